Context: an optimization exercise on an open-source flow, tuned for small area, a short achievable clock period and few clock cycles per item. The choices shown serve that exercise and are no tape-out recipe.
Where RTL was checked, it was by simulation tests only, not by an equivalence proof against the original.
The runs stand in the order in which they began. Some may have run side by side, so a run need not build on the results above it, and the first need not be the original design.
Not every run is shown, and edits may drop behaviour that the tests do not exercise.
No functional check of the RTL was part of runs 2 to 6, 8 to 14, 20, 22 and 26 to 29.

## design/flow/constraint.sdc

```tcl
create_clock -name core_clock -period 7.0 [get_ports {clk}]
set_input_delay 1.4000 -clock core_clock [delete_from_list [all_inputs] [get_ports {clk}]]
set_output_delay 1.4000 -clock core_clock [all_outputs]
set_load 0.01 [all_outputs]
```

## design/flow/config.mk

```make
export PLATFORM = sky130hd
export DESIGN_NAME = div_sqrt
export DESIGN_NICKNAME = div_sqrt
export VERILOG_FILES = /design/flow/design.v
export SDC_FILE = /design/flow/constraint.sdc
export NUM_CORES = 4
export LEC_CHECK = 0
export CAP_MARGIN = 20
export CORE_MARGIN = 2
export CORE_UTILIZATION = 40
export SLEW_MARGIN = 20
```

## design/flow/design.v

```verilog
module div_sqrt (
    input  wire        clk,
    input  wire        rst,
    input  wire        in_valid,
    output wire        in_ready,
    input  wire        op,         
    input  wire [31:0] a,
    input  wire [31:0] b,
    input  wire [4:0]  s,
    output reg         out_valid,
    output reg  [31:0] result,
    output reg         sat
);
    localparam [1:0] S_IDLE = 2'd0, S_RUN = 2'd1, S_FIN = 2'd2;
    reg [1:0]  state;
    reg [5:0]  count;         
    reg        r_op;
    reg        r_neg;         
    reg        r_special;     
    reg [31:0] r_special_val;
    reg [63:0] nq;            
    reg [35:0] rem;           
    reg [31:0] den;           
    reg [31:0] root;          
    assign in_ready = (state == S_IDLE);
    wire accept = in_valid && in_ready;
    wire        a_neg = a[31];
    wire        b_neg = b[31];
    wire [31:0] a_mag = a_neg ? (~a + 32'd1) : a;
    wire [31:0] b_mag = b_neg ? (~b + 32'd1) : b;
    wire [63:0] n_mag = {32'd0, a_mag} << s;     
    wire [35:0] d_sh   = {rem[34:0], nq[62]};
    wire        d_ge   = (d_sh >= {4'd0, den});
    wire [35:0] d_next = d_ge ? (d_sh - {4'd0, den}) : d_sh;
    wire [35:0] q_sh    = {rem[33:0], nq[63:62]};
    wire [35:0] q_trial = {2'd0, root, 2'b01};
    wire        q_ge    = (q_sh >= q_trial);
    wire [35:0] q_next  = q_ge ? (q_sh - q_trial) : q_sh;
    wire [36:0] rem2     = {rem, 1'b0};
    wire        d_up     = (rem2 > {5'd0, den}) || ((rem2 == {5'd0, den}) && nq[0]);
    wire [63:0] d_mag    = {1'b0, nq[62:0]} + {63'd0, d_up};
    wire        d_sat    = r_neg ? (d_mag > 64'h0000_0000_8000_0000)
                                 : (d_mag > 64'h0000_0000_7FFF_FFFF);
    wire [31:0] d_res    = r_neg ? (~d_mag[31:0] + 32'd1) : d_mag[31:0];
    wire        s_up     = (rem > {4'd0, root});
    wire [32:0] s_root   = {1'b0, root} + {32'd0, s_up};
    wire        s_sat    = (s_root > 33'h0_7FFF_FFFF);
    always @(posedge clk) begin
        if (rst) begin
            state     <= S_IDLE;
            out_valid <= 1'b0;
        end else begin
            out_valid <= 1'b0;
            case (state)
                S_IDLE: begin
                    if (accept) begin
                        r_op <= op;
                        rem  <= 36'd0;
                        root <= 32'd0;
                        den  <= b_mag;
                        if (op == 1'b0) begin
                            r_neg         <= a_neg ^ b_neg;
                            r_special     <= (b == 32'd0);
                            r_special_val <= a_neg ? 32'h8000_0000 :
                                             (a == 32'd0) ? 32'h0000_0000 : 32'h7FFF_FFFF;
                            nq            <= n_mag;
                            count         <= 6'd62;
                        end else begin
                            r_neg         <= 1'b0;
                            r_special     <= a_neg;
                            r_special_val <= 32'h0000_0000;
                            nq            <= {32'd0, a} << s;
                            count         <= 6'd31;
                        end
                        state <= S_RUN;
                    end
                end
                S_RUN: begin
                    if (r_op == 1'b0) begin
                        rem <= d_next;
                        nq  <= {nq[62:0], d_ge};
                    end else begin
                        rem  <= q_next;
                        root <= {root[30:0], q_ge};
                        nq   <= {nq[61:0], 2'b00};
                    end
                    count <= count - 6'd1;
                    if (count == 6'd0)
                        state <= S_FIN;
                end
                default: begin
                    if (r_special) begin
                        result <= r_special_val;
                        sat    <= 1'b1;
                    end else if (r_op == 1'b0) begin
                        if (d_sat) begin
                            result <= r_neg ? 32'h8000_0000 : 32'h7FFF_FFFF;
                            sat    <= 1'b1;
                        end else begin
                            result <= d_res;
                            sat    <= 1'b0;
                        end
                    end else begin
                        if (s_sat) begin
                            result <= 32'h7FFF_FFFF;
                            sat    <= 1'b1;
                        end else begin
                            result <= s_root[31:0];
                            sat    <= 1'b0;
                        end
                    end
                    out_valid <= 1'b1;
                    state     <= S_IDLE;
                end
            endcase
        end
    end
endmodule
```

## design/flow/run.sh

```bash
#!/bin/bash
# synth_recipe.tcl (not shown) runs the flow's synth.tcl, then flattens the netlist and writes it again
# the make line also repeats each setting of config.mk as NAME=value (left out here)
make -C /OpenROAD-flow-scripts/flow DESIGN_CONFIG=/design/flow/config.mk WORK_HOME=/design/flow/orfs CLKGATE_MAP_FILE= SYNTH_SCRIPT=/design/flow/synth_recipe.tcl finish
```

==> results of run 1 <==
## kinds of logic (layout without fill, tap and decap cells)
family	Yosys count	in the layout	synth area share (%)
simple gates	816	816	20.1
compound gates	724	724	23.4
buf+inv	282	318	5.40
flops	211	211	30.7
xor+xnor	198	198	8.43
mux	139	139	7.26
fa+ha+maj	77	77	4.72
## layout by cell type (no fill, tap or decap), types with 69 or more instances in the layout
cell	instances
nor2_1	180
clkdlybuf4s50_1	104
edfxtp_1	208
xnor2_1	145
nand3_1	80
inv_1	126
nor3_1	69
nand2_1	215
mux2i_1	102
a21oi_1	174
o21ai_0	151
ha_1	75
## critical path: stages, from the launching register on
cell,delay (ns)
edfxtp_1,0.46
ha_1,0.35
nor2b_1,0.16
o21a_1,0.14
o21a_1,0.10
o21ai_0,0.08
a2111oi_1,0.49
nor2_1,0.09
a31oi_1,0.23
o21bai_1,0.13
a21o_1,0.19
nand3_1,0.24
ha_1,0.28
ha_2,0.30
and4_1,0.25
nand3_1,0.22
nor3_1,0.44
mux2_2,0.38
o31ai_1,0.34
and4b_1,0.31
a31oi_2,0.21
or4b_1,0.53
a221oi_1,0.25
o21ai_1,0.08
## per-layer routing
metal  vias to the layer above  GRT usage [%]  routed length (um)
li1                       9263              -                   -
met1                      9264           38.1               32700
met2                       813           36.8               28800
met3                        78           2.66                5170
met4                         0           6.65                1620
met5                         -              0                   0
## through the flow
step / worst slack [ns] / instances / hold WS (ns)
after floorplan: 1.04 / 2447 / 0.499
after global placement: 0.624 / 3114 / 0.563
after detailed placement: 0.307 / 3114 / 0.567
after CTS: 0.310 / 3161 / 0.580
after global routing: 0.0217 / 3163 / 0.591
final: 0.450 / 3163 / 0.578
## cell type report
class                      count  share of cell area (%)
multi-input combinational   1954                    57.2
tap                          680                    3.69
inverter                     129                    2.10
sequential                   211                    27.3
clock inverter                12                   0.824
timing repair buffer         142                    5.82
clock buffer                  35                    3.06
## synth_stat cells, drive strengths merged (18+ instances only)
cell type	n	area (sq um)
edfxtp	208	6250
a211oi	34	255
o211ai	24	180
nor3	72	383
inv	126	473
nor2	180	676
and3	39	244
xnor2	145	1270
nand4	50	332
nand3	81	410
a22oi	21	158
nor2b	22	138
buf	39	196
ha	76	951
a21o	58	435
o21a	19	143
nor4	33	234
a21oi	174	871
clkbuf	114	430
mux2i	102	1020
nand2	215	807
xor2	53	464
mux2	32	360
or4	18	139
a31oi	44	282
o22ai	28	175
and2	24	150
o21ai	154	771
## registers in the layout, summed over array words and instances (netlist names)
name           cells
count              6
den               32
nq                64
out_valid          1
r_neg              1
r_op               1
r_special          1
r_special_val      2
rem               36
result            32
root              32
sat                1
state              2
## worst paths after layout
kind,startpoint,endpoint
max,rem[0],result[30]
min,count[5],state[1]
max reg2reg,rem[0],result[30]
min reg2reg,count[5],state[1]
## timing repair
action | 4_1_cts | 5_1_grt
hold endpoints to repair | 0 | 0
setup endpoints to repair | 0 | 24
setup buffers | 0 | 0
gates resized for setup | 0 | 3
==> run notes, run 1 <==
- Status: finished clean
- Startpoint types: register
- CTS Buf Count: 26
- DIE HEIGHT: 231 um
- Initial antenna violation count: 0
- Final ANT Viol Nets: 0
- Vias per cell: 6.14
- H-tree levels: 1
- DR vias: 19400
- Period utilization: 93.6%
- Mapped Area: 0.0206 sq mm
- Tot GR Track Use: 24.9%
- Placer congestion estimate: 0.927
- Placed inst area: 0.0222 sq mm
- Worst min path class: reg -> reg
- Setup_tns: 0 ns
- Setup Viol. Count Final: 0
- Ant. Diodes: 0
- Library cells used by synthesis: 97
- # DRC: 0
- Vias in the first global route: 17800
- DP HPWL: 52.7 mm
- Post-synthesis sequential area ratio: 30.7%
- Critical path fanouts, max: 9
- Reg2Reg Setup Slack: 0.45 ns
- FF/Latch Area: 0.00631 sq mm
- CTS sink cnt: 211
- Share of layout cells above drive strength 1: 6.60%
- Crit. End Element: register
- I/O pins: 108
- Slew margin rel.: 24.8%
- Yosys warning total: 1
- Largest net degree at the start of global routing: 71
- Clock Path Buffers: 3
- Die area: 0.0533 sq mm
- Worst-path clk slew: 0.06 ns
- Worst Setup Path Type: reg -> reg
- Worst reg2reg path depth: 23
- Max-cap violations: 0
- Worst Tran Pin Value: 1.12 ns
- DRT iter0 DRCs: 2207
- P&R area growth vs syn: 12.2%
- Clk root buf: clkbuf_16
- Syn Area/Cell: 8.41 sq um
- Multi-input gate area: 0.0132 sq mm
- Hold Path Depth: 2
- Final #Nets: 2614
- Worst EP required: 7.27 ns
- RSZ-0062 raised after global routing: no
- Fin util: 45.2%
- Post-Route WL: 68.3 mm
- CTS tree: done
- Initial Util: 40.3%
- Async set-reset flop share out of synthesis: 0%
- Syn Nets: 2597
- Final min period: 6.55 ns
- DRT Pass-1 Iters: 6
- First-pass GRT wire length: 105 mm
- Worst EP arrival: 6.83 ns
- FMAX: 0.153 GHz
- Top FF cell, synth: edfxtp_1
- DR WL/cell: 21.6 um
- I/O Buffers: 107
- Layout filler cell count: 5080
- Row Count: 83
- Seq cells post-synth: 211
- Clk Latency, worst-skew pair: 0.56 ns
- Die width: 231 um
- EDFF count, synth: 208
- Congestion Overflow GR: 0
- Final hold vios: 0
- Core footprint: 0.0511 sq mm
- Slew Viols, Final: 0
- Cts hold-fix bufs: 0
- Post-synthesis instance total: 2447
- Clock skew: 0.0159 ns
- Design area: 0.0231 sq mm
Testbench counts, summed over its fixed seeds: cycles 137,470, items 2,400.
Power of run 1 is not shown: the default activity estimate is doubtful for this run.
==> run 2, diff against run 1 <==
==> design/flow/design.v (replaced) <==
module div_sqrt (
    input  wire        clk,
    input  wire        rst,
    input  wire        in_valid,
    output wire        in_ready,
    input  wire        op,         
    input  wire [31:0] a,
    input  wire [31:0] b,
    input  wire [4:0]  s,
    output reg         out_valid,
    output wire [31:0] result,
    output reg         sat
);
    localparam [1:0] S_IDLE = 2'd0, S_NORM = 2'd1, S_ITER = 2'd2, S_FIN = 2'd3;
    reg [1:0]  state;
    reg [5:0]  cnt;           
    reg        r_op;
    reg        r_aneg;        
    reg        r_neg;         
    reg [4:0]  r_s;
    reg        f_force;       
    reg        f_zero;        
    reg        f_sat;         
    reg [32:0] R;             
    reg [31:0] D;             
    reg [33:0] Q;             
    assign in_ready = (state == S_IDLE) || (state == S_FIN);
    wire   accept   = in_valid && in_ready;
    assign result   = Q[31:0];
    wire [31:0] a_abs = a[31] ? (32'd0 - a) : a;
    wire [31:0] b_abs = b[31] ? (32'd0 - b) : b;
    wire [31:0] r_in  = (op && s[0]) ? {a[30:0], 1'b0} : a_abs;
    wire        ra4 = ~|R[31:16];
    wire [31:0] ra1 = ra4 ? {R[15:0], 16'd0} : R[31:0];
    wire        ra3 = ~|ra1[31:24];
    wire [31:0] ra2 = ra3 ? {ra1[23:0], 8'd0} : ra1;
    wire        ra2s = ~|ra2[31:28];
    wire [31:0] ra3v = ra2s ? {ra2[27:0], 4'd0} : ra2;
    wire        ra1s = ~|ra3v[31:30];
    wire [31:0] ra4v = ra1s ? {ra3v[29:0], 2'd0} : ra3v;    
    wire        ra0s = ~ra4v[31];
    wire [31:0] ra5v = ra0s ? {ra4v[30:0], 1'b0} : ra4v;
    wire        a_zero = ~ra4v[31] & ~ra4v[30];
    wire [4:0]  za = {ra4, ra3, ra2s, ra1s, ra0s};
    wire        rb4 = ~|D[31:16];
    wire [31:0] rb1 = rb4 ? {D[15:0], 16'd0} : D;
    wire        rb3 = ~|rb1[31:24];
    wire [31:0] rb2 = rb3 ? {rb1[23:0], 8'd0} : rb1;
    wire        rb2s = ~|rb2[31:28];
    wire [31:0] rb3v = rb2s ? {rb2[27:0], 4'd0} : rb2;
    wire        rb1s = ~|rb3v[31:30];
    wire [31:0] rb4v = rb1s ? {rb3v[29:0], 2'd0} : rb3v;
    wire        rb0s = ~rb4v[31];
    wire [31:0] rb5v = rb0s ? {rb4v[30:0], 1'b0} : rb4v;
    wire        b_zero = ~rb4v[31] & ~rb4v[30];
    wire [4:0]  zb = {rb4, rb3, rb2s, rb1s, rb0s};
    wire signed [7:0] e_div = $signed({3'd0, r_s}) - $signed({3'd0, za}) + $signed({3'd0, zb});
    wire signed [7:0] n_div = e_div + 8'sd2;
    wire [5:0]  n_sqrt = 6'd17 + {2'd0, r_s[4:1]} - {2'd0, za[4:1]};
    wire [34:0] x_div  = {R, 2'b00};
    wire [34:0] x_sqrt = {R[32:0], Q[33:32]};
    wire [34:0] x      = r_op ? x_sqrt : x_div;
    wire [34:0] t      = {1'b0, D, 1'b0, r_op};
    wire [35:0] diff   = {1'b0, x} - {1'b0, t};
    wire        ge     = ~diff[35];
    wire [33:0] base   = r_op ? {2'd0, D} : Q;
    wire        sticky = |R;
    wire        up     = base[0] & (r_op | sticky | base[1]);
    wire [33:0] mag    = {1'b0, base[33:1]} + {33'd0, up};
    wire        ovf    = r_neg ? (mag > 34'h0_8000_0000) : (mag > 34'h0_7FFF_FFFF);
    wire [31:0] sres   = r_neg ? (32'd0 - mag[31:0]) : mag[31:0];
    wire [31:0] bound  = r_neg ? 32'h8000_0000 : 32'h7FFF_FFFF;
    always @(posedge clk) begin
        if (rst) begin
            state     <= S_IDLE;
            out_valid <= 1'b0;
        end else begin
            out_valid <= 1'b0;
            case (state)
                S_NORM: begin
                    f_force <= 1'b0;
                    f_zero  <= 1'b0;
                    f_sat   <= 1'b0;
                    state   <= S_ITER;
                    if (!r_op) begin
                        R   <= {1'b0, ra5v};
                        D   <= rb5v;
                        Q   <= 34'd0;
                        cnt <= n_div[5:0];
                        if (b_zero) begin
                            f_force <= 1'b1; f_zero <= a_zero; f_sat <= 1'b1;
                            r_neg   <= r_aneg;
                            state   <= S_FIN;
                        end else if (a_zero || n_div < 8'sd1) begin
                            f_force <= 1'b1; f_zero <= 1'b1;
                            state   <= S_FIN;
                        end else if (n_div > 8'sd34) begin
                            f_force <= 1'b1; f_sat <= 1'b1;
                            state   <= S_FIN;
                        end
                    end else begin
                        R   <= 33'd0;
                        D   <= 32'd0;
                        Q   <= {ra4v, 2'b00};
                        cnt <= n_sqrt;
                        if (r_aneg || a_zero) begin
                            f_force <= 1'b1; f_zero <= 1'b1; f_sat <= r_aneg;
                            state   <= S_FIN;
                        end
                    end
                end
                S_ITER: begin
                    if (!r_op) begin
                        R <= ge ? {diff[33:2], 1'b0} : {R[31:0], 1'b0};
                        Q <= {Q[32:0], ge};
                    end else begin
                        R <= ge ? diff[32:0] : x_sqrt[32:0];
                        D <= {D[30:0], ge};
                        Q <= {Q[31:0], 2'b00};
                    end
                    cnt <= cnt - 6'd1;
                    if (cnt == 6'd1)
                        state <= S_FIN;
                end
                default: begin   
                    if (state == S_FIN) begin
                        out_valid <= 1'b1;
                        if (f_force) begin
                            Q   <= {2'd0, f_zero ? 32'd0 : bound};
                            sat <= f_sat;
                        end else if (ovf) begin
                            Q   <= {2'd0, bound};
                            sat <= 1'b1;
                        end else begin
                            Q   <= {2'd0, sres};
                            sat <= 1'b0;
                        end
                    end
                    R <= {1'b0, r_in};
                    D <= b_abs;
                    if (accept) begin
                        r_op   <= op;
                        r_aneg <= a[31];
                        r_neg  <= ~op & (a[31] ^ b[31]);
                        r_s    <= s;
                        state  <= S_NORM;
                    end else begin
                        state  <= S_IDLE;
                    end
                end
            endcase
        end
    end
endmodule
==> run notes, run 2 <==
- Status: finished clean
- Startpoint types: register
- Synth top area share: 21.0%
- Post-synthesis instance total: 2159
- Hold Path Depth: 1
- DIE HEIGHT: 208 um
- Worst reg2reg path depth: 21
- Cts hold-fix bufs: 0
- DP HPWL: 58.7 mm
- Top cell type by total area after synthesis: edfxtp_1
- Share of layout cells above drive strength 1: 8.05%
- Largest net degree at the start of global routing: 69
- Placed inst area: 0.0181 sq mm
- CTS sink cnt: 120
- Final hold vios: 0
- Clk Latency, worst-skew pair: 0.48 ns
- Setup_tns: 0 ns
- # DRC: 0
- Final std cells w/o fill: 2718
- DRT Pass-1 Iters: 7
- Clock skew: 0.0168 ns
- Worst min path class: reg -> reg
- Initial Util: 40.7%
- Clk root buf: clkbuf_16
- Initial antenna violation count: 2
- Worst EP required: 7.36 ns
- Vias in the first global route: 16900
- EDFF count, synth: 117
- Final ANT Viol Nets: 0
- Resized Gates After CTS: 0
- Setup Viol. Count Final: 0
- Placed cells: 2683
- Worst EP arrival: 6.62 ns
- Max-cap violations: 0
- Placer congestion estimate: 1.03
- Mapped Area: 0.0167 sq mm
- CTS tree: done
- Crit. End Element: register
- CTS Buf Count: 17
- Syn Nets: 2301
- P&R area growth vs syn: 12.1%
- H-tree levels: 4
- Design area: 0.0187 sq mm
- Post-synthesis sequential area ratio: 21.4%
- DR WL/cell: 28.1 um
- Tot GR Track Use: 34.2%
- Final #Nets: 2314
- Final min period: 6.26 ns
- Worst Tran Pin Value: 1.17 ns
- Post-CTS setup buffer count: 0
- Top-count cell post-synth: nand2_1
- First-pass GRT wire length: 111 mm
- FMAX: 0.160 GHz
- Yosys warning total: 1
- DR vias: 18100
- Core footprint: 0.0410 sq mm
- Period utilization: 89.4%
- Die area: 0.0434 sq mm
- Congestion Overflow GR: 0
- I/O Buffers: 107
- Hold_ws: 0.569 ns
- Slew margin rel.: 21.7%
- Largest regs: Q: 34 flops, R: 33 flops, D: 32 flops
- Worst-path clk slew: 0.06 ns
- Commonest cells after routing, fill and taps aside: 221 x nand2_1, 195 x a21oi_1, 172 x o21ai_0
- Async set-reset flop share out of synthesis: 0%
- DRT iter0 DRCs: 2366
- Dominant cells by area after synthesis: edfxtp_1 21%, mux2i_1 6.7%, a21oi_1 5.9%, o21ai_0 5.2%, nand2_1 5.0%
- Row Count: 74
- Syn Area/Cell: 7.73 sq um
- Die width: 208 um
- RSZ-0062 raised after global routing: no
- Max FFs per register: 34
- I/O pins: 108
- Slew Viols, Final: 0
- Critical path fanouts, max: 15
- Clock Path Buffers: 2
- Seq cells post-synth: 120
- Commonest cells in the netlist: 221 x nand2_1, 196 x a21oi_1, 173 x o21ai_0
- Vias per cell: 6.66
- Commonest non-fill, non-tap cell in the layout: nand2_1
- Biggest register: Q
- Post-Route WL: 76.3 mm
- Library cells used by synthesis: 97
- Worst Setup Path Type: reg -> reg
- Top FF cell, synth: edfxtp_1
[run 2: changes by cell type after synthesis, moves of 34 or more]
cell,previous run,this run
nor3_1,70,33
nor2_1,180,142
inv_1,126,77
edfxtp_1,208,117
xnor2_1,145,84
buf_4,3,37
[run 2: per-stage QoR]
stage	utilization, %	setup slack, ns
final	45.6	0.744
after floorplan	-	1.28
after global routing	45.6	0.322
after global placement	44.1	0.720
after CTS	45.6	0.758
after detailed placement	44.1	0.781
[run 2: critical path, stage by stage, from the launching register on]
cell and delay [ns]:
edfxtp_1 0.51, or4_1 0.79, nor4_4 0.39, buf_4 0.21, inv_1 0.26, o21ai_0 0.25, a31oi_1 0.07, o21ai_2 0.26
inv_2 0.21, fa_1 0.52, ha_1 0.28, inv_1 0.04, ha_1 0.21, fa_1 0.41, a21o_1 0.18, a21o_1 0.20
xnor2_1 0.21, nor3_1 0.07, a31o_2 0.25, a2111oi_0 0.43, o2111ai_1 0.16, a32o_1 0.22
[run 2: path summary, 6_finish.rpt]
check	startpoint	endpoint	slack [ns]
worst max-delay path	R[24]	state[0]	0.74
worst min-delay path	state[0]	state[0]	0.57
worst max register to register	R[24]	state[0]	0.74
worst min register to register	state[0]	state[0]	0.57
[run 2: final cells by class]
cell class,count,area [sq um]
Fill cell,4132,22300
Sequential cell,120,3570
Clock inverter,14,149
Tap cell,532,666
Multi-Input combinational cell,1776,12000
Antenna cell,1,2.50
Timing Repair Buffer,174,1590
Clock buffer,18,439
Inverter,83,312
[run 2: logic make-up (layout without fill, tap and decap cells)]
group / Yosys count / in the layout / share of synthesized area, %
adder cells (fa/ha/maj): 69 / 69 / 5.39
XOR/XNOR: 140 / 140 / 7.34
flip-flops: 120 / 120 / 21.4
AND/OR/NAND/NOR: 674 / 674 / 20.3
AO/OA/AOI/OAI: 759 / 759 / 30.1
multiplexers: 134 / 134 / 8.29
other: 0 / 1 / 0
buffers and inverters: 263 / 289 / 7.25
[run 2: metal layers]
| layer | track usage (%) | vias to the layer above | wire (um) |
|---|---|---|---|
| met4 | 18.1 | 0 | 4320 |
| met5 | 0 | - | 0 |
| met2 | 54.3 | 1068 | 34200 |
| met1 | 44.5 | 8683 | 31000 |
| met3 | 5.77 | 186 | 6800 |
| li1 | - | 8164 | - |
Power of run 2 is not shown: the default activity estimate is doubtful for this run.
==> run 3, diff against run 2 <==
--- a/design/flow/design.v
+++ b/design/flow/design.v
@@ -64,11 +64,15 @@
     wire [35:0] diff   = {1'b0, x} - {1'b0, t};
     wire        ge     = ~diff[35];
     wire [33:0] base   = r_op ? {2'd0, D} : Q;
+    wire [32:0] bh     = base[33:1];
     wire        sticky = |R;
     wire        up     = base[0] & (r_op | sticky | base[1]);
-    wire [33:0] mag    = {1'b0, base[33:1]} + {33'd0, up};
-    wire        ovf    = r_neg ? (mag > 34'h0_8000_0000) : (mag > 34'h0_7FFF_FFFF);
-    wire [31:0] sres   = r_neg ? (32'd0 - mag[31:0]) : mag[31:0];
+    wire        bh_hi  = |bh[32:31];
+    wire        bh_lo1 = &bh[30:0];
+    wire        bh_lo0 = ~|bh[30:0];
+    wire        ovf    = r_neg ? (bh[32] | (bh[31] & (~bh_lo0 | up)))
+                               : (bh_hi | (bh_lo1 & up));
+    wire [31:0] sres   = ({32{r_neg}} ^ bh[31:0]) + {31'd0, r_neg ^ up};
     wire [31:0] bound  = r_neg ? 32'h8000_0000 : 32'h7FFF_FFFF;
     always @(posedge clk) begin
         if (rst) begin
@@ -90,13 +94,10 @@
                         if (b_zero) begin
                             f_force <= 1'b1; f_zero <= a_zero; f_sat <= 1'b1;
                             r_neg   <= r_aneg;
-                            state   <= S_FIN;
                         end else if (a_zero || n_div < 8'sd1) begin
                             f_force <= 1'b1; f_zero <= 1'b1;
-                            state   <= S_FIN;
                         end else if (n_div > 8'sd34) begin
                             f_force <= 1'b1; f_sat <= 1'b1;
-                            state   <= S_FIN;
                         end
                     end else begin
                         R   <= 33'd0;
@@ -105,7 +106,6 @@
                         cnt <= n_sqrt;
                         if (r_aneg || a_zero) begin
                             f_force <= 1'b1; f_zero <= 1'b1; f_sat <= r_aneg;
-                            state   <= S_FIN;
                         end
                     end
                 end
@@ -119,7 +119,7 @@
                         Q <= {Q[31:0], 2'b00};
                     end
                     cnt <= cnt - 6'd1;
-                    if (cnt == 6'd1)
+                    if (f_force || cnt == 6'd1)
                         state <= S_FIN;
                 end
                 default: begin   
--- a/design/flow/config.mk
+++ b/design/flow/config.mk
@@ -5,6 +5,7 @@
 export SDC_FILE = /design/flow/constraint.sdc
 export NUM_CORES = 4
 export LEC_CHECK = 0
+export ABC_CLOCK_PERIOD_IN_PS = 3000
 export CAP_MARGIN = 20
 export CORE_MARGIN = 2
 export CORE_UTILIZATION = 40
==> run notes, run 3 <==
- Status: finished clean
- Crit. End Element: register
- Commonest cells after routing, fill and taps aside: 202 x a21oi_1, 201 x nand2_1, 170 x nor2_1
- Max FFs per register: 34
- Mapped Area: 0.0167 sq mm
- Largest net degree at the start of global routing: 109
- Syn Area/Cell: 7.69 sq um
- Commonest cells in the netlist: 202 x a21oi_1, 202 x nand2_1, 172 x nor2_1
- Yosys warning total: 1
- DP HPWL: 54.2 mm
- Hold Path Depth: 2
- Biggest register: Q
- Post-synthesis sequential area ratio: 21.4%
- DRT Pass-1 Iters: 6
- Worst EP arrival: 6.62 ns
- Commonest non-fill, non-tap cell in the layout: a21oi_1
- Clock Path Buffers: 2
- Ant. Diodes: 0
- Slew margin rel.: 26.9%
- I/O Buffers: 107
- CP Depth: 19
- Congestion Overflow GR: 0
- # DRC: 0
- Final min period: 6.42 ns
- Post-Route WL: 71.7 mm
- Max-cap violations: 0
- Cts hold-fix bufs: 0
- Largest regs: Q: 34 flops, R: 33 flops, D: 32 flops
- Die width: 209 um
- Setup Viol. Count Final: 0
- Worst EP required: 7.20 ns
- Core footprint: 0.0410 sq mm
- Start of the worst register-to-register path: R[16]
- Worst min path class: reg -> reg
- Library cells used by synthesis: 90
- Final #Nets: 2313
- RSZ-0062 raised after global routing: no
- FF/Latch Area: 0.00357 sq mm
- Initial antenna violation count: 1
- Syn Nets: 2317
- Origin of the worst min-delay path: r_aneg
- Initial Util: 40.8%
- Period utilization: 91.7%
- Setup_tns: 0 ns
- H-tree levels: 4
- Share of layout cells above drive strength 1: 8.52%
- Worst r2r dst: f_sat
- DRT iter0 DRCs: 2323
- Seq cells post-synth: 120
- Placer congestion estimate: 1.00
- Final ANT Viol Nets: 0
- Post-CTS setup buffer count: 0
- CTS tree: done
- Clock skew: 0.0141 ns
- Synth top area share: 21.0%
- Row Count: 74
- Worst reg2reg path depth: 19
- Slew Viols, Final: 0
- Critical path fanouts, max: 15
- Sink of the worst hold path: r_neg
- Die area: 0.0435 sq mm
- Vias in the first global route: 16400
- Worst Tran Pin Value: 1.09 ns
- I/O pins: 108
- CTS Buf Count: 17
- Critical path's top delay family: simple AND/OR/NAND/NOR gates
- FMAX: 0.156 GHz
- Worst Setup Path Type: reg -> reg
- Layout filler cell count: 4153
- Reg2Reg Setup Slack: 0.58 ns
- Clk Latency, worst-skew pair: 0.46 ns
- CTS sink cnt: 120
- CP max stage delay: 0.71 ns
- P&R area growth vs syn: 11.3%
- Clk root buf: clkbuf_16
- Resized Gates After CTS: 0
- Async set-reset flop share out of synthesis: 0%
- Vias per cell: 6.60
- Top cell type by total area after synthesis: edfxtp_1
- Bufs and invs on worst path: 2
- Final hold vios: 0
- Startpoint types: register
- Top FF cell, synth: edfxtp_1
- Slowest-stage cell, CP: nor4_4
- DIE HEIGHT: 209 um
- Dominant cells by area after synthesis: edfxtp_1 21%, mux2i_1 8.0%, a21oi_1 6.0%, o21ai_0 4.8%, ha_1 4.8%
- Multi-input gate area: 0.0120 sq mm
- First-pass GRT wire length: 107 mm
- Cells along the critical path: or4_1 -> nor4_4 -> inv_2 -> o221a_1 -> o21a_1 -> nand2_4 -> inv_2 -> fa_1 -> xnor2_1 -> ha_1 -> ha_1 -> a21o_1 -> a21oi_1 -> xnor2_1 -> or3_1 -> or4_1 -> o211ai_1 -> nor2b_1 -> o31a_1
- Worst-path clk slew: 0.06 ns
- Tot GR Track Use: 32.2%
- DR WL/cell: 26.4 um
- EDFF count, synth: 117
- Post-synthesis instance total: 2175
- DR vias: 17900
[run 3: cell types whose count changed after synthesis, moves of 18 or more]
| cell | change |
|---|---|
| nand3_1 | +18 |
| mux2i_1 | +22 |
| nor2_1 | +30 |
| mux2_2 | +19 |
| nand2_1 | -19 |
| o21a_1 | +19 |
| o211ai_1 | +19 |
[run 3: cell type report]
class	count	area share (%)
multi-input cells	1786	64.4
flip-flops and latches	120	19.2
inverters	81	1.63
clock buffers	23	2.51
well taps	532	3.58
repair buffers	165	8.16
clock inverters	9	0.544
[run 3: cell families after synthesis]
| logic type | after synthesis | share of synthesized area [%] |
|---|---|---|
| and+or+nand+nor | 703 | 20.6 |
| muxes | 178 | 11.3 |
| adders and majority gates | 69 | 5.38 |
| AOI/OAI and AO/OA | 719 | 27.9 |
| xor gates and xnor gates | 117 | 6.13 |
| buffers and inverters | 269 | 7.29 |
| DFF | 120 | 21.4 |
[run 3: worst max path at each step]
stage / slack, ns / to / startpoint
final: 0.58 / f_sat / R[16]
after global routing: 0.22 / f_sat / R[16]
after detailed placement: 0.65 / f_sat / R[16]
after global placement: 0.68 / f_sat / R[16]
after floorplan: 0.99 / f_sat / R[21]
after CTS: 0.63 / f_sat / R[16]
[run 3: tightest hold or removal path, stage by stage, from the launching register on]
cell and delay [ns]:
edfxtp_1 0.33, nand2_1 0.05, o31ai_1 0.06
[run 3: layer usage]
layer  wire length [um]  track usage (%)  up-vias
li1                   -                -     8125
met1              30400             44.3     8540
met2              30400             48.6     1083
met3               8010             7.70      167
met4               2850             12.4        0
met5                  0                0        -
[run 3: metrics by stage]
stage	setup WS, ns	utilization, %	hold WS [ns]	cell area [sq um]	instances
finish	0.583	45.4	0.546	18600	2716
CTS	0.625	45.4	0.544	18600	2716
global placement	0.677	44.0	0.527	18000	2684
detailed placement	0.652	44.0	0.537	18000	2684
floorplan	0.986	-	0.509	16700	2175
global route	0.220	45.4	0.581	18600	2716
Power of run 3 is not shown: the default activity estimate is doubtful for this run.
==> run 4, diff against run 3 <==
--- a/design/flow/config.mk
+++ b/design/flow/config.mk
@@ -5,8 +5,9 @@
 export SDC_FILE = /design/flow/constraint.sdc
 export NUM_CORES = 4
 export LEC_CHECK = 0
-export ABC_CLOCK_PERIOD_IN_PS = 3000
+export ABC_CLOCK_PERIOD_IN_PS = 2500
 export CAP_MARGIN = 20
 export CORE_MARGIN = 2
 export CORE_UTILIZATION = 40
+export SETUP_SLACK_MARGIN = 4.2
 export SLEW_MARGIN = 20
==> run notes, run 4 <==
- Status: finished clean
- Clock Path Buffers: 2
- Post-synthesis sequential area ratio: 21.4%
- P&R area growth vs syn: 38.3%
- CTS sink cnt: 120
- Ant. Diodes: 0
- I/O pins: 108
- Vias in the first global route: 18600
- DRT iter0 DRCs: 2338
- Dominant cells by area after synthesis: edfxtp_1 21%, mux2i_1 8.0%, a21oi_1 6.0%, o21ai_0 4.8%, ha_1 4.8%
- Max-cap violations: 0
- Initial Util: 40.8%
- Vias per cell: 6.60
- Library cells used by synthesis: 90
- DIE HEIGHT: 209 um
- Post-Route WL: 83.1 mm
- FMAX: 0.178 GHz
- Period utilization: 80.1%
- Largest regs: Q: 34 flops, R: 33 flops, D: 32 flops
- Worst reg2reg path depth: 21
- # DRC: 0
- Final hold vios: 0
- Worst Tran Pin Value: 1.17 ns
- Syn Nets: 2317
- CTS tree: done
- EDFF count, synth: 117
- Bufs and invs on worst path: 2
- Final #Nets: 2568
- Yosys warning total: 1
- CP Depth: 21
- Placed cells: 2691
- Top cell type by total area after synthesis: edfxtp_1
- Start of the worst register-to-register path: R[10]
- Slowest-stage cell, CP: edfxtp_1
- Commonest cells after routing, fill and taps aside: 235 x buf_4, 187 x nand2_1, 161 x a21oi_1
- RSZ-0062 raised after global routing: yes
- Worst EP arrival: 5.84 ns
- Cts hold-fix bufs: 0
- Biggest register: Q
- Core footprint: 0.0410 sq mm
- Commonest non-fill, non-tap cell in the layout: buf_4
- Worst r2r dst: f_sat
- Tot GR Track Use: 37.3%
- Setup Viol. Count Final: 0
- Row Count: 74
- CP startpoint: R[10]
- Fin util: 56.4%
- I/O Buffers: 107
- Seq cells post-synth: 120
- Clk root buf: clkbuf_16
- Worst EP required: 7.23 ns
- Largest net degree at the start of global routing: 60
- Synth top area share: 21.0%
- Worst min path class: reg -> reg
- Slew margin rel.: 21.6%
- Post-synthesis instance total: 2175
- End of the critical path: f_sat
- Final ANT Viol Nets: 0
- Commonest cells in the netlist: 202 x a21oi_1, 202 x nand2_1, 172 x nor2_1
- CTS Buf Count: 17
- Congestion Overflow GR: 0
- Max FFs per register: 34
- Top FF cell, synth: edfxtp_1
- Setup_tns: 0 ns
- Startpoint types: register
- Worst Setup Path Type: reg -> reg
- Hold_ws: 0.618 ns
- Reg2Reg Setup Slack: 1.39 ns
- H-tree levels: 4
- Origin of the worst min-delay path: r_aneg
- DRT Pass-1 Iters: 6
- Cells along the critical path: nor2_1 -> and4_2 -> o21a_4 -> inv_6 -> o211ai_1 -> nand3_2 -> o211ai_4 -> inv_2 -> ha_4 -> fa_2 -> xnor2_1 -> ha_1 -> ha_1 -> a21o_1 -> a21oi_4 -> xnor2_2 -> or3_1 -> or4_1 -> o211ai_1 -> nor2b_1 -> o31a_1
- Die width: 209 um
- Clk Latency, worst-skew pair: 0.48 ns
- CP max stage delay: 0.58 ns
- First-pass GRT wire length: 121 mm
- Layout filler cell count: 3767
- Clock skew: 0.0129 ns
- Slew Viols, Final: 0
- Critical path fanouts, max: 8
- Final min period: 5.61 ns
- Mapped Area: 0.0167 sq mm
- Crit. End Element: register
- Final std cells w/o fill: 2971
- Syn Area/Cell: 7.69 sq um
- Critical path's top delay family: simple AND/OR/NAND/NOR gates
- DR WL/cell: 28.0 um
- DP HPWL: 55.3 mm
- Share of layout cells above drive strength 1: 31.9%
- Worst-path clk slew: 0.07 ns
- DR vias: 19600
- Hold Path Depth: 2
- Async set-reset flop share out of synthesis: 0%
- Initial antenna violation count: 3
- Die area: 0.0435 sq mm
- Placer congestion estimate: 1.00
-- run 4: final cells by class --
class / count / area, sq um / share of cell area, %
Tap cell: 532 / 666 / 2.88
Timing Repair inverter: 3 / 23.8 / 0.103
Sequential cell: 120 / 3580 / 15.5
Clock inverter: 15 / 145 / 0.627
Multi-Input combinational cell: 1788 / 14100 / 60.9
Timing Repair Buffer: 415 / 3850 / 16.6
Inverter: 81 / 362 / 1.56
Clock buffer: 17 / 425 / 1.84
-- run 4: cells by family (layout without fill, tap and decap cells) --
logic type                 count (synthesis)  after routing  synth area share [%]
AOI/OAI and AO/OA                        719            719                  27.9
xor gates and xnor gates                 117            117                  6.13
adders and majority gates                 69             69                  5.38
buffers and inverters                    269            531                  7.29
DFF                                      120            120                  21.4
muxes                                    178            178                  11.3
and+or+nand+nor                          703            705                  20.6
-- run 4: worst reg2reg max path, delay by kind of cell, from the launching register on --
family          cells  cell delay (ns)
compound gates      7             1.63
xor+xnor            2             0.22
fa+ha+maj           4             1.08
buf+inv             2             0.15
flops               1             0.58
simple gates        6             1.70
-- run 4: stage by stage --
| step | instance area [sq um] | setup slack [ns] |
|---|---|---|
| after global routing | 23100 | 1.24 |
| final | 23100 | 1.39 |
| after detailed placement | 18600 | 0.741 |
| after floorplan | 17500 | 1.16 |
| after CTS | 22300 | 1.53 |
| after global placement | 18600 | 0.751 |
-- run 4: worst min path at each step --
stage                     to  slack, ns
finish                 r_neg       0.62
CTS                    r_neg       0.61
global route           r_neg       0.62
floorplan           state[0]       0.51
detailed placement  state[0]       0.54
global placement    state[0]       0.53
-- run 4: timing repair --
item | 4_1_cts | 5_1_grt
resized for setup | 433 | 129
endpoints found under the setup margin | 234 | 117
pin swaps | 132 | 80
setup buffers | 198 | 36
cloned | 12 | 2
-- run 4: per-layer routing --
layer  vias to the layer above  GRT usage [%]  part of all wire [%]
li1                       8659              -                     -
met1                      9407           49.4                    40
met2                      1273           56.1                    42
met3                       278           9.58                    12
met4                         4           18.7                   5.8
met5                         -              0                 0.031
Power of run 4 is not shown: the default activity estimate is doubtful for this run.
==> run 5, diff against run 4 <==
==> design/flow/design.v (replaced) <==
module div_sqrt (
    input  wire        clk,
    input  wire        rst,
    input  wire        in_valid,
    output wire        in_ready,
    input  wire        op,         
    input  wire [31:0] a,
    input  wire [31:0] b,
    input  wire [4:0]  s,
    output reg         out_valid,
    output wire [31:0] result,
    output reg         sat
);
    localparam [1:0] S_IDLE = 2'd0, S_NORM = 2'd1, S_ITER = 2'd2, S_FIN = 2'd3;
    reg [1:0]  state;
    reg [5:0]  cnt;           
    reg        r_op;
    reg        r_aneg;        
    reg        r_neg;         
    reg [4:0]  r_s;
    reg [4:0]  za, zb;        
    reg        a_zero, b_zero;
    reg        f_force;       
    reg        f_zero;        
    reg        f_sat;         
    reg        f_neg;         
    reg [32:0] R;             
    reg [31:0] D;             
    reg [33:0] Q;             
    assign in_ready = (state == S_IDLE) || (state == S_FIN);
    wire   accept   = in_valid && in_ready;
    assign result   = Q[31:0];
    wire [31:0] a_abs = a[31] ? (32'd0 - a) : a;
    wire [31:0] b_abs = b[31] ? (32'd0 - b) : b;
    wire [31:0] r_in  = (op && s[0]) ? {a[30:0], 1'b0} : a_abs;
    function [4:0] lzc32;
        input [31:0] x;
        reg   [15:0] h;
        reg   [7:0]  g;
        reg   [3:0]  f;
        reg   [1:0]  e;
        begin
            lzc32[4] = ~|x[31:16];
            h        = lzc32[4] ? x[15:0] : x[31:16];
            lzc32[3] = ~|h[15:8];
            g        = lzc32[3] ? h[7:0] : h[15:8];
            lzc32[2] = ~|g[7:4];
            f        = lzc32[2] ? g[3:0] : g[7:4];
            lzc32[1] = ~|f[3:2];
            e        = lzc32[1] ? f[1:0] : f[3:2];
            lzc32[0] = ~e[1];
        end
    endfunction
    wire [4:0]  la  = lzc32(R[31:0]);
    wire [4:0]  lb  = lzc32(D);
    wire [4:0]  las = {la[4:1], 1'b0};           
    wire [31:0] an  = R[31:0] << (r_op ? las : la);
    wire [31:0] bn  = D << lb;
    wire signed [7:0] e_div = $signed({3'd0, r_s}) - $signed({3'd0, za}) + $signed({3'd0, zb});
    wire [5:0]  last_div  = e_div[5:0] + 6'd1;
    wire [5:0]  last_sqrt = 6'd16 + {2'd0, r_s[4:1]} - {2'd0, za[4:1]};
    wire [5:0]  last      = r_op ? last_sqrt : last_div;
    wire        e_low     = e_div < -8'sd1;      
    wire        e_high    = e_div > 8'sd32;      
    wire        force_c   = r_op ? (r_aneg | a_zero)
                                 : (b_zero | a_zero | e_low | e_high);
    wire        fzero_c   = r_op | (b_zero ? a_zero : (a_zero | e_low));
    wire        fsat_c    = r_op ? r_aneg : (b_zero | (~a_zero & e_high));
    wire        fneg_c    = b_zero ? r_aneg : r_neg;
    wire [34:0] x_div  = {R, 2'b00};
    wire [34:0] x_sqrt = {R[32:0], Q[33:32]};
    wire [34:0] x      = r_op ? x_sqrt : x_div;
    wire [34:0] t      = {1'b0, D, 1'b0, r_op};
    wire [35:0] diff   = {1'b0, x} - {1'b0, t};
    wire        ge     = ~diff[35];
    wire [33:0] base   = r_op ? {2'd0, D} : Q;
    wire [32:0] bh     = base[33:1];
    wire        sticky = |R;
    wire        up     = base[0] & (r_op | sticky | base[1]);
    wire        ovf    = r_neg ? (bh[32] | (bh[31] & (|bh[30:0] | up)))
                               : (|bh[32:31] | (&bh[30:0] & up));
    wire [31:0] sres   = ({32{r_neg}} ^ bh[31:0]) + {31'd0, r_neg ^ up};
    always @(posedge clk) begin
        if (rst) begin
            state     <= S_IDLE;
            out_valid <= 1'b0;
        end else begin
            out_valid <= 1'b0;
            case (state)
                S_NORM: begin
                    za     <= la;
                    zb     <= lb;
                    a_zero <= ~|R[31:0];
                    b_zero <= ~|D;
                    cnt    <= 6'd0;
                    state  <= S_ITER;
                    if (!r_op) begin
                        R <= {1'b0, an};
                        D <= bn;
                        Q <= 34'd0;
                    end else begin
                        R <= 33'd0;
                        D <= 32'd0;
                        Q <= {an, 2'b00};
                    end
                end
                S_ITER: begin
                    f_force <= force_c;
                    f_zero  <= fzero_c;
                    f_sat   <= fsat_c;
                    f_neg   <= fneg_c;
                    if (!r_op) begin
                        R <= ge ? {diff[33:2], 1'b0} : {R[31:0], 1'b0};
                        Q <= {Q[32:0], ge};
                    end else begin
                        R <= ge ? diff[32:0] : x_sqrt[32:0];
                        D <= {D[30:0], ge};
                        Q <= {Q[31:0], 2'b00};
                    end
                    cnt <= cnt + 6'd1;
                    if (force_c || cnt == last)
                        state <= S_FIN;
                end
                default: begin   
                    if (state == S_FIN) begin
                        out_valid <= 1'b1;
                        if (f_force) begin
                            Q   <= {2'd0, f_zero ? 32'd0 : (f_neg ? 32'h8000_0000 : 32'h7FFF_FFFF)};
                            sat <= f_sat;
                        end else if (ovf) begin
                            Q   <= {2'd0, r_neg ? 32'h8000_0000 : 32'h7FFF_FFFF};
                            sat <= 1'b1;
                        end else begin
                            Q   <= {2'd0, sres};
                            sat <= 1'b0;
                        end
                    end
                    R <= {1'b0, r_in};
                    D <= b_abs;
                    if (accept) begin
                        r_op   <= op;
                        r_aneg <= a[31];
                        r_neg  <= ~op & (a[31] ^ b[31]);
                        r_s    <= s;
                        state  <= S_NORM;
                    end else begin
                        state  <= S_IDLE;
                    end
                end
            endcase
        end
    end
endmodule
--- a/design/flow/config.mk
+++ b/design/flow/config.mk
@@ -9,5 +9,4 @@
 export CAP_MARGIN = 20
 export CORE_MARGIN = 2
 export CORE_UTILIZATION = 40
-export SETUP_SLACK_MARGIN = 4.2
 export SLEW_MARGIN = 20
==> run notes, run 5 <==
- Start of the worst register-to-register path: D[10]
- Yosys warning total: 1
- Top FF cell, synth: edfxtp_1
- Async set-reset flop share out of synthesis: 0%
- Post-synthesis mux area share: 13.7%
- DIE HEIGHT: 210 um
- DR vias: 18000
- Worst r2r dst: R[20]
- CTS sink cnt: 133
- Clock skew: 0.0173 ns
- Simple-Gate Fraction of Synth Area: 18.2%
- Post-Route WL: 73.4 mm
- Vias in the first global route: 16600
- Post-place setup slack: 1.42 ns
- Initial Util: 40.5%
- Worst EP required: 7.23 ns
- Synthesized-area fraction occupied by adder cells: 4.41%
- Biggest register: Q
- Origin of the worst min-delay path: f_sat
- Final min period: 5.78 ns
- Worst Setup Path Type: reg -> reg
- Max FFs per register: 34
- Period utilization: 82.6%
- Top cell type by total area after synthesis: edfxtp_1
- Commonest cells after routing, fill and taps aside: 198 x nand2_1, 176 x nor2_1, 169 x a21oi_1
- Largest regs: Q: 34 flops, R: 33 flops, D: 32 flops
- CP startpoint: D[10]
- Top-count cell post-synth: nand2_1
- Setup Viol. Count Final: 0
- Placer congestion estimate: 1.05
- DR WL/cell: 27.5 um
- Post-synthesis sequential area ratio: 23.4%
- Synth top area share: 23.0%
- Slowest-stage cell, CP: a2111oi_0
- Share of layout cells above drive strength 1: 8.72%
- Setup_tns: 0 ns
- Bufs and invs on worst path: 1
- Slew margin rel.: 17.8%
- Resized Gates After CTS: 0
- Final ANT Viol Nets: 0
- Die area: 0.0441 sq mm
- Worst Tran Pin Value: 1.23 ns
- Commonest non-fill, non-tap cell in the layout: nand2_1
- Dominant cells by area after synthesis: edfxtp_1 23%, mux2i_1 8.8%, a21oi_1 5.0%, xnor2_1 4.4%, nand2_1 4.4%
- CTS Buf Count: 17
- Library cells used by synthesis: 94
- I/O pins: 108
- P&R area growth vs syn: 11.8%
- Final #Nets: 2250
- Congestion Overflow GR: 0
- Hold Path Depth: 2
- Row Count: 75
- # DRC: 0
- Clk root buf: clkbuf_16
- Largest net degree at the start of global routing: 138
- I/O Buffers: 107
- Cells along the critical path: inv_1 -> ha_1 -> a2111oi_0 -> a311oi_1 -> nor4b_1 -> o21ai_0 -> a41oi_1 -> nand2_2 -> mux2i_1 -> o221ai_1 -> nand2b_1 -> and3_1
- Die width: 210 um
- CTS tree: done
- Fin util: 45.2%
- Worst reg2reg path depth: 12
- Commonest cells in the netlist: 199 x nand2_1, 177 x nor2_1, 170 x a21oi_1
- Seq cells post-synth: 133
- Crit. End Element: register
- Status: finished clean
- First-pass GRT wire length: 108 mm
- Syn Nets: 2241
- Worst EP arrival: 6.02 ns
- Post-route setup slack: 1.22 ns
- Slew Viols, Final: 0
- Critical path's top delay family: compound AO/OA/AOI/OAI gates
- EDFF count, synth: 130
- CP max stage delay: 0.73 ns
- Final hold vios: 0
- Clk Latency, worst-skew pair: 0.47 ns
- Mapped Area: 0.0170 sq mm
- Worst min path class: reg -> reg
- Vias per cell: 6.73
- Main combinational cell family by area after synthesis: compound AO/OA/AOI/OAI gates
- DRT Pass-1 Iters: 6
- FMAX: 0.173 GHz
- RSZ-0062 raised after global routing: no
- Worst-path clk slew: 0.07 ns
- Sink of the worst hold path: sat
- Initial antenna violation count: 6
- Cts hold-fix bufs: 0
- Reg2Reg Setup Slack: 1.22 ns
- Compound-Gate Fraction of Synth Area: 26.3%
- H-tree levels: 4
- Layout filler cell count: 4143
- Startpoint types: register
- Critical path fanouts, max: 28
- Post-CTS setup buffer count: 0
- DRT iter0 DRCs: 2588
- Ant. Diodes: 0
- Clock Path Buffers: 2
- DP HPWL: 54.7 mm
- CP Depth: 12
- Core footprint: 0.0419 sq mm
- Tot GR Track Use: 32.8%
- Syn Area/Cell: 8.04 sq um
- Post-synthesis xor/xnor area fraction: 7.17%
- Post-synthesis instance total: 2110
- Max-cap violations: 0
[run 5: changes by cell type after synthesis, moves of 13 or more]
cell and delta:
mux2i_1 +16, edfxtp_1 +13, mux2_2 -15, buf_2 -15, clkbuf_1 -13, o21ai_0 -14
a31oi_1 +30, mux4_2 +18, buf_1 +13, o21a_1 -20, a21oi_1 -32, nor3_1 -18
[run 5: tightest hold or removal path, cell delays in order (launching register included)]
cell,delay (ns)
edfxtp_1,0.32
nand2_1,0.05
o21ai_0,0.06
[run 5: worst max path at each step]
| stage | slack [ns] | end |
|---|---|---|
| after detailed placement | 1.42 | Q[31] |
| after floorplan | 1.46 | R[31] |
| after CTS | 1.39 | Q[31] |
| final | 1.22 | R[20] |
| after global placement | 1.45 | Q[31] |
| after global routing | 0.89 | Q[28] |
[run 5: per-layer routing]
| metal | track usage (%) | routed length, um |
|---|---|---|
| met1 | 44.8 | 30000 |
| met2 | 49.1 | 31200 |
| met3 | 8.69 | 8860 |
| met4 | 13.7 | 3300 |
| met5 | 0 | 43 |
[run 5: cell type report]
cell class	instances	area [sq um]	share of cell area (%)
Clock inverter	13	134	0.706
Sequential cell	133	3960	20.9
Inverter	87	327	1.72
Clock buffer	19	443	2.33
Timing Repair Buffer	162	1530	8.06
Multi-Input combinational cell	1718	11900	62.7
Tap cell	539	674	3.56
[run 5: metrics by stage]
step           hold WS, ns  area [sq um]  cells
2_1_floorplan        0.500         17000   2110
3_3_place_gp         0.519         18300   2637
3_5_place_dp         0.531         18400   2638
4_1_cts              0.545         18900   2670
5_1_grt              0.586         19000   2671
6_report             0.535         19000   2671
[run 5: cells by family (layout without fill, tap and decap cells)]
kind of cell               Yosys count  in the layout
AOI/OAI and AO/OA                  677            677
and+or+nand+nor                    645            645
buffers and inverters              259            281
muxes                              199            199
xor gates and xnor gates           139            139
DFF                                133            133
adders and majority gates           58             58
Power of run 5 is not shown: the default activity estimate is doubtful for this run.
==> run 6, diff against run 5 <==
--- a/design/flow/config.mk
+++ b/design/flow/config.mk
@@ -9,4 +9,5 @@
 export CAP_MARGIN = 20
 export CORE_MARGIN = 2
 export CORE_UTILIZATION = 40
+export SETUP_SLACK_MARGIN = 4.0
 export SLEW_MARGIN = 20
==> run notes, run 6 <==
- Die area: 0.0441 sq mm
- Clk Latency, worst-skew pair: 0.49 ns
- Dominant cells by area after synthesis: edfxtp_1 23%, mux2i_1 8.8%, a21oi_1 5.0%, xnor2_1 4.4%, nand2_1 4.4%
- Slew margin rel.: 23.5%
- Setup_tns: 0 ns
- Worst-path clk slew: 0.07 ns
- Max-cap violations: 0
- Clock skew: 0.0215 ns
- Largest regs: Q: 34 flops, R: 33 flops, D: 32 flops
- Worst Tran Pin Value: 1.14 ns
- Post-Route WL: 88.6 mm
- Initial antenna violation count: 5
- Syn Nets: 2241
- Critical path's top delay family: compound AO/OA/AOI/OAI gates
- DP HPWL: 56.9 mm
- Initial Util: 40.5%
- DIE HEIGHT: 210 um
- Cts hold-fix bufs: 0
- Top-count cell post-synth: nand2_1
- Slew Viols, Final: 0
- Synth top area share: 23.0%
- Commonest cells in the netlist: 199 x nand2_1, 177 x nor2_1, 170 x a21oi_1
- Largest net degree at the start of global routing: 69
- EDFF count, synth: 130
- Tot GR Track Use: 38.6%
- # DRC: 0
- Top cell type by total area after synthesis: edfxtp_1
- Row Count: 75
- Crit. End Element: register
- Top FF cell, synth: edfxtp_1
- Period utilization: 68.4%
- Final min period: 4.79 ns
- Yosys warning total: 1
- Post-synthesis instance total: 2110
- Syn Area/Cell: 8.04 sq um
- Cells along the critical path: or3_4 -> or4_4 -> buf_4 -> buf_6 -> buf_6 -> a31o_4 -> o32a_1 -> buf_6 -> a211oi_4 -> nor3_2 -> buf_6 -> buf_8 -> buf_6 -> and3_4 -> o31a_1 -> o32a_1 -> mux2_4 -> a211oi_4 -> a311oi_1
- Async set-reset flop share out of synthesis: 0%
- Library cells used by synthesis: 94
- DRT iter0 DRCs: 2836
- Biggest register: Q
- Setup Viol. Count Final: 0
- Status: finished clean
- Max FFs per register: 34
- Worst Setup Path Type: reg -> reg
- Die width: 210 um
- Final ANT Viol Nets: 0
- RSZ-0062 raised after global routing: yes
- CP max stage delay: 0.47 ns
- Post-synthesis sequential area ratio: 23.4%
- FMAX: 0.209 GHz
- Clock Path Buffers: 2
- CTS Buf Count: 17
- Seq cells post-synth: 133
- CTS sink cnt: 133
- DR vias: 20600
- CTS tree: done
- Hold_ws: 0.559 ns
- Slowest-stage cell, CP: edfxtp_1
- Commonest non-fill, non-tap cell in the layout: buf_4
- Vias in the first global route: 19300
- Bufs and invs on worst path: 7
- Critical path fanouts, max: 6
- Worst EP required: 7.19 ns
- Clk root buf: clkbuf_16
- P&R area growth vs syn: 49.0%
- Vias per cell: 6.82
- Core footprint: 0.0419 sq mm
- Congestion Overflow GR: 0
- Placer congestion estimate: 1.02
- Worst min path class: reg -> reg
- Mapped Area: 0.0170 sq mm
- DRT Pass-1 Iters: 12
- Most numerous cell on the critical path: buf_6
- Final hold vios: 0
- H-tree levels: 4
- DR WL/cell: 29.4 um
- Startpoint types: register
- Final #Nets: 2597
- Share of layout cells above drive strength 1: 36.8%
- I/O pins: 108
- Worst EP arrival: 4.98 ns
- First-pass GRT wire length: 126 mm
- Commonest cells after routing, fill and taps aside: 269 x buf_4, 182 x nand2_1, 156 x nor2_1
- I/O Buffers: 107
[run 6: cell counts after synthesis]
No cell type changed its count.
[run 6: area by class of cell]
cell class | instances | area (sq um)
flip-flops and latches | 133 | 3960
repair buffers | 502 | 4840
clock inverters | 13 | 110
diodes | 1 | 2.50
fillers | 3416 | 16700
clock buffers | 19 | 443
well taps | 539 | 674
multi-input cells | 1724 | 14900
repair inverters | 1 | 7.51
inverters | 87 | 358
[run 6: worst register-to-register path, stage by stage (launching register included)]
cell and delay, ns:
edfxtp_1 0.47, or3_4 0.41, or4_4 0.43, buf_4 0.15, buf_6 0.10, buf_6 0.11, a31o_4 0.26, o32a_1 0.33
buf_6 0.14, a211oi_4 0.23, nor3_2 0.08, buf_6 0.15, buf_8 0.14, buf_6 0.12, and3_4 0.16, o31a_1 0.22
o32a_1 0.37, mux2_4 0.33, a211oi_4 0.23, a311oi_1 0.07
[run 6: logic make-up after synthesis]
family	synth area share, %
DFF	23.4
and+or+nand+nor	18.2
xor gates and xnor gates	7.17
muxes	13.7
AOI/OAI and AO/OA	26.3
buffers and inverters	6.90
adders and majority gates	4.41
[run 6: path summary, 6_finish.rpt]
kind                             from  endpoint  slack [ns]  cells past startpoint
worst max-delay path            R[10]     R[18]        2.21                     19
worst min-delay path            f_sat       sat        0.56                      2
worst max register to register  R[10]     R[18]        2.21                     19
worst min register to register  f_sat       sat        0.56                      2
[run 6: routing by layer]
| layer | track usage, % | part of all wire (%) | wire length [um] | vias to the layer above |
|---|---|---|---|---|
| met5 | 0.445 | 0.011 | 10 | - |
| met4 | 22.8 | 7.6 | 6720 | 2 |
| met3 | 11.2 | 13 | 11500 | 465 |
| met2 | 58.9 | 42 | 37400 | 1654 |
| met1 | 48.4 | 37 | 33000 | 9818 |
| li1 | - | - | - | 8655 |
[run 6: timing repair]
item                       4_1_cts  5_1_grt
pin swaps                      132       94
gates cloned                    13        2
gates resized for setup        463      182
setup endpoints to repair      151      151
setup buffers                  258       88
[run 6: per-stage QoR]
stage	area, sq um	instances	util, %	setup WS (ns)
after floorplan	17600	2110	-	2.49
after global placement	18700	2624	44.6	1.09
after detailed placement	18700	2625	44.6	1.08
after CTS	23700	2928	56.6	2.37
after global routing	25300	3018	60.3	2.07
final	25300	3019	60.3	2.21
Power of run 6 is not shown: the default activity estimate is doubtful for this run.
==> run 7, diff against run 6 <==
--- a/design/flow/design.v
+++ b/design/flow/design.v
@@ -56,12 +56,12 @@
     wire [4:0]  las = {la[4:1], 1'b0};           
     wire [31:0] an  = R[31:0] << (r_op ? las : la);
     wire [31:0] bn  = D << lb;
-    wire signed [7:0] e_div = $signed({3'd0, r_s}) - $signed({3'd0, za}) + $signed({3'd0, zb});
+    wire [7:0]  e_div = {3'd0, r_s} - {3'd0, za} + {3'd0, zb};    
     wire [5:0]  last_div  = e_div[5:0] + 6'd1;
     wire [5:0]  last_sqrt = 6'd16 + {2'd0, r_s[4:1]} - {2'd0, za[4:1]};
     wire [5:0]  last      = r_op ? last_sqrt : last_div;
-    wire        e_low     = e_div < -8'sd1;      
-    wire        e_high    = e_div > 8'sd32;      
+    wire        e_low     = e_div[7] & (e_div != 8'hFF);       
+    wire        e_high    = ~e_div[7] & (e_div[6:0] > 7'd32);  
     wire        force_c   = r_op ? (r_aneg | a_zero)
                                  : (b_zero | a_zero | e_low | e_high);
     wire        fzero_c   = r_op | (b_zero ? a_zero : (a_zero | e_low));
--- a/design/flow/config.mk
+++ b/design/flow/config.mk
@@ -9,5 +9,4 @@
 export CAP_MARGIN = 20
 export CORE_MARGIN = 2
 export CORE_UTILIZATION = 40
-export SETUP_SLACK_MARGIN = 4.0
 export SLEW_MARGIN = 20
==> run notes, run 7 <==
- Critical path's top delay family: compound AO/OA/AOI/OAI gates
- Post-synthesis instance total: 2219
- Syn Nets: 2350
- Seq cells post-synth: 133
- Cts hold-fix bufs: 0
- Initial Util: 40.4%
- Synth top area share: 23.1%
- First-pass GRT wire length: 115 mm
- Simple-Gate Fraction of Synth Area: 20.6%
- Die width: 210 um
- Cells along the critical path: nor4_2 -> and2_1 -> o21ai_2 -> buf_4 -> inv_1 -> a221oi_1 -> o211ai_1 -> o21ai_0 -> o2111a_1 -> nand4b_1 -> o21ai_0 -> nand2_1 -> a21oi_1 -> or3_1
- Congestion Overflow GR: 0
- Row Count: 75
- DRT iter0 DRCs: 2769
- Syn Area/Cell: 7.63 sq um
- Final ANT Viol Nets: 0
- CTS sink cnt: 133
- Most numerous cell on the critical path: o21ai_0
- Placer congestion estimate: 1.04
- Mapped Area: 0.0169 sq mm
- P&R area growth vs syn: 11.4%
- Top cell type by total area after synthesis: edfxtp_1
- Final hold vios: 0
- Compound-Gate Fraction of Synth Area: 29.9%
- Critical path fanouts, max: 30
- Layout filler cell count: 4224
- Clock Path Buffers: 2
- FMAX: 0.164 GHz
- Setup Viol. Count Final: 0
- RSZ-0062 raised after global routing: no
- EDFF count, synth: 130
- Worst reg2reg path depth: 14
- Setup_tns: 0 ns
- Worst EP arrival: 6.47 ns
- Largest regs: Q: 34 flops, R: 33 flops, D: 32 flops
- Yosys warning total: 1
- Ant. Diodes: 0
- Slowest-stage cell, CP: o21ai_0
- Crit. End Element: register
- Largest net degree at the start of global routing: 147
- DIE HEIGHT: 210 um
- Share of layout cells above drive strength 1: 6.83%
- Library cells used by synthesis: 91
- DR vias: 18800
- Worst EP required: 7.35 ns
- CP max stage delay: 0.96 ns
- Post-Route WL: 79.2 mm
- Core footprint: 0.0419 sq mm
- Top FF cell, synth: edfxtp_1
- Slew margin rel.: 19.7%
- Resized Gates After CTS: 0
- Worst min path class: reg -> reg
- Met2 Usage GRT: 52.8%
- Max-cap violations: 0
- Final min period: 6.11 ns
- Post-synthesis sequential area ratio: 23.4%
- Async set-reset flop share out of synthesis: 0%
- Global route hottest layer: met2
- Clk root buf: clkbuf_16
- I/O pins: 108
- CTS tree: done
- DR WL/cell: 28.6 um
- Commonest non-fill, non-tap cell in the layout: nand2_1
- Vias per cell: 6.81
- Die area: 0.0440 sq mm
- Top-count cell post-synth: nand2_1
- Initial antenna violation count: 4
- Period utilization: 87.3%
- Hold Path Depth: 2
- H-tree levels: 4
- Worst-path clk slew: 0.08 ns
- Post-synthesis xor/xnor area fraction: 6.88%
- Commonest cells in the netlist: 213 x nand2_1, 210 x a21oi_1, 201 x nor2_1
- Dominant cells by area after synthesis: edfxtp_1 23%, a21oi_1 6.2%, mux2i_1 6.2%, nand2_1 4.7%, o21ai_0 4.6%
- Post-synthesis mux area share: 7.69%
- Final #Nets: 2345
- Biggest register: Q
- Clk Latency, worst-skew pair: 0.48 ns
- Worst Tran Pin Value: 1.19 ns
- Post-CTS setup buffer count: 0
- M1 GR Usage: 46.9%
- Status: finished clean
- Vias in the first global route: 17400
- CP Depth: 14
- CTS Buf Count: 17
- Clock skew: 0.0207 ns
- DP HPWL: 60.0 mm
- Bufs and invs on worst path: 2
- # DRC: 0
- Commonest cells after routing, fill and taps aside: 213 x nand2_1, 210 x a21oi_1, 198 x nor2_1
- Max FFs per register: 34
- Synthesized-area fraction occupied by adder cells: 4.42%
- Slew Viols, Final: 0
- Tot GR Track Use: 35.3%
- M3 GR Usage: 8.16%
- DRT Pass-1 Iters: 10
- Startpoint types: register
- Worst Setup Path Type: reg -> reg
- Main combinational cell family by area after synthesis: compound AO/OA/AOI/OAI gates
- I/O Buffers: 107
## run 7: changes by cell type in the layout (fill, tap and decap cells not counted), sizes merged, moves of 12 or more
| cell | change |
|---|---|
| o22ai | +14 |
| o21ai | +12 |
| nor2 | +24 |
| nor4 | +20 |
| or3 | -15 |
| a21oi | +41 |
| nand2 | +13 |
| a21o | -14 |
| mux4 | -22 |
| mux2i | -47 |
| clkdlybuf4s50 | +21 |
| buf | -346 |
## run 7: cell families after synthesis
group	Yosys count
AO/OA/AOI/OAI	773
AND/OR/NAND/NOR	725
buffers and inverters	271
XOR/XNOR	133
flip-flops	133
multiplexers	126
adder cells (fa/ha/maj)	58
## run 7: worst paths after layout
path,start,end,slack (ns)
worst max register to register,R[28],R[25],0.89
worst min-delay path,state[1],state[1],0.58
worst max-delay path,R[28],R[25],0.89
worst min register to register,state[1],state[1],0.58
## run 7: per-stage QoR
stage	hold slack (ns)	setup slack [ns]	utilization [%]	cells	area [sq um]
2_1_floorplan	0.504	1.40	-	2219	16900
3_3_place_gp	0.552	1.22	43.6	2734	18300
3_5_place_dp	0.573	1.33	43.6	2734	18300
4_1_cts	0.585	1.27	45.1	2766	18900
5_1_grt	0.614	0.731	45.1	2766	18900
6_report	0.576	0.888	45.1	2766	18900
## run 7: area by class of cell
| type | instances | area, sq um | area share [%] |
|---|---|---|---|
| Timing Repair Buffer | 160 | 1480 | 7.86 |
| Multi-Input combinational cell | 1815 | 11800 | 62.6 |
| Sequential cell | 133 | 3960 | 21.0 |
| Clock buffer | 17 | 425 | 2.26 |
| Tap cell | 539 | 674 | 3.58 |
| Inverter | 87 | 327 | 1.73 |
| Clock inverter | 15 | 179 | 0.949 |
## run 7: worst reg2reg max path, cell delays in order (launching register included)
cell and delay (ns):
edfxtp_1 0.53, nor4_2 0.57, and2_1 0.44, o21ai_2 0.10, buf_4 0.26, inv_1 0.60, a221oi_1 0.21, o211ai_1 0.82
o21ai_0 0.32, o2111a_1 0.23, nand4b_1 0.23, o21ai_0 0.96, nand2_1 0.19, a21oi_1 0.38, or3_1 0.17
## run 7: per-layer routing
metal | share of wire, % | wire length, um
met5 | 0.034 | 27
met1 | 40 | 31900
met2 | 42 | 33500
met3 | 11 | 9070
met4 | 5.9 | 4690
Testbench counts for the RTL of run 7, summed over its fixed seeds: cycles 37,514, items 2,400.
Power of run 7 is not shown: the default activity estimate is doubtful for this run.
==> run 8, diff against run 7 <==
--- a/design/flow/design.v
+++ b/design/flow/design.v
@@ -24,7 +24,7 @@
     reg        f_zero;        
     reg        f_sat;         
     reg        f_neg;         
-    reg [32:0] R;             
+    reg [33:0] R;             
     reg [31:0] D;             
     reg [33:0] Q;             
     assign in_ready = (state == S_IDLE) || (state == S_FIN);
@@ -67,15 +67,15 @@
     wire        fzero_c   = r_op | (b_zero ? a_zero : (a_zero | e_low));
     wire        fsat_c    = r_op ? r_aneg : (b_zero | (~a_zero & e_high));
     wire        fneg_c    = b_zero ? r_aneg : r_neg;
-    wire [34:0] x_div  = {R, 2'b00};
-    wire [34:0] x_sqrt = {R[32:0], Q[33:32]};
-    wire [34:0] x      = r_op ? x_sqrt : x_div;
-    wire [34:0] t      = {1'b0, D, 1'b0, r_op};
-    wire [35:0] diff   = {1'b0, x} - {1'b0, t};
-    wire        ge     = ~diff[35];
+    wire        m      = ~R[33];
+    wire [35:0] x      = {R[33:0], r_op ? Q[33:32] : 2'b00};
+    wire [35:0] t      = {{2{m}}, D ^ {32{m}}, r_op | m, r_op | m};
+    wire [36:0] sum1   = {x, 1'b1} + {t, ~r_op & m};      
+    wire [35:0] sum    = sum1[36:1];
+    wire        qb     = ~sum[35];
     wire [33:0] base   = r_op ? {2'd0, D} : Q;
     wire [32:0] bh     = base[33:1];
-    wire        sticky = |R;
+    wire        sticky = |R;                   
     wire        up     = base[0] & (r_op | sticky | base[1]);
     wire        ovf    = r_neg ? (bh[32] | (bh[31] & (|bh[30:0] | up)))
                                : (|bh[32:31] | (&bh[30:0] & up));
@@ -95,11 +95,11 @@
                     cnt    <= 6'd0;
                     state  <= S_ITER;
                     if (!r_op) begin
-                        R <= {1'b0, an};
+                        R <= {2'b00, an};
                         D <= bn;
                         Q <= 34'd0;
                     end else begin
-                        R <= 33'd0;
+                        R <= 34'd0;
                         D <= 32'd0;
                         Q <= {an, 2'b00};
                     end
@@ -110,11 +110,11 @@
                     f_sat   <= fsat_c;
                     f_neg   <= fneg_c;
                     if (!r_op) begin
-                        R <= ge ? {diff[33:2], 1'b0} : {R[31:0], 1'b0};
-                        Q <= {Q[32:0], ge};
+                        R <= sum[34:1];
+                        Q <= {Q[32:0], qb};
                     end else begin
-                        R <= ge ? diff[32:0] : x_sqrt[32:0];
-                        D <= {D[30:0], ge};
+                        R <= sum[33:0];
+                        D <= {D[30:0], qb};
                         Q <= {Q[31:0], 2'b00};
                     end
                     cnt <= cnt + 6'd1;
@@ -135,7 +135,7 @@
                             sat <= 1'b0;
                         end
                     end
-                    R <= {1'b0, r_in};
+                    R <= {2'b00, r_in};
                     D <= b_abs;
                     if (accept) begin
                         r_op   <= op;
==> run notes, run 8 <==
- Die width: 209 um
- DP HPWL: 56.3 mm
- Most numerous cell on the critical path: buf_4
- Yosys warning total: 1
- CTS sink cnt: 134
- Initial antenna violation count: 1
- Worst EP required: 7.20 ns
- Slew Viols, Final: 0
- Syn Nets: 2275
- Library cells used by synthesis: 92
- DR vias: 18000
- Top FF cell, synth: edfxtp_1
- Die area: 0.0437 sq mm
- I/O Buffers: 107
- Commonest cells in the netlist: 211 x a21oi_1, 188 x nand2_1, 168 x o21ai_0
- CP max stage delay: 0.73 ns
- P&R area growth vs syn: 12.1%
- Crit. End Element: register
- Largest regs: Q: 34 flops, R: 34 flops, D: 32 flops
- Slew margin rel.: 24.7%
- Worst-path clk slew: 0.07 ns
- Vias in the first global route: 16600
- Post-Route WL: 74.7 mm
- Worst Tran Pin Value: 1.13 ns
- Slowest-stage cell, CP: a222oi_1
- DIE HEIGHT: 209 um
- Post-synthesis sequential area ratio: 23.8%
- Period utilization: 86.0%
- CTS tree: done
- Status: finished clean
- Top cell type by total area after synthesis: edfxtp_1
- Final #Nets: 2276
- CTS Buf Count: 17
- Post-CTS setup buffer count: 0
- First-pass GRT wire length: 109 mm
- Worst min path class: reg -> reg
- EDFF count, synth: 131
- Design area: 0.0188 sq mm
- Core footprint: 0.0418 sq mm
- Cells along the critical path: nor4_1 -> and2_0 -> o21ai_2 -> inv_2 -> buf_4 -> a221oi_1 -> o31a_1 -> o21ai_4 -> buf_4 -> mux2i_2 -> mux2i_1 -> mux2_2 -> a222oi_1 -> o221ai_1 -> a21boi_1
- Post-synthesis instance total: 2143
- Setup Viol. Count Final: 0
- Startpoint types: register
- Dominant cells by area after synthesis: edfxtp_1 23%, mux2i_1 7.0%, a21oi_1 6.3%, xnor2_1 5.7%, o21ai_0 5.0%
- Seq cells post-synth: 134
- Placer congestion estimate: 1.01
- Tot GR Track Use: 33.3%
- Mapped Area: 0.0168 sq mm
- H-tree levels: 4
- Commonest non-fill, non-tap cell in the layout: a21oi_1
- Clock Path Buffers: 2
- Async set-reset flop share out of synthesis: 0%
- Placed inst area: 0.0182 sq mm
- Worst Setup Path Type: reg -> reg
- Congestion Overflow GR: 0
- Worst EP arrival: 6.22 ns
- Top-count cell post-synth: a21oi_1
- Final min period: 6.02 ns
- Commonest cells after routing, fill and taps aside: 210 x a21oi_1, 188 x nand2_1, 168 x o21ai_0
- Critical path fanouts, max: 19
- Clock skew: 0.0178 ns
- DRT iter0 DRCs: 2662
- Syn Area/Cell: 7.85 sq um
- RSZ-0062 raised after global routing: no
- Initial Util: 40.3%
- Max-cap violations: 0
- Cts hold-fix bufs: 0
- DR WL/cell: 27.7 um
- Bufs and invs on worst path: 3
- Clk root buf: clkbuf_16
- I/O pins: 108
- Synth top area share: 23.4%
- Largest net degree at the start of global routing: 109
- Row Count: 75
- Critical path's top delay family: compound AO/OA/AOI/OAI gates
- Final ANT Viol Nets: 0
- Vias per cell: 6.68
- Resized Gates After CTS: 0
- Setup_tns: 0 ns
- Clk Latency, worst-skew pair: 0.47 ns
- Share of layout cells above drive strength 1: 7.79%
- FMAX: 0.166 GHz
- # DRC: 0
- DRT Pass-1 Iters: 7
- Final hold vios: 0
run 8: layer usage:
metal / vias to the layer above / track usage [%] / part of all wire, % / routed length (um)
met5: - / 0 / 0.017 / 13
met3: 181 / 7.39 / 11 / 8120
li1: 8056 / - / - / -
met4: 2 / 16.2 / 4.8 / 3590
met2: 1171 / 49.7 / 43 / 31900
met1: 8614 / 45.3 / 42 / 31100
run 8: final timing paths:
path	start	to	slack (ns)	cells past startpoint
setup / recovery	R[26]	Q[25]	0.98	15
hold / removal	state[1]	state[1]	0.58	2
setup reg to reg	R[26]	Q[25]	0.98	15
hold reg to reg	state[1]	state[1]	0.58	2
run 8: kinds of logic (layout without fill, tap and decap cells):
group	Yosys count	in the layout	share of synthesized area, %
AO/OA/AOI/OAI	756	756	29.1
XOR/XNOR	164	164	8.62
adder cells (fa/ha/maj)	59	59	4.52
buffers and inverters	256	270	6.80
flip-flops	134	134	23.8
multiplexers	144	144	9.12
other	0	3	0
AND/OR/NAND/NOR	630	630	18.1
run 8: through the flow:
step / util [%] / std cells / hold WS [ns] / setup WS (ns)
2_1_floorplan: - / 2143 / 0.504 / 2.51
3_3_place_gp: 43.7 / 2662 / 0.550 / 0.917
3_5_place_dp: 43.7 / 2662 / 0.566 / 1.14
4_1_cts: 45.0 / 2694 / 0.577 / 1.12
5_1_grt: 45.1 / 2696 / 0.623 / 0.716
6_report: 45.1 / 2699 / 0.583 / 0.978
run 8: worst register-to-register path, delay by kind of cell (launching register included):
kind	cells	cell delay (ns)
AND/OR/NAND/NOR	2	1.12
buffers and inverters	3	0.78
multiplexers	3	1.21
flip-flops	1	0.55
AO/OA/AOI/OAI	7	2.10
run 8: final cells by class:
cell class                 count  area (sq um)
antenna                        3          7.51
clock buffer                  20           437
clock inverter                12           128
fill                        4152         22900
inverter                      65           246
multi-input combinational   1753         11800
sequential                   134          3990
tap                          539           674
timing repair buffer         173          1610
Power of run 8 is not shown: the default activity estimate is doubtful for this run.
==> run 9, diff against run 8 <==
--- a/design/flow/config.mk
+++ b/design/flow/config.mk
@@ -9,4 +9,5 @@
 export CAP_MARGIN = 20
 export CORE_MARGIN = 2
 export CORE_UTILIZATION = 40
+export SETUP_SLACK_MARGIN = 3.0
 export SLEW_MARGIN = 20
==> run notes, run 9 <==
- Largest net degree at the start of global routing: 67
- Setup_tns: 0 ns
- Final #Nets: 2551
- Syn Nets: 2275
- Core footprint: 0.0418 sq mm
- Commonest cells in the netlist: 211 x a21oi_1, 188 x nand2_1, 168 x o21ai_0
- Hold_ws: 0.562 ns
- Post-place setup slack: 1.16 ns
- CTS sink cnt: 134
- Period utilization: 65.4%
- Congestion Overflow GR: 0
- Vias per cell: 6.85
- Row Count: 75
- Post-synthesis sequential area ratio: 23.8%
- Worst Tran Pin Value: 1.10 ns
- Die width: 209 um
- Post-route setup slack: 2.42 ns
- Worst Setup Path Type: reg -> reg
- Async set-reset flop share out of synthesis: 0%
- DIE HEIGHT: 209 um
- I/O pins: 108
- Crit. End Element: register
- Critical path fanouts, max: 12
- Top FF cell, synth: edfxtp_1
- RSZ-0062 raised after global routing: yes
- Initial Util: 40.3%
- Largest regs: Q: 34 flops, R: 34 flops, D: 32 flops
- First-pass GRT wire length: 119 mm
- Final min period: 4.58 ns
- DR vias: 20400
- Worst EP arrival: 4.80 ns
- Synth top area share: 23.4%
- Initial antenna violation count: 0
- Layout filler cell count: 3746
- Clock skew: 0.0113 ns
- P&R area growth vs syn: 40.0%
- Commonest non-fill, non-tap cell in the layout: buf_4
- Setup Viol. Count Final: 0
- EDFF count, synth: 131
- Worst min path class: reg -> reg
- DR WL/cell: 28.5 um
- Commonest cells after routing, fill and taps aside: 279 x buf_4, 175 x a21oi_1, 173 x nand2_1
- CTS tree: done
- Die area: 0.0437 sq mm
- DRT iter0 DRCs: 3222
- Clk root buf: clkbuf_16
- Slowest-stage cell, CP: edfxtp_1
- Yosys warning total: 1
- CP max stage delay: 0.48 ns
- Placer congestion estimate: 1.03
- Mapped Area: 0.0168 sq mm
- Clock Path Buffers: 2
- Worst-path clk slew: 0.07 ns
- I/O Buffers: 107
- Clk Latency, worst-skew pair: 0.47 ns
- Multi-input gate area: 0.0141 sq mm
- Status: finished clean
- Share of layout cells above drive strength 1: 30.4%
- DRT Pass-1 Iters: 9
- Slew Viols, Final: 0
- Post-synthesis instance total: 2143
- Final hold vios: 0
- Ant. Diodes: 0
- Final ANT Viol Nets: 0
- Most numerous cell on the critical path: buf_4
- Cells along the critical path: buf_4 -> buf_4 -> nor2_1 -> and3_1 -> o21ai_2 -> inv_4 -> buf_6 -> a221oi_1 -> o31a_1 -> buf_4 -> o21ai_2 -> buf_6 -> mux2i_1 -> mux2i_1 -> a22o_1 -> a221oi_2 -> o221ai_1 -> nor2b_1
- Top cell type by total area after synthesis: edfxtp_1
- Max-cap violations: 0
- Post-Route WL: 84.7 mm
- FF/Latch Area: 0.00399 sq mm
- Vias in the first global route: 18200
- Top-count cell post-synth: a21oi_1
- FMAX: 0.218 GHz
- Library cells used by synthesis: 92
- Tot GR Track Use: 36.2%
- Dominant cells by area after synthesis: edfxtp_1 23%, mux2i_1 7.0%, a21oi_1 6.3%, xnor2_1 5.7%, o21ai_0 5.0%
- CTS Buf Count: 17
- Seq cells post-synth: 134
- Startpoint types: register
- DP HPWL: 56.9 mm
- Syn Area/Cell: 7.85 sq um
- H-tree levels: 4
- # DRC: 0
- Slew margin rel.: 26.1%
- Worst EP required: 7.22 ns
-- run 9: cell count changes in the layout (fill, tap and decap cells not counted), sizes merged, moves of 2 or more --
cell	change
buf	+270
clkdlybuf4s50	-11
dlygate4sd2	+5
diode	-3
a221o	+2
clkdlybuf4s15	+2
clkinvlp	+2
dlymetal6s2s	+2
inv	-2
o21ai	+2
-- run 9: timing repair --
action | 4_1_cts | 5_1_grt
resized for setup | 285 | 233
hold endpoints to repair | 0 | 0
pin swaps | 58 | 129
hold buffers | 0 | 0
setup buffers | 135 | 139
endpoints found under the setup margin | 106 | 92
gates cloned | 6 | 3
-- run 9: layout make-up --
cell class / instances / area share, %
sequential: 134 / 17.0
timing repair inverter: 1 / 0.0372
inverter: 65 / 1.29
clock buffer: 19 / 1.84
tap: 539 / 2.86
clock inverter: 13 / 0.654
timing repair buffer: 441 / 16.5
multi-input combinational: 1759 / 59.8
-- run 9: critical path: cells and delay by family (launching register included) --
kind            cells  cell delay (ns)
compound gates      7             1.58
buf+inv             6             1.11
simple gates        3             0.67
mux                 2             0.49
flops               1             0.48
-- run 9: worst paths after layout --
kind	startpoint	to	slack [ns]	cells after the start
max	R[26]	Q[27]	2.42	18
min	r_aneg	f_neg	0.56	2
min reg2reg	r_aneg	f_neg	0.56	2
max reg2reg	R[26]	Q[27]	2.42	18
-- run 9: through the flow --
stage,std cells,util (%),instance area [sq um]
final,2971,56.4,23500
after global routing,2971,56.4,23500
after CTS,2828,51.1,21300
after detailed placement,2655,43.9,18300
after global placement,2655,43.9,18300
after floorplan,2143,-,17000
-- run 9: layer usage --
metal  global-route usage (%)  up-vias  routed length, um
li1                         -     8633                  -
met1                     48.5     9674              32600
met2                     52.8     1642              34800
met3                     10.5      403              11400
met4                     18.9        0               5810
met5                        0        -                  0
-- run 9: kinds of logic (layout without fill, tap and decap cells) --
family / Yosys count / after routing / synth area share (%)
multiplexers: 144 / 144 / 9.12
buffers and inverters: 256 / 539 / 6.80
flip-flops: 134 / 134 / 23.8
XOR/XNOR: 164 / 164 / 8.62
AND/OR/NAND/NOR: 630 / 630 / 18.1
AO/OA/AOI/OAI: 756 / 762 / 29.1
adder cells (fa/ha/maj): 59 / 59 / 4.52
Power of run 9 is not shown: the default activity estimate is doubtful for this run.
==> run 10, diff against run 9 <==
--- a/design/flow/design.v
+++ b/design/flow/design.v
@@ -20,6 +20,7 @@
     reg [4:0]  r_s;
     reg [4:0]  za, zb;        
     reg        a_zero, b_zero;
+    reg        a_ovf, b_ovf;   
     reg        f_force;       
     reg        f_zero;        
     reg        f_sat;         
@@ -51,12 +52,17 @@
             lzc32[0] = ~e[1];
         end
     endfunction
-    wire [4:0]  la  = lzc32(R[31:0]);
-    wire [4:0]  lb  = lzc32(D);
-    wire [4:0]  las = {la[4:1], 1'b0};           
-    wire [31:0] an  = R[31:0] << (r_op ? las : la);
-    wire [31:0] bn  = D << lb;
-    wire [7:0]  e_div = {3'd0, r_s} - {3'd0, za} + {3'd0, zb};    
+    wire [4:0]  la_in = lzc32((op && s[0]) ? {a[30:0], 1'b0} : (a ^ {32{a[31]}}));
+    wire [4:0]  lb_in = lzc32(b ^ {32{b[31]}});
+    wire [4:0]  las   = {za[4:1], 1'b0};         
+    wire [31:0] ash   = R[31:0] << (r_op ? las : za);
+    wire [31:0] bsh   = D << zb;
+    wire        a_sh_ovf = ~ash[31] & ~a_zero;
+    wire        b_sh_ovf = ~bsh[31] & ~b_zero;
+    wire [31:0] an    = {r_op ? ash[31] : ~a_zero, ash[30:0]};
+    wire [31:0] bn    = {~b_zero, bsh[30:0]};
+    wire [7:0]  e_div = {3'd0, r_s} - {3'd0, za} + {3'd0, zb}
+                      + {7'd0, a_ovf} - {7'd0, b_ovf};              
     wire [5:0]  last_div  = e_div[5:0] + 6'd1;
     wire [5:0]  last_sqrt = 6'd16 + {2'd0, r_s[4:1]} - {2'd0, za[4:1]};
     wire [5:0]  last      = r_op ? last_sqrt : last_div;
@@ -88,10 +94,8 @@
             out_valid <= 1'b0;
             case (state)
                 S_NORM: begin
-                    za     <= la;
-                    zb     <= lb;
-                    a_zero <= ~|R[31:0];
-                    b_zero <= ~|D;
+                    a_ovf  <= a_sh_ovf;
+                    b_ovf  <= b_sh_ovf;
                     cnt    <= 6'd0;
                     state  <= S_ITER;
                     if (!r_op) begin
@@ -142,6 +146,10 @@
                         r_aneg <= a[31];
                         r_neg  <= ~op & (a[31] ^ b[31]);
                         r_s    <= s;
+                        za     <= la_in;
+                        a_zero <= ~|a;
+                        b_zero <= ~|b;
+                        zb     <= lb_in;
                         state  <= S_NORM;
                     end else begin
                         state  <= S_IDLE;
--- a/design/flow/config.mk
+++ b/design/flow/config.mk
@@ -9,5 +9,4 @@
 export CAP_MARGIN = 20
 export CORE_MARGIN = 2
 export CORE_UTILIZATION = 40
-export SETUP_SLACK_MARGIN = 3.0
 export SLEW_MARGIN = 20
==> run notes, run 10 <==
- Setup Viol. Count Final: 0
- Reg2Reg Setup Slack: 2.02 ns
- Crit. End Element: register
- Post-CTS setup buffer count: 0
- Share of layout cells above drive strength 1: 7.70%
- Core footprint: 0.0466 sq mm
- Yosys warning total: 1
- Largest net degree at the start of global routing: 70
- DRT Pass-1 Iters: 8
- DIE HEIGHT: 221 um
- Cts hold-fix bufs: 0
- Largest regs: Q: 34 flops, R: 34 flops, D: 32 flops
- Tot GR Track Use: 30.1%
- Placed inst area: 0.0199 sq mm
- Multi-input gate area: 0.0134 sq mm
- Commonest cells after routing, fill and taps aside: 218 x a21oi_1, 194 x nand2_1, 168 x nor2_1
- Commonest cells in the netlist: 218 x a21oi_1, 195 x nand2_1, 171 x nor2_1
- Worst EP arrival: 5.27 ns
- Congestion Overflow GR: 0
- Clk root buf: clkbuf_16
- # DRC: 0
- Synth top area share: 21.2%
- Top cell type by total area after synthesis: edfxtp_1
- EDFF count, synth: 133
- Ant. Diodes: 0
- Layout filler cell count: 4648
- Worst r2r dst: Q[31]
- Dominant cells by area after synthesis: edfxtp_1 21%, mux2i_1 6.4%, xnor2_1 6.2%, mux4_2 6.0%, a21oi_1 5.8%
- CTS Buf Count: 17
- Placer congestion estimate: 0.988
- I/O Buffers: 107
- Die area: 0.0489 sq mm
- Worst Setup Path Type: in -> reg
- Clk Latency, worst-skew pair: 0.48 ns
- CTS sink cnt: 136
- Worst EP required: 7.23 ns
- DRT iter0 DRCs: 2628
- Initial Util: 40.5%
- Seq cells post-synth: 136
- Final #Nets: 2399
- Syn Area/Cell: 8.08 sq um
- DP HPWL: 56.1 mm
- DR WL/cell: 26.5 um
- RSZ-0062 raised after global routing: no
- Period utilization: 72.1%
- Startpoint types: primary input
- Sink of the worst hold path: f_neg
- Die width: 221 um
- Syn Nets: 2476
- FF/Latch Area: 0.00405 sq mm
- Final hold vios: 0
- Commonest non-fill, non-tap cell in the layout: a21oi_1
- Design area: 0.0205 sq mm
- Critical path fanouts, max: 16
- Vias per cell: 6.74
- FMAX: 0.198 GHz
- Resized Gates After CTS: 0
- Worst min path class: reg -> reg
- Worst-path clk slew: 0.07 ns
- Slew margin rel.: 21.4%
- Hold Path Depth: 2
- Setup_tns: 0 ns
- Clock Path Buffers: 2
- Final ANT Viol Nets: 0
- Post-synthesis sequential area ratio: 21.5%
- Top-count cell post-synth: a21oi_1
- Row Count: 79
- Clock skew: 0.0200 ns
- Start of the worst register-to-register path: R[33]
- Async set-reset flop share out of synthesis: 0%
- Post-synthesis instance total: 2336
- DR vias: 19400
- Top FF cell, synth: edfxtp_1
- H-tree levels: 4
- I/O pins: 108
- Origin of the worst min-delay path: r_aneg
- Slew Viols, Final: 0
- Mapped Area: 0.0189 sq mm
- Vias in the first global route: 17800
- First-pass GRT wire length: 113 mm
- Library cells used by synthesis: 93
- Max-cap violations: 0
- CTS tree: done
- Status: finished clean
- Initial antenna violation count: 1
- Worst Tran Pin Value: 1.17 ns
- P&R area growth vs syn: 8.48%
- Post-Route WL: 76.4 mm
- Worst reg2reg path depth: 16
- Final min period: 5.04 ns
## run 10: worst max path at each step
stage,start,end
6_report,op,za[0]
3_5_place_dp,op,za[0]
3_3_place_gp,op,za[0]
4_1_cts,op,za[0]
2_1_floorplan,b[31],zb[0]
5_1_grt,op,za[0]
## run 10: cell type report
cell class                      count  area share, %
Clock buffer                       17           2.08
Tap cell                          607           3.71
Clock inverter                     15          0.697
Timing Repair Buffer              148           6.69
Sequential cell                   136           19.8
Inverter                           71           1.30
Multi-Input combinational cell   1885           65.7
## run 10: cells by family after synthesis
| group | after synthesis | share of synthesized area [%] |
|---|---|---|
| AO/OA/AOI/OAI | 725 | 25.4 |
| XOR/XNOR | 193 | 9.03 |
| adder cells (fa/ha/maj) | 67 | 4.60 |
| buffers and inverters | 315 | 7.36 |
| flip-flops | 136 | 21.5 |
| multiplexers | 185 | 13.2 |
| AND/OR/NAND/NOR | 715 | 18.9 |
## run 10: stage by stage
step | util [%] | setup slack (ns) | hold slack [ns] | cells
6_report | 44.0 | 1.96 | 0.629 | 2879
5_1_grt | 44.0 | 1.66 | 0.660 | 2879
4_1_cts | 44.0 | 2.08 | 0.618 | 2879
3_5_place_dp | 42.7 | 1.58 | 0.597 | 2847
3_3_place_gp | 42.7 | 1.64 | 0.599 | 2847
2_1_floorplan | - | 2.15 | 0.516 | 2336
## run 10: routing by layer
layer	global-route usage [%]	up-vias	wire (um)
met4	12.0	4	2860
met3	6.02	191	7500
met1	40.7	9380	31600
met5	0	-	22
li1	-	8636	-
met2	47.2	1189	34500
## run 10: critical path: stages
cell and delay, ns:
clkdlybuf4s50_1 0.81, a21o_1 0.58, o22ai_1 0.19, o221ai_1 0.36, or3_1 0.40, inv_2 0.12, a211oi_1 0.70, a221oi_1 0.19
o221ai_1 0.23, a21oi_1 0.11, o21a_1 0.18
Power of run 10 is not shown: the default activity estimate is doubtful for this run.
==> run 11, diff against run 10 <==
--- a/design/flow/design.v
+++ b/design/flow/design.v
@@ -73,6 +73,13 @@
     wire        fzero_c   = r_op | (b_zero ? a_zero : (a_zero | e_low));
     wire        fsat_c    = r_op ? r_aneg : (b_zero | (~a_zero & e_high));
     wire        fneg_c    = b_zero ? r_aneg : r_neg;
+    wire [7:0]  e_nov     = {3'd0, r_s} - {3'd0, za} + {3'd0, zb};
+    wire        n_low     = e_nov[7] & (e_nov < 8'hFE);          
+    wire        n_high    = ~e_nov[7] & (e_nov[6:0] > 7'd33);    
+    wire        force_n   = r_op ? (r_aneg | a_zero)
+                                 : (b_zero | a_zero | n_low | n_high);
+    wire        fzero_n   = r_op | (b_zero ? a_zero : (a_zero | n_low));
+    wire        fsat_n    = r_op ? r_aneg : (b_zero | (~a_zero & n_high));
     wire        m      = ~R[33];
     wire [35:0] x      = {R[33:0], r_op ? Q[33:32] : 2'b00};
     wire [35:0] t      = {{2{m}}, D ^ {32{m}}, r_op | m, r_op | m};
@@ -97,7 +104,11 @@
                     a_ovf  <= a_sh_ovf;
                     b_ovf  <= b_sh_ovf;
                     cnt    <= 6'd0;
-                    state  <= S_ITER;
+                    state  <= force_n ? S_FIN : S_ITER;
+                    f_force <= force_n;
+                    f_zero  <= fzero_n;
+                    f_sat   <= fsat_n;
+                    f_neg   <= fneg_c;
                     if (!r_op) begin
                         R <= {2'b00, an};
                         D <= bn;
==> run notes, run 11 <==
- H-tree levels: 4
- Setup Viol. Count Final: 0
- Placer congestion estimate: 0.985
- Crit. End Element: register
- Cts hold-fix bufs: 0
- Top FF cell, synth: edfxtp_1
- Startpoint types: register
- Post-synthesis instance total: 2415
- Congestion Overflow GR: 0
- Largest regs: Q: 34 flops, R: 34 flops, D: 32 flops
- I/O Buffers: 107
- Ant. Diodes: 0
- Slew Viols, Final: 0
- Max-cap violations: 0
- Post-CTS setup buffer count: 0
- Syn Nets: 2562
- I/O pins: 108
- RSZ-0062 raised after global routing: no
- P&R area growth vs syn: 9.12%
- Library cells used by synthesis: 88
- Worst EP arrival: 6.08 ns
- DR vias: 19400
- DRT iter0 DRCs: 2466
- Syn Area/Cell: 7.79 sq um
- Worst EP required: 7.35 ns
- Mapped Area: 0.0188 sq mm
- Final ANT Viol Nets: 0
- Clk Latency, worst-skew pair: 0.47 ns
- FMAX: 0.175 GHz
- Critical path fanouts, max: 20
- Commonest cells in the netlist: 256 x a21oi_1, 214 x nor2_1, 200 x nand2_1
- DIE HEIGHT: 221 um
- First-pass GRT wire length: 112 mm
- Status: finished clean
- Seq cells post-synth: 136
- Worst Tran Pin Value: 1.07 ns
- Vias in the first global route: 17700
- Vias per cell: 6.52
- Slew margin rel.: 28.5%
- Resized Gates After CTS: 0
- Row Count: 79
- Post-Route WL: 74.1 mm
- Post-synthesis sequential area ratio: 21.6%
- Synth top area share: 21.2%
- Clock Path Buffers: 2
- Core footprint: 0.0465 sq mm
- Commonest cells after routing, fill and taps aside: 256 x a21oi_1, 211 x nor2_1, 199 x nand2_1
- CTS sink cnt: 136
- EDFF count, synth: 133
- CTS tree: done
- Share of layout cells above drive strength 1: 7.11%
- Yosys warning total: 1
- Commonest non-fill, non-tap cell in the layout: a21oi_1
- Final #Nets: 2497
- # DRC: 0
- Worst-path clk slew: 0.06 ns
- Async set-reset flop share out of synthesis: 0%
- Tot GR Track Use: 29.4%
- Final hold vios: 0
- Final min period: 5.72 ns
- DR WL/cell: 25.0 um
- Setup_tns: 0 ns
- CTS Buf Count: 17
- Period utilization: 81.8%
- Clk root buf: clkbuf_16
- Die area: 0.0488 sq mm
- Clock skew: 0.0159 ns
- Die width: 221 um
- Top cell type by total area after synthesis: edfxtp_1
- Top-count cell post-synth: a21oi_1
- Largest net degree at the start of global routing: 75
- Worst Setup Path Type: reg -> reg
- DRT Pass-1 Iters: 6
- Worst min path class: reg -> reg
- Dominant cells by area after synthesis: edfxtp_1 21%, mux2i_1 8.8%, a21oi_1 6.8%, xnor2_1 6.3%, ha_1 4.7%
- Initial Util: 40.5%
- Initial antenna violation count: 0
- DP HPWL: 55.3 mm
==> run 11: cell count changes in the layout (fill, tap and decap cells not counted), sizes merged, moves of 9 or more <==
cell and delta:
mux2i +46, nor2 +43, a21oi +36, mux4 -27, nand3 +27, or3 -22, o21ai +18, o22ai -14
a221oi -13, o221ai +13, mux2 +11, a221o -9
==> run 11: routing by layer <==
metal	GRT usage (%)	share of wire, %
met5	0	0
met4	13.3	4.5
met3	5.54	9.8
met2	45.3	44
met1	39.9	41
==> run 11: final timing paths <==
| path | slack, ns | endpoint | depth (start not counted) | from |
|---|---|---|---|---|
| max | 1.28 | state[1] | 20 | za[4] |
| min | 0.51 | state[0] | 2 | state[0] |
| max reg2reg | 1.28 | state[1] | 20 | za[4] |
| min reg2reg | 0.51 | state[0] | 2 | state[0] |
==> run 11: metrics by stage <==
step                setup WS [ns]  utilization, %  area, sq um  std cells  hold WS, ns
detailed placement           1.48            42.9        19900       2938        0.504
floorplan                    1.57               -        18800       2415        0.472
global placement             1.64            42.9        19900       2938        0.498
finish                       1.28            44.2        20500       2970        0.512
global route                0.884            44.2        20500       2970        0.559
CTS                          1.45            44.2        20500       2970        0.512
==> run 11: cell families (layout without fill, tap and decap cells) <==
group	after synthesis	in the layout	synth area share [%]
compound gates	729	729	24.7
xor+xnor	189	189	8.80
fa+ha+maj	74	74	5.08
buf+inv	302	250	6.87
flops	136	136	21.6
mux	215	215	13.1
simple gates	770	770	19.8
==> run 11: worst max-delay path, stage by stage, from the launching register on <==
cell and delay, ns:
edfxtp_1 0.73, inv_1 0.44, ha_1 0.44, xnor2_1 0.14, ha_1 0.45, nand3_1 0.12
nand3_1 0.26, nor2_1 0.11, xnor2_1 0.24, inv_1 0.07, ha_1 0.39, nand3b_1 0.16
o21ai_0 0.08, a31oi_1 0.33, a21oi_1 0.10, o21bai_1 0.19, a221oi_1 0.29, o21ai_0 0.25
mux2i_1 0.19, a21oi_1 0.25, mux2_2 0.36
==> run 11: final cells by class <==
cell class | instances | area, sq um
Clock buffer | 17 | 425
Clock inverter | 15 | 153
Fill cell | 4712 | 25900
Inverter | 73 | 274
Multi-Input combinational cell | 1977 | 13500
Sequential cell | 136 | 4050
Tap cell | 607 | 759
Timing Repair Buffer | 145 | 1350
Power of run 11 is not shown: the default activity estimate is doubtful for this run.
==> run 12, diff against run 11 <==
--- a/design/flow/design.v
+++ b/design/flow/design.v
@@ -93,80 +93,78 @@
     wire        ovf    = r_neg ? (bh[32] | (bh[31] & (|bh[30:0] | up)))
                                : (|bh[32:31] | (&bh[30:0] & up));
     wire [31:0] sres   = ({32{r_neg}} ^ bh[31:0]) + {31'd0, r_neg ^ up};
+    wire [31:0] fin_res = f_force ? (f_zero ? 32'd0 : (f_neg ? 32'h8000_0000 : 32'h7FFF_FFFF))
+                        : ovf     ? (r_neg ? 32'h8000_0000 : 32'h7FFF_FFFF)
+                        :           sres;
+    wire        fin_sat = f_force ? f_sat : ovf;
     always @(posedge clk) begin
         if (rst) begin
             state     <= S_IDLE;
             out_valid <= 1'b0;
         end else begin
-            out_valid <= 1'b0;
+            out_valid <= (state == S_FIN);
             case (state)
-                S_NORM: begin
-                    a_ovf  <= a_sh_ovf;
-                    b_ovf  <= b_sh_ovf;
-                    cnt    <= 6'd0;
-                    state  <= force_n ? S_FIN : S_ITER;
-                    f_force <= force_n;
-                    f_zero  <= fzero_n;
-                    f_sat   <= fsat_n;
-                    f_neg   <= fneg_c;
-                    if (!r_op) begin
-                        R <= {2'b00, an};
-                        D <= bn;
-                        Q <= 34'd0;
-                    end else begin
-                        R <= 34'd0;
-                        D <= 32'd0;
-                        Q <= {an, 2'b00};
-                    end
-                end
-                S_ITER: begin
-                    f_force <= force_c;
-                    f_zero  <= fzero_c;
-                    f_sat   <= fsat_c;
-                    f_neg   <= fneg_c;
-                    if (!r_op) begin
-                        R <= sum[34:1];
-                        Q <= {Q[32:0], qb};
-                    end else begin
-                        R <= sum[33:0];
-                        D <= {D[30:0], qb};
-                        Q <= {Q[31:0], 2'b00};
-                    end
-                    cnt <= cnt + 6'd1;
-                    if (force_c || cnt == last)
-                        state <= S_FIN;
-                end
-                default: begin   
-                    if (state == S_FIN) begin
-                        out_valid <= 1'b1;
-                        if (f_force) begin
-                            Q   <= {2'd0, f_zero ? 32'd0 : (f_neg ? 32'h8000_0000 : 32'h7FFF_FFFF)};
-                            sat <= f_sat;
-                        end else if (ovf) begin
-                            Q   <= {2'd0, r_neg ? 32'h8000_0000 : 32'h7FFF_FFFF};
-                            sat <= 1'b1;
-                        end else begin
-                            Q   <= {2'd0, sres};
-                            sat <= 1'b0;
-                        end
-                    end
-                    R <= {2'b00, r_in};
-                    D <= b_abs;
-                    if (accept) begin
-                        r_op   <= op;
-                        r_aneg <= a[31];
-                        r_neg  <= ~op & (a[31] ^ b[31]);
-                        r_s    <= s;
-                        za     <= la_in;
-                        a_zero <= ~|a;
-                        b_zero <= ~|b;
-                        zb     <= lb_in;
-                        state  <= S_NORM;
-                    end else begin
-                        state  <= S_IDLE;
-                    end
-                end
+                S_NORM:  state <= force_n ? S_FIN : S_ITER;
+                S_ITER:  if (force_c || cnt == last) state <= S_FIN;
+                default: state <= accept ? S_NORM : S_IDLE;
             endcase
         end
     end
+    always @(posedge clk) begin
+        sat <= fin_sat;              
+        if (accept) begin
+            r_op   <= op;
+            r_aneg <= a[31];
+            r_neg  <= ~op & (a[31] ^ b[31]);
+            r_s    <= s;
+            za     <= la_in;
+            zb     <= lb_in;
+            a_zero <= ~|a;
+            b_zero <= ~|b;
+        end
+        case (state)
+            S_NORM: begin
+                a_ovf   <= a_sh_ovf;
+                b_ovf   <= b_sh_ovf;
+                f_force <= force_n;
+                f_zero  <= fzero_n;
+                f_sat   <= fsat_n;
+                f_neg   <= fneg_c;
+                if (!r_op) begin
+                    R <= {2'b00, an};
+                    D <= bn;
+                    Q <= 34'd0;
+                end else begin
+                    R <= 34'd0;
+                    D <= 32'd0;
+                    Q <= {an, 2'b00};
+                end
+            end
+            S_ITER: begin
+                f_force <= force_c;
+                f_zero  <= fzero_c;
+                f_sat   <= fsat_c;
+                f_neg   <= fneg_c;
+                cnt     <= cnt + 6'd1;
+                if (!r_op) begin
+                    R <= sum[34:1];
+                    Q <= {Q[32:0], qb};
+                end else begin
+                    R <= sum[33:0];
+                    D <= {D[30:0], qb};
+                    Q <= {Q[31:0], 2'b00};
+                end
+            end
+            default: begin   
+                Q   <= {2'd0, fin_res};
+                cnt <= 6'd0;
+                f_force <= force_c;
+                f_zero  <= fzero_c;
+                f_sat   <= fsat_c;
+                f_neg   <= fneg_c;
+                R   <= {2'b00, r_in};
+                D   <= b_abs;
+            end
+        endcase
+    end
 endmodule
--- a/design/flow/config.mk
+++ b/design/flow/config.mk
@@ -9,4 +9,5 @@
 export CAP_MARGIN = 20
 export CORE_MARGIN = 2
 export CORE_UTILIZATION = 40
+export SETUP_SLACK_MARGIN = 3.0
 export SLEW_MARGIN = 20
==> run notes, run 12 <==
- Status: finished clean
- Syn Area/Cell: 7.62 sq um
- EDFF count, synth: 60
- Post-place setup slack: 1.36 ns
- Die area: 0.0481 sq mm
- Dominant cells by area after synthesis: edfxtp_1 9.7%, dfxtp_1 8.2%, mux2i_1 7.7%, a21oi_1 6.3%, xnor2_1 5.9%
- Worst EP required: 7.38 ns
- Clock skew: 0.0133 ns
- P&R area growth vs syn: 15.2%
- Tot GR Track Use: 32.4%
- Compound-Gate Fraction of Synth Area: 25.8%
- Largest regs: Q: 34 flops, R: 34 flops, D: 32 flops
- CTS tree: done
- First-pass GRT wire length: 118 mm
- Met3 wire length: 7.20 mm
- DR WL/cell: 26.2 um
- Final #Nets: 2562
- Worst Tran Pin Value: 1.08 ns
- Crit. End Element: register
- Simple-Gate Fraction of Synth Area: 20.5%
- Yosys warning total: 1
- Die width: 219 um
- Largest net degree at the start of global routing: 69
- Initial antenna violation count: 3
- Vias in the first global route: 18700
- Final min period: 4.48 ns
- # DRC: 0
- Worst EP arrival: 4.87 ns
- Vias per cell: 6.62
- Top Metal Used: met5
- Cts hold-fix bufs: 0
- Mapped Area: 0.0185 sq mm
- Post-synthesis instance total: 2433
- Critical path fanouts, max: 5
- DRT Pass-1 Iters: 7
- CTS sink cnt: 136
- Met2 routed WL: 35.6 mm
- Post-synthesis sequential area ratio: 17.9%
- FMAX: 0.223 GHz
- Clock Path Buffers: 2
- Post-synthesis xor/xnor area fraction: 9.01%
- Top-count cell post-synth: a21oi_1
- Congestion Overflow GR: 0
- Syn Nets: 2579
- Library cells used by synthesis: 91
- Main combinational cell family by area after synthesis: compound AO/OA/AOI/OAI gates
- DRT met1 WL: 32.9 mm
- Hold_ws: 0.494 ns
- DRT iter0 DRCs: 2472
- Post-Route WL: 79.2 mm
- Worst min path class: reg -> reg
- Startpoint types: register
- DIE HEIGHT: 219 um
- Initial Util: 40.7%
- CTS Buf Count: 17
- Row Count: 78
- Clk Latency, worst-skew pair: 0.50 ns
- Clk root buf: clkbuf_16
- Setup Viol. Count Final: 0
- I/O Buffers: 107
- Commonest cells after routing, fill and taps aside: 226 x a21oi_1, 203 x nand2_1, 200 x nor2_1
- Synth top area share: 9.72%
- Final ANT Viol Nets: 0
- Top cell type by total area after synthesis: edfxtp_1
- Final hold vios: 0
- H-tree levels: 4
- Worst-path clk slew: 0.07 ns
- Top FF cell, synth: dfxtp_1
- I/O pins: 108
- Seq cells post-synth: 136
- Max-cap violations: 0
- Commonest cells in the netlist: 234 x a21oi_1, 205 x nand2_1, 205 x nor2_1
- DR vias: 20000
- Core footprint: 0.0456 sq mm
- Fin util: 46.8%
- Post-synthesis mux area share: 14.4%
- Commonest non-fill, non-tap cell in the layout: a21oi_1
- Placer congestion estimate: 1.00
- Synthesized-area fraction occupied by adder cells: 5.09%
- Slew margin rel.: 27.9%
- Period utilization: 64.1%
- Post-route setup slack: 2.52 ns
- Worst Setup Path Type: reg -> reg
- Slew Viols, Final: 0
- RSZ-0062 raised after global routing: yes
- Share of layout cells above drive strength 1: 14.2%
- Setup_tns: 0 ns
- DP HPWL: 58.0 mm
- Async set-reset flop share out of synthesis: 0%
run 12: cell types whose count changed after synthesis, sizes merged, moves of 15 or more:
| cell | previous run | this run |
|---|---|---|
| o21ai | 152 | 130 |
| nor3 | 53 | 68 |
| mux4 | 23 | 38 |
| a221oi | 20 | 36 |
| edfxtp | 133 | 60 |
| a21oi | 256 | 234 |
| dfxtp | 3 | 76 |
| mux2i | 166 | 142 |
| o221ai | 34 | 9 |
| clkbuf | 140 | 162 |
| nand3 | 65 | 46 |
run 12: final cells by class:
type	count	area, sq um
fill	4533	24200
multi-input combinational	1978	14500
sequential	136	3320
timing repair buffer	203	1870
tap	600	751
clock buffer	23	522
inverter	79	318
clock inverter	9	60.1
timing repair inverter	1	5.00
antenna	1	2.50
run 12: layer usage:
layer  GRT usage (%)  vias up
li1                -     9004
met1            42.9     9672
met2            50.6     1120
met3            7.03      248
met4            14.4        4
met5               0        -
run 12: kinds of logic (layout without fill, tap and decap cells):
group	Yosys count	after routing
muxes	215	215
AOI/OAI and AO/OA	730	730
xor gates and xnor gates	189	189
buffers and inverters	319	315
DFF	136	136
other	0	1
adders and majority gates	73	73
and+or+nand+nor	771	771
run 12: final timing paths:
path / to / slack [ns] / cells past startpoint / start
worst min register to register: sat / 0.49 / 1 / f_sat
worst max-delay path: state[1] / 2.52 / 21 / r_s[0]
worst max register to register: state[1] / 2.52 / 21 / r_s[0]
worst min-delay path: sat / 0.49 / 1 / f_sat
run 12: critical path, cell delays in order, from the launching register on:
cell and delay, ns:
edfxtp_1 0.45, inv_2 0.11, ha_4 0.13, inv_2 0.04, fa_2 0.56, inv_2 0.04
fa_2 0.34, nor2b_1 0.12, o21a_1 0.20, nor2_4 0.06, xnor2_2 0.17, inv_2 0.08
ha_4 0.31, inv_2 0.05, o41ai_4 0.30, xor2_2 0.27, nand4_1 0.12, a21oi_1 0.19
xor2_1 0.10, o41ai_2 0.39, a21oi_2 0.07, mux2_2 0.28
run 12: what timing repair did:
action / in CTS / in global routing
endpoints found under the setup margin: 65 / 56
setup buffers: 48 / 18
gates cloned: 1 / 0
pin swaps: 39 / 16
resized for setup: 110 / 83
run 12: through the flow:
| step | instances | instance area [sq um] |
|---|---|---|
| after detailed placement | 2930 | 19700 |
| final | 3030 | 21300 |
| after global placement | 2930 | 19700 |
| after CTS | 3011 | 20900 |
| after floorplan | 2433 | 18900 |
| after global routing | 3029 | 21300 |
Power of run 12 is not shown: the default activity estimate is doubtful for this run.
==> run 13, diff against run 12 <==
--- a/design/flow/config.mk
+++ b/design/flow/config.mk
@@ -9,5 +9,5 @@
 export CAP_MARGIN = 20
 export CORE_MARGIN = 2
 export CORE_UTILIZATION = 40
-export SETUP_SLACK_MARGIN = 3.0
+export SETUP_SLACK_MARGIN = 3.6
 export SLEW_MARGIN = 20
==> run notes, run 13 <==
- Max-cap violations: 0
- Top-count cell post-synth: a21oi_1
- Placer congestion estimate: 0.982
- Critical path's top delay family: adder cells
- Mapped Area: 0.0185 sq mm
- FMAX: 0.223 GHz
- Post-synthesis instance total: 2433
- Vias in the first global route: 19000
- Largest net degree at the start of global routing: 72
- DRT iter0 DRCs: 2809
- Slowest-stage cell, CP: fa_2
- DP HPWL: 57.8 mm
- Final ANT Viol Nets: 0
- Yosys warning total: 1
- First-pass GRT wire length: 120 mm
- Commonest non-fill, non-tap cell in the layout: nor2_1
- Initial antenna violation count: 3
- Top cell type by total area after synthesis: edfxtp_1
- Cells along the critical path: inv_2 -> ha_4 -> inv_2 -> fa_2 -> inv_2 -> fa_2 -> nor2b_1 -> o21a_1 -> nor2_2 -> xnor2_2 -> inv_2 -> ha_4 -> buf_6 -> o311ai_4 -> a21boi_4 -> or3_1 -> a31o_2 -> xnor2_2 -> o41ai_2 -> a21oi_2 -> mux2_2
- Commonest cells in the netlist: 234 x a21oi_1, 205 x nand2_1, 205 x nor2_1
- Dominant cells by area after synthesis: edfxtp_1 9.7%, dfxtp_1 8.2%, mux2i_1 7.7%, a21oi_1 6.3%, xnor2_1 5.9%
- Final std cells w/o fill: 3133
- Setup Viol. Count Final: 0
- Worst EP required: 7.37 ns
- RSZ-0062 raised after global routing: yes
- Hold Path Depth: 1
- Die width: 219 um
- Library cells used by synthesis: 91
- Row Count: 78
- Fin util: 51.5%
- Syn Nets: 2579
- Placed cells: 2932
- Clock Path Buffers: 2
- CTS sink cnt: 136
- H-tree levels: 4
- Cts hold-fix bufs: 0
- P&R area growth vs syn: 26.6%
- CTS tree: done
- Initial Util: 40.7%
- CTS Buf Count: 17
- Startpoint types: register
- Slew Viols, Final: 0
- Critical path fanouts, max: 6
- Seq cells post-synth: 136
- Clock skew: 0.0134 ns
- Clk root buf: clkbuf_16
- Worst-path clk slew: 0.07 ns
- DR vias: 20800
- Setup_tns: 0 ns
- Bufs and invs on worst path: 5
- Vias per cell: 6.63
- Largest regs: Q: 34 flops, R: 34 flops, D: 32 flops
- Final hold vios: 0
- Tot GR Track Use: 32.9%
- Share of layout cells above drive strength 1: 24.1%
- Worst r2r dst: state[1]
- Commonest cells after routing, fill and taps aside: 201 x nor2_1, 200 x nand2_1, 200 x a21oi_1
- Die area: 0.0481 sq mm
- Worst Tran Pin Value: 1.11 ns
- CP max stage delay: 0.54 ns
- Period utilization: 63.9%
- Post-Route WL: 82.5 mm
- Reg2Reg Setup Slack: 2.52 ns
- Async set-reset flop share out of synthesis: 0%
- DIE HEIGHT: 219 um
- Clk Latency, worst-skew pair: 0.48 ns
- Crit. End Element: register
- Worst min path class: reg -> reg
- # DRC: 0
- Core footprint: 0.0456 sq mm
- Status: finished clean
- Final min period: 4.48 ns
- Worst EP arrival: 4.84 ns
- I/O pins: 108
- Congestion Overflow GR: 0
- I/O Buffers: 107
- Top FF cell, synth: dfxtp_1
- Syn Area/Cell: 7.62 sq um
- Worst reg2reg path depth: 21
- DR WL/cell: 26.3 um
- EDFF count, synth: 60
- Origin of the worst min-delay path: f_sat
- Start of the worst register-to-register path: r_s[0]
- Final #Nets: 2665
- Worst Setup Path Type: reg -> reg
- Slew margin rel.: 25.7%
- Post-synthesis sequential area ratio: 17.9%
- Most numerous cell on the critical path: inv_2
- Synth top area share: 9.72%
- Sink of the worst hold path: sat
- DRT Pass-1 Iters: 7
==> run 13: repair_timing <==
item,in CTS,in global routing
resized for setup,354,208
setup buffers,92,66
endpoints found under the setup margin,102,72
pin swaps,85,86
hold endpoints to repair,0,0
gates cloned,8,2
==> run 13: worst max path at each step <==
stage	from	to	cells after the start	slack (ns)
final	r_s[0]	state[1]	21	2.52
after floorplan	za[1]	state[0]	22	2.44
after global placement	op	za[0]	10	1.32
after global routing	r_s[0]	state[1]	21	2.35
after detailed placement	op	za[0]	10	1.25
after CTS	r_s[0]	state[1]	21	2.55
==> run 13: per-stage QoR <==
stage / cell area [sq um] / hold slack (ns) / setup WS [ns]
after floorplan: 19100 / 0.437 / 2.44
after global placement: 19900 / 0.511 / 1.32
after detailed placement: 19900 / 0.507 / 1.25
after CTS: 22200 / 0.514 / 2.55
after global routing: 23400 / 0.523 / 2.35
final: 23500 / 0.506 / 2.52
==> run 13: logic make-up after synthesis <==
logic type | share of synthesized area [%]
AND/OR/NAND/NOR | 20.5
AO/OA/AOI/OAI | 25.8
buffers and inverters | 7.21
multiplexers | 14.4
XOR/XNOR | 9.01
flip-flops | 17.9
adder cells (fa/ha/maj) | 5.09
==> run 13: metal layers <==
layer	track usage (%)	wire [um]	up-vias
li1	-	-	9203
met1	44.0	33700	10100
met2	52.0	37200	1254
met3	6.47	7930	260
met4	13.1	3710	2
met5	0	13	-
==> run 13: worst register-to-register path, delay by kind of cell, from the launching register on <==
kind                     cells  cell delay, ns
XOR/XNOR                     2            0.34
adder cells (fa/ha/maj)      4            1.33
flip-flops                   1            0.47
AND/OR/NAND/NOR              3            0.54
AO/OA/AOI/OAI                6            0.95
buffers and inverters        5            0.38
multiplexers                 1            0.35
==> run 13: area by class of cell <==
| cell class | instances | area (sq um) |
|---|---|---|
| fill | 4283 | 22100 |
| inverter | 79 | 345 |
| timing repair buffer | 304 | 2880 |
| sequential | 136 | 3330 |
| tap | 600 | 751 |
| antenna | 1 | 2.50 |
| timing repair inverter | 1 | 5.00 |
| clock buffer | 18 | 450 |
| clock inverter | 14 | 168 |
| multi-input combinational | 1980 | 15500 |
Power of run 13 is not shown: the default activity estimate is doubtful for this run.
==> run 14, diff against run 13 <==
--- a/design/flow/design.v
+++ b/design/flow/design.v
@@ -27,12 +27,12 @@
     reg        f_neg;         
     reg [33:0] R;             
     reg [31:0] D;             
+    reg        Ds;
     reg [33:0] Q;             
     assign in_ready = (state == S_IDLE) || (state == S_FIN);
     wire   accept   = in_valid && in_ready;
     assign result   = Q[31:0];
     wire [31:0] a_abs = a[31] ? (32'd0 - a) : a;
-    wire [31:0] b_abs = b[31] ? (32'd0 - b) : b;
     wire [31:0] r_in  = (op && s[0]) ? {a[30:0], 1'b0} : a_abs;
     function [4:0] lzc32;
         input [31:0] x;
@@ -56,14 +56,14 @@
     wire [4:0]  lb_in = lzc32(b ^ {32{b[31]}});
     wire [4:0]  las   = {za[4:1], 1'b0};         
     wire [31:0] ash   = R[31:0] << (r_op ? las : za);
-    wire [31:0] bsh   = D << zb;
+    wire [32:0] bsh   = {Ds, D} << zb;
     wire        a_sh_ovf = ~ash[31] & ~a_zero;
-    wire        b_sh_ovf = ~bsh[31] & ~b_zero;
+    wire        b_sh_ovf = Ds & ~|bsh[31:0];
     wire [31:0] an    = {r_op ? ash[31] : ~a_zero, ash[30:0]};
-    wire [31:0] bn    = {~b_zero, bsh[30:0]};
-    wire [7:0]  e_div = {3'd0, r_s} - {3'd0, za} + {3'd0, zb}
-                      + {7'd0, a_ovf} - {7'd0, b_ovf};              
-    wire [5:0]  last_div  = e_div[5:0] + 6'd1;
+    wire [32:0] bn    = bsh;
+    wire [7:0]  e_stp = {3'd0, r_s} - {3'd0, za} + {3'd0, zb} + {7'd0, a_ovf};
+    wire [7:0]  e_div = e_stp - {7'd0, b_ovf};                    
+    wire [5:0]  last_div  = e_stp[5:0] + 6'd1;
     wire [5:0]  last_sqrt = 6'd16 + {2'd0, r_s[4:1]} - {2'd0, za[4:1]};
     wire [5:0]  last      = r_op ? last_sqrt : last_div;
     wire        e_low     = e_div[7] & (e_div != 8'hFF);       
@@ -80,19 +80,22 @@
                                  : (b_zero | a_zero | n_low | n_high);
     wire        fzero_n   = r_op | (b_zero ? a_zero : (a_zero | n_low));
     wire        fsat_n    = r_op ? r_aneg : (b_zero | (~a_zero & n_high));
-    wire        m      = ~R[33];
-    wire [35:0] x      = {R[33:0], r_op ? Q[33:32] : 2'b00};
-    wire [35:0] t      = {{2{m}}, D ^ {32{m}}, r_op | m, r_op | m};
-    wire [36:0] sum1   = {x, 1'b1} + {t, ~r_op & m};      
+    wire        rnd    = (state == S_IDLE) || (state == S_FIN);
+    wire        m      = ~R[33];               
+    wire        k      = m ^ Ds;               
+    wire [35:0] x      = rnd ? 36'd0 : {R[33:0], r_op ? Q[33:32] : 2'b00};
+    wire [35:0] t      = {{2{Ds ^ k}}, D ^ {32{k}}, rnd | r_op | k, rnd | r_op | k};
+    wire        cin    = rnd ? (r_neg ^ up) : (~r_op & k);
+    wire [36:0] sum1   = {x, 1'b1} + {t, cin};            
     wire [35:0] sum    = sum1[36:1];
     wire        qb     = ~sum[35];
-    wire [33:0] base   = r_op ? {2'd0, D} : Q;
+    wire [33:0] base   = Q;
     wire [32:0] bh     = base[33:1];
     wire        sticky = |R;                   
     wire        up     = base[0] & (r_op | sticky | base[1]);
     wire        ovf    = r_neg ? (bh[32] | (bh[31] & (|bh[30:0] | up)))
                                : (|bh[32:31] | (&bh[30:0] & up));
-    wire [31:0] sres   = ({32{r_neg}} ^ bh[31:0]) + {31'd0, r_neg ^ up};
+    wire [31:0] sres   = sum[33:2];
     wire [31:0] fin_res = f_force ? (f_zero ? 32'd0 : (f_neg ? 32'h8000_0000 : 32'h7FFF_FFFF))
                         : ovf     ? (r_neg ? 32'h8000_0000 : 32'h7FFF_FFFF)
                         :           sres;
@@ -132,11 +135,11 @@
                 f_neg   <= fneg_c;
                 if (!r_op) begin
                     R <= {2'b00, an};
-                    D <= bn;
+                    {Ds, D} <= bn;
                     Q <= 34'd0;
                 end else begin
                     R <= 34'd0;
-                    D <= 32'd0;
+                    {Ds, D} <= 33'd0;
                     Q <= {an, 2'b00};
                 end
             end
@@ -146,13 +149,21 @@
                 f_sat   <= fsat_c;
                 f_neg   <= fneg_c;
                 cnt     <= cnt + 6'd1;
+                if (cnt == last)
+                    Ds  <= qb ^ r_neg;           
                 if (!r_op) begin
                     R <= sum[34:1];
                     Q <= {Q[32:0], qb};
+                    if (cnt == last)
+                        D <= Q[31:0];
                 end else begin
                     R <= sum[33:0];
-                    D <= {D[30:0], qb};
-                    Q <= {Q[31:0], 2'b00};
+                    if (cnt == last) begin
+                        Q <= {1'b0, D, qb};
+                    end else begin
+                        D <= {D[30:0], qb};
+                        Q <= {Q[31:0], 2'b00};
+                    end
                 end
             end
             default: begin   
@@ -163,7 +174,8 @@
                 f_sat   <= fsat_c;
                 f_neg   <= fneg_c;
                 R   <= {2'b00, r_in};
-                D   <= b_abs;
+                D   <= b;
+                Ds  <= b[31];
             end
         endcase
     end
--- a/design/flow/config.mk
+++ b/design/flow/config.mk
@@ -9,5 +9,5 @@
 export CAP_MARGIN = 20
 export CORE_MARGIN = 2
 export CORE_UTILIZATION = 40
-export SETUP_SLACK_MARGIN = 3.6
+export SETUP_SLACK_MARGIN = 3.0
 export SLEW_MARGIN = 20
==> run notes, run 14 <==
- I/O pins: 108
- Final #Nets: 2321
- Synth top area share: 10.8%
- Commonest cells after routing, fill and taps aside: 190 x nand2_1, 175 x mux2i_1, 157 x nor2_1
- CP Depth: 17
- Vias per cell: 6.74
- P&R area growth vs syn: 23.7%
- RSZ-0062 raised after global routing: yes
- Library cells used by synthesis: 107
- Seq cells post-synth: 137
- CP startpoint: R[31]
- Period utilization: 62.8%
- Crit. End Element: register
- Die width: 210 um
- Initial Util: 40.4%
- Final ANT Viol Nets: 0
- Slew margin rel.: 29.5%
- Largest regs: Q: 34 flops, R: 34 flops, D: 32 flops
- Clk root buf: clkbuf_16
- Async set-reset flop share out of synthesis: 0%
- Top Metal Used: met4
- I/O Buffers: 107
- Cts hold-fix bufs: 0
- Worst r2r dst: Q[31]
- Final hold vios: 0
- DRT Pass-1 Iters: 6
- Top-count cell post-synth: nand2_1
- Status: finished clean
- First-pass GRT wire length: 110 mm
- DR WL/cell: 27.6 um
- Post-Route WL: 75.5 mm
- Slowest-stage cell, CP: nor4_4
- Die area: 0.0440 sq mm
- Most numerous cell on the critical path: buf_4
- Cells along the critical path: nor4_4 -> nand4_1 -> o311a_1 -> or3_4 -> fa_2 -> a21o_1 -> a221o_1 -> a32oi_2 -> buf_4 -> a21oi_4 -> o21ai_2 -> o211ai_1 -> buf_4 -> a211oi_2 -> xor2_1 -> buf_4 -> o211ai_1
- Hold_ws: 0.534 ns
- Final min period: 4.39 ns
- Met2 routed WL: 33.4 mm
- Critical path's top delay family: compound AO/OA/AOI/OAI gates
- Worst EP arrival: 4.71 ns
- Worst-path clk slew: 0.07 ns
- Clock Path Buffers: 2
- Worst reg2reg path depth: 17
- CTS Buf Count: 17
- Row Count: 75
- Setup Viol. Count Final: 0
- Commonest non-fill, non-tap cell in the layout: nand2_1
- # DRC: 0
- Yosys warning total: 1
- Bufs and invs on worst path: 3
- Worst Tran Pin Value: 1.05 ns
- Worst Setup Path Type: reg -> reg
- Max-cap violations: 0
- Worst min path class: reg -> reg
- End of the critical path: Q[31]
- Post-synthesis sequential area ratio: 19.8%
- Vias in the first global route: 16900
- Startpoint types: register
- Top FF cell, synth: dfxtp_1
- Share of layout cells above drive strength 1: 20.2%
- Mapped Area: 0.0169 sq mm
- Met3 wire length: 7.18 mm
- Largest net degree at the start of global routing: 57
- DP HPWL: 55.0 mm
- Dominant cells by area after synthesis: edfxtp_1 11%, mux2i_1 11%, dfxtp_1 9.0%, mux4_2 5.2%, xnor2_1 4.4%
- DIE HEIGHT: 210 um
- Start of the worst register-to-register path: R[31]
- CTS sink cnt: 137
- DRT met1 WL: 31.8 mm
- Setup_tns: 0 ns
- Core footprint: 0.0419 sq mm
- FMAX: 0.228 GHz
- DR vias: 18400
- Ant. Diodes: 0
- EDFF count, synth: 61
- Post-synthesis instance total: 2092
- Initial antenna violation count: 0
- Top cell type by total area after synthesis: edfxtp_1
- Layout filler cell count: 3987
- Critical path fanouts, max: 3
- DRT iter0 DRCs: 2712
- Syn Area/Cell: 8.09 sq um
- Clk Latency, worst-skew pair: 0.46 ns
- H-tree levels: 4
- Congestion Overflow GR: 0
- Slew Viols, Final: 0
- Placer congestion estimate: 0.993
- CTS tree: done
- CP max stage delay: 0.43 ns
- Clock skew: 0.0161 ns
- Tot GR Track Use: 33.1%
- Syn Nets: 2228
- Worst EP required: 7.32 ns
- Commonest cells in the netlist: 195 x nand2_1, 178 x mux2i_1, 166 x nor2_1
- Reg2Reg Setup Slack: 2.61 ns
==> run 14: layout make-up <==
class	count	area (sq um)	share of cell area (%)
inverters	56	260	1.24
clock inverters	12	156	0.748
repair buffers	250	2430	11.6
repair inverters	2	13.8	0.0658
well taps	539	674	3.22
clock buffers	20	479	2.29
multi-input cells	1721	13500	64.7
flip-flops and latches	137	3370	16.1
==> run 14: logic make-up (layout without fill, tap and decap cells) <==
family / Yosys count / in the layout / synth area share [%]
compound gates: 616 / 616 / 25.1
xor+xnor: 116 / 116 / 6.18
fa+ha+maj: 64 / 64 / 4.90
buf+inv: 237 / 340 / 6.23
flops: 137 / 137 / 19.8
mux: 246 / 246 / 17.7
simple gates: 676 / 679 / 20.1
==> run 14: through the flow <==
stage / utilization (%) / instances / area, sq um / setup slack [ns]
after floorplan: - / 2092 / 17200 / 2.76
after global placement: 43.5 / 2585 / 18200 / 1.65
after detailed placement: 43.5 / 2585 / 18200 / 1.53
after CTS: 47.8 / 2686 / 20000 / 2.68
after global routing: 50.0 / 2737 / 20900 / 2.48
final: 50.0 / 2737 / 20900 / 2.61
==> run 14: worst min-delay path by stage <==
stage | start | to | slack (ns) | cells past startpoint
finish | r_aneg | f_neg | 0.53 | 1
global route | f_sat | sat | 0.56 | 2
CTS | f_sat | sat | 0.53 | 2
detailed placement | f_sat | sat | 0.51 | 2
global placement | f_sat | sat | 0.51 | 2
floorplan | f_sat | sat | 0.44 | 2
==> run 14: what timing repair did <==
| action | 4_1_cts | 5_1_grt |
|---|---|---|
| cloned | 6 | 3 |
| pin swaps | 64 | 84 |
| setup endpoints to repair | 112 | 109 |
| gates resized for setup | 155 | 121 |
| setup buffers | 63 | 48 |
==> run 14: layer usage <==
metal  global-route usage (%)  vias up
met2                     51.2     1034
met3                     5.51      167
li1                         -     8167
met4                     11.6        0
met5                        0        -
met1                     46.7     9066
==> run 14: worst register-to-register path, delay by kind of cell (launching register included) <==
kind	cells	cell delay, ns
AND/OR/NAND/NOR	3	0.97
XOR/XNOR	1	0.17
buffers and inverters	3	0.53
flip-flops	1	0.34
adder cells (fa/ha/maj)	1	0.35
AO/OA/AOI/OAI	9	1.91
Power of run 14 is not shown: the default activity estimate is doubtful for this run.
==> run 15, diff against run 14 <==
--- a/design/flow/design.v
+++ b/design/flow/design.v
@@ -61,25 +61,21 @@
     wire        b_sh_ovf = Ds & ~|bsh[31:0];
     wire [31:0] an    = {r_op ? ash[31] : ~a_zero, ash[30:0]};
     wire [32:0] bn    = bsh;
-    wire [7:0]  e_stp = {3'd0, r_s} - {3'd0, za} + {3'd0, zb} + {7'd0, a_ovf};
-    wire [7:0]  e_div = e_stp - {7'd0, b_ovf};                    
-    wire [5:0]  last_div  = e_stp[5:0] + 6'd1;
+    wire [7:0]  e_nov     = {3'd0, r_s} - {3'd0, za} + {3'd0, zb};   
     wire [5:0]  last_sqrt = 6'd16 + {2'd0, r_s[4:1]} - {2'd0, za[4:1]};
-    wire [5:0]  last      = r_op ? last_sqrt : last_div;
-    wire        e_low     = e_div[7] & (e_div != 8'hFF);       
-    wire        e_high    = ~e_div[7] & (e_div[6:0] > 7'd32);  
+    wire [5:0]  last_n    = r_op ? last_sqrt : (e_nov[5:0] + 6'd1);
+    reg  [5:0]  last_r;
+    reg         lo_m, lo_0, lo_p, hi_m, hi_0, hi_p;    
+    wire        e_low     = (a_ovf & ~b_ovf) ? lo_p : (~a_ovf & b_ovf) ? lo_m : lo_0;  
+    wire        e_high    = (a_ovf & ~b_ovf) ? hi_p : (~a_ovf & b_ovf) ? hi_m : hi_0;  
     wire        force_c   = r_op ? (r_aneg | a_zero)
                                  : (b_zero | a_zero | e_low | e_high);
     wire        fzero_c   = r_op | (b_zero ? a_zero : (a_zero | e_low));
     wire        fsat_c    = r_op ? r_aneg : (b_zero | (~a_zero & e_high));
     wire        fneg_c    = b_zero ? r_aneg : r_neg;
-    wire [7:0]  e_nov     = {3'd0, r_s} - {3'd0, za} + {3'd0, zb};
-    wire        n_low     = e_nov[7] & (e_nov < 8'hFE);          
-    wire        n_high    = ~e_nov[7] & (e_nov[6:0] > 7'd33);    
-    wire        force_n   = r_op ? (r_aneg | a_zero)
-                                 : (b_zero | a_zero | n_low | n_high);
-    wire        fzero_n   = r_op | (b_zero ? a_zero : (a_zero | n_low));
-    wire        fsat_n    = r_op ? r_aneg : (b_zero | (~a_zero & n_high));
+    wire        force_n   = r_op ? (r_aneg | a_zero) : (b_zero | a_zero);
+    wire        fzero_n   = r_op | a_zero;
+    wire        fsat_n    = r_op ? r_aneg : b_zero;
     wire        rnd    = (state == S_IDLE) || (state == S_FIN);
     wire        m      = ~R[33];               
     wire        k      = m ^ Ds;               
@@ -108,7 +104,7 @@
             out_valid <= (state == S_FIN);
             case (state)
                 S_NORM:  state <= force_n ? S_FIN : S_ITER;
-                S_ITER:  if (force_c || cnt == last) state <= S_FIN;
+                S_ITER:  if (force_c || cnt == last_r) state <= S_FIN;
                 default: state <= accept ? S_NORM : S_IDLE;
             endcase
         end
@@ -129,6 +125,14 @@
             S_NORM: begin
                 a_ovf   <= a_sh_ovf;
                 b_ovf   <= b_sh_ovf;
+                cnt     <= {6{~r_op & a_sh_ovf}};    
+                last_r  <= last_n;
+                lo_m    <= e_nov[7];
+                lo_0    <= e_nov[7] & (e_nov != 8'hFF);
+                lo_p    <= e_nov[7] & (e_nov < 8'hFE);
+                hi_m    <= ~e_nov[7] & (e_nov[6:0] > 7'd33);
+                hi_0    <= ~e_nov[7] & (e_nov[6:0] > 7'd32);
+                hi_p    <= ~e_nov[7] & (e_nov[6:0] > 7'd31);
                 f_force <= force_n;
                 f_zero  <= fzero_n;
                 f_sat   <= fsat_n;
@@ -149,16 +153,16 @@
                 f_sat   <= fsat_c;
                 f_neg   <= fneg_c;
                 cnt     <= cnt + 6'd1;
-                if (cnt == last)
+                if (cnt == last_r)
                     Ds  <= qb ^ r_neg;           
                 if (!r_op) begin
                     R <= sum[34:1];
                     Q <= {Q[32:0], qb};
-                    if (cnt == last)
+                    if (cnt == last_r)
                         D <= Q[31:0];
                 end else begin
                     R <= sum[33:0];
-                    if (cnt == last) begin
+                    if (cnt == last_r) begin
                         Q <= {1'b0, D, qb};
                     end else begin
                         D <= {D[30:0], qb};
==> run notes, run 15 <==
- Largest net degree at the start of global routing: 74
- Initial antenna violation count: 3
- Setup_tns: 0 ns
- Die area: 0.0433 sq mm
- Worst EP arrival: 4.34 ns
- Commonest cells after routing, fill and taps aside: 193 x mux2i_1, 167 x nor2_1, 164 x a21oi_1
- Worst EP required: 7.20 ns
- Worst Tran Pin Value: 1.04 ns
- Clock Path Buffers: 2
- I/O pins: 108
- DIE HEIGHT: 208 um
- Post-synthesis sequential area ratio: 21.9%
- Placer congestion estimate: 1.03
- Vias per cell: 6.71
- Dominant cells by area after synthesis: edfxtp_1 12%, mux2i_1 12%, dfxtp_1 9.8%, a21oi_1 5.1%, xnor2_1 4.3%
- DP HPWL: 55.3 mm
- Top cell type by total area after synthesis: edfxtp_1
- # DRC: 0
- Library cells used by synthesis: 84
- DRT iter0 DRCs: 2196
- Crit. End Element: register
- FMAX: 0.242 GHz
- Worst min path class: reg -> reg
- Congestion Overflow GR: 0
- Yosys warning total: 1
- Mapped Area: 0.0167 sq mm
- CTS tree: done
- Final hold vios: 0
- Vias in the first global route: 16500
- Final std cells w/o fill: 2651
- EDFF count, synth: 67
- Top-count cell post-synth: mux2i_1
- Period utilization: 59.1%
- Share of layout cells above drive strength 1: 14.0%
- Seq cells post-synth: 149
- RSZ-0062 raised after global routing: yes
- Initial Util: 40.7%
- Placed cells: 2557
- DRT Pass-1 Iters: 6
- Worst-path clk slew: 0.07 ns
- Final #Nets: 2238
- Commonest non-fill, non-tap cell in the layout: mux2i_1
- Final ANT Viol Nets: 0
- Slew Viols, Final: 0
- H-tree levels: 4
- DR WL/cell: 28.0 um
- Core footprint: 0.0410 sq mm
- Max-cap violations: 0
- Critical path fanouts, max: 4
- CTS Buf Count: 17
- Die width: 208 um
- I/O Buffers: 107
- Syn Area/Cell: 7.99 sq um
- Tot GR Track Use: 33.3%
- Worst Setup Path Type: reg -> reg
- Cts hold-fix bufs: 0
- Post-synthesis instance total: 2086
- Top FF cell, synth: dfxtp_1
- Clock skew: 0.00964 ns
- Startpoint types: register
- Ant. Diodes: 0
- Commonest cells in the netlist: 195 x mux2i_1, 173 x nor2_1, 171 x a21oi_1
- Largest regs: Q: 34 flops, R: 34 flops, D: 32 flops
- Clk root buf: clkbuf_16
- First-pass GRT wire length: 109 mm
- Syn Nets: 2218
- Post-Route WL: 74.1 mm
- CTS sink cnt: 149
- Async set-reset flop share out of synthesis: 0%
- DR vias: 17800
- Layout filler cell count: 4087
- Row Count: 74
- P&R area growth vs syn: 16.2%
- Final min period: 4.14 ns
- Setup Viol. Count Final: 0
- Synth top area share: 12.1%
- Slew margin rel.: 30.5%
- Status: finished clean
- Clk Latency, worst-skew pair: 0.47 ns
## run 15: cell types whose count changed in the layout (fill, tap and decap cells not counted), sizes merged, moves of 10 or more
cell and change:
a21oi +33, buf -51, mux2 -10, mux2i +17, nand2 -33, nor2b -10, o221ai -10, o22ai +11
xor2 +17
## run 15: final cells by class
class	instances	area, sq um	area share (%)
Clock buffer	17	425	2.20
Tap cell	532	666	3.44
Clock inverter	15	148	0.762
Inverter	58	246	1.27
Timing Repair Buffer	194	1780	9.17
Multi-Input combinational cell	1686	12400	64.2
Sequential cell	149	3670	18.9
## run 15: logic make-up (layout without fill, tap and decap cells)
family          after synthesis  in the layout  share of synthesized area [%]
compound gates              642            642                           25.3
xor+xnor                    127            127                           6.67
fa+ha+maj                    59             59                           4.61
buf+inv                     253            284                           6.56
flops                       149            149                           21.9
mux                         244            244                           17.0
simple gates                612            614                           17.9
## run 15: metrics by stage
step | hold WS, ns | cell area [sq um] | setup WS [ns] | util [%]
after global routing | 0.550 | 19400 | 2.80 | 47.2
after global placement | 0.482 | 17800 | 1.67 | 43.5
final | 0.515 | 19400 | 2.86 | 47.2
after floorplan | 0.443 | 16900 | 2.66 | -
after detailed placement | 0.492 | 17900 | 1.50 | 43.5
after CTS | 0.515 | 19000 | 2.90 | 46.2
## run 15: routing by layer
layer  vias to the layer above  track usage, %  part of all wire [%]
met2                      1093            51.7                    44
met1                      8622            44.1                    41
li1                       7885               -                     -
met4                         4            16.7                   4.8
met5                         -               0                 0.031
met3                       191            6.35                   9.7
## run 15: worst paths after layout
path	start	end	slack [ns]	depth (start not counted)
max	r_op	D[0]	2.86	16
min	r_aneg	f_neg	0.52	1
max reg2reg	r_op	D[0]	2.86	16
min reg2reg	r_aneg	f_neg	0.52	1
## run 15: critical path: stages, from the launching register on
cell and delay [ns]:
edfxtp_1 0.52, nor4_2 0.24, nand4_1 0.21, nor4b_4 0.38, nor2_2 0.09, inv_2 0.06, fa_2 0.19, nand2b_4 0.14
a21boi_4 0.06, o211a_1 0.25, o2111a_2 0.30, o211ai_1 0.40, nand2_1 0.18, a221o_1 0.40, buf_6 0.14, a211oi_2 0.22
o31ai_1 0.09
## run 15: repair_timing
action,CTS,global route
setup buffers,37,23
cloned,1,1
resized for setup,98,89
setup endpoints to repair,80,54
pin swaps,30,30
Testbench counts for the RTL of run 15, summed over its fixed seeds: cycles 37,466, items 2,400.
Power of run 15 is not shown: the default activity estimate is doubtful for this run.
==> run 16, diff against run 15 <==
--- a/design/flow/config.mk
+++ b/design/flow/config.mk
@@ -9,5 +9,5 @@
 export CAP_MARGIN = 20
 export CORE_MARGIN = 2
 export CORE_UTILIZATION = 40
-export SETUP_SLACK_MARGIN = 3.0
+export SETUP_SLACK_MARGIN = 2.5
 export SLEW_MARGIN = 20
==> run notes, run 16 <==
- Status: finished clean
- Final #Nets: 2201
- Placer congestion estimate: 1.02
- Worst Tran Pin Value: 1.13 ns
- CTS tree: done
- Initial Util: 40.7%
- Ant. Diodes: 0
- Hold Path Depth: 1
- End of the critical path: R[22]
- Syn Nets: 2218
- Period utilization: 63.1%
- Post-synthesis sequential area ratio: 21.9%
- First-pass GRT wire length: 106 mm
- Async set-reset flop share out of synthesis: 0%
- H-tree levels: 4
- FMAX: 0.226 GHz
- DIE HEIGHT: 208 um
- Clk Latency, worst-skew pair: 0.47 ns
- CP max stage delay: 0.56 ns
- Start of the worst register-to-register path: r_op
- Tot GR Track Use: 32.4%
- CP Depth: 13
- Startpoint types: register
- Clock Path Buffers: 2
- Syn Area/Cell: 7.99 sq um
- DP HPWL: 54.6 mm
- Setup_tns: 0 ns
- Worst r2r dst: R[22]
- Reg2Reg Setup Slack: 2.58 ns
- Clk root buf: clkbuf_16
- Dominant cells by area after synthesis: edfxtp_1 12%, mux2i_1 12%, dfxtp_1 9.8%, a21oi_1 5.1%, xnor2_1 4.3%
- Slowest-stage cell, CP: o31ai_1
- Vias in the first global route: 16300
- Largest net degree at the start of global routing: 76
- Worst EP required: 7.39 ns
- Yosys warning total: 1
- Vias per cell: 6.66
- Slew margin rel.: 24.5%
- Worst min path class: reg -> reg
- EDFF count, synth: 67
- Top-count cell post-synth: mux2i_1
- Mapped Area: 0.0167 sq mm
- Share of layout cells above drive strength 1: 9.17%
- Top cell type by total area after synthesis: edfxtp_1
- P&R area growth vs syn: 12.7%
- Critical path's top delay family: compound AO/OA/AOI/OAI gates
- Worst reg2reg path depth: 13
- Commonest cells after routing, fill and taps aside: 194 x mux2i_1, 172 x nor2_1, 171 x a21oi_1
- Crit. End Element: register
- DRT Pass-1 Iters: 5
- Post-synthesis instance total: 2086
- Seq cells post-synth: 149
- Slew Viols, Final: 0
- RSZ-0062 raised after global routing: yes
- Bufs and invs on worst path: 2
- Cts hold-fix bufs: 0
- Clock skew: 0.0130 ns
- Synth top area share: 12.1%
- Worst EP arrival: 4.81 ns
- Final hold vios: 0
- CTS sink cnt: 149
- Top FF cell, synth: dfxtp_1
- Final ANT Viol Nets: 0
- Die width: 208 um
- Commonest cells in the netlist: 195 x mux2i_1, 173 x nor2_1, 171 x a21oi_1
- I/O Buffers: 107
- Worst-path clk slew: 0.07 ns
- DR WL/cell: 27.5 um
- Congestion Overflow GR: 0
- Post-Route WL: 71.9 mm
- Largest regs: Q: 34 flops, R: 34 flops, D: 32 flops
- Setup Viol. Count Final: 0
- Library cells used by synthesis: 84
- # DRC: 0
- I/O pins: 108
- DRT iter0 DRCs: 2159
- Commonest non-fill, non-tap cell in the layout: mux2i_1
- Critical path fanouts, max: 75
- DR vias: 17400
- Max-cap violations: 0
- Row Count: 74
- Die area: 0.0433 sq mm
- Initial antenna violation count: 2
- Core footprint: 0.0410 sq mm
- CTS Buf Count: 17
- CP startpoint: r_op
- Worst Setup Path Type: reg -> reg
- Cells along the critical path: buf_4 -> buf_6 -> and3_1 -> ha_1 -> a21o_1 -> a21o_1 -> a211oi_1 -> o21ai_0 -> o31ai_1 -> o21ai_0 -> xor2_1 -> a2bb2oi_1 -> mux2i_1
- Final min period: 4.42 ns
- Layout filler cell count: 4133
## run 16: cell counts after synthesis
No cell type changed its count.
## run 16: metal layers
metal  GRT usage, %  share of wire (%)  wire length (um)
met1           43.3                 42             29900
met2           49.8                 44             31500
met3           5.95                9.1              6560
met4           16.7                5.4              3910
met5              0              0.038                27
## run 16: layout make-up
class	count	area (sq um)	share of cell area [%]
Clock buffer	17	425	2.26
Clock inverter	15	169	0.899
Inverter	58	231	1.23
Multi-Input combinational cell	1685	12200	64.7
Sequential cell	149	3650	19.4
Tap cell	532	666	3.54
Timing Repair Buffer	158	1480	7.90
## run 16: worst register-to-register path, delay by kind of cell, from the launching register on
| kind | cells | cell delay, ns |
|---|---|---|
| AO/OA/AOI/OAI | 7 | 1.91 |
| XOR/XNOR | 1 | 0.37 |
| adder cells (fa/ha/maj) | 1 | 0.32 |
| buffers and inverters | 2 | 0.66 |
| flip-flops | 1 | 0.52 |
| multiplexers | 1 | 0.22 |
| AND/OR/NAND/NOR | 1 | 0.34 |
## run 16: worst min-delay path by stage
stage            from     to
2_1_floorplan   f_sat    sat
3_3_place_gp   r_aneg  f_neg
3_5_place_dp   r_aneg  f_neg
4_1_cts        r_aneg  f_neg
5_1_grt        r_aneg  f_neg
6_report       r_aneg  f_neg
## run 16: what timing repair did
item                                   4_1_cts  5_1_grt
resized for setup                           20       26
endpoints found under the hold margin        0        0
gates cloned                                 1        0
pin swaps                                    4        8
setup endpoints to repair                   59       51
setup buffers                                3       23
## run 16: stage by stage
stage	std cells	area (sq um)	hold slack (ns)	util (%)	setup WS [ns]
floorplan	2086	16800	0.443	-	2.50
global placement	2555	17800	0.484	43.4	1.70
detailed placement	2555	17800	0.492	43.4	1.56
CTS	2591	18500	0.508	45.1	2.50
global route	2614	18800	0.515	45.8	2.47
finish	2614	18800	0.510	45.8	2.58
## run 16: logic make-up after synthesis
group	synth area share, %
and+or+nand+nor	17.9
buffers and inverters	6.56
DFF	21.9
adders and majority gates	4.61
xor gates and xnor gates	6.67
muxes	17.0
AOI/OAI and AO/OA	25.3
Power of run 16 is not shown: the default activity estimate is doubtful for this run.
==> run 17, diff against run 16 <==
--- a/design/flow/config.mk
+++ b/design/flow/config.mk
@@ -8,6 +8,6 @@
 export ABC_CLOCK_PERIOD_IN_PS = 2500
 export CAP_MARGIN = 20
 export CORE_MARGIN = 2
-export CORE_UTILIZATION = 40
-export SETUP_SLACK_MARGIN = 2.5
+export CORE_UTILIZATION = 60
+export SETUP_SLACK_MARGIN = 3.0
 export SLEW_MARGIN = 20
==> run notes, run 17 <==
- Layout filler cell count: 2178
- Row Count: 61
- RSZ-0062 raised after global routing: yes
- Top Metal Used: met5
- CTS tree: done
- Setup_tns: 0 ns
- Worst Tran Pin Value: 1.10 ns
- Met2 routed WL: 28.7 mm
- Initial antenna violation count: 0
- Commonest cells in the netlist: 195 x mux2i_1, 173 x nor2_1, 171 x a21oi_1
- Setup Viol. Count Final: 0
- Tot GR Track Use: 46.0%
- Share of layout cells above drive strength 1: 14.4%
- Worst Setup Path Type: reg -> reg
- Max-cap violations: 0
- Final min period: 4.22 ns
- DIE HEIGHT: 171 um
- Period utilization: 60.3%
- Largest net degree at the start of global routing: 76
- I/O pins: 108
- Post-synthesis instance total: 2086
- Fin util: 70.5%
- Startpoint types: register
- DR WL/cell: 27.8 um
- Commonest non-fill, non-tap cell in the layout: mux2i_1
- Clk root buf: clkbuf_16
- H-tree levels: 4
- Top cell type by total area after synthesis: edfxtp_1
- CTS sink cnt: 149
- Post-synthesis sequential area ratio: 21.9%
- Slew Viols, Final: 0
- Initial Util: 60.5%
- Slew margin rel.: 26.2%
- Vias per cell: 7.40
- Final #Nets: 2239
- Slowest-stage cell, CP: edfxtp_1
- EDFF count, synth: 67
- Async set-reset flop share out of synthesis: 0%
- Syn Area/Cell: 7.99 sq um
- Ant. Diodes: 0
- Seq cells post-synth: 149
- First-pass GRT wire length: 101 mm
- P&R area growth vs syn: 16.5%
- Clock skew: 0.0128 ns
- Status: finished clean
- FMAX: 0.237 GHz
- Worst min path class: reg -> reg
- DP HPWL: 50.0 mm
- Clk Latency, worst-skew pair: 0.47 ns
- Top-count cell post-synth: mux2i_1
- Crit. End Element: register
- # DRC: 0
- Worst EP arrival: 4.52 ns
- Met3 wire length: 9.47 mm
- Dominant cells by area after synthesis: edfxtp_1 12%, mux2i_1 12%, dfxtp_1 9.8%, a21oi_1 5.1%, xnor2_1 4.3%
- Commonest cells after routing, fill and taps aside: 194 x mux2i_1, 166 x nor2_1, 165 x a21oi_1
- DRT Pass-1 Iters: 10
- Clock Path Buffers: 2
- Cells along the critical path: xor2_4 -> buf_12 -> xnor2_1 -> ha_1 -> a21o_1 -> a31oi_1 -> o221a_2 -> o2111ai_1 -> o211ai_1 -> nand2_1 -> a221o_1 -> o311a_1 -> a221oi_2
- CP max stage delay: 0.53 ns
- Post-Route WL: 69.5 mm
- Placer congestion estimate: 1.07
- I/O Buffers: 107
- Critical path fanouts, max: 18
- Syn Nets: 2218
- CTS Buf Count: 17
- Yosys warning total: 1
- Congestion Overflow GR: 0
- Largest regs: Q: 34 flops, R: 34 flops, D: 32 flops
- Die area: 0.0291 sq mm
- Worst-path clk slew: 0.08 ns
- DR vias: 18500
- Library cells used by synthesis: 84
- Mapped Area: 0.0167 sq mm
- Synth top area share: 12.1%
- Final ANT Viol Nets: 0
- Die width: 171 um
- DRT iter0 DRCs: 3194
- Worst EP required: 7.30 ns
- Vias in the first global route: 16500
- Final hold vios: 0
- Top FF cell, synth: dfxtp_1
- DRT met1 WL: 25.6 mm
- Core footprint: 0.0276 sq mm
[run 17: cell counts after synthesis]
No cell type changed its count.
[run 17: path summary, 6_finish.rpt]
path          start    end  slack (ns)  cells after the start
max              Ds     Ds        2.78                     13
min          r_aneg  f_neg        0.51                      1
max reg2reg      Ds     Ds        2.78                     13
min reg2reg  r_aneg  f_neg        0.51                      1
[run 17: final cells by class]
| type | instances | area [sq um] | share of cell area [%] |
|---|---|---|---|
| clock inverters | 15 | 183 | 0.941 |
| well taps | 378 | 473 | 2.44 |
| clock buffers | 17 | 425 | 2.19 |
| inverters | 58 | 248 | 1.28 |
| multi-input cells | 1685 | 12600 | 64.9 |
| repair buffers | 196 | 1820 | 9.39 |
| flip-flops and latches | 149 | 3670 | 18.9 |
[run 17: cell families (layout without fill, tap and decap cells)]
kind of cell    count (synthesis)  in the layout  synth area share, %
simple gates                  612            613                 17.9
flops                         149            149                 21.9
buf+inv                       253            286                 6.56
compound gates                642            642                 25.3
mux                           244            244                 17.0
xor+xnor                      127            127                 6.67
fa+ha+maj                      59             59                 4.61
[run 17: layer usage]
metal,GRT usage (%),up-vias
met5,1.91,-
met4,29.8,2
met3,12.2,425
met2,67.6,1639
met1,59.5,8530
li1,-,7886
[run 17: metrics by stage]
stage / instance area (sq um) / std cells / setup WS [ns] / hold slack, ns
2_1_floorplan: 16900 / 2086 / 2.66 / 0.443
3_3_place_gp: 17600 / 2401 / 1.89 / 0.483
3_5_place_dp: 17600 / 2401 / 1.80 / 0.485
4_1_cts: 18800 / 2469 / 2.94 / 0.501
5_1_grt: 19400 / 2498 / 2.75 / 0.502
6_report: 19400 / 2498 / 2.78 / 0.510
[run 17: repair_timing]
action	4_1_cts	5_1_grt
setup buffers	35	28
hold buffers	0	0
pin swaps	20	56
endpoints found under the setup margin	82	60
gates resized for setup	97	133
gates cloned	1	1
[run 17: critical path, delay by kind of cell (launching register included)]
family,cells,cell delay [ns]
flops,1,0.53
fa+ha+maj,1,0.38
buf+inv,1,0.19
compound gates,8,2.27
simple gates,1,0.15
xor+xnor,2,0.52
Power of run 17 is not shown: the default activity estimate is doubtful for this run.
==> run 18, diff against run 17 <==
--- a/design/flow/config.mk
+++ b/design/flow/config.mk
@@ -8,6 +8,6 @@
 export ABC_CLOCK_PERIOD_IN_PS = 2500
 export CAP_MARGIN = 20
 export CORE_MARGIN = 2
-export CORE_UTILIZATION = 60
-export SETUP_SLACK_MARGIN = 3.0
+export CORE_UTILIZATION = 40
+export SETUP_SLACK_MARGIN = 3.3
 export SLEW_MARGIN = 20
==> run notes, run 18 <==
- Tot GR Track Use: 33.7%
- Syn Nets: 2218
- Core footprint: 0.0410 sq mm
- Final #Nets: 2284
- DRT iter0 DRCs: 2135
- Synth top area share: 12.1%
- EDFF count, synth: 67
- Cts hold-fix bufs: 0
- Slowest-stage cell, CP: dfxtp_1
- Clk Latency, worst-skew pair: 0.47 ns
- Die area: 0.0433 sq mm
- Worst EP arrival: 4.30 ns
- Clk root buf: clkbuf_16
- Worst-path clk slew: 0.08 ns
- Commonest cells after routing, fill and taps aside: 191 x mux2i_1, 160 x nor2_1, 157 x nand2_1
- Hold_ws: 0.511 ns
- P&R area growth vs syn: 24.3%
- Critical path fanouts, max: 3
- CTS Buf Count: 17
- Seq cells post-synth: 149
- Start of the worst register-to-register path: R[31]
- Vias per cell: 6.71
- Row Count: 74
- Worst EP required: 7.21 ns
- Origin of the worst min-delay path: r_aneg
- Crit. End Element: register
- Commonest cells in the netlist: 195 x mux2i_1, 173 x nor2_1, 171 x a21oi_1
- Clock skew: 0.0220 ns
- I/O pins: 108
- Top-count cell post-synth: mux2i_1
- Initial antenna violation count: 1
- Critical path's top delay family: compound AO/OA/AOI/OAI gates
- Initial Util: 40.7%
- I/O Buffers: 107
- # DRC: 0
- Setup Viol. Count Final: 0
- Share of layout cells above drive strength 1: 20.6%
- Final ANT Viol Nets: 0
- Vias in the first global route: 16800
- Largest net degree at the start of global routing: 76
- Top FF cell, synth: dfxtp_1
- Dominant cells by area after synthesis: edfxtp_1 12%, mux2i_1 12%, dfxtp_1 9.8%, a21oi_1 5.1%, xnor2_1 4.3%
- Fin util: 50.5%
- Final hold vios: 0
- Mapped Area: 0.0167 sq mm
- First-pass GRT wire length: 110 mm
- Final min period: 4.09 ns
- CTS sink cnt: 149
- Post-synthesis instance total: 2086
- DIE HEIGHT: 208 um
- Commonest non-fill, non-tap cell in the layout: mux2i_1
- Worst min path class: reg -> reg
- Slew Viols, Final: 0
- Largest regs: Q: 34 flops, R: 34 flops, D: 32 flops
- DP HPWL: 55.1 mm
- Yosys warning total: 1
- Post-Route WL: 76.1 mm
- CTS tree: done
- Most numerous cell on the critical path: buf_4
- Placer congestion estimate: 1.02
- Clock Path Buffers: 2
- CP startpoint: R[31]
- Cells along the critical path: nor4_4 -> nand4_1 -> buf_4 -> nor4b_4 -> nor2_2 -> inv_2 -> fa_2 -> nand2b_4 -> a21boi_4 -> o211a_1 -> o2111a_2 -> o211ai_1 -> nand2_1 -> a221o_1 -> buf_4 -> a211oi_2 -> o31ai_1
- Startpoint types: register
- Die width: 208 um
- Library cells used by synthesis: 84
- Placed cells: 2556
- FMAX: 0.245 GHz
- Period utilization: 58.4%
- Syn Area/Cell: 7.99 sq um
- Worst Tran Pin Value: 1.06 ns
- Worst Setup Path Type: reg -> reg
- DRT Pass-1 Iters: 5
- Top cell type by total area after synthesis: edfxtp_1
- Bufs and invs on worst path: 3
- DR WL/cell: 28.2 um
- Congestion Overflow GR: 0
- Slew margin rel.: 27.5%
- Post-synthesis sequential area ratio: 21.9%
- Async set-reset flop share out of synthesis: 0%
- Final std cells w/o fill: 2698
- Setup_tns: 0 ns
- CP max stage delay: 0.37 ns
- Max-cap violations: 0
- Status: finished clean
- H-tree levels: 4
- DR vias: 18100
- RSZ-0062 raised after global routing: yes
-- run 18: cell count changes in the layout (fill, tap and decap cells not counted), sizes merged, moves of 3 or more --
cell,change
clkbuf,+10
clkdlybuf4s50,-9
dlymetal6s2s,-9
clkdlybuf4s15,+6
dlygate4sd2,+3
buf,+46
-- run 18: kinds of logic after synthesis --
kind of cell	synth area share [%]
AOI/OAI and AO/OA	25.3
xor gates and xnor gates	6.67
DFF	21.9
buffers and inverters	6.56
adders and majority gates	4.61
muxes	17.0
and+or+nand+nor	17.9
-- run 18: stage by stage --
| step | worst slack, ns | instance area, sq um |
|---|---|---|
| after floorplan | 2.66 | 17000 |
| after global placement | 1.75 | 17900 |
| after detailed placement | 1.71 | 17900 |
| after CTS | 3.00 | 19700 |
| after global routing | 2.83 | 20700 |
| final | 2.91 | 20700 |
-- run 18: repair_timing --
action	in CTS	in global routing
gates cloned	6	5
resized for setup	273	154
setup endpoints to repair	99	74
pin swaps	61	61
setup buffers	62	36
-- run 18: cell type report --
| type | count | area (sq um) |
|---|---|---|
| Clock buffer | 23 | 533 |
| Timing Repair Buffer | 238 | 2310 |
| Antenna cell | 1 | 2.50 |
| Multi-Input combinational cell | 1688 | 13200 |
| Tap cell | 532 | 666 |
| Fill cell | 3946 | 20300 |
| Inverter | 58 | 255 |
| Sequential cell | 149 | 3660 |
| Clock inverter | 9 | 76.3 |
-- run 18: metal layers --
metal  GRT usage [%]  share of wire [%]  vias to the layer above
met5               0              0.017                        -
met4            16.8                5.6                        2
met3            5.75                9.6                      254
met2            52.7                 45                     1148
met1            44.9                 40                     8712
li1                -                  -                     7982
-- run 18: worst paths after layout --
check                to  slack, ns  depth (start not counted)
setup / recovery   D[0]       2.91                         17
hold / removal    f_neg       0.51                          1
setup reg to reg   D[0]       2.91                         17
hold reg to reg   f_neg       0.51                          1
Power of run 18 is not shown: the default activity estimate is doubtful for this run.
==> run 19, diff against run 18 <==
==> design/flow/config.mk (replaced) <==
export PLATFORM = sky130hd
export DESIGN_NAME = div_sqrt
export DESIGN_NICKNAME = div_sqrt
export VERILOG_FILES = /design/flow/design.v
export SDC_FILE = /design/flow/constraint.sdc
export NUM_CORES = 4
export LEC_CHECK = 0
export ABC_CLOCK_PERIOD_IN_PS = 4000
export CAP_MARGIN = 20
export CORE_MARGIN = 2
export CORE_UTILIZATION = 40
export SETUP_SLACK_MARGIN = 3.0
export SLEW_MARGIN = 20
==> run notes, run 19 <==
- Final ANT Viol Nets: 0
- DRT iter0 DRCs: 2196
- Final #Nets: 2238
- Library cells used by synthesis: 84
- DP HPWL: 55.3 mm
- Row Count: 74
- Placer congestion estimate: 1.03
- First-pass GRT wire length: 109 mm
- I/O pins: 108
- Slew margin rel.: 30.5%
- Main combinational cell family by area after synthesis: compound AO/OA/AOI/OAI gates
- DR vias: 17800
- Vias in the first global route: 16500
- Vias per cell: 6.71
- Setup_tns: 0 ns
- Startpoint types: register
- Worst EP required: 7.20 ns
- Commonest cells in the netlist: 195 x mux2i_1, 173 x nor2_1, 171 x a21oi_1
- Clk root buf: clkbuf_16
- Critical path fanouts, max: 4
- Share of layout cells above drive strength 1: 14.0%
- Post-synthesis sequential area ratio: 21.9%
- Status: finished clean
- Commonest non-fill, non-tap cell in the layout: mux2i_1
- Initial Util: 40.7%
- Clock skew: 0.00964 ns
- Die area: 0.0433 sq mm
- Worst min path class: reg -> reg
- Top cell type by total area after synthesis: edfxtp_1
- Crit. End Element: register
- Mapped Area: 0.0167 sq mm
- DRT Pass-1 Iters: 6
- Worst Tran Pin Value: 1.04 ns
- Post-synthesis instance total: 2086
- Die width: 208 um
- Worst EP arrival: 4.34 ns
- Async set-reset flop share out of synthesis: 0%
- Initial antenna violation count: 3
- DIE HEIGHT: 208 um
- Clock Path Buffers: 2
- Final min period: 4.14 ns
- H-tree levels: 4
- Post-synthesis mux area share: 17.0%
- Ant. Diodes: 0
- I/O Buffers: 107
- CP max stage delay: 0.52 ns
- EDFF count, synth: 67
- Post-synthesis xor/xnor area fraction: 6.67%
- Setup Viol. Count Final: 0
- Compound-Gate Fraction of Synth Area: 25.3%
- RSZ-0062 raised after global routing: yes
- Top FF cell, synth: dfxtp_1
- Core footprint: 0.0410 sq mm
- Synthesized-area fraction occupied by adder cells: 4.61%
- Synth top area share: 12.1%
- Largest net degree at the start of global routing: 74
- Syn Area/Cell: 7.99 sq um
- Simple-Gate Fraction of Synth Area: 17.9%
- DR WL/cell: 28.0 um
- Slowest-stage cell, CP: edfxtp_1
- Max-cap violations: 0
- Commonest cells after routing, fill and taps aside: 193 x mux2i_1, 167 x nor2_1, 164 x a21oi_1
- Cells along the critical path: nor4_2 -> nand4_1 -> nor4b_4 -> nor2_2 -> inv_2 -> fa_2 -> nand2b_4 -> a21boi_4 -> o211a_1 -> o2111a_2 -> o211ai_1 -> nand2_1 -> a221o_1 -> buf_6 -> a211oi_2 -> o31ai_1
- # DRC: 0
- Yosys warning total: 1
- Final hold vios: 0
- Post-Route WL: 74.1 mm
- P&R area growth vs syn: 16.2%
- Tot GR Track Use: 33.3%
- Cts hold-fix bufs: 0
- Dominant cells by area after synthesis: edfxtp_1 12%, mux2i_1 12%, dfxtp_1 9.8%, a21oi_1 5.1%, xnor2_1 4.3%
- Top-count cell post-synth: mux2i_1
- Period utilization: 59.1%
- CTS sink cnt: 149
- CTS tree: done
- Clk Latency, worst-skew pair: 0.47 ns
- Largest regs: Q: 34 flops, R: 34 flops, D: 32 flops
- Syn Nets: 2218
- Worst Setup Path Type: reg -> reg
- FMAX: 0.242 GHz
- CTS Buf Count: 17
- Worst-path clk slew: 0.07 ns
- Seq cells post-synth: 149
- Congestion Overflow GR: 0
- Slew Viols, Final: 0
## run 19: cell counts after synthesis
No cell type changed its count.
## run 19: cell type report
| type | count | area (sq um) |
|---|---|---|
| Timing Repair Buffer | 194 | 1780 |
| Inverter | 58 | 246 |
| Multi-Input combinational cell | 1686 | 12400 |
| Clock buffer | 17 | 425 |
| Fill cell | 4087 | 21600 |
| Sequential cell | 149 | 3670 |
| Tap cell | 532 | 666 |
| Clock inverter | 15 | 148 |
## run 19: metrics by stage
step / hold WS (ns) / instance area (sq um) / setup WS (ns) / std cells / util, %
floorplan: 0.443 / 16900 / 2.66 / 2086 / -
global placement: 0.482 / 17800 / 1.67 / 2557 / 43.5
detailed placement: 0.492 / 17900 / 1.50 / 2557 / 43.5
CTS: 0.515 / 19000 / 2.90 / 2627 / 46.2
global route: 0.550 / 19400 / 2.80 / 2651 / 47.2
finish: 0.515 / 19400 / 2.86 / 2651 / 47.2
## run 19: worst max-delay path: cells and delay by family, from the launching register on
kind                     cells  cell delay (ns)
buffers and inverters        2             0.20
AND/OR/NAND/NOR              6             1.24
AO/OA/AOI/OAI                7             1.72
adder cells (fa/ha/maj)      1             0.19
flip-flops                   1             0.52
## run 19: final timing paths
| kind | startpoint | endpoint | slack (ns) | cells after the start |
|---|---|---|---|---|
| worst min-delay path | r_aneg | f_neg | 0.52 | 1 |
| worst max register to register | r_op | D[0] | 2.86 | 16 |
| worst min register to register | r_aneg | f_neg | 0.52 | 1 |
| worst max-delay path | r_op | D[0] | 2.86 | 16 |
## run 19: per-layer routing
| layer | wire length [um] | GRT usage (%) | vias up |
|---|---|---|---|
| met5 | 23 | 0 | - |
| met4 | 3580 | 16.7 | 4 |
| met3 | 7180 | 6.35 | 191 |
| met2 | 32700 | 51.7 | 1093 |
| met1 | 30600 | 44.1 | 8622 |
| li1 | - | - | 7885 |
## run 19: logic make-up (layout without fill, tap and decap cells)
group | count (synthesis) | count (layout)
mux | 244 | 244
fa+ha+maj | 59 | 59
buf+inv | 253 | 284
compound gates | 642 | 642
flops | 149 | 149
xor+xnor | 127 | 127
simple gates | 612 | 614
## run 19: timing repair
action / 4_1_cts / 5_1_grt
endpoints found under the setup margin: 80 / 54
setup buffers: 37 / 23
resized for setup: 98 / 89
pin swaps: 30 / 30
gates cloned: 1 / 1
Power of run 19 is not shown: the default activity estimate is doubtful for this run.
==> run 20, diff against run 19 <==
--- a/design/flow/design.v
+++ b/design/flow/design.v
@@ -64,7 +64,6 @@
     wire [7:0]  e_nov     = {3'd0, r_s} - {3'd0, za} + {3'd0, zb};   
     wire [5:0]  last_sqrt = 6'd16 + {2'd0, r_s[4:1]} - {2'd0, za[4:1]};
     wire [5:0]  last_n    = r_op ? last_sqrt : (e_nov[5:0] + 6'd1);
-    reg  [5:0]  last_r;
     reg         lo_m, lo_0, lo_p, hi_m, hi_0, hi_p;    
     wire        e_low     = (a_ovf & ~b_ovf) ? lo_p : (~a_ovf & b_ovf) ? lo_m : lo_0;  
     wire        e_high    = (a_ovf & ~b_ovf) ? hi_p : (~a_ovf & b_ovf) ? hi_m : hi_0;  
@@ -104,7 +103,7 @@
             out_valid <= (state == S_FIN);
             case (state)
                 S_NORM:  state <= force_n ? S_FIN : S_ITER;
-                S_ITER:  if (force_c || cnt == last_r) state <= S_FIN;
+                S_ITER:  if (force_c || cnt == 6'd0) state <= S_FIN;
                 default: state <= accept ? S_NORM : S_IDLE;
             endcase
         end
@@ -125,8 +124,7 @@
             S_NORM: begin
                 a_ovf   <= a_sh_ovf;
                 b_ovf   <= b_sh_ovf;
-                cnt     <= {6{~r_op & a_sh_ovf}};    
-                last_r  <= last_n;
+                cnt     <= (~r_op & a_sh_ovf) ? last_n + 6'd1 : last_n;    
                 lo_m    <= e_nov[7];
                 lo_0    <= e_nov[7] & (e_nov != 8'hFF);
                 lo_p    <= e_nov[7] & (e_nov < 8'hFE);
@@ -152,17 +150,17 @@
                 f_zero  <= fzero_c;
                 f_sat   <= fsat_c;
                 f_neg   <= fneg_c;
-                cnt     <= cnt + 6'd1;
-                if (cnt == last_r)
+                cnt     <= cnt - 6'd1;
+                if (cnt == 6'd0)
                     Ds  <= qb ^ r_neg;           
                 if (!r_op) begin
                     R <= sum[34:1];
                     Q <= {Q[32:0], qb};
-                    if (cnt == last_r)
+                    if (cnt == 6'd0)
                         D <= Q[31:0];
                 end else begin
                     R <= sum[33:0];
-                    if (cnt == last_r) begin
+                    if (cnt == 6'd0) begin
                         Q <= {1'b0, D, qb};
                     end else begin
                         D <= {D[30:0], qb};
@@ -172,7 +170,6 @@
             end
             default: begin   
                 Q   <= {2'd0, fin_res};
-                cnt <= 6'd0;
                 f_force <= force_c;
                 f_zero  <= fzero_c;
                 f_sat   <= fsat_c;
--- a/design/flow/config.mk
+++ b/design/flow/config.mk
@@ -5,7 +5,7 @@
 export SDC_FILE = /design/flow/constraint.sdc
 export NUM_CORES = 4
 export LEC_CHECK = 0
-export ABC_CLOCK_PERIOD_IN_PS = 4000
+export ABC_CLOCK_PERIOD_IN_PS = 2500
 export CAP_MARGIN = 20
 export CORE_MARGIN = 2
 export CORE_UTILIZATION = 40
==> run notes, run 20 <==
- Mapped Area: 0.0165 sq mm
- Top Metal Used: met4
- Cts hold-fix bufs: 0
- Row Count: 74
- EDFF count, synth: 67
- Clk Latency, worst-skew pair: 0.46 ns
- DRT iter0 DRCs: 2304
- Share of layout cells above drive strength 1: 15.2%
- DRT met1 WL: 32.9 mm
- Clock skew: 0.0148 ns
- Post-synthesis instance total: 2128
- Met2 routed WL: 30.6 mm
- Clock Path Buffers: 2
- Final ANT Viol Nets: 0
- Hold Path Depth: 2
- Tot GR Track Use: 33.3%
- Setup Viol. Count Final: 0
- Critical path fanouts, max: 38
- Period utilization: 59.6%
- I/O Buffers: 107
- Largest net degree at the start of global routing: 70
- Sink of the worst hold path: sat
- Worst reg2reg path depth: 18
- I/O pins: 108
- CTS Buf Count: 17
- Clk root buf: clkbuf_16
- Worst EP arrival: 4.52 ns
- Async set-reset flop share out of synthesis: 0%
- Reg2Reg Setup Slack: 2.83 ns
- Initial antenna violation count: 0
- Worst Setup Path Type: reg -> reg
- CTS tree: done
- First-pass GRT wire length: 110 mm
- Final #Nets: 2308
- Die width: 207 um
- Library cells used by synthesis: 84
- Initial Util: 40.5%
- P&R area growth vs syn: 20.1%
- Post-Route WL: 74.7 mm
- Worst-path clk slew: 0.07 ns
- Worst EP required: 7.35 ns
- Seq cells post-synth: 143
- Top cell type by total area after synthesis: edfxtp_1
- Worst min path class: reg -> reg
- DIE HEIGHT: 207 um
- Dominant cells by area after synthesis: edfxtp_1 12%, mux2i_1 12%, dfxtp_1 9.2%, a21oi_1 5.2%, xnor2_1 5.0%
- Start of the worst register-to-register path: r_op
- Top FF cell, synth: dfxtp_1
- Largest regs: Q: 34 flops, R: 34 flops, D: 32 flops
- DP HPWL: 54.6 mm
- Status: finished clean
- Crit. End Element: register
- Synth top area share: 12.2%
- Core footprint: 0.0407 sq mm
- Syn Nets: 2261
- Yosys warning total: 1
- Origin of the worst min-delay path: f_sat
- CTS sink cnt: 143
- Vias in the first global route: 16600
- DR WL/cell: 27.4 um
- Congestion Overflow GR: 0
- Commonest cells in the netlist: 216 x nand2_1, 190 x mux2i_1, 178 x nor2_1
- Commonest non-fill, non-tap cell in the layout: nand2_1
- Syn Area/Cell: 7.75 sq um
- Slew margin rel.: 22.4%
- Placer congestion estimate: 0.987
- Die area: 0.0429 sq mm
- Top-count cell post-synth: nand2_1
- Max-cap violations: 0
- Vias per cell: 6.59
- H-tree levels: 4
- Final hold vios: 0
- Setup_tns: 0 ns
- Startpoint types: register
- Layout filler cell count: 4061
- Post-synthesis sequential area ratio: 21.4%
- Final min period: 4.17 ns
- # DRC: 0
- Slew Viols, Final: 0
- FMAX: 0.240 GHz
- DRT Pass-1 Iters: 9
- Met3 wire length: 8.28 mm
- Worst r2r dst: R[23]
- Worst Tran Pin Value: 1.16 ns
- RSZ-0062 raised after global routing: yes
- Commonest cells after routing, fill and taps aside: 209 x nand2_1, 189 x mux2i_1, 172 x nor2_1
- DR vias: 17900
[run 20: changes by cell type after synthesis, moves of 6 or more]
cell     change
xnor2_1     +13
or3_1        +8
dfxtp_1      -6
o22ai_1     -10
nand2_1     +54
mux4_2      -18
a31oi_1      +7
xor2_1      -13
nand4_1      +6
buf_1       -13
mux2_2       +7
[run 20: worst max path at each step]
stage / endpoint / from / cells after the start
final: R[23] / r_op / 18
after global routing: R[23] / state[0] / 20
after floorplan: za[0] / a[31] / 13
after CTS: zb[0] / b[29] / 13
after global placement: zb[0] / b[31] / 15
after detailed placement: zb[0] / b[31] / 15
[run 20: per-layer routing]
| metal | vias up | global-route usage (%) |
|---|---|---|
| li1 | 8024 | - |
| met1 | 8551 | 48.6 |
| met2 | 1159 | 46.7 |
| met3 | 198 | 8.28 |
| met4 | 0 | 12.6 |
| met5 | - | 0 |
[run 20: repair_timing]
item                       in CTS  in global routing
gates resized for setup       110                147
setup endpoints to repair      69                 54
setup buffers                  45                 24
gates cloned                    7                  2
pin swaps                      31                 50
[run 20: kinds of logic (layout without fill, tap and decap cells)]
| family | after synthesis | in the layout | share of synthesized area [%] |
|---|---|---|---|
| and+or+nand+nor | 683 | 685 | 19.9 |
| AOI/OAI and AO/OA | 637 | 639 | 25.5 |
| buffers and inverters | 249 | 305 | 6.67 |
| muxes | 228 | 228 | 14.9 |
| DFF | 143 | 143 | 21.4 |
| xor gates and xnor gates | 128 | 128 | 6.84 |
| adders and majority gates | 60 | 60 | 4.73 |
| other | 0 | 1 | 0 |
[run 20: layout make-up]
class,instances,area [sq um],area share (%)
Multi-Input combinational cell,1740,12700,64.0
Sequential cell,143,3540,17.9
Timing Repair Buffer,213,2100,10.6
Tap cell,532,666,3.36
Clock buffer,20,468,2.36
Inverter,59,241,1.22
Clock inverter,12,120,0.606
Timing Repair inverter,1,5.00,0.0252
Antenna cell,1,2.50,0.0126
[run 20: through the flow]
| step | hold slack (ns) | instance area, sq um | setup slack, ns | utilization, % | cells |
|---|---|---|---|---|---|
| 2_1_floorplan | 0.443 | 16600 | 2.91 | - | 2128 |
| 3_3_place_gp | 0.516 | 17700 | 1.51 | 43.4 | 2610 |
| 3_5_place_dp | 0.505 | 17700 | 1.37 | 43.4 | 2610 |
| 4_1_cts | 0.519 | 19100 | 2.95 | 47.0 | 2694 |
| 5_1_grt | 0.524 | 19800 | 2.74 | 48.6 | 2720 |
| 6_report | 0.511 | 19800 | 2.83 | 48.7 | 2721 |
[run 20: worst max-delay path, stage by stage, from the launching register on]
cell	delay (ns)
edfxtp_1	0.49
buf_12	0.27
or2_4	0.19
buf_6	0.13
nor2_1	0.05
a21oi_2	0.23
a21oi_4	0.12
fa_2	0.38
a21o_1	0.22
a311o_1	0.30
nand2_2	0.11
a21oi_4	0.08
o31ai_4	0.41
and2_4	0.26
o21ai_1	0.08
a21oi_2	0.23
buf_4	0.16
mux2i_1	0.07
a211o_1	0.27
Power of run 20 is not shown: the default activity estimate is doubtful for this run.
==> run 21, diff against run 20 <==
--- a/design/flow/design.v
+++ b/design/flow/design.v
@@ -64,6 +64,7 @@
     wire [7:0]  e_nov     = {3'd0, r_s} - {3'd0, za} + {3'd0, zb};   
     wire [5:0]  last_sqrt = 6'd16 + {2'd0, r_s[4:1]} - {2'd0, za[4:1]};
     wire [5:0]  last_n    = r_op ? last_sqrt : (e_nov[5:0] + 6'd1);
+    reg  [5:0]  last_r;
     reg         lo_m, lo_0, lo_p, hi_m, hi_0, hi_p;    
     wire        e_low     = (a_ovf & ~b_ovf) ? lo_p : (~a_ovf & b_ovf) ? lo_m : lo_0;  
     wire        e_high    = (a_ovf & ~b_ovf) ? hi_p : (~a_ovf & b_ovf) ? hi_m : hi_0;  
@@ -103,7 +104,7 @@
             out_valid <= (state == S_FIN);
             case (state)
                 S_NORM:  state <= force_n ? S_FIN : S_ITER;
-                S_ITER:  if (force_c || cnt == 6'd0) state <= S_FIN;
+                S_ITER:  if (force_c || cnt == last_r) state <= S_FIN;
                 default: state <= accept ? S_NORM : S_IDLE;
             endcase
         end
@@ -124,7 +125,8 @@
             S_NORM: begin
                 a_ovf   <= a_sh_ovf;
                 b_ovf   <= b_sh_ovf;
-                cnt     <= (~r_op & a_sh_ovf) ? last_n + 6'd1 : last_n;    
+                cnt     <= {6{~r_op & a_sh_ovf}};    
+                last_r  <= last_n;
                 lo_m    <= e_nov[7];
                 lo_0    <= e_nov[7] & (e_nov != 8'hFF);
                 lo_p    <= e_nov[7] & (e_nov < 8'hFE);
@@ -150,17 +152,17 @@
                 f_zero  <= fzero_c;
                 f_sat   <= fsat_c;
                 f_neg   <= fneg_c;
-                cnt     <= cnt - 6'd1;
-                if (cnt == 6'd0)
+                cnt     <= cnt + 6'd1;
+                if (cnt == last_r)
                     Ds  <= qb ^ r_neg;           
                 if (!r_op) begin
                     R <= sum[34:1];
                     Q <= {Q[32:0], qb};
-                    if (cnt == 6'd0)
+                    if (cnt == last_r)
                         D <= Q[31:0];
                 end else begin
                     R <= sum[33:0];
-                    if (cnt == 6'd0) begin
+                    if (cnt == last_r) begin
                         Q <= {1'b0, D, qb};
                     end else begin
                         D <= {D[30:0], qb};
@@ -170,6 +172,7 @@
             end
             default: begin   
                 Q   <= {2'd0, fin_res};
+                cnt <= 6'd0;
                 f_force <= force_c;
                 f_zero  <= fzero_c;
                 f_sat   <= fsat_c;
--- a/design/flow/config.mk
+++ b/design/flow/config.mk
@@ -8,6 +8,6 @@
 export ABC_CLOCK_PERIOD_IN_PS = 2500
 export CAP_MARGIN = 20
 export CORE_MARGIN = 2
-export CORE_UTILIZATION = 40
+export CORE_UTILIZATION = 50
 export SETUP_SLACK_MARGIN = 3.0
 export SLEW_MARGIN = 20
==> run notes, run 21 <==
- Status: finished clean
- Worst min path class: reg -> reg
- Async set-reset flop share out of synthesis: 0%
- CTS sink cnt: 149
- DIE HEIGHT: 187 um
- Final hold vios: 0
- Clock skew: 0.0165 ns
- FMAX: 0.240 GHz
- Share of layout cells above drive strength 1: 15.6%
- First-pass GRT wire length: 106 mm
- Setup_tns: 0 ns
- Worst Tran Pin Value: 1.09 ns
- Placed inst area: 0.0178 sq mm
- Largest net degree at the start of global routing: 76
- Syn Area/Cell: 7.99 sq um
- Post-Route WL: 72.4 mm
- Commonest cells in the netlist: 195 x mux2i_1, 173 x nor2_1, 171 x a21oi_1
- Initial Util: 51.0%
- Worst Setup Path Type: reg -> reg
- Cells along the critical path: buf_6 -> xnor2_4 -> a22oi_2 -> nor4b_4 -> nor2_2 -> buf_4 -> buf_6 -> buf_6 -> buf_4 -> buf_6 -> buf_6 -> buf_4 -> buf_4 -> buf_4 -> buf_4 -> buf_6 -> buf_6 -> buf_6 -> buf_6 -> a21o_1 -> a21oi_4 -> xnor2_4 -> a221o_1
- Dominant cells by area after synthesis: edfxtp_1 12%, mux2i_1 12%, dfxtp_1 9.8%, a21oi_1 5.1%, xnor2_1 4.3%
- DRT Pass-1 Iters: 9
- Period utilization: 59.5%
- Slew margin rel.: 27.4%
- DR vias: 18200
- M3 GR Usage: 9.23%
- Clock Path Buffers: 2
- Top FF cell, synth: dfxtp_1
- Mapped Area: 0.0167 sq mm
- Design area: 0.0198 sq mm
- M1 GR Usage: 53.2%
- I/O pins: 108
- EDFF count, synth: 67
- Commonest non-fill, non-tap cell in the layout: mux2i_1
- Final min period: 4.16 ns
- Clk Latency, worst-skew pair: 0.47 ns
- CTS tree: done
- Core footprint: 0.0327 sq mm
- CP max stage delay: 0.54 ns
- Most numerous cell on the critical path: buf_6
- Top-count cell post-synth: mux2i_1
- Setup Viol. Count Final: 0
- Congestion Overflow GR: 0
- Final #Nets: 2253
- Library cells used by synthesis: 84
- Max-cap violations: 0
- Vias per cell: 7.08
- Slowest-stage cell, CP: edfxtp_1
- # DRC: 0
- I/O Buffers: 107
- Startpoint types: register
- Synth top area share: 12.1%
- DP HPWL: 53.1 mm
- Tot GR Track Use: 40.1%
- Placer congestion estimate: 1.04
- Critical path fanouts, max: 4
- Final ANT Viol Nets: 0
- Worst-path clk slew: 0.07 ns
- Worst EP required: 7.34 ns
- CTS Buf Count: 17
- Commonest cells after routing, fill and taps aside: 193 x mux2i_1, 166 x nor2_1, 163 x a21oi_1
- Clk root buf: clkbuf_16
- DR WL/cell: 28.1 um
- Global route hottest layer: met2
- Yosys warning total: 1
- Post-synthesis sequential area ratio: 21.9%
- P&R area growth vs syn: 18.5%
- Vias in the first global route: 16600
- Die width: 187 um
- Die area: 0.0348 sq mm
- Met2 Usage GRT: 59.8%
- Largest regs: Q: 34 flops, R: 34 flops, D: 32 flops
- Seq cells post-synth: 149
- Slew Viols, Final: 0
- H-tree levels: 4
- DRT iter0 DRCs: 2626
- Worst EP arrival: 4.50 ns
- Top cell type by total area after synthesis: edfxtp_1
- RSZ-0062 raised after global routing: yes
- Syn Nets: 2218
- Row Count: 66
- Crit. End Element: register
- Post-synthesis instance total: 2086
- Cts hold-fix bufs: 0
- Initial antenna violation count: 0
-- run 21: changes by cell type in the layout (fill, tap and decap cells not counted), moves of 9 or more --
cell     previous run  this run
nand2_1           209       159
mux4_2             12        30
xnor2_1            84        67
buf_6               9        20
o21ai_0           118       127
o22ai_1            21        30
-- run 21: per-stage QoR --
stage	hold WS, ns	std cells	setup WS [ns]	util (%)
2_1_floorplan	0.443	2086	2.66	-
3_3_place_gp	0.476	2469	1.78	54.3
3_5_place_dp	0.490	2469	1.77	54.3
4_1_cts	0.508	2549	2.97	58.3
5_1_grt	0.537	2576	2.80	60.4
6_report	0.506	2577	2.84	60.4
-- run 21: worst paths after layout --
kind / start / to / slack [ns] / cells past startpoint
max: Ds / R[1] / 2.84 / 23
min: r_aneg / f_neg / 0.51 / 1
max reg2reg: Ds / R[1] / 2.84 / 23
min reg2reg: r_aneg / f_neg / 0.51 / 1
-- run 21: per-layer routing --
metal	wire [um]	share of wire, %
met5	0	0
met4	4350	6.0
met3	8020	11
met2	31300	43
met1	28700	40
-- run 21: timing repair --
action | in CTS | in global routing
endpoints found under the setup margin | 68 | 58
setup buffers | 44 | 27
gates cloned | 4 | 0
pin swaps | 26 | 34
gates resized for setup | 103 | 141
-- run 21: cell families (layout without fill, tap and decap cells) --
| logic type | after synthesis | in the layout | synth area share, % |
|---|---|---|---|
| AND/OR/NAND/NOR | 612 | 613 | 17.9 |
| flip-flops | 149 | 149 | 21.9 |
| XOR/XNOR | 127 | 128 | 6.67 |
| adder cells (fa/ha/maj) | 59 | 59 | 4.61 |
| buffers and inverters | 253 | 299 | 6.56 |
| multiplexers | 244 | 244 | 17.0 |
| AO/OA/AOI/OAI | 642 | 642 | 25.3 |
| other | 0 | 1 | 0 |
-- run 21: layout make-up --
cell class                      count  area, sq um
Antenna cell                        1         2.50
Tap cell                          442          553
Timing Repair Buffer              209         2010
Fill cell                        2981        12900
Multi-Input combinational cell   1686        12700
Inverter                           58          241
Clock inverter                     15          156
Sequential cell                   149         3670
Clock buffer                       17          425
-- run 21: worst max-delay path, delay by kind of cell, from the launching register on --
| family | cells | cell delay [ns] |
|---|---|---|
| AO/OA/AOI/OAI | 4 | 0.94 |
| XOR/XNOR | 2 | 0.31 |
| buffers and inverters | 15 | 1.83 |
| flip-flops | 1 | 0.54 |
| AND/OR/NAND/NOR | 2 | 0.42 |
Testbench counts for the RTL of run 21, summed over its fixed seeds: cycles 37,466, items 2,400.
Power of run 21 is not shown: the default activity estimate is doubtful for this run.
==> run 22, diff against run 21 <==
--- a/design/flow/design.v
+++ b/design/flow/design.v
@@ -87,7 +87,8 @@
     wire        qb     = ~sum[35];
     wire [33:0] base   = Q;
     wire [32:0] bh     = base[33:1];
-    wire        sticky = |R;                   
+    wire        s_zero = ((x ^ t) == {x[34:0] | t[34:0], cin});
+    reg         sticky;
     wire        up     = base[0] & (r_op | sticky | base[1]);
     wire        ovf    = r_neg ? (bh[32] | (bh[31] & (|bh[30:0] | up)))
                                : (|bh[32:31] | (&bh[30:0] & up));
@@ -148,6 +149,7 @@
                 end
             end
             S_ITER: begin
+                sticky  <= ~s_zero;
                 f_force <= force_c;
                 f_zero  <= fzero_c;
                 f_sat   <= fsat_c;
--- a/design/flow/config.mk
+++ b/design/flow/config.mk
@@ -8,6 +8,6 @@
 export ABC_CLOCK_PERIOD_IN_PS = 2500
 export CAP_MARGIN = 20
 export CORE_MARGIN = 2
-export CORE_UTILIZATION = 50
+export CORE_UTILIZATION = 40
 export SETUP_SLACK_MARGIN = 3.0
 export SLEW_MARGIN = 20
==> run notes, run 22 <==
- DRT iter0 DRCs: 2538
- Critical path fanouts, max: 16
- Largest net degree at the start of global routing: 58
- Origin of the worst min-delay path: cnt[0]
- Library cells used by synthesis: 96
- DR vias: 18900
- Setup_tns: 0 ns
- DIE HEIGHT: 216 um
- Async set-reset flop share out of synthesis: 0%
- I/O Buffers: 107
- Post-synthesis instance total: 2301
- Clk root buf: clkbuf_16
- DRT Pass-1 Iters: 9
- Top cell type by total area after synthesis: mux2i_1
- Commonest non-fill, non-tap cell in the layout: mux2i_1
- Worst Tran Pin Value: 0.894 ns
- Worst EP required: 7.39 ns
- Commonest cells after routing, fill and taps aside: 210 x mux2i_1, 195 x nand2_1, 191 x a21oi_1
- Crit. End Element: register
- Worst reg2reg path depth: 15
- Post-synthesis sequential area ratio: 20.5%
- DR WL/cell: 27.5 um
- Worst Setup Path Type: reg -> reg
- I/O pins: 108
- Row Count: 77
- # DRC: 0
- Top-count cell post-synth: mux2i_1
- CP startpoint: state[0]
- Initial Util: 40.6%
- P&R area growth vs syn: 15.6%
- Final ANT Viol Nets: 0
- Post-Route WL: 79.9 mm
- Setup Viol. Count Final: 0
- Slew Viols, Final: 0
- Worst r2r dst: R[20]
- Hold_ws: 0.521 ns
- Clock skew: 0.0186 ns
- Clock Path Buffers: 2
- Placed inst area: 0.0190 sq mm
- Status: finished clean
- Vias per cell: 6.51
- First-pass GRT wire length: 114 mm
- Reg2Reg Setup Slack: 3.03 ns
- Startpoint types: register
- Worst min path class: reg -> reg
- Vias in the first global route: 17200
- Worst EP arrival: 4.36 ns
- Congestion Overflow GR: 0
- Dominant cells by area after synthesis: mux2i_1 12%, edfxtp_1 11%, dfxtp_1 9.1%, ha_1 6.3%, a21oi_1 5.5%
- Ant. Diodes: 0
- Hold Path Depth: 1
- H-tree levels: 4
- Placer congestion estimate: 0.996
- Largest regs: Q: 34 flops, R: 34 flops, D: 32 flops
- Die area: 0.0467 sq mm
- Share of layout cells above drive strength 1: 13.1%
- CTS sink cnt: 150
- Final #Nets: 2463
- EDFF count, synth: 68
- Final min period: 3.97 ns
- Worst-path clk slew: 0.07 ns
- Seq cells post-synth: 150
- Slew margin rel.: 40.2%
- Mapped Area: 0.0180 sq mm
- Final hold vios: 0
- Period utilization: 56.7%
- Top FF cell, synth: dfxtp_1
- Tot GR Track Use: 32.8%
- CTS tree: done
- Commonest cells in the netlist: 211 x mux2i_1, 199 x a21oi_1, 198 x nand2_1
- Max-cap violations: 0
- Start of the worst register-to-register path: state[0]
- Sink of the worst hold path: cnt[0]
- FMAX: 0.252 GHz
- Syn Nets: 2468
- CTS Buf Count: 17
- Core footprint: 0.0443 sq mm
- DP HPWL: 59.5 mm
- Design area: 0.0208 sq mm
- Synth top area share: 11.7%
- Initial antenna violation count: 2
- Syn Area/Cell: 7.82 sq um
- Fin util: 47.0%
- Yosys warning total: 1
- Die width: 216 um
- Clk Latency, worst-skew pair: 0.47 ns
- RSZ-0062 raised after global routing: yes
-- run 22: changes by cell type after synthesis, sizes merged, moves of 20 or more --
cell / change
a21oi: +28
ha: +35
o21ai: +23
clkbuf: +20
inv: +61
mux4: -21
nor2: -26
nand2: +35
xnor2: +27
-- run 22: cell type report --
cell class	instances	area [sq um]
clock buffers	17	425
clock inverters	15	193
fillers	4375	23500
inverters	116	445
multi-input cells	1817	13500
flip-flops and latches	150	3690
well taps	592	741
repair buffers	193	1840
repair inverters	1	6.26
-- run 22: logic make-up (layout without fill, tap and decap cells) --
kind of cell / Yosys count / after routing / share of synthesized area, %
xor gates and xnor gates: 158 / 158 / 7.69
DFF: 150 / 150 / 20.5
muxes: 243 / 243 / 14.3
buffers and inverters: 334 / 342 / 8.66
adders and majority gates: 94 / 94 / 6.70
AOI/OAI and AO/OA: 684 / 684 / 24.7
and+or+nand+nor: 638 / 638 / 17.5
-- run 22: stage by stage --
step	worst slack [ns]	std cells
3_5_place_dp	1.48	2813
6_report	3.03	2901
3_3_place_gp	1.50	2813
4_1_cts	2.88	2871
2_1_floorplan	2.93	2301
5_1_grt	2.94	2901
-- run 22: repair_timing --
item                                   in CTS  in global routing
gates resized for setup                   121                113
cloned                                      1                  2
setup buffers                              25                 28
hold buffers                                0                  0
pin swaps                                  19                 30
setup endpoints to repair                  70                 48
endpoints found under the hold margin       0                  0
-- run 22: layer usage --
layer,vias to the layer above,part of all wire (%),track usage (%)
met5,-,0.025,0
met4,4,4.6,13.6
met3,196,10,7.71
met2,1151,43,49.7
met1,9143,42,44.7
li1,8388,-,-
-- run 22: how the worst max path moves through the flow --
stage	to	depth (start not counted)	slack, ns
floorplan	R[25]	10	2.93
global placement	zb[0]	12	1.50
detailed placement	zb[0]	12	1.48
CTS	zb[0]	12	2.88
global route	R[29]	18	2.94
finish	R[20]	15	3.03
-- run 22: worst max-delay path, cell delays in order (launching register included) --
cell,delay [ns]
dfxtp_2,0.36
inv_2,0.06
ha_4,0.33
buf_12,0.19
nor2b_1,0.29
ha_1,0.38
a21o_1,0.21
a21o_1,0.18
a21oi_1,0.20
o21ai_0,0.15
a211oi_2,0.30
o31ai_4,0.15
xnor2_1,0.58
a311o_1,0.29
a21oi_1,0.05
a41oi_1,0.16
Power of run 22 is not shown: the default activity estimate is doubtful for this run.
==> run 23, diff against run 22 <==
--- a/design/flow/design.v
+++ b/design/flow/design.v
@@ -87,8 +87,7 @@
     wire        qb     = ~sum[35];
     wire [33:0] base   = Q;
     wire [32:0] bh     = base[33:1];
-    wire        s_zero = ((x ^ t) == {x[34:0] | t[34:0], cin});
-    reg         sticky;
+    wire        sticky = |R;                   
     wire        up     = base[0] & (r_op | sticky | base[1]);
     wire        ovf    = r_neg ? (bh[32] | (bh[31] & (|bh[30:0] | up)))
                                : (|bh[32:31] | (&bh[30:0] & up));
@@ -149,7 +148,6 @@
                 end
             end
             S_ITER: begin
-                sticky  <= ~s_zero;
                 f_force <= force_c;
                 f_zero  <= fzero_c;
                 f_sat   <= fsat_c;
--- a/design/flow/config.mk
+++ b/design/flow/config.mk
@@ -8,6 +8,6 @@
 export ABC_CLOCK_PERIOD_IN_PS = 2500
 export CAP_MARGIN = 20
 export CORE_MARGIN = 2
-export CORE_UTILIZATION = 40
+export CORE_UTILIZATION = 30
 export SETUP_SLACK_MARGIN = 3.0
 export SLEW_MARGIN = 20
==> run notes, run 23 <==
- Worst Tran Pin Value: 1.10 ns
- Setup_tns: 0 ns
- Period utilization: 59.5%
- Slew Viols, Final: 0
- First-pass GRT wire length: 108 mm
- Post-Route WL: 74.1 mm
- I/O Buffers: 107
- Syn Area/Cell: 7.99 sq um
- Commonest cells after routing, fill and taps aside: 193 x mux2i_1, 167 x nor2_1, 166 x a21oi_1
- Worst EP arrival: 4.44 ns
- Top FF cell, synth: dfxtp_1
- DP HPWL: 55.4 mm
- Largest regs: Q: 34 flops, R: 34 flops, D: 32 flops
- # DRC: 0
- Worst-path clk slew: 0.08 ns
- Library cells used by synthesis: 84
- Async set-reset flop share out of synthesis: 0%
- Yosys warning total: 1
- Seq cells post-synth: 149
- Final hold vios: 0
- DR vias: 17900
- H-tree levels: 4
- Start of the worst register-to-register path: R[32]
- Placed inst area: 0.0181 sq mm
- Clock Path Buffers: 2
- Reg2Reg Setup Slack: 2.84 ns
- Worst EP required: 7.28 ns
- Sink of the worst hold path: f_neg
- Clock skew: 0.0116 ns
- Layout filler cell count: 5682
- EDFF count, synth: 67
- Commonest non-fill, non-tap cell in the layout: mux2i_1
- Clk root buf: clkbuf_16
- Post-synthesis instance total: 2086
- Worst reg2reg path depth: 16
- Clk Latency, worst-skew pair: 0.46 ns
- Worst min path class: reg -> reg
- Dominant cells by area after synthesis: edfxtp_1 12%, mux2i_1 12%, dfxtp_1 9.8%, a21oi_1 5.1%, xnor2_1 4.3%
- DRT iter0 DRCs: 2086
- I/O pins: 108
- Final min period: 4.16 ns
- Row Count: 86
- Top-count cell post-synth: mux2i_1
- DR WL/cell: 25.8 um
- Crit. End Element: register
- DIE HEIGHT: 240 um
- CTS sink cnt: 149
- CTS Buf Count: 17
- Mapped Area: 0.0167 sq mm
- Commonest cells in the netlist: 195 x mux2i_1, 173 x nor2_1, 171 x a21oi_1
- Slew margin rel.: 26.3%
- Startpoint types: register
- Cts hold-fix bufs: 0
- FMAX: 0.240 GHz
- Synth top area share: 12.1%
- Vias per cell: 6.23
- P&R area growth vs syn: 18.6%
- Syn Nets: 2218
- Congestion Overflow GR: 0
- CTS tree: done
- Vias in the first global route: 16600
- Initial Util: 30.3%
- Core footprint: 0.0550 sq mm
- DRT Pass-1 Iters: 6
- Tot GR Track Use: 25.1%
- Design area: 0.0198 sq mm
- Placer congestion estimate: 1.05
- Max-cap violations: 0
- Status: finished clean
- RSZ-0062 raised after global routing: yes
- Origin of the worst min-delay path: r_aneg
- Initial antenna violation count: 2
- Final #Nets: 2238
- Post-synthesis sequential area ratio: 21.9%
- Worst Setup Path Type: reg -> reg
- Die area: 0.0575 sq mm
- Critical path fanouts, max: 4
- Final ANT Viol Nets: 0
- Die width: 240 um
- Share of layout cells above drive strength 1: 14.2%
- Hold Path Depth: 1
- Top cell type by total area after synthesis: edfxtp_1
- Worst r2r dst: Ds
- Setup Viol. Count Final: 0
- Largest net degree at the start of global routing: 75
run 23: how the worst max path moves through the flow:
stage | start | endpoint | slack (ns) | cells past startpoint
3_5_place_dp | op | za[0] | 1.63 | 11
6_report | R[32] | Ds | 2.84 | 16
2_1_floorplan | a[31] | za[0] | 2.66 | 17
4_1_cts | state[0] | Ds | 2.85 | 17
3_3_place_gp | b[31] | zb[1] | 1.70 | 12
5_1_grt | R[32] | Ds | 2.79 | 16
run 23: kinds of logic (layout without fill, tap and decap cells):
| family | count (synthesis) | in the layout | synth area share, % |
|---|---|---|---|
| AOI/OAI and AO/OA | 642 | 642 | 25.3 |
| xor gates and xnor gates | 127 | 128 | 6.67 |
| adders and majority gates | 59 | 59 | 4.61 |
| buffers and inverters | 253 | 284 | 6.56 |
| DFF | 149 | 149 | 21.9 |
| muxes | 244 | 244 | 17.0 |
| other | 0 | 1 | 0 |
| and+or+nand+nor | 612 | 613 | 17.9 |
run 23: through the flow:
| step | setup WS (ns) | hold slack [ns] | utilization, % | cells |
|---|---|---|---|---|
| after floorplan | 2.66 | 0.443 | - | 2086 |
| after global routing | 2.79 | 0.519 | 36.0 | 2867 |
| after detailed placement | 1.63 | 0.484 | 33.0 | 2775 |
| final | 2.84 | 0.505 | 36.0 | 2868 |
| after CTS | 2.85 | 0.502 | 35.1 | 2842 |
| after global placement | 1.70 | 0.476 | 33.0 | 2775 |
run 23: what timing repair did:
item	CTS	global route
setup buffers	34	24
pin swaps	17	31
cloned	1	1
endpoints found under the setup margin	76	66
gates resized for setup	106	87
run 23: worst max-delay path, stage by stage, from the launching register on:
cell	delay [ns]
dfxtp_2	0.34
nor4_4	0.33
nand4_1	0.18
buf_4	0.19
nor4b_4	0.34
nor2_2	0.11
inv_2	0.08
fa_2	0.20
nand2b_4	0.14
a21boi_4	0.06
o211a_1	0.26
o2111a_2	0.32
o211ai_1	0.31
nand2_1	0.14
a221o_1	0.38
o311a_1	0.32
a221oi_2	0.28
run 23: per-layer routing:
layer	global-route usage [%]	wire length, um	vias to the layer above
met1	34.2	30800	8611
met3	4.38	8140	217
met2	37.7	31600	1185
met5	0	13	-
met4	12.6	3650	2
li1	-	-	7864
run 23: cell type report:
| class | count | area [sq um] | share of cell area [%] |
|---|---|---|---|
| Clock inverter | 15 | 158 | 0.797 |
| Timing Repair Buffer | 194 | 1780 | 8.98 |
| Multi-Input combinational cell | 1686 | 12600 | 63.5 |
| Clock buffer | 17 | 425 | 2.15 |
| Inverter | 58 | 244 | 1.23 |
| Sequential cell | 149 | 3670 | 18.6 |
| Antenna cell | 1 | 2.50 | 0.0127 |
| Tap cell | 748 | 936 | 4.73 |
Testbench counts for the RTL of run 23, summed over its fixed seeds: cycles 37,466, items 2,400.
Power of run 23 is not shown: the default activity estimate is doubtful for this run.
==> run 24, diff against run 23 <==
--- a/design/flow/config.mk
+++ b/design/flow/config.mk
@@ -8,6 +8,6 @@
 export ABC_CLOCK_PERIOD_IN_PS = 2500
 export CAP_MARGIN = 20
 export CORE_MARGIN = 2
-export CORE_UTILIZATION = 30
-export SETUP_SLACK_MARGIN = 3.0
+export CORE_UTILIZATION = 40
+export SETUP_SLACK_MARGIN = 3.15
 export SLEW_MARGIN = 20
==> run notes, run 24 <==
- Status: finished clean
- Slowest-stage cell, CP: nor4b_4
- P&R area growth vs syn: 19.3%
- Placer congestion estimate: 1.00
- Commonest cells after routing, fill and taps aside: 191 x mux2i_1, 166 x nor2_1, 161 x a21oi_1
- Tot GR Track Use: 33.0%
- Layout filler cell count: 3949
- Post-place setup slack: 1.53 ns
- Period utilization: 57.8%
- Startpoint types: register
- CTS Buf Count: 17
- Largest net degree at the start of global routing: 66
- FMAX: 0.247 GHz
- DR WL/cell: 27.6 um
- Seq cells post-synth: 149
- Post-synthesis sequential area ratio: 21.9%
- Final hold vios: 0
- Cells along the critical path: nor4_4 -> nand4_1 -> nor4b_4 -> nor2_2 -> inv_2 -> fa_2 -> nand2b_4 -> a21boi_4 -> o211a_1 -> o2111a_2 -> o211ai_1 -> nand2_1 -> a221o_1 -> o311a_1 -> a221oi_2
- RSZ-0062 raised after global routing: yes
- Syn Area/Cell: 7.99 sq um
- CTS tree: done
- Crit. End Element: register
- CTS sink cnt: 149
- Top FF cell, synth: dfxtp_1
- Congestion Overflow GR: 0
- Clk Latency, worst-skew pair: 0.47 ns
- Vias in the first global route: 16600
- Worst EP arrival: 4.35 ns
- Library cells used by synthesis: 84
- Commonest non-fill, non-tap cell in the layout: mux2i_1
- # DRC: 0
- DIE HEIGHT: 208 um
- DR vias: 17900
- Vias per cell: 6.66
- CP max stage delay: 0.37 ns
- Post-route setup slack: 2.96 ns
- H-tree levels: 4
- Post-Route WL: 74.0 mm
- Dominant cells by area after synthesis: edfxtp_1 12%, mux2i_1 12%, dfxtp_1 9.8%, a21oi_1 5.1%, xnor2_1 4.3%
- DRT iter0 DRCs: 2334
- Clock skew: 0.0137 ns
- Commonest cells in the netlist: 195 x mux2i_1, 173 x nor2_1, 171 x a21oi_1
- Die area: 0.0433 sq mm
- Bufs and invs on worst path: 1
- Top-count cell post-synth: mux2i_1
- Yosys warning total: 1
- Worst-path clk slew: 0.08 ns
- Row Count: 74
- Final ANT Viol Nets: 0
- Clock Path Buffers: 2
- Setup_tns: 0 ns
- Worst Tran Pin Value: 1.13 ns
- Die width: 208 um
- Share of layout cells above drive strength 1: 16.5%
- Worst Setup Path Type: reg -> reg
- Largest regs: Q: 34 flops, R: 34 flops, D: 32 flops
- Worst min path class: reg -> reg
- Synth top area share: 12.1%
- Initial antenna violation count: 1
- I/O pins: 108
- Top cell type by total area after synthesis: edfxtp_1
- EDFF count, synth: 67
- Syn Nets: 2218
- Slew Viols, Final: 0
- Slew margin rel.: 24.7%
- DP HPWL: 55.0 mm
- Cts hold-fix bufs: 0
- First-pass GRT wire length: 108 mm
- I/O Buffers: 107
- Max-cap violations: 0
- Final #Nets: 2272
- Post-synthesis instance total: 2086
- Critical path fanouts, max: 3
- Mapped Area: 0.0167 sq mm
- Async set-reset flop share out of synthesis: 0%
- Core footprint: 0.0410 sq mm
- DRT Pass-1 Iters: 6
- Final min period: 4.04 ns
- Initial Util: 40.7%
- Worst EP required: 7.30 ns
- Clk root buf: clkbuf_16
- Setup Viol. Count Final: 0
- Ant. Diodes: 0
- Critical path's top delay family: compound AO/OA/AOI/OAI gates
[run 24: cell counts after synthesis]
Identical to the previous run, type by type.
[run 24: routing by layer]
layer	routed length, um	vias to the layer above	track usage (%)
met1	30100	8557	43.3
met2	32000	1128	50.4
met4	4520	2	19.4
met3	7380	239	6.40
met5	13	-	0
li1	-	7951	-
[run 24: layout make-up]
type	count	area, sq um	share of cell area [%]
Clock buffer	18	429	2.16
Clock inverter	14	163	0.817
Inverter	58	253	1.27
Multi-Input combinational cell	1688	12700	63.8
Sequential cell	149	3670	18.4
Tap cell	532	666	3.34
Timing Repair Buffer	226	2020	10.1
[run 24: worst reg2reg max path: stages (launching register included)]
cell and delay [ns]:
dfxtp_4 0.36, nor4_4 0.36, nand4_1 0.26, nor4b_4 0.37, nor2_2 0.08, inv_2 0.06
fa_2 0.19, nand2b_4 0.14, a21boi_4 0.06, o211a_1 0.26, o2111a_2 0.30, o211ai_1 0.34
nand2_1 0.15, a221o_1 0.36, o311a_1 0.36, a221oi_2 0.25
[run 24: metrics by stage]
stage | std cells | cell area [sq um] | utilization [%] | hold slack (ns)
after floorplan | 2086 | 16900 | - | 0.443
after global placement | 2557 | 17900 | 43.6 | 0.478
after detailed placement | 2557 | 17900 | 43.6 | 0.488
after CTS | 2647 | 19300 | 47.1 | 0.506
after global routing | 2685 | 19900 | 48.5 | 0.526
final | 2685 | 19900 | 48.5 | 0.504
[run 24: final timing paths]
kind | end | cells after the start | startpoint | slack, ns
worst max register to register | Ds | 15 | R[4] | 2.96
worst min register to register | f_neg | 1 | r_aneg | 0.50
worst max-delay path | Ds | 15 | R[4] | 2.96
worst min-delay path | f_neg | 1 | r_aneg | 0.50
[run 24: what timing repair did]
action,CTS,global route
endpoints found under the setup margin,91,69
setup buffers,56,35
gates cloned,2,3
pin swaps,36,49
gates resized for setup,145,132
[run 24: cell families after synthesis]
family / share of synthesized area, %
adders and majority gates: 4.61
buffers and inverters: 6.56
xor gates and xnor gates: 6.67
muxes: 17.0
AOI/OAI and AO/OA: 25.3
DFF: 21.9
and+or+nand+nor: 17.9
Power of run 24 is not shown: the default activity estimate is doubtful for this run.
==> run 25, diff against run 24 <==
--- a/design/flow/config.mk
+++ b/design/flow/config.mk
@@ -9,5 +9,5 @@
 export CAP_MARGIN = 20
 export CORE_MARGIN = 2
 export CORE_UTILIZATION = 40
-export SETUP_SLACK_MARGIN = 3.15
+export SETUP_SLACK_MARGIN = 2.8
 export SLEW_MARGIN = 20
==> run notes, run 25 <==
- Status: finished clean
- Worst reg2reg path depth: 11
- Slew Viols, Final: 0
- Syn Area/Cell: 7.99 sq um
- Origin of the worst min-delay path: r_aneg
- Worst min path class: reg -> reg
- Synth top area share: 12.1%
- CTS tree: done
- Initial antenna violation count: 2
- Worst r2r dst: R[22]
- Mapped Area: 0.0167 sq mm
- Die area: 0.0433 sq mm
- Final hold vios: 0
- Top FF cell, synth: dfxtp_1
- EDFF count, synth: 67
- Ant. Diodes: 0
- Tot GR Track Use: 32.4%
- Slew margin rel.: 22.8%
- DIE HEIGHT: 208 um
- DR WL/cell: 27.5 um
- Placed cells: 2558
- Async set-reset flop share out of synthesis: 0%
- DP HPWL: 54.6 mm
- Worst-path clk slew: 0.08 ns
- I/O Buffers: 107
- Cts hold-fix bufs: 0
- Sink of the worst hold path: f_neg
- Simple-Gate Fraction of Synth Area: 17.9%
- H-tree levels: 4
- Congestion Overflow GR: 0
- Top-count cell post-synth: mux2i_1
- First-pass GRT wire length: 107 mm
- Post-Route WL: 72.6 mm
- Synthesized-area fraction occupied by adder cells: 4.61%
- Worst Setup Path Type: reg -> reg
- DRT iter0 DRCs: 2341
- FMAX: 0.241 GHz
- Clk Latency, worst-skew pair: 0.47 ns
- Die width: 208 um
- Initial Util: 40.7%
- Final min period: 4.15 ns
- DR vias: 17500
- Setup Viol. Count Final: 0
- Setup_tns: 0 ns
- Final ANT Viol Nets: 0
- Commonest cells after routing, fill and taps aside: 192 x mux2i_1, 167 x nor2_1, 165 x a21oi_1
- RSZ-0062 raised after global routing: no
- Dominant cells by area after synthesis: edfxtp_1 12%, mux2i_1 12%, dfxtp_1 9.8%, a21oi_1 5.1%, xnor2_1 4.3%
- Period utilization: 59.2%
- Critical path fanouts, max: 22
- Main combinational cell family by area after synthesis: compound AO/OA/AOI/OAI gates
- Worst Tran Pin Value: 1.15 ns
- Clock skew: 0.0178 ns
- Top cell type by total area after synthesis: edfxtp_1
- Row Count: 74
- Clock Path Buffers: 2
- Core footprint: 0.0410 sq mm
- CTS sink cnt: 149
- CTS Buf Count: 17
- Largest net degree at the start of global routing: 73
- # DRC: 0
- DRT Pass-1 Iters: 6
- Syn Nets: 2218
- Worst EP required: 7.35 ns
- Worst EP arrival: 4.49 ns
- Commonest cells in the netlist: 195 x mux2i_1, 173 x nor2_1, 171 x a21oi_1
- Clk root buf: clkbuf_16
- Vias in the first global route: 16200
- Start of the worst register-to-register path: r_op
- Library cells used by synthesis: 84
- Placer congestion estimate: 0.997
- Crit. End Element: register
- Hold Path Depth: 1
- Post-synthesis instance total: 2086
- Commonest non-fill, non-tap cell in the layout: mux2i_1
- Largest regs: Q: 34 flops, R: 34 flops, D: 32 flops
- P&R area growth vs syn: 16.1%
- Final std cells w/o fill: 2638
- Post-synthesis mux area share: 17.0%
- Post-synthesis xor/xnor area fraction: 6.67%
- Max-cap violations: 0
- Post-synthesis sequential area ratio: 21.9%
- I/O pins: 108
- Vias per cell: 6.65
- Seq cells post-synth: 149
- Yosys warning total: 1
- Share of layout cells above drive strength 1: 12.8%
- Reg2Reg Setup Slack: 2.85 ns
- Final #Nets: 2225
- Startpoint types: register
- Compound-Gate Fraction of Synth Area: 25.3%
==> run 25: cell types whose count changed in the layout (fill, tap and decap cells not counted), sizes merged <==
cell	previous run	this run
dlymetal6s2s	7	11
buf	129	75
dlygate4sd2	16	6
clkdlybuf4s50	64	82
nand2	165	163
xor2	47	46
and2	21	20
inv	61	60
clkinvlp	5	4
clkbuf	27	28
==> run 25: final cells by class <==
cell class                 instances  area, sq um
multi-input combinational       1684        12400
inverter                          58          245
sequential                       149         3660
fill                            4035        21700
clock inverter                    12          154
tap                              532          666
clock buffer                      20          469
timing repair buffer             183         1750
==> run 25: worst max-delay path by stage <==
stage	startpoint	endpoint	slack (ns)	cells past startpoint
floorplan	a[31]	za[0]	2.66	17
global placement	b[31]	zb[0]	1.66	12
detailed placement	b[31]	zb[1]	1.63	12
CTS	a[1]	R[28]	2.74	12
global route	Ds	Ds	2.77	14
finish	r_op	R[22]	2.85	11
==> run 25: cell families (layout without fill, tap and decap cells) <==
logic type,count (synthesis),in the layout
buffers and inverters,253,273
xor gates and xnor gates,127,127
and+or+nand+nor,612,612
AOI/OAI and AO/OA,642,642
muxes,244,244
adders and majority gates,59,59
DFF,149,149
==> run 25: critical path, cell delays in order, from the launching register on <==
cell       delay (ns)
edfxtp_1         0.48
buf_4            0.33
nand2b_4         0.34
buf_4            0.38
mux2i_1          0.30
mux2i_1          0.16
mux2i_1          0.67
nand2_1          0.13
a31oi_1          0.52
o32a_1           0.26
a2bb2oi_1        0.31
mux2i_1          0.12
==> run 25: layer usage <==
metal  wire [um]  global-route usage (%)  up-vias
li1            -                       -     7835
met1       30400                    44.1     8498
met2       32100                    51.1     1031
met3        6660                    4.69      176
met4        3380                    14.2        4
met5          23                       0        -
==> run 25: through the flow <==
step	utilization [%]	setup WS (ns)	instance area (sq um)	hold slack (ns)
2_1_floorplan	-	2.66	16800	0.443
3_3_place_gp	43.5	1.66	17800	0.481
3_5_place_dp	43.5	1.63	17800	0.502
4_1_cts	45.7	2.74	18700	0.517
5_1_grt	47.2	2.77	19400	0.525
6_report	47.2	2.85	19400	0.523
==> run 25: timing repair <==
item                       CTS  global route
gates resized for setup     51            84
setup endpoints to repair   73            54
setup buffers               14            33
gates cloned                 0             1
pin swaps                    9            19
Power of run 25 is not shown: the default activity estimate is doubtful for this run.
==> run 26, diff against run 25 <==
--- a/design/flow/design.v
+++ b/design/flow/design.v
@@ -68,10 +68,12 @@
     reg         lo_m, lo_0, lo_p, hi_m, hi_0, hi_p;    
     wire        e_low     = (a_ovf & ~b_ovf) ? lo_p : (~a_ovf & b_ovf) ? lo_m : lo_0;  
     wire        e_high    = (a_ovf & ~b_ovf) ? hi_p : (~a_ovf & b_ovf) ? hi_m : hi_0;  
+    wire [5:0]  q_pos     = last_r - cnt;
+    wire        early_sat = Q[0] & (r_neg ? (q_pos > 6'd31) : (q_pos > 6'd30));
     wire        force_c   = r_op ? (r_aneg | a_zero)
-                                 : (b_zero | a_zero | e_low | e_high);
+                                 : (b_zero | a_zero | e_low | e_high | early_sat);
     wire        fzero_c   = r_op | (b_zero ? a_zero : (a_zero | e_low));
-    wire        fsat_c    = r_op ? r_aneg : (b_zero | (~a_zero & e_high));
+    wire        fsat_c    = r_op ? r_aneg : (b_zero | (~a_zero & (e_high | early_sat)));
     wire        fneg_c    = b_zero ? r_aneg : r_neg;
     wire        force_n   = r_op ? (r_aneg | a_zero) : (b_zero | a_zero);
     wire        fzero_n   = r_op | a_zero;
--- a/design/flow/config.mk
+++ b/design/flow/config.mk
@@ -9,5 +9,5 @@
 export CAP_MARGIN = 20
 export CORE_MARGIN = 2
 export CORE_UTILIZATION = 40
-export SETUP_SLACK_MARGIN = 2.8
+export SETUP_SLACK_MARGIN = 3.0
 export SLEW_MARGIN = 20
==> run notes, run 26 <==
- Setup Viol. Count Final: 0
- Clk root buf: clkbuf_16
- Clock Path Buffers: 2
- Worst Setup Path Type: reg -> reg
- Seq cells post-synth: 149
- Final hold vios: 0
- Critical path fanouts, max: 5
- Die area: 0.0441 sq mm
- Status: finished clean
- Worst EP arrival: 4.61 ns
- I/O Buffers: 107
- Clock skew: 0.0137 ns
- Top cell type by total area after synthesis: edfxtp_1
- CTS sink cnt: 149
- DRT Pass-1 Iters: 6
- Async set-reset flop share out of synthesis: 0%
- H-tree levels: 4
- Worst min path class: reg -> reg
- FMAX: 0.226 GHz
- Worst EP required: 7.19 ns
- Period utilization: 63.1%
- Slew margin rel.: 32.3%
- Yosys warning total: 1
- Commonest cells after routing, fill and taps aside: 191 x mux2i_1, 172 x nand2_1, 165 x nor2_1
- Commonest cells in the netlist: 200 x mux2i_1, 177 x nand2_1, 170 x nor2_1
- DRT iter0 DRCs: 2215
- Final #Nets: 2298
- Worst Tran Pin Value: 1.01 ns
- Final min period: 4.42 ns
- Synth top area share: 11.9%
- CTS Buf Count: 17
- # DRC: 0
- Library cells used by synthesis: 86
- Post-Route WL: 76.3 mm
- Initial antenna violation count: 1
- Worst-path clk slew: 0.08 ns
- Critical path's top delay family: compound AO/OA/AOI/OAI gates
- Congestion Overflow GR: 0
- Die width: 210 um
- Ant. Diodes: 0
- Top FF cell, synth: dfxtp_1
- Tot GR Track Use: 33.6%
- RSZ-0062 raised after global routing: yes
- Post-synthesis sequential area ratio: 21.5%
- Commonest non-fill, non-tap cell in the layout: mux2i_1
- Crit. End Element: register
- Share of layout cells above drive strength 1: 15.5%
- EDFF count, synth: 67
- DP HPWL: 57.2 mm
- Initial Util: 40.5%
- Largest regs: Q: 34 flops, R: 34 flops, D: 32 flops
- I/O pins: 108
- Setup_tns: 0 ns
- Mapped Area: 0.0170 sq mm
- P&R area growth vs syn: 19.2%
- Syn Area/Cell: 7.96 sq um
- Startpoint types: register
- Row Count: 75
- Vias in the first global route: 16900
- Post-synthesis instance total: 2131
- CTS tree: done
- Cells along the critical path: nor4_2 -> nand3_2 -> o311a_1 -> or3_4 -> fa_2 -> a211oi_2 -> o21ai_2 -> a211oi_4 -> o22a_4 -> a211oi_4 -> o2111a_2 -> or4_4 -> a31oi_4 -> o221ai_1
- Slowest-stage cell, CP: or4_4
- Bufs and invs on worst path: 0
- Clk Latency, worst-skew pair: 0.46 ns
- DR WL/cell: 28.1 um
- Top-count cell post-synth: mux2i_1
- DIE HEIGHT: 210 um
- Largest net degree at the start of global routing: 55
- Vias per cell: 6.75
- Syn Nets: 2269
- Dominant cells by area after synthesis: edfxtp_1 12%, mux2i_1 12%, dfxtp_1 9.7%, a21oi_1 5.0%, xnor2_1 4.8%
- First-pass GRT wire length: 111 mm
- Max-cap violations: 0
- Core footprint: 0.0419 sq mm
- CP max stage delay: 0.46 ns
- Slew Viols, Final: 0
- Most numerous cell on the critical path: a211oi_4
- Final ANT Viol Nets: 0
- DR vias: 18300
- Placer congestion estimate: 1.01
run 26: cell count changes in the layout (fill, tap and decap cells not counted), moves of 8 or more:
cell	before	now
dlygate4sd2_1	6	16
o2111ai_1	4	12
and2_1	18	8
inv_1	47	70
a21oi_2	6	16
buf_4	62	74
nand2_1	159	172
o21ai_1	2	12
mux2_2	18	28
xor2_1	43	23
a21oi_1	165	151
a31oi_1	17	9
run 26: path summary, 6_finish.rpt:
check	depth (start not counted)	slack [ns]	endpoint	startpoint
max	14	2.58	D[0]	R[24]
min	2	0.52	sat	f_sat
max reg2reg	14	2.58	D[0]	R[24]
min reg2reg	2	0.52	sat	f_sat
run 26: final cells by class:
cell class / instances / area, sq um
Clock buffer: 18 / 429
Clock inverter: 14 / 194
Fill cell: 4127 / 21600
Inverter: 81 / 338
Multi-Input combinational cell: 1716 / 13100
Sequential cell: 149 / 3670
Tap cell: 539 / 674
Timing Repair Buffer: 195 / 1840
run 26: stage by stage:
step | instances | setup slack (ns) | utilization [%] | hold slack (ns) | instance area [sq um]
after floorplan | 2131 | 2.97 | - | 0.443 | 17100
after detailed placement | 2621 | 1.48 | 43.5 | 0.495 | 18200
after global placement | 2621 | 1.54 | 43.5 | 0.496 | 18200
final | 2712 | 2.58 | 48.3 | 0.516 | 20200
after CTS | 2687 | 2.63 | 46.7 | 0.518 | 19500
after global routing | 2712 | 2.49 | 48.3 | 0.553 | 20200
run 26: what timing repair did:
action / in CTS / in global routing
setup buffers: 34 / 25
hold buffers: 0 / 0
gates resized for setup: 117 / 111
pin swaps: 24 / 35
setup endpoints to repair: 72 / 62
run 26: routing by layer:
layer  GRT usage [%]  routed length [um]  vias up
met1            45.6               31600     8893
met5           0.667                   0        -
met3            8.75                8460      210
met2            50.0               32600     1135
met4            14.8                3630        0
li1                -                   -     8062
run 26: cells by family after synthesis:
family | after synthesis | synth area share, %
AO/OA/AOI/OAI | 657 | 25.8
XOR/XNOR | 119 | 6.15
adder cells (fa/ha/maj) | 65 | 5.02
AND/OR/NAND/NOR | 623 | 17.9
flip-flops | 149 | 21.5
multiplexers | 252 | 16.9
buffers and inverters | 266 | 6.69
run 26: tightest hold or removal path: stages (launching register included):
cell,delay (ns)
dfxtp_1,0.31
nor2b_1,0.10
a21oi_1,0.06
Power of run 26 is not shown: the default activity estimate is doubtful for this run.
==> run 27, diff against run 26 <==
--- a/design/flow/config.mk
+++ b/design/flow/config.mk
@@ -9,5 +9,5 @@
 export CAP_MARGIN = 20
 export CORE_MARGIN = 2
 export CORE_UTILIZATION = 40
-export SETUP_SLACK_MARGIN = 3.0
+export SETUP_SLACK_MARGIN = 3.3
 export SLEW_MARGIN = 20
==> run notes, run 27 <==
- Critical path fanouts, max: 4
- Post-Route WL: 75.6 mm
- Core footprint: 0.0419 sq mm
- Commonest non-fill, non-tap cell in the layout: mux2i_1
- Startpoint types: register
- DRT iter0 DRCs: 2410
- Syn Nets: 2269
- Cts hold-fix bufs: 0
- Layout filler cell count: 4043
- Ant. Diodes: 0
- Clk root buf: clkbuf_16
- Die width: 210 um
- Worst EP required: 7.17 ns
- Bufs and invs on worst path: 0
- Most numerous cell on the critical path: a211oi_2
- Congestion Overflow GR: 0
- Row Count: 75
- Final hold vios: 0
- DRT Pass-1 Iters: 6
- Status: finished clean
- Clock Path Buffers: 2
- Die area: 0.0441 sq mm
- Vias in the first global route: 16900
- Post-synthesis sequential area ratio: 21.5%
- Slew Viols, Final: 0
- Initial Util: 40.5%
- Syn Area/Cell: 7.96 sq um
- Start of the worst register-to-register path: R[6]
- First-pass GRT wire length: 110 mm
- Period utilization: 64.7%
- Tot GR Track Use: 33.1%
- Setup Viol. Count Final: 0
- EDFF count, synth: 67
- Origin of the worst min-delay path: b_zero
- Largest net degree at the start of global routing: 68
- P&R area growth vs syn: 25.0%
- Async set-reset flop share out of synthesis: 0%
- Clock skew: 0.0139 ns
- RSZ-0062 raised after global routing: yes
- I/O pins: 108
- DR vias: 18500
- FMAX: 0.221 GHz
- Dominant cells by area after synthesis: edfxtp_1 12%, mux2i_1 12%, dfxtp_1 9.7%, a21oi_1 5.0%, xnor2_1 4.8%
- I/O Buffers: 107
- Cells along the critical path: nor4_4 -> nand4_1 -> o311a_1 -> or3_4 -> fa_2 -> a211oi_2 -> o21ai_2 -> a211oi_4 -> o22a_1 -> a211oi_2 -> o2111a_2 -> or4_4 -> a31oi_1 -> o221ai_1
- Final min period: 4.53 ns
- Vias per cell: 6.67
- Setup_tns: 0 ns
- Commonest cells in the netlist: 200 x mux2i_1, 177 x nand2_1, 170 x nor2_1
- CTS Buf Count: 17
- Final ANT Viol Nets: 0
- # DRC: 0
- Worst Setup Path Type: reg -> reg
- Clk Latency, worst-skew pair: 0.46 ns
- Slowest-stage cell, CP: or4_4
- Final #Nets: 2362
- Crit. End Element: register
- Yosys warning total: 1
- CTS sink cnt: 149
- Top cell type by total area after synthesis: edfxtp_1
- Initial antenna violation count: 2
- Slew margin rel.: 26.2%
- Placer congestion estimate: 0.991
- Top-count cell post-synth: mux2i_1
- DIE HEIGHT: 210 um
- Commonest cells after routing, fill and taps aside: 194 x mux2i_1, 173 x nand2_1, 162 x nor2_1
- Worst min path class: reg -> reg
- DR WL/cell: 27.2 um
- Critical path's top delay family: compound AO/OA/AOI/OAI gates
- Post-synthesis instance total: 2131
- Worst Tran Pin Value: 1.10 ns
- Largest regs: Q: 34 flops, R: 34 flops, D: 32 flops
- Library cells used by synthesis: 86
- Share of layout cells above drive strength 1: 20.9%
- Worst-path clk slew: 0.07 ns
- DP HPWL: 55.5 mm
- CP startpoint: R[6]
- Max-cap violations: 0
- Worst EP arrival: 4.70 ns
- Seq cells post-synth: 149
- Synth top area share: 11.9%
- Mapped Area: 0.0170 sq mm
- H-tree levels: 4
- CTS tree: done
- Top FF cell, synth: dfxtp_1
- CP max stage delay: 0.48 ns
-- run 27: cell families (layout without fill, tap and decap cells) --
kind of cell	after synthesis	in the layout	synth area share [%]
adder cells (fa/ha/maj)	65	65	5.02
flip-flops	149	149	21.5
AO/OA/AOI/OAI	657	657	25.8
XOR/XNOR	119	119	6.15
AND/OR/NAND/NOR	623	624	17.9
multiplexers	252	252	16.9
buffers and inverters	266	371	6.69
-- run 27: timing repair --
| action | 4_1_cts | 5_1_grt |
|---|---|---|
| resized for setup | 216 | 159 |
| setup buffers | 69 | 47 |
| cloned | 5 | 2 |
| pin swaps | 77 | 62 |
| setup endpoints to repair | 87 | 68 |
-- run 27: per-layer routing --
| layer | vias up | track usage (%) | part of all wire (%) |
|---|---|---|---|
| met3 | 182 | 7.47 | 10 |
| met1 | 9059 | 46.1 | 42 |
| met2 | 1064 | 49.0 | 43 |
| met5 | - | 0 | 0.017 |
| li1 | 8221 | - | - |
| met4 | 2 | 14.6 | 4.7 |
-- run 27: worst reg2reg max path, cell delays in order (launching register included) --
cell and delay [ns]:
dfxtp_2 0.37, nor4_4 0.32, nand4_1 0.27, o311a_1 0.43, or3_4 0.34, fa_2 0.36
a211oi_2 0.25, o21ai_2 0.11, a211oi_4 0.37, o22a_1 0.26, a211oi_2 0.10, o2111a_2 0.28
or4_4 0.48, a31oi_1 0.20, o221ai_1 0.12
-- run 27: path summary, 6_finish.rpt --
kind / to / slack (ns) / cells past startpoint
max: D[0] / 2.47 / 14
min: f_zero / 0.51 / 1
max reg2reg: D[0] / 2.47 / 14
min reg2reg: f_zero / 0.51 / 1
-- run 27: metrics by stage --
stage	hold WS (ns)	instances	instance area [sq um]	util [%]	worst slack, ns
after floorplan	0.443	2131	17200	-	2.97
after CTS	0.514	2727	20200	48.3	2.48
after detailed placement	0.498	2621	18300	43.6	1.60
after global routing	0.534	2776	21200	50.6	2.37
final	0.514	2776	21200	50.6	2.47
after global placement	0.490	2621	18300	43.6	1.59
-- run 27: final cells by class --
type                       count  area [sq um]  share of cell area (%)
timing repair buffer         257          2480                    11.7
clock buffer                  20           468                    2.21
clock inverter                12          98.8                   0.466
sequential                   149          3670                    17.3
tap                          539           674                    3.18
inverter                      81           338                    1.59
timing repair inverter         1          5.00                  0.0236
multi-input combinational   1717         13500                    63.5
Power of run 27 is not shown: the default activity estimate is doubtful for this run.
==> run 28, diff against run 27 <==
--- a/design/flow/config.mk
+++ b/design/flow/config.mk
@@ -9,5 +9,5 @@
 export CAP_MARGIN = 20
 export CORE_MARGIN = 2
 export CORE_UTILIZATION = 40
-export SETUP_SLACK_MARGIN = 3.3
+export SETUP_SLACK_MARGIN = 2.8
 export SLEW_MARGIN = 20
==> run notes, run 28 <==
- Max-cap violations: 0
- FMAX: 0.223 GHz
- Largest regs: Q: 34 flops, R: 34 flops, D: 32 flops
- DRT Pass-1 Iters: 11
- Critical path's top delay family: compound AO/OA/AOI/OAI gates
- M3 GR Usage: 6.08%
- Worst EP required: 7.33 ns
- Final hold vios: 0
- Placer congestion estimate: 1.03
- Clk root buf: clkbuf_16
- Post-synthesis sequential area ratio: 21.5%
- Bufs and invs on worst path: 2
- Share of layout cells above drive strength 1: 12.0%
- CTS tree: done
- Cts hold-fix bufs: 0
- Die area: 0.0441 sq mm
- Worst Setup Path Type: reg -> reg
- Congestion Overflow GR: 0
- Worst r2r dst: R[29]
- H-tree levels: 4
- Seq cells post-synth: 149
- Top FF cell, synth: dfxtp_1
- Core footprint: 0.0419 sq mm
- Final ANT Viol Nets: 0
- Crit. End Element: register
- Largest net degree at the start of global routing: 66
- Vias per cell: 6.73
- Async set-reset flop share out of synthesis: 0%
- Yosys warning total: 1
- Tot GR Track Use: 32.9%
- Reg2Reg Setup Slack: 2.52 ns
- DR vias: 18200
- Worst min path class: reg -> reg
- Clock Path Buffers: 2
- Setup Viol. Count Final: 0
- CP max stage delay: 0.73 ns
- Cells along the critical path: buf_4 -> nor2b_2 -> buf_4 -> mux2i_1 -> mux2i_1 -> a21oi_1 -> mux2i_1 -> o21ai_1 -> o21ai_0 -> a221o_1
- Startpoint types: register
- Die width: 210 um
- EDFF count, synth: 67
- Syn Nets: 2269
- Initial Util: 40.5%
- Synth top area share: 11.9%
- Slew Viols, Final: 0
- Slowest-stage cell, CP: buf_4
- First-pass GRT wire length: 109 mm
- Commonest cells after routing, fill and taps aside: 194 x mux2i_1, 175 x nand2_1, 167 x nor2_1
- End of the critical path: R[29]
- Clk Latency, worst-skew pair: 0.46 ns
- Top cell type by total area after synthesis: edfxtp_1
- Library cells used by synthesis: 86
- I/O pins: 108
- Critical path fanouts, max: 57
- Worst Tran Pin Value: 1.21 ns
- Slew margin rel.: 19.3%
- DR WL/cell: 27.6 um
- Vias in the first global route: 16600
- DP HPWL: 56.3 mm
- Worst reg2reg path depth: 10
- Start of the worst register-to-register path: r_op
- DRT iter0 DRCs: 2308
- CTS sink cnt: 149
- CP Depth: 10
- Final min period: 4.48 ns
- Met2 Usage GRT: 49.1%
- Setup_tns: 0 ns
- Origin of the worst min-delay path: cnt[0]
- M1 GR Usage: 46.1%
- DIE HEIGHT: 210 um
- Dominant cells by area after synthesis: edfxtp_1 12%, mux2i_1 12%, dfxtp_1 9.7%, a21oi_1 5.0%, xnor2_1 4.8%
- I/O Buffers: 107
- RSZ-0062 raised after global routing: yes
- Global route hottest layer: met2
- Mapped Area: 0.0170 sq mm
- Clock skew: 0.0208 ns
- # DRC: 0
- Top-count cell post-synth: mux2i_1
- Status: finished clean
- Commonest non-fill, non-tap cell in the layout: mux2i_1
- CTS Buf Count: 17
- Final #Nets: 2286
- Post-synthesis instance total: 2131
- Period utilization: 64.0%
- Most numerous cell on the critical path: mux2i_1
- Commonest cells in the netlist: 200 x mux2i_1, 177 x nand2_1, 170 x nor2_1
- Row Count: 75
- Worst-path clk slew: 0.07 ns
- Syn Area/Cell: 7.96 sq um
- Post-Route WL: 74.7 mm
- Initial antenna violation count: 2
- Worst EP arrival: 4.81 ns
- CP startpoint: r_op
- P&R area growth vs syn: 15.8%
-- run 28: cell counts after synthesis --
Identical to the previous run, type by type.
-- run 28: what timing repair did --
item                                    in CTS  in global routing
setup buffers                               20                 24
gates resized for setup                     61                 64
endpoints found under the setup margin      55                 49
cloned                                       1                  0
pin swaps                                   25                 20
-- run 28: area by class of cell --
class / count / area, sq um
multi-input combinational: 1717 / 12700
tap: 539 / 674
sequential: 149 / 3660
timing repair buffer: 182 / 1720
fill: 4197 / 22200
clock inverter: 14 / 144
clock buffer: 18 / 439
antenna: 1 / 2.50
inverter: 81 / 323
-- run 28: cell families (layout without fill, tap and decap cells) --
logic type / after synthesis / count (layout) / share of synthesized area [%]
other: 0 / 1 / 0
XOR/XNOR: 119 / 120 / 6.15
AND/OR/NAND/NOR: 623 / 623 / 17.9
multiplexers: 252 / 252 / 16.9
flip-flops: 149 / 149 / 21.5
AO/OA/AOI/OAI: 657 / 657 / 25.8
adder cells (fa/ha/maj): 65 / 65 / 5.02
buffers and inverters: 266 / 295 / 6.69
-- run 28: through the flow --
| stage | hold slack, ns | setup WS, ns | util [%] | cells | area, sq um |
|---|---|---|---|---|---|
| after CTS | 0.530 | 2.65 | 45.8 | 2676 | 19200 |
| final | 0.525 | 2.52 | 46.9 | 2701 | 19600 |
| after global placement | 0.507 | 1.25 | 43.4 | 2623 | 18200 |
| after global routing | 0.553 | 2.51 | 46.9 | 2700 | 19600 |
| after detailed placement | 0.525 | 1.23 | 43.4 | 2623 | 18200 |
| after floorplan | 0.443 | 2.82 | - | 2131 | 17000 |
-- run 28: routing by layer --
metal	up-vias	wire length, um
met2	1173	31600
met5	-	0
met4	0	3660
li1	8052	-
met1	8732	31300
met3	229	8100
-- run 28: worst min-delay path by stage --
stage | slack, ns | depth (start not counted) | to
3_3_place_gp | 0.51 | 1 | cnt[0]
4_1_cts | 0.53 | 1 | cnt[0]
2_1_floorplan | 0.44 | 2 | sat
5_1_grt | 0.55 | 1 | cnt[0]
3_5_place_dp | 0.52 | 2 | sat
6_report | 0.53 | 1 | cnt[0]
Power of run 28 is not shown: the default activity estimate is doubtful for this run.
==> run 29, diff against run 28 <==
--- a/design/flow/design.v
+++ b/design/flow/design.v
@@ -29,7 +29,10 @@
     reg [31:0] D;             
     reg        Ds;
     reg [33:0] Q;             
-    assign in_ready = (state == S_IDLE) || (state == S_FIN);
+    reg        stk;           
+    reg        fin2;          
+    wire       need_stk = (state == S_FIN) & ~fin2 & ~r_op & ~f_force & Q[0] & ~Q[1];
+    assign in_ready = (state == S_IDLE) || ((state == S_FIN) && !need_stk);
     wire   accept   = in_valid && in_ready;
     assign result   = Q[31:0];
     wire [31:0] a_abs = a[31] ? (32'd0 - a) : a;
@@ -68,12 +71,10 @@
     reg         lo_m, lo_0, lo_p, hi_m, hi_0, hi_p;    
     wire        e_low     = (a_ovf & ~b_ovf) ? lo_p : (~a_ovf & b_ovf) ? lo_m : lo_0;  
     wire        e_high    = (a_ovf & ~b_ovf) ? hi_p : (~a_ovf & b_ovf) ? hi_m : hi_0;  
-    wire [5:0]  q_pos     = last_r - cnt;
-    wire        early_sat = Q[0] & (r_neg ? (q_pos > 6'd31) : (q_pos > 6'd30));
     wire        force_c   = r_op ? (r_aneg | a_zero)
-                                 : (b_zero | a_zero | e_low | e_high | early_sat);
+                                 : (b_zero | a_zero | e_low | e_high);
     wire        fzero_c   = r_op | (b_zero ? a_zero : (a_zero | e_low));
-    wire        fsat_c    = r_op ? r_aneg : (b_zero | (~a_zero & (e_high | early_sat)));
+    wire        fsat_c    = r_op ? r_aneg : (b_zero | (~a_zero & e_high));
     wire        fneg_c    = b_zero ? r_aneg : r_neg;
     wire        force_n   = r_op ? (r_aneg | a_zero) : (b_zero | a_zero);
     wire        fzero_n   = r_op | a_zero;
@@ -89,8 +90,7 @@
     wire        qb     = ~sum[35];
     wire [33:0] base   = Q;
     wire [32:0] bh     = base[33:1];
-    wire        sticky = |R;                   
-    wire        up     = base[0] & (r_op | sticky | base[1]);
+    wire        up     = base[0] & (r_op | stk | base[1]);
     wire        ovf    = r_neg ? (bh[32] | (bh[31] & (|bh[30:0] | up)))
                                : (|bh[32:31] | (&bh[30:0] & up));
     wire [31:0] sres   = sum[33:2];
@@ -103,16 +103,18 @@
             state     <= S_IDLE;
             out_valid <= 1'b0;
         end else begin
-            out_valid <= (state == S_FIN);
+            out_valid <= (state == S_FIN) & ~need_stk;
             case (state)
                 S_NORM:  state <= force_n ? S_FIN : S_ITER;
                 S_ITER:  if (force_c || cnt == last_r) state <= S_FIN;
-                default: state <= accept ? S_NORM : S_IDLE;
+                default: state <= need_stk ? S_FIN : accept ? S_NORM : S_IDLE;
             endcase
         end
     end
     always @(posedge clk) begin
-        sat <= fin_sat;              
+        sat  <= fin_sat;             
+        fin2 <= need_stk;
+        stk  <= |R;                  
         if (accept) begin
             r_op   <= op;
             r_aneg <= a[31];
@@ -173,15 +175,17 @@
                 end
             end
             default: begin   
-                Q   <= {2'd0, fin_res};
                 cnt <= 6'd0;
-                f_force <= force_c;
-                f_zero  <= fzero_c;
-                f_sat   <= fsat_c;
-                f_neg   <= fneg_c;
                 R   <= {2'b00, r_in};
-                D   <= b;
-                Ds  <= b[31];
+                if (!need_stk) begin
+                    Q   <= {2'd0, fin_res};
+                    f_force <= force_c;
+                    f_zero  <= fzero_c;
+                    f_sat   <= fsat_c;
+                    f_neg   <= fneg_c;
+                    D   <= b;
+                    Ds  <= b[31];
+                end
             end
         endcase
     end
--- a/design/flow/config.mk
+++ b/design/flow/config.mk
@@ -9,5 +9,5 @@
 export CAP_MARGIN = 20
 export CORE_MARGIN = 2
 export CORE_UTILIZATION = 40
-export SETUP_SLACK_MARGIN = 2.8
+export SETUP_SLACK_MARGIN = 3.0
 export SLEW_MARGIN = 20
==> run notes, run 29 <==
- Status: finished clean
- Hold_ws: 0.534 ns
- Largest regs: Q: 34 flops, R: 34 flops, D: 32 flops
- Met3 wire length: 8.25 mm
- Syn Area/Cell: 7.99 sq um
- Post-route setup slack: 2.96 ns
- CTS tree: done
- Worst Tran Pin Value: 1.09 ns
- Critical path fanouts, max: 7
- I/O Buffers: 107
- DIE HEIGHT: 213 um
- Yosys warning total: 1
- FMAX: 0.248 GHz
- DRT Pass-1 Iters: 6
- First-pass GRT wire length: 109 mm
- Worst EP required: 7.37 ns
- Clk root buf: clkbuf_16
- Async set-reset flop share out of synthesis: 0%
- Bufs and invs on worst path: 3
- Most numerous cell on the critical path: buf_12
- Placer congestion estimate: 0.968
- Final hold vios: 0
- Commonest cells in the netlist: 204 x a21oi_1, 189 x mux2i_1, 187 x nor2_1
- Commonest non-fill, non-tap cell in the layout: a21oi_1
- I/O pins: 108
- Final ANT Viol Nets: 0
- EDFF count, synth: 105
- Top FF cell, synth: edfxtp_1
- Dominant cells by area after synthesis: edfxtp_1 18%, mux2i_1 11%, a21oi_1 5.9%, dfxtp_1 5.3%, xnor2_1 4.5%
- Slew Viols, Final: 0
- Initial antenna violation count: 2
- Commonest cells after routing, fill and taps aside: 194 x a21oi_1, 187 x mux2i_1, 183 x nor2_1
- Layout filler cell count: 4252
- Placed inst area: 0.0187 sq mm
- CTS Buf Count: 17
- Setup_tns: 0 ns
- # DRC: 0
- Setup Viol. Count Final: 0
- Worst EP arrival: 4.40 ns
- Clock Path Buffers: 2
- Worst min path class: reg -> reg
- H-tree levels: 4
- CP max stage delay: 0.49 ns
- RSZ-0062 raised after global routing: yes
- Top cell type by total area after synthesis: edfxtp_1
- Vias in the first global route: 17000
- Max-cap violations: 0
- Library cells used by synthesis: 92
- P&R area growth vs syn: 20.3%
- Post-synthesis sequential area ratio: 23.4%
- Vias per cell: 6.52
- Row Count: 76
- Critical path's top delay family: compound AO/OA/AOI/OAI gates
- Cells along the critical path: xor2_4 -> buf_12 -> buf_12 -> buf_4 -> xnor2_4 -> ha_4 -> and3_4 -> a221oi_4 -> o221ai_4 -> a31o_4 -> or3b_4 -> a31oi_4 -> o21ai_2 -> xnor2_2 -> o221ai_1 -> nor3b_2
- DR vias: 18400
- DP HPWL: 54.6 mm
- Ant. Diodes: 0
- Top Metal Used: met5
- Final #Nets: 2357
- Die area: 0.0452 sq mm
- Post-Route WL: 74.9 mm
- Worst-path clk slew: 0.08 ns
- Clk Latency, worst-skew pair: 0.49 ns
- DRT iter0 DRCs: 2422
- Met2 routed WL: 32.2 mm
- Share of layout cells above drive strength 1: 16.1%
- Slew margin rel.: 27.5%
- Core footprint: 0.0430 sq mm
- DRT met1 WL: 31.6 mm
- Die width: 213 um
- DR WL/cell: 26.6 um
- Seq cells post-synth: 151
- Final min period: 4.04 ns
- Largest net degree at the start of global routing: 63
- Startpoint types: register
- Clock skew: 0.0182 ns
- Initial Util: 40.5%
- Top-count cell post-synth: a21oi_1
- CTS sink cnt: 151
- Post-place setup slack: 1.53 ns
- Syn Nets: 2311
- Mapped Area: 0.0174 sq mm
- Post-synthesis instance total: 2178
- Design area: 0.0209 sq mm
- Synth top area share: 18.1%
- Worst Setup Path Type: reg -> reg
- Tot GR Track Use: 32.3%
- Period utilization: 57.7%
- Congestion Overflow GR: 0
- Slowest-stage cell, CP: edfxtp_1
- Crit. End Element: register
==> run 29: changes by cell type after synthesis, sizes merged, moves of 22 or more <==
| cell | previous run | this run |
|---|---|---|
| and2 | 10 | 53 |
| o21ai | 148 | 107 |
| nand2b | 10 | 49 |
| edfxtp | 67 | 105 |
| dfxtp | 82 | 46 |
| a21oi | 170 | 204 |
| nor2b | 47 | 17 |
| inv | 78 | 56 |
==> run 29: kinds of logic after synthesis <==
family / share of synthesized area (%)
AOI/OAI and AO/OA: 24.1
xor gates and xnor gates: 6.39
adders and majority gates: 4.49
buffers and inverters: 6.27
DFF: 23.4
muxes: 14.8
and+or+nand+nor: 20.6
==> run 29: layout make-up <==
| cell class | count | area [sq um] | area share, % |
|---|---|---|---|
| Timing Repair Buffer | 218 | 2090 | 9.97 |
| Sequential cell | 151 | 4080 | 19.5 |
| Clock inverter | 15 | 151 | 0.724 |
| Clock buffer | 17 | 425 | 2.03 |
| Tap cell | 585 | 732 | 3.50 |
| Multi-Input combinational cell | 1778 | 13200 | 63.1 |
| Inverter | 58 | 240 | 1.15 |
==> run 29: per-layer routing <==
| layer | up-vias | global-route usage, % |
|---|---|---|
| met5 | - | 0 |
| met4 | 2 | 10.5 |
| met3 | 175 | 9.26 |
| met2 | 1012 | 48.4 |
| met1 | 8942 | 44.4 |
| li1 | 8266 | - |
==> run 29: worst paths after layout <==
path	from	depth (start not counted)	to	slack (ns)
worst max register to register	Ds	16	R[28]	2.96
worst max-delay path	Ds	16	R[28]	2.96
worst min-delay path	state[1]	2	state[1]	0.53
worst min register to register	state[1]	2	state[1]	0.53
==> run 29: repair_timing <==
action / in CTS / in global routing
resized for setup: 134 / 148
setup endpoints to repair: 69 / 44
hold buffers: 0 / 0
setup buffers: 34 / 44
cloned: 3 / 2
hold endpoints to repair: 0 / 0
pin swaps: 26 / 66
==> run 29: worst reg2reg max path, delay by kind of cell, from the launching register on <==
family                   cells  cell delay, ns
XOR/XNOR                     3            0.68
flip-flops                   1            0.49
AND/OR/NAND/NOR              3            0.76
adder cells (fa/ha/maj)      1            0.25
AO/OA/AOI/OAI                6            1.31
buffers and inverters        3            0.45
==> run 29: through the flow <==
stage          util, %  std cells
2_1_floorplan        -       2178
3_5_place_dp      43.6       2707
3_3_place_gp      43.6       2706
6_report          48.7       2822
4_1_cts           46.6       2776
5_1_grt           48.7       2822
Power of run 29 is not shown: the default activity estimate is doubtful for this run.
==> run 30, diff against run 29 <==
==> design/flow/design.v: back to that of run 15 <==
--- a/design/flow/config.mk
+++ b/design/flow/config.mk
@@ -9,5 +9,6 @@
 export CAP_MARGIN = 20
 export CORE_MARGIN = 2
 export CORE_UTILIZATION = 40
+export PLACE_DENSITY_LB_ADDON = 0.2
 export SETUP_SLACK_MARGIN = 3.0
 export SLEW_MARGIN = 20
==> run notes, run 30 <==
- DRT met1 WL: 30.4 mm
- CTS Buf Count: 17
- Worst EP required: 7.21 ns
- Library cells used by synthesis: 84
- Clk Latency, worst-skew pair: 0.46 ns
- Crit. End Element: register
- Seq cells post-synth: 149
- Largest regs: Q: 34 flops, R: 34 flops, D: 32 flops
- Initial Util: 40.7%
- Critical path fanouts, max: 5
- Syn Area/Cell: 7.99 sq um
- H-tree levels: 4
- Placer congestion estimate: 1.00
- Worst min path class: reg -> reg
- Slew Viols, Final: 0
- Post-synthesis instance total: 2086
- Commonest cells after routing, fill and taps aside: 192 x mux2i_1, 169 x nor2_1, 162 x a21oi_1
- Setup_tns: 0 ns
- Dominant cells by area after synthesis: edfxtp_1 12%, mux2i_1 12%, dfxtp_1 9.8%, a21oi_1 5.1%, xnor2_1 4.3%
- Vias in the first global route: 16400
- Top FF cell, synth: dfxtp_1
- EDFF count, synth: 67
- Final #Nets: 2250
- CTS sink cnt: 149
- Die area: 0.0433 sq mm
- Cts hold-fix bufs: 0
- DIE HEIGHT: 208 um
- Async set-reset flop share out of synthesis: 0%
- Clk root buf: clkbuf_16
- Die width: 208 um
- Yosys warning total: 1
- First-pass GRT wire length: 108 mm
- Commonest non-fill, non-tap cell in the layout: mux2i_1
- Largest net degree at the start of global routing: 80
- Layout filler cell count: 4058
- Met3 wire length: 6.87 mm
- Worst EP arrival: 4.30 ns
- Commonest cells in the netlist: 195 x mux2i_1, 173 x nor2_1, 171 x a21oi_1
- Placed cells: 2561
- Startpoint types: register
- Post-Route WL: 74.2 mm
- Post-synthesis sequential area ratio: 21.9%
- Final hold vios: 0
- I/O Buffers: 107
- Synth top area share: 12.1%
- CTS tree: done
- Core footprint: 0.0410 sq mm
- Top cell type by total area after synthesis: edfxtp_1
- P&R area growth vs syn: 19.1%
- Final std cells w/o fill: 2664
- Max-cap violations: 0
- RSZ-0062 raised after global routing: yes
- DP HPWL: 55.4 mm
- FF/Latch Area: 0.00367 sq mm
- Row Count: 74
- DR vias: 17800
- Worst Tran Pin Value: 1.12 ns
- Status: finished clean
- Slew margin rel.: 25.2%
- Top Metal Used: met4
- Clock skew: 0.0158 ns
- Final min period: 4.10 ns
- FMAX: 0.244 GHz
- I/O pins: 108
- DRT iter0 DRCs: 2038
- Period utilization: 58.5%
- Met2 routed WL: 32.9 mm
- Final ANT Viol Nets: 0
- Mapped Area: 0.0167 sq mm
- Initial antenna violation count: 1
- # DRC: 0
- Worst-path clk slew: 0.07 ns
- Setup Viol. Count Final: 0
- Multi-input gate area: 0.0128 sq mm
- Vias per cell: 6.67
- DR WL/cell: 27.8 um
- Syn Nets: 2218
- Share of layout cells above drive strength 1: 16.0%
- Clock Path Buffers: 2
- Worst Setup Path Type: reg -> reg
- Tot GR Track Use: 32.9%
- Congestion Overflow GR: 0
- Top-count cell post-synth: mux2i_1
- DRT Pass-1 Iters: 5
[run 30: cell types whose count changed after synthesis, moves of 18 or more]
cell,before,now
nor2b_1,17,42
dfxtp_1,46,82
nand3_1,51,33
nand2b_1,49,16
edfxtp_1,105,67
a21oi_1,204,171
o21ai_0,96,136
and2_1,53,20
[run 30: kinds of logic (layout without fill, tap and decap cells)]
family          count (synthesis)  in the layout  share of synthesized area [%]
other cells                     0              1                              0
mux                           244            244                           17.0
simple gates                  612            613                           17.9
compound gates                642            642                           25.3
xor+xnor                      127            127                           6.67
flops                         149            149                           21.9
fa+ha+maj                      59             59                           4.61
buf+inv                       253            297                           6.56
[run 30: cell type report]
class	instances	share of cell area [%]
diodes	1	0.0126
clock buffers	18	2.21
clock inverters	14	0.712
inverters	58	1.25
multi-input cells	1685	64.3
flip-flops and latches	149	18.5
well taps	532	3.35
repair buffers	207	9.67
[run 30: worst max-delay path: stages (launching register included)]
cell and delay [ns]:
dfxtp_4 0.42, nor4_2 0.33, nand4_1 0.16, buf_4 0.18
nor4b_4 0.27, nor2_2 0.08, inv_2 0.08, fa_2 0.21
nand2b_4 0.14, a21boi_4 0.06, o211a_1 0.23, o2111a_2 0.30
o211ai_1 0.34, nand2_1 0.18, a221o_1 0.39, buf_6 0.14
a211oi_4 0.25, o31ai_1 0.09
[run 30: metal layers]
| metal | track usage, % | vias to the layer above |
|---|---|---|
| li1 | - | 7903 |
| met5 | 1.22 | - |
| met2 | 51.3 | 1010 |
| met1 | 43.6 | 8665 |
| met3 | 5.98 | 194 |
| met4 | 16.6 | 0 |
[run 30: per-stage QoR]
step	hold slack [ns]	setup slack (ns)	utilization, %	area (sq um)
global placement	0.482	1.73	43.6	17900
finish	0.513	2.90	48.4	19900
global route	0.558	2.82	48.4	19900
floorplan	0.443	2.66	-	16900
detailed placement	0.498	1.67	43.6	17900
CTS	0.513	2.88	46.6	19100
[run 30: path summary, 6_finish.rpt]
| path | endpoint | slack (ns) | cells past startpoint | startpoint |
|---|---|---|---|---|
| setup / recovery | D[0] | 2.90 | 17 | R[33] |
| hold / removal | f_neg | 0.51 | 1 | r_aneg |
| setup reg to reg | D[0] | 2.90 | 17 | R[33] |
| hold reg to reg | f_neg | 0.51 | 1 | r_aneg |
[run 30: what timing repair did]
action,4_1_cts,5_1_grt
endpoints found under the setup margin,73,57
gates resized for setup,110,127
gates cloned,2,0
pin swaps,25,37
setup buffers,37,30
Testbench counts for the RTL of run 30, summed over its fixed seeds: cycles 37,466, items 2,400.
Power of run 30 is not shown: the default activity estimate is doubtful for this run.
==> run 31, diff against run 30 <==
--- a/design/flow/config.mk
+++ b/design/flow/config.mk
@@ -9,6 +9,6 @@
 export CAP_MARGIN = 20
 export CORE_MARGIN = 2
 export CORE_UTILIZATION = 40
-export PLACE_DENSITY_LB_ADDON = 0.2
+export GPL_ROUTABILITY_DRIVEN = 0
 export SETUP_SLACK_MARGIN = 3.0
 export SLEW_MARGIN = 20
==> run notes, run 31 <==
- Period utilization: 58.2%
- Vias in the first global route: 16400
- CTS sink cnt: 149
- Library cells used by synthesis: 84
- Clk root buf: clkbuf_16
- Startpoint types: register
- Setup Viol. Count Final: 0
- Commonest cells in the netlist: 195 x mux2i_1, 173 x nor2_1, 171 x a21oi_1
- Status: finished clean
- FMAX: 0.245 GHz
- Die area: 0.0433 sq mm
- Top-count cell post-synth: mux2i_1
- Mapped Area: 0.0167 sq mm
- Worst EP arrival: 4.43 ns
- Max-cap violations: 0
- Vias per cell: 6.74
- Top FF cell, synth: dfxtp_1
- Share of layout cells above drive strength 1: 14.0%
- Final min period: 4.08 ns
- Crit. End Element: register
- Syn Area/Cell: 7.99 sq um
- Largest net degree at the start of global routing: 81
- Commonest cells after routing, fill and taps aside: 193 x mux2i_1, 167 x nor2_1, 166 x a21oi_1
- Async set-reset flop share out of synthesis: 0%
- H-tree levels: 4
- Critical path's top delay family: compound AO/OA/AOI/OAI gates
- Initial Util: 40.7%
- Die width: 208 um
- Post-Route WL: 70.1 mm
- Worst min path class: reg -> reg
- Initial antenna violation count: 1
- First-pass GRT wire length: 105 mm
- Post-synthesis sequential area ratio: 21.9%
- Largest regs: Q: 34 flops, R: 34 flops, D: 32 flops
- Most numerous cell on the critical path: mux2i_1
- Synth top area share: 12.1%
- Fin util: 47.4%
- Reg2Reg Setup Slack: 2.92 ns
- CTS Buf Count: 17
- DR WL/cell: 26.5 um
- Yosys warning total: 1
- Worst-path clk slew: 0.08 ns
- Final ANT Viol Nets: 0
- Slew Viols, Final: 0
- CP startpoint: r_op
- DIE HEIGHT: 208 um
- Worst Tran Pin Value: 1.11 ns
- DP HPWL: 51.5 mm
- Syn Nets: 2218
- Cts hold-fix bufs: 0
- Worst r2r dst: R[28]
- I/O Buffers: 107
- DR vias: 17800
- DRT iter0 DRCs: 2786
- Final hold vios: 0
- Slowest-stage cell, CP: a32oi_1
- Commonest non-fill, non-tap cell in the layout: mux2i_1
- Post-synthesis instance total: 2086
- Slew margin rel.: 25.9%
- Top cell type by total area after synthesis: edfxtp_1
- Worst reg2reg path depth: 10
- Worst Setup Path Type: reg -> reg
- CTS tree: done
- Dominant cells by area after synthesis: edfxtp_1 12%, mux2i_1 12%, dfxtp_1 9.8%, a21oi_1 5.1%, xnor2_1 4.3%
- Post-route setup slack: 2.92 ns
- Critical path fanouts, max: 22
- Worst EP required: 7.35 ns
- Seq cells post-synth: 149
- Post-place setup slack: 1.36 ns
- Core footprint: 0.0410 sq mm
- Setup_tns: 0 ns
- # DRC: 0
- Row Count: 74
- Clk Latency, worst-skew pair: 0.47 ns
- Hold_ws: 0.488 ns
- Cells along the critical path: buf_12 -> nand2b_2 -> buf_4 -> mux2i_1 -> mux2i_1 -> a32oi_1 -> mux2i_1 -> a21oi_1 -> o22ai_1 -> a211o_1
- CP max stage delay: 0.67 ns
- DRT Pass-1 Iters: 6
- Final #Nets: 2233
- End of the critical path: R[28]
- I/O pins: 108
- P&R area growth vs syn: 16.6%
- Clock skew: 0.0209 ns
- CP Depth: 10
- Bufs and invs on worst path: 2
- RSZ-0062 raised after global routing: yes
- Congestion Overflow GR: 0
- EDFF count, synth: 67
- Tot GR Track Use: 31.5%
- Start of the worst register-to-register path: r_op
- Clock Path Buffers: 2
## run 31: cell counts after synthesis
Identical to the previous run, type by type.
## run 31: per-layer routing
layer / vias up / track usage, % / wire, um
met2: 1245 / 47.4 / 30200
met3: 229 / 6.60 / 7770
li1: 7859 / - / -
met1: 8507 / 42.7 / 28300
met5: - / 0 / 13
met4: 2 / 15.6 / 3760
## run 31: timing repair
action                     in CTS  in global routing
gates cloned                    1                  0
resized for setup             106                 97
setup endpoints to repair      78                 69
setup buffers                  39                 20
pin swaps                      22                 35
## run 31: kinds of logic after synthesis
group                      synth area share [%]
AOI/OAI and AO/OA                          25.3
xor gates and xnor gates                   6.67
adders and majority gates                  4.61
buffers and inverters                      6.56
DFF                                        21.9
muxes                                      17.0
and+or+nand+nor                            17.9
## run 31: worst min-delay path by stage
stage / startpoint / to / cells after the start
6_report: r_aneg / f_neg / 1
5_1_grt: r_aneg / f_neg / 1
4_1_cts: r_aneg / f_neg / 1
3_5_place_dp: r_aneg / f_neg / 1
3_3_place_gp: r_aneg / f_neg / 1
2_1_floorplan: f_sat / sat / 2
## run 31: worst reg2reg max path: stages, from the launching register on
cell and delay [ns]:
edfxtp_1 0.39, buf_12 0.13, nand2b_2 0.37, buf_4 0.41
mux2i_1 0.29, mux2i_1 0.13, a32oi_1 0.67, mux2i_1 0.57
a21oi_1 0.56, o22ai_1 0.20, a211o_1 0.25
## run 31: through the flow
| stage | cells | area [sq um] |
|---|---|---|
| 2_1_floorplan | 2086 | 16900 |
| 3_3_place_gp | 2554 | 17800 |
| 3_5_place_dp | 2554 | 17800 |
| 4_1_cts | 2626 | 18900 |
| 5_1_grt | 2646 | 19400 |
| 6_report | 2647 | 19400 |
## run 31: cell type report
cell class	count	area [sq um]
fill	3994	21600
timing repair buffer	190	1770
inverter	58	249
multi-input combinational	1685	12500
clock buffer	19	458
sequential	149	3660
clock inverter	13	109
tap	532	666
antenna	1	2.50
Power of run 31 is not shown: the default activity estimate is doubtful for this run.
==> run 32, diff against run 31 <==
--- a/design/flow/config.mk
+++ b/design/flow/config.mk
@@ -8,7 +8,7 @@
 export ABC_CLOCK_PERIOD_IN_PS = 2500
 export CAP_MARGIN = 20
 export CORE_MARGIN = 2
-export CORE_UTILIZATION = 40
+export CORE_UTILIZATION = 45
 export GPL_ROUTABILITY_DRIVEN = 0
 export SETUP_SLACK_MARGIN = 3.0
 export SLEW_MARGIN = 20
==> run notes, run 32 <==
- Share of layout cells above drive strength 1: 13.6%
- Clock skew: 0.0140 ns
- I/O Buffers: 107
- EDFF count, synth: 67
- Origin of the worst min-delay path: r_aneg
- CTS Buf Count: 17
- Worst r2r dst: Ds
- Setup Viol. Count Final: 0
- Worst min path class: reg -> reg
- Mapped Area: 0.0167 sq mm
- DP HPWL: 51.5 mm
- Reg2Reg Setup Slack: 2.84 ns
- Library cells used by synthesis: 84
- Initial Util: 45.7%
- Final #Nets: 2229
- Die area: 0.0386 sq mm
- Worst reg2reg path depth: 15
- DRT iter0 DRCs: 2306
- CTS sink cnt: 149
- DR vias: 17800
- Vias per cell: 6.90
- Top-count cell post-synth: mux2i_1
- Hold_ws: 0.524 ns
- I/O pins: 108
- FF/Latch Area: 0.00366 sq mm
- Congestion Overflow GR: 0
- Sink of the worst hold path: f_neg
- Yosys warning total: 1
- Worst Tran Pin Value: 1.10 ns
- DR WL/cell: 27.1 um
- Largest regs: Q: 34 flops, R: 34 flops, D: 32 flops
- FMAX: 0.241 GHz
- Critical path fanouts, max: 4
- Worst EP required: 7.30 ns
- Ant. Diodes: 0
- Row Count: 70
- Crit. End Element: register
- Worst-path clk slew: 0.08 ns
- Hold Path Depth: 1
- Seq cells post-synth: 149
- Final ANT Viol Nets: 0
- Largest net degree at the start of global routing: 81
- Worst Setup Path Type: reg -> reg
- Design area: 0.0193 sq mm
- Post-synthesis sequential area ratio: 21.9%
- # DRC: 0
- Final hold vios: 0
- Syn Area/Cell: 7.99 sq um
- CTS tree: done
- Start of the worst register-to-register path: r_op
- Final min period: 4.16 ns
- DRT Pass-1 Iters: 7
- Placed inst area: 0.0178 sq mm
- P&R area growth vs syn: 15.8%
- Synth top area share: 12.1%
- Clk root buf: clkbuf_16
- Worst EP arrival: 4.46 ns
- Post-synthesis instance total: 2086
- Slew margin rel.: 26.1%
- Dominant cells by area after synthesis: edfxtp_1 12%, mux2i_1 12%, dfxtp_1 9.8%, a21oi_1 5.1%, xnor2_1 4.3%
- Period utilization: 59.4%
- Post-Route WL: 69.9 mm
- Top cell type by total area after synthesis: edfxtp_1
- Initial antenna violation count: 1
- Startpoint types: register
- Clock Path Buffers: 2
- First-pass GRT wire length: 103 mm
- Slew Viols, Final: 0
- Max-cap violations: 0
- Clk Latency, worst-skew pair: 0.47 ns
- H-tree levels: 4
- Tot GR Track Use: 35.4%
- Die width: 197 um
- Status: finished clean
- Core footprint: 0.0365 sq mm
- Async set-reset flop share out of synthesis: 0%
- Top FF cell, synth: dfxtp_1
- Vias in the first global route: 16500
- Commonest cells after routing, fill and taps aside: 191 x mux2i_1, 168 x nor2_1, 163 x a21oi_1
- Final std cells w/o fill: 2578
- Multi-input gate area: 0.0125 sq mm
- Setup_tns: 0 ns
- DIE HEIGHT: 197 um
- Syn Nets: 2218
- RSZ-0062 raised after global routing: yes
- Commonest cells in the netlist: 195 x mux2i_1, 173 x nor2_1, 171 x a21oi_1
- Placed cells: 2494
- Cts hold-fix bufs: 0
- Commonest non-fill, non-tap cell in the layout: mux2i_1
- Layout filler cell count: 3419
==> run 32: cell count changes in the layout (fill, tap and decap cells not counted), moves of 4 or more <==
cell / before / now
buf_6: 7 / 3
clkdlybuf4s50_1: 72 / 67
dlymetal6s2s_1: 8 / 13
o21ai_0: 121 / 130
o21ai_1: 13 / 6
xnor2_2: 11 / 7
==> run 32: worst max path at each step <==
| stage | from | end | slack, ns | depth (start not counted) |
|---|---|---|---|---|
| final | r_op | Ds | 2.84 | 15 |
| after global routing | r_op | Ds | 2.74 | 15 |
| after detailed placement | b[31] | zb[0] | 1.43 | 11 |
| after CTS | b[25] | zb[0] | 2.97 | 10 |
| after floorplan | a[31] | za[0] | 2.66 | 17 |
| after global placement | b[31] | zb[1] | 1.47 | 11 |
==> run 32: stage by stage <==
| stage | util (%) | worst slack [ns] |
|---|---|---|
| after global placement | 48.7 | 1.47 |
| final | 52.9 | 2.84 |
| after global routing | 52.9 | 2.74 |
| after CTS | 51.5 | 2.97 |
| after detailed placement | 48.7 | 1.43 |
| after floorplan | - | 2.66 |
==> run 32: cells by family after synthesis <==
| family | count (synthesis) | share of synthesized area (%) |
|---|---|---|
| fa+ha+maj | 59 | 4.61 |
| mux | 244 | 17.0 |
| xor+xnor | 127 | 6.67 |
| compound gates | 642 | 25.3 |
| simple gates | 612 | 17.9 |
| flops | 149 | 21.9 |
| buf+inv | 253 | 6.56 |
==> run 32: final cells by class <==
cell class	instances	area share [%]
inverters	58	1.25
multi-input cells	1686	64.7
flip-flops and latches	149	19.0
clock inverters	15	0.952
well taps	468	3.03
clock buffers	17	2.20
repair buffers	185	8.86
==> run 32: repair_timing <==
action	in CTS	in global routing
gates cloned	1	1
setup buffers	25	25
pin swaps	22	34
setup endpoints to repair	78	66
resized for setup	93	99
==> run 32: critical path, stage by stage (launching register included) <==
cell      delay, ns
edfxtp_1       0.57
nor4_2         0.23
nand4_1        0.22
nor4b_4        0.41
nor2_2         0.09
inv_2          0.06
fa_2           0.20
nand2b_4       0.14
a21boi_4       0.06
o211a_1        0.26
o2111a_2       0.30
o211ai_1       0.35
nand2_1        0.14
a221o_1        0.40
o311a_1        0.37
a221oi_2       0.22
==> run 32: metal layers <==
| layer | wire length (um) | share of wire, % | GRT usage, % | vias to the layer above |
|---|---|---|---|---|
| met5 | 15 | 0.021 | 0 | - |
| met4 | 4290 | 6.1 | 19.6 | 2 |
| met3 | 7580 | 11 | 6.43 | 258 |
| met2 | 30300 | 43 | 54.7 | 1168 |
| met1 | 27700 | 40 | 46.7 | 8513 |
| li1 | - | - | - | 7857 |
Power of run 32 is not shown: the default activity estimate is doubtful for this run.

-- re-timing with driven ports --
Ports are ideal in the flow. The routed layouts listed here were re-timed in OpenROAD. Step 1, drivers: a clkbuf_16 drives clk and a buf_2 each remaining input, both assumed. Step 2 also shifts input and output timing later by t, the mid clock arrival at the registers, as if the neighbouring blocks saw the same clock. Three values: ideal ports, drivers, drivers and shift; two values: the first two.
run | shift t [ns] | setup WS [ns] | worst setup path at the end | clock arrival spread, ns
run 1 | 0.613 | 0.450 / 0.450 / 0.450 | register to register | 0.016 / 0.016
run 2 | 0.520 | 0.744 / 0.744 / 0.744 | register to register | 0.017 / 0.016
run 3 | 0.497 | 0.583 / 0.583 / 0.583 | register to register | 0.014 / 0.014
run 4 | 0.526 | 1.392 / 1.392 / 1.392 | register to register | 0.013 / 0.012
run 5 | 0.517 | 1.217 / 1.217 / 1.217 | register to register | 0.017 / 0.018
run 6 | 0.539 | 2.210 / 2.210 / 2.210 | register to register | 0.021 / 0.022
run 7 | 0.522 | 0.888 / 0.888 / 0.888 | register to register | 0.020 / 0.021
run 8 | 0.519 | 0.978 / 0.978 / 0.978 | register to register | 0.017 / 0.018
run 9 | 0.519 | 2.423 / 2.423 / 2.327 | input to register | 0.012 / 0.012
run 10 | 0.531 | 1.956 / 1.986 / 1.455 | input to register | 0.020 / 0.020
run 11 | 0.517 | 1.277 / 1.277 / 1.277 | register to register | 0.016 / 0.016
run 12 | 0.548 | 2.516 / 2.516 / 2.285 | input to register | 0.014 / 0.013
run 13 | 0.531 | 2.525 / 2.525 / 2.407 | input to register | 0.014 / 0.014
run 14 | 0.502 | 2.607 / 2.607 / 2.521 | input to register | 0.016 / 0.017
run 15 | 0.523 | 2.862 / 2.862 / 2.577 | input to register | 0.010 / 0.010
run 16 | 0.520 | 2.580 / 2.580 / 2.146 | input to register | 0.013 / 0.013
run 17 | 0.514 | 2.780 / 2.780 / 2.517 | input to register | 0.013 / 0.013
run 18 | 0.520 | 2.910 / 2.910 / 2.639 | input to register | 0.022 / 0.022
run 19 | 0.523 | 2.862 / 2.862 / 2.577 | input to register | 0.010 / 0.010
run 20 | 0.508 | 2.830 / 2.830 / 2.550 | input to register | 0.015 / 0.015
run 21 | 0.514 | 2.835 / 2.835 / 2.599 | input to register | 0.016 / 0.016
run 22 | 0.520 | 3.033 / 3.033 / 2.579 | input to register | 0.019 / 0.019
run 23 | 0.509 | 2.838 / 2.838 / 2.498 | input to register | 0.011 / 0.012
run 24 | 0.524 | 2.957 / 2.957 / 2.643 | input to register | 0.014 / 0.014
run 25 | 0.515 | 2.853 / 2.853 / 2.381 | input to register | 0.018 / 0.018
run 26 | 0.515 | 2.582 / 2.582 / 2.511 | input to register | 0.014 / 0.014
run 27 | 0.510 | 2.471 / 2.471 / 2.471 | register to register | 0.015 / 0.015
run 28 | 0.506 | 2.521 / 2.521 / 2.398 | input to register | 0.021 / 0.021
run 29 | 0.530 | 2.962 / 2.962 / 2.605 | input to register | 0.018 / 0.019
run 30 | 0.512 | 2.903 / 2.903 / 2.520 | input to register | 0.016 / 0.015
run 31 | 0.512 | 2.923 / 2.923 / 2.517 | input to register | 0.021 / 0.021
run 32 | 0.513 | 2.844 / 2.844 / 2.594 | input to register | 0.014 / 0.014
After both steps every run listed still meets setup and hold. The setup slack of run 10, which loses most, moves by +0.030 ns with the drivers and by -0.501 ns with both steps.
